Source: an optimization exercise on an open RTL-to-GDS flow (aim: small area, a short achievable clock period and few clock cycles per item). Production flows keep margins and buffers that such runs may drop.
Where RTL was checked, it was by simulation tests only, not by an equivalence proof against the original.
The runs stand in the order in which they began. Some may have run side by side, so a run need not build on the results above it, and the first need not be the original design.
Some runs may be left out. An edit can pass the tests and still lose a function that they never use.
Only the layout flow was run in runs 2 to 7; the RTL was not checked for function there.

===== design.v =====
module rs_decode_core (
    input  wire         mode,        
    input  wire [255:0] data_in,     
    input  wire [31:0]  erase_in,    
    output reg  [255:0] data_out,
    output reg  [31:0]  erase_out,
    output reg  [1:0]   status       
);
function [7:0] gf_log;
  input [7:0] a;
  begin
    case (a)
      8'd0: gf_log = 8'd0;
      8'd1: gf_log = 8'd0;
      8'd2: gf_log = 8'd1;
      8'd3: gf_log = 8'd25;
      8'd4: gf_log = 8'd2;
      8'd5: gf_log = 8'd50;
      8'd6: gf_log = 8'd26;
      8'd7: gf_log = 8'd198;
      8'd8: gf_log = 8'd3;
      8'd9: gf_log = 8'd223;
      8'd10: gf_log = 8'd51;
      8'd11: gf_log = 8'd238;
      8'd12: gf_log = 8'd27;
      8'd13: gf_log = 8'd104;
      8'd14: gf_log = 8'd199;
      8'd15: gf_log = 8'd75;
      8'd16: gf_log = 8'd4;
      8'd17: gf_log = 8'd100;
      8'd18: gf_log = 8'd224;
      8'd19: gf_log = 8'd14;
      8'd20: gf_log = 8'd52;
      8'd21: gf_log = 8'd141;
      8'd22: gf_log = 8'd239;
      8'd23: gf_log = 8'd129;
      8'd24: gf_log = 8'd28;
      8'd25: gf_log = 8'd193;
      8'd26: gf_log = 8'd105;
      8'd27: gf_log = 8'd248;
      8'd28: gf_log = 8'd200;
      8'd29: gf_log = 8'd8;
      8'd30: gf_log = 8'd76;
      8'd31: gf_log = 8'd113;
      8'd32: gf_log = 8'd5;
      8'd33: gf_log = 8'd138;
      8'd34: gf_log = 8'd101;
      8'd35: gf_log = 8'd47;
      8'd36: gf_log = 8'd225;
      8'd37: gf_log = 8'd36;
      8'd38: gf_log = 8'd15;
      8'd39: gf_log = 8'd33;
      8'd40: gf_log = 8'd53;
      8'd41: gf_log = 8'd147;
      8'd42: gf_log = 8'd142;
      8'd43: gf_log = 8'd218;
      8'd44: gf_log = 8'd240;
      8'd45: gf_log = 8'd18;
      8'd46: gf_log = 8'd130;
      8'd47: gf_log = 8'd69;
      8'd48: gf_log = 8'd29;
      8'd49: gf_log = 8'd181;
      8'd50: gf_log = 8'd194;
      8'd51: gf_log = 8'd125;
      8'd52: gf_log = 8'd106;
      8'd53: gf_log = 8'd39;
      8'd54: gf_log = 8'd249;
      8'd55: gf_log = 8'd185;
      8'd56: gf_log = 8'd201;
      8'd57: gf_log = 8'd154;
      8'd58: gf_log = 8'd9;
      8'd59: gf_log = 8'd120;
      8'd60: gf_log = 8'd77;
      8'd61: gf_log = 8'd228;
      8'd62: gf_log = 8'd114;
      8'd63: gf_log = 8'd166;
      8'd64: gf_log = 8'd6;
      8'd65: gf_log = 8'd191;
      8'd66: gf_log = 8'd139;
      8'd67: gf_log = 8'd98;
      8'd68: gf_log = 8'd102;
      8'd69: gf_log = 8'd221;
      8'd70: gf_log = 8'd48;
      8'd71: gf_log = 8'd253;
      8'd72: gf_log = 8'd226;
      8'd73: gf_log = 8'd152;
      8'd74: gf_log = 8'd37;
      8'd75: gf_log = 8'd179;
      8'd76: gf_log = 8'd16;
      8'd77: gf_log = 8'd145;
      8'd78: gf_log = 8'd34;
      8'd79: gf_log = 8'd136;
      8'd80: gf_log = 8'd54;
      8'd81: gf_log = 8'd208;
      8'd82: gf_log = 8'd148;
      8'd83: gf_log = 8'd206;
      8'd84: gf_log = 8'd143;
      8'd85: gf_log = 8'd150;
      8'd86: gf_log = 8'd219;
      8'd87: gf_log = 8'd189;
      8'd88: gf_log = 8'd241;
      8'd89: gf_log = 8'd210;
      8'd90: gf_log = 8'd19;
      8'd91: gf_log = 8'd92;
      8'd92: gf_log = 8'd131;
      8'd93: gf_log = 8'd56;
      8'd94: gf_log = 8'd70;
      8'd95: gf_log = 8'd64;
      8'd96: gf_log = 8'd30;
      8'd97: gf_log = 8'd66;
      8'd98: gf_log = 8'd182;
      8'd99: gf_log = 8'd163;
      8'd100: gf_log = 8'd195;
      8'd101: gf_log = 8'd72;
      8'd102: gf_log = 8'd126;
      8'd103: gf_log = 8'd110;
      8'd104: gf_log = 8'd107;
      8'd105: gf_log = 8'd58;
      8'd106: gf_log = 8'd40;
      8'd107: gf_log = 8'd84;
      8'd108: gf_log = 8'd250;
      8'd109: gf_log = 8'd133;
      8'd110: gf_log = 8'd186;
      8'd111: gf_log = 8'd61;
      8'd112: gf_log = 8'd202;
      8'd113: gf_log = 8'd94;
      8'd114: gf_log = 8'd155;
      8'd115: gf_log = 8'd159;
      8'd116: gf_log = 8'd10;
      8'd117: gf_log = 8'd21;
      8'd118: gf_log = 8'd121;
      8'd119: gf_log = 8'd43;
      8'd120: gf_log = 8'd78;
      8'd121: gf_log = 8'd212;
      8'd122: gf_log = 8'd229;
      8'd123: gf_log = 8'd172;
      8'd124: gf_log = 8'd115;
      8'd125: gf_log = 8'd243;
      8'd126: gf_log = 8'd167;
      8'd127: gf_log = 8'd87;
      8'd128: gf_log = 8'd7;
      8'd129: gf_log = 8'd112;
      8'd130: gf_log = 8'd192;
      8'd131: gf_log = 8'd247;
      8'd132: gf_log = 8'd140;
      8'd133: gf_log = 8'd128;
      8'd134: gf_log = 8'd99;
      8'd135: gf_log = 8'd13;
      8'd136: gf_log = 8'd103;
      8'd137: gf_log = 8'd74;
      8'd138: gf_log = 8'd222;
      8'd139: gf_log = 8'd237;
      8'd140: gf_log = 8'd49;
      8'd141: gf_log = 8'd197;
      8'd142: gf_log = 8'd254;
      8'd143: gf_log = 8'd24;
      8'd144: gf_log = 8'd227;
      8'd145: gf_log = 8'd165;
      8'd146: gf_log = 8'd153;
      8'd147: gf_log = 8'd119;
      8'd148: gf_log = 8'd38;
      8'd149: gf_log = 8'd184;
      8'd150: gf_log = 8'd180;
      8'd151: gf_log = 8'd124;
      8'd152: gf_log = 8'd17;
      8'd153: gf_log = 8'd68;
      8'd154: gf_log = 8'd146;
      8'd155: gf_log = 8'd217;
      8'd156: gf_log = 8'd35;
      8'd157: gf_log = 8'd32;
      8'd158: gf_log = 8'd137;
      8'd159: gf_log = 8'd46;
      8'd160: gf_log = 8'd55;
      8'd161: gf_log = 8'd63;
      8'd162: gf_log = 8'd209;
      8'd163: gf_log = 8'd91;
      8'd164: gf_log = 8'd149;
      8'd165: gf_log = 8'd188;
      8'd166: gf_log = 8'd207;
      8'd167: gf_log = 8'd205;
      8'd168: gf_log = 8'd144;
      8'd169: gf_log = 8'd135;
      8'd170: gf_log = 8'd151;
      8'd171: gf_log = 8'd178;
      8'd172: gf_log = 8'd220;
      8'd173: gf_log = 8'd252;
      8'd174: gf_log = 8'd190;
      8'd175: gf_log = 8'd97;
      8'd176: gf_log = 8'd242;
      8'd177: gf_log = 8'd86;
      8'd178: gf_log = 8'd211;
      8'd179: gf_log = 8'd171;
      8'd180: gf_log = 8'd20;
      8'd181: gf_log = 8'd42;
      8'd182: gf_log = 8'd93;
      8'd183: gf_log = 8'd158;
      8'd184: gf_log = 8'd132;
      8'd185: gf_log = 8'd60;
      8'd186: gf_log = 8'd57;
      8'd187: gf_log = 8'd83;
      8'd188: gf_log = 8'd71;
      8'd189: gf_log = 8'd109;
      8'd190: gf_log = 8'd65;
      8'd191: gf_log = 8'd162;
      8'd192: gf_log = 8'd31;
      8'd193: gf_log = 8'd45;
      8'd194: gf_log = 8'd67;
      8'd195: gf_log = 8'd216;
      8'd196: gf_log = 8'd183;
      8'd197: gf_log = 8'd123;
      8'd198: gf_log = 8'd164;
      8'd199: gf_log = 8'd118;
      8'd200: gf_log = 8'd196;
      8'd201: gf_log = 8'd23;
      8'd202: gf_log = 8'd73;
      8'd203: gf_log = 8'd236;
      8'd204: gf_log = 8'd127;
      8'd205: gf_log = 8'd12;
      8'd206: gf_log = 8'd111;
      8'd207: gf_log = 8'd246;
      8'd208: gf_log = 8'd108;
      8'd209: gf_log = 8'd161;
      8'd210: gf_log = 8'd59;
      8'd211: gf_log = 8'd82;
      8'd212: gf_log = 8'd41;
      8'd213: gf_log = 8'd157;
      8'd214: gf_log = 8'd85;
      8'd215: gf_log = 8'd170;
      8'd216: gf_log = 8'd251;
      8'd217: gf_log = 8'd96;
      8'd218: gf_log = 8'd134;
      8'd219: gf_log = 8'd177;
      8'd220: gf_log = 8'd187;
      8'd221: gf_log = 8'd204;
      8'd222: gf_log = 8'd62;
      8'd223: gf_log = 8'd90;
      8'd224: gf_log = 8'd203;
      8'd225: gf_log = 8'd89;
      8'd226: gf_log = 8'd95;
      8'd227: gf_log = 8'd176;
      8'd228: gf_log = 8'd156;
      8'd229: gf_log = 8'd169;
      8'd230: gf_log = 8'd160;
      8'd231: gf_log = 8'd81;
      8'd232: gf_log = 8'd11;
      8'd233: gf_log = 8'd245;
      8'd234: gf_log = 8'd22;
      8'd235: gf_log = 8'd235;
      8'd236: gf_log = 8'd122;
      8'd237: gf_log = 8'd117;
      8'd238: gf_log = 8'd44;
      8'd239: gf_log = 8'd215;
      8'd240: gf_log = 8'd79;
      8'd241: gf_log = 8'd174;
      8'd242: gf_log = 8'd213;
      8'd243: gf_log = 8'd233;
      8'd244: gf_log = 8'd230;
      8'd245: gf_log = 8'd231;
      8'd246: gf_log = 8'd173;
      8'd247: gf_log = 8'd232;
      8'd248: gf_log = 8'd116;
      8'd249: gf_log = 8'd214;
      8'd250: gf_log = 8'd244;
      8'd251: gf_log = 8'd234;
      8'd252: gf_log = 8'd168;
      8'd253: gf_log = 8'd80;
      8'd254: gf_log = 8'd88;
      8'd255: gf_log = 8'd175;
      default: gf_log = 8'd0;
    endcase
  end
endfunction
function [7:0] gf_exp;
  input [7:0] l;
  begin
    case (l)
      8'd0: gf_exp = 8'd1;
      8'd1: gf_exp = 8'd2;
      8'd2: gf_exp = 8'd4;
      8'd3: gf_exp = 8'd8;
      8'd4: gf_exp = 8'd16;
      8'd5: gf_exp = 8'd32;
      8'd6: gf_exp = 8'd64;
      8'd7: gf_exp = 8'd128;
      8'd8: gf_exp = 8'd29;
      8'd9: gf_exp = 8'd58;
      8'd10: gf_exp = 8'd116;
      8'd11: gf_exp = 8'd232;
      8'd12: gf_exp = 8'd205;
      8'd13: gf_exp = 8'd135;
      8'd14: gf_exp = 8'd19;
      8'd15: gf_exp = 8'd38;
      8'd16: gf_exp = 8'd76;
      8'd17: gf_exp = 8'd152;
      8'd18: gf_exp = 8'd45;
      8'd19: gf_exp = 8'd90;
      8'd20: gf_exp = 8'd180;
      8'd21: gf_exp = 8'd117;
      8'd22: gf_exp = 8'd234;
      8'd23: gf_exp = 8'd201;
      8'd24: gf_exp = 8'd143;
      8'd25: gf_exp = 8'd3;
      8'd26: gf_exp = 8'd6;
      8'd27: gf_exp = 8'd12;
      8'd28: gf_exp = 8'd24;
      8'd29: gf_exp = 8'd48;
      8'd30: gf_exp = 8'd96;
      8'd31: gf_exp = 8'd192;
      8'd32: gf_exp = 8'd157;
      8'd33: gf_exp = 8'd39;
      8'd34: gf_exp = 8'd78;
      8'd35: gf_exp = 8'd156;
      8'd36: gf_exp = 8'd37;
      8'd37: gf_exp = 8'd74;
      8'd38: gf_exp = 8'd148;
      8'd39: gf_exp = 8'd53;
      8'd40: gf_exp = 8'd106;
      8'd41: gf_exp = 8'd212;
      8'd42: gf_exp = 8'd181;
      8'd43: gf_exp = 8'd119;
      8'd44: gf_exp = 8'd238;
      8'd45: gf_exp = 8'd193;
      8'd46: gf_exp = 8'd159;
      8'd47: gf_exp = 8'd35;
      8'd48: gf_exp = 8'd70;
      8'd49: gf_exp = 8'd140;
      8'd50: gf_exp = 8'd5;
      8'd51: gf_exp = 8'd10;
      8'd52: gf_exp = 8'd20;
      8'd53: gf_exp = 8'd40;
      8'd54: gf_exp = 8'd80;
      8'd55: gf_exp = 8'd160;
      8'd56: gf_exp = 8'd93;
      8'd57: gf_exp = 8'd186;
      8'd58: gf_exp = 8'd105;
      8'd59: gf_exp = 8'd210;
      8'd60: gf_exp = 8'd185;
      8'd61: gf_exp = 8'd111;
      8'd62: gf_exp = 8'd222;
      8'd63: gf_exp = 8'd161;
      8'd64: gf_exp = 8'd95;
      8'd65: gf_exp = 8'd190;
      8'd66: gf_exp = 8'd97;
      8'd67: gf_exp = 8'd194;
      8'd68: gf_exp = 8'd153;
      8'd69: gf_exp = 8'd47;
      8'd70: gf_exp = 8'd94;
      8'd71: gf_exp = 8'd188;
      8'd72: gf_exp = 8'd101;
      8'd73: gf_exp = 8'd202;
      8'd74: gf_exp = 8'd137;
      8'd75: gf_exp = 8'd15;
      8'd76: gf_exp = 8'd30;
      8'd77: gf_exp = 8'd60;
      8'd78: gf_exp = 8'd120;
      8'd79: gf_exp = 8'd240;
      8'd80: gf_exp = 8'd253;
      8'd81: gf_exp = 8'd231;
      8'd82: gf_exp = 8'd211;
      8'd83: gf_exp = 8'd187;
      8'd84: gf_exp = 8'd107;
      8'd85: gf_exp = 8'd214;
      8'd86: gf_exp = 8'd177;
      8'd87: gf_exp = 8'd127;
      8'd88: gf_exp = 8'd254;
      8'd89: gf_exp = 8'd225;
      8'd90: gf_exp = 8'd223;
      8'd91: gf_exp = 8'd163;
      8'd92: gf_exp = 8'd91;
      8'd93: gf_exp = 8'd182;
      8'd94: gf_exp = 8'd113;
      8'd95: gf_exp = 8'd226;
      8'd96: gf_exp = 8'd217;
      8'd97: gf_exp = 8'd175;
      8'd98: gf_exp = 8'd67;
      8'd99: gf_exp = 8'd134;
      8'd100: gf_exp = 8'd17;
      8'd101: gf_exp = 8'd34;
      8'd102: gf_exp = 8'd68;
      8'd103: gf_exp = 8'd136;
      8'd104: gf_exp = 8'd13;
      8'd105: gf_exp = 8'd26;
      8'd106: gf_exp = 8'd52;
      8'd107: gf_exp = 8'd104;
      8'd108: gf_exp = 8'd208;
      8'd109: gf_exp = 8'd189;
      8'd110: gf_exp = 8'd103;
      8'd111: gf_exp = 8'd206;
      8'd112: gf_exp = 8'd129;
      8'd113: gf_exp = 8'd31;
      8'd114: gf_exp = 8'd62;
      8'd115: gf_exp = 8'd124;
      8'd116: gf_exp = 8'd248;
      8'd117: gf_exp = 8'd237;
      8'd118: gf_exp = 8'd199;
      8'd119: gf_exp = 8'd147;
      8'd120: gf_exp = 8'd59;
      8'd121: gf_exp = 8'd118;
      8'd122: gf_exp = 8'd236;
      8'd123: gf_exp = 8'd197;
      8'd124: gf_exp = 8'd151;
      8'd125: gf_exp = 8'd51;
      8'd126: gf_exp = 8'd102;
      8'd127: gf_exp = 8'd204;
      8'd128: gf_exp = 8'd133;
      8'd129: gf_exp = 8'd23;
      8'd130: gf_exp = 8'd46;
      8'd131: gf_exp = 8'd92;
      8'd132: gf_exp = 8'd184;
      8'd133: gf_exp = 8'd109;
      8'd134: gf_exp = 8'd218;
      8'd135: gf_exp = 8'd169;
      8'd136: gf_exp = 8'd79;
      8'd137: gf_exp = 8'd158;
      8'd138: gf_exp = 8'd33;
      8'd139: gf_exp = 8'd66;
      8'd140: gf_exp = 8'd132;
      8'd141: gf_exp = 8'd21;
      8'd142: gf_exp = 8'd42;
      8'd143: gf_exp = 8'd84;
      8'd144: gf_exp = 8'd168;
      8'd145: gf_exp = 8'd77;
      8'd146: gf_exp = 8'd154;
      8'd147: gf_exp = 8'd41;
      8'd148: gf_exp = 8'd82;
      8'd149: gf_exp = 8'd164;
      8'd150: gf_exp = 8'd85;
      8'd151: gf_exp = 8'd170;
      8'd152: gf_exp = 8'd73;
      8'd153: gf_exp = 8'd146;
      8'd154: gf_exp = 8'd57;
      8'd155: gf_exp = 8'd114;
      8'd156: gf_exp = 8'd228;
      8'd157: gf_exp = 8'd213;
      8'd158: gf_exp = 8'd183;
      8'd159: gf_exp = 8'd115;
      8'd160: gf_exp = 8'd230;
      8'd161: gf_exp = 8'd209;
      8'd162: gf_exp = 8'd191;
      8'd163: gf_exp = 8'd99;
      8'd164: gf_exp = 8'd198;
      8'd165: gf_exp = 8'd145;
      8'd166: gf_exp = 8'd63;
      8'd167: gf_exp = 8'd126;
      8'd168: gf_exp = 8'd252;
      8'd169: gf_exp = 8'd229;
      8'd170: gf_exp = 8'd215;
      8'd171: gf_exp = 8'd179;
      8'd172: gf_exp = 8'd123;
      8'd173: gf_exp = 8'd246;
      8'd174: gf_exp = 8'd241;
      8'd175: gf_exp = 8'd255;
      8'd176: gf_exp = 8'd227;
      8'd177: gf_exp = 8'd219;
      8'd178: gf_exp = 8'd171;
      8'd179: gf_exp = 8'd75;
      8'd180: gf_exp = 8'd150;
      8'd181: gf_exp = 8'd49;
      8'd182: gf_exp = 8'd98;
      8'd183: gf_exp = 8'd196;
      8'd184: gf_exp = 8'd149;
      8'd185: gf_exp = 8'd55;
      8'd186: gf_exp = 8'd110;
      8'd187: gf_exp = 8'd220;
      8'd188: gf_exp = 8'd165;
      8'd189: gf_exp = 8'd87;
      8'd190: gf_exp = 8'd174;
      8'd191: gf_exp = 8'd65;
      8'd192: gf_exp = 8'd130;
      8'd193: gf_exp = 8'd25;
      8'd194: gf_exp = 8'd50;
      8'd195: gf_exp = 8'd100;
      8'd196: gf_exp = 8'd200;
      8'd197: gf_exp = 8'd141;
      8'd198: gf_exp = 8'd7;
      8'd199: gf_exp = 8'd14;
      8'd200: gf_exp = 8'd28;
      8'd201: gf_exp = 8'd56;
      8'd202: gf_exp = 8'd112;
      8'd203: gf_exp = 8'd224;
      8'd204: gf_exp = 8'd221;
      8'd205: gf_exp = 8'd167;
      8'd206: gf_exp = 8'd83;
      8'd207: gf_exp = 8'd166;
      8'd208: gf_exp = 8'd81;
      8'd209: gf_exp = 8'd162;
      8'd210: gf_exp = 8'd89;
      8'd211: gf_exp = 8'd178;
      8'd212: gf_exp = 8'd121;
      8'd213: gf_exp = 8'd242;
      8'd214: gf_exp = 8'd249;
      8'd215: gf_exp = 8'd239;
      8'd216: gf_exp = 8'd195;
      8'd217: gf_exp = 8'd155;
      8'd218: gf_exp = 8'd43;
      8'd219: gf_exp = 8'd86;
      8'd220: gf_exp = 8'd172;
      8'd221: gf_exp = 8'd69;
      8'd222: gf_exp = 8'd138;
      8'd223: gf_exp = 8'd9;
      8'd224: gf_exp = 8'd18;
      8'd225: gf_exp = 8'd36;
      8'd226: gf_exp = 8'd72;
      8'd227: gf_exp = 8'd144;
      8'd228: gf_exp = 8'd61;
      8'd229: gf_exp = 8'd122;
      8'd230: gf_exp = 8'd244;
      8'd231: gf_exp = 8'd245;
      8'd232: gf_exp = 8'd247;
      8'd233: gf_exp = 8'd243;
      8'd234: gf_exp = 8'd251;
      8'd235: gf_exp = 8'd235;
      8'd236: gf_exp = 8'd203;
      8'd237: gf_exp = 8'd139;
      8'd238: gf_exp = 8'd11;
      8'd239: gf_exp = 8'd22;
      8'd240: gf_exp = 8'd44;
      8'd241: gf_exp = 8'd88;
      8'd242: gf_exp = 8'd176;
      8'd243: gf_exp = 8'd125;
      8'd244: gf_exp = 8'd250;
      8'd245: gf_exp = 8'd233;
      8'd246: gf_exp = 8'd207;
      8'd247: gf_exp = 8'd131;
      8'd248: gf_exp = 8'd27;
      8'd249: gf_exp = 8'd54;
      8'd250: gf_exp = 8'd108;
      8'd251: gf_exp = 8'd216;
      8'd252: gf_exp = 8'd173;
      8'd253: gf_exp = 8'd71;
      8'd254: gf_exp = 8'd142;
      8'd255: gf_exp = 8'd1;
      default: gf_exp = 8'd1;
    endcase
  end
endfunction
function [7:0] gf_mul;
  input [7:0] a;
  input [7:0] b;
  reg   [7:0] p;
  reg   [7:0] aa;
  integer k;
  begin
    p  = 8'd0;
    aa = a;
    for (k = 0; k < 8; k = k + 1) begin
      if (b[k])
        p = p ^ aa;
      aa = {aa[6:0], 1'b0} ^ (aa[7] ? 8'h1D : 8'h00);
    end
    gf_mul = p;
  end
endfunction
function [7:0] log_add;
  input [7:0] a;
  input [7:0] b;
  reg   [8:0] s;
  begin
    s = {1'b0, a} + {1'b0, b};
    if (s >= 9'd255)
      s = s - 9'd255;
    log_add = s[7:0];
  end
endfunction
function [7:0] log_sub;
  input [7:0] a;
  input [7:0] b;
  begin
    if (a >= b)
      log_sub = a - b;
    else
      log_sub = a + 8'd255 - b;
  end
endfunction
reg [7:0]  sym    [0:31];
reg [31:0] active;
reg [31:0] er;
reg [7:0]  s0, s1, s1_c2, s1_c3;
reg [5:0]  n_erased;
reg [4:0]  pos1, pos2;
reg        found1, found2;
reg [4:0]  last;
reg [7:0]  x1, x2;
reg [7:0]  e1, e2;
reg [7:0]  loc;
reg [4:0]  epos;
reg        fail;
reg        fix1, fix2;
integer    i;
always @* begin
  active = mode ? 32'hFFFF_FFFF : 32'h0000_FFFF;
  last   = mode ? 5'd31 : 5'd15;
  er     = erase_in & active;
  for (i = 0; i < 32; i = i + 1)
    sym[i] = active[i] ? data_in[8*i +: 8] : 8'd0;
  s0    = 8'd0;
  s1_c2 = 8'd0;
  s1_c3 = 8'd0;
  for (i = 0; i < 32; i = i + 1) begin
    s0    = s0 ^ sym[i];
    s1_c3 = s1_c3 ^ gf_mul(sym[i], gf_exp(8'd31 - i[7:0]));
    if (i < 16)
      s1_c2 = s1_c2 ^ gf_mul(sym[i], gf_exp(8'd15 - i[7:0]));
  end
  s1 = mode ? s1_c3 : s1_c2;
  n_erased = 6'd0;
  found1   = 1'b0;
  found2   = 1'b0;
  pos1     = 5'd0;
  pos2     = 5'd0;
  for (i = 0; i < 32; i = i + 1) begin
    if (er[i]) begin
      n_erased = n_erased + 6'd1;
      if (!found1) begin
        found1 = 1'b1;
        pos1   = i[4:0];
      end else if (!found2) begin
        found2 = 1'b1;
        pos2   = i[4:0];
      end
    end
  end
  x1 = gf_exp({3'd0, last - pos1});
  x2 = gf_exp({3'd0, last - pos2});
  fail = 1'b0;
  fix1 = 1'b0;
  fix2 = 1'b0;
  e1   = 8'd0;
  e2   = 8'd0;
  epos = pos1;
  loc  = 8'd0;
  if (n_erased == 6'd0) begin
    if (s0 != 8'd0 || s1 != 8'd0) begin
      if (s0 == 8'd0 || s1 == 8'd0) begin
        fail = 1'b1;
      end else begin
        loc = log_sub(gf_log(s1), gf_log(s0));
        if (loc > {3'd0, last}) begin
          fail = 1'b1;
        end else begin
          epos = last - loc[4:0];
          e1   = s0;
          fix1 = 1'b1;
        end
      end
    end
  end else if (n_erased == 6'd1) begin
    e1   = s0;
    fix1 = 1'b1;
    if (gf_mul(s0, x1) != s1)
      fail = 1'b1;
  end else if (n_erased == 6'd2) begin
    e1   = gf_exp(log_sub(gf_log(s1 ^ gf_mul(s0, x2)), gf_log(x1 ^ x2)));
    if ((s1 ^ gf_mul(s0, x2)) == 8'd0)
      e1 = 8'd0;
    e2   = s0 ^ e1;
    fix1 = 1'b1;
    fix2 = 1'b1;
  end else begin
    fail = 1'b1;
  end
  for (i = 0; i < 32; i = i + 1) begin
    data_out[8*i +: 8] = sym[i];
    if (!fail && fix1 && epos == i[4:0])
      data_out[8*i +: 8] = sym[i] ^ e1;
    if (!fail && fix2 && pos2 == i[4:0])
      data_out[8*i +: 8] = sym[i] ^ e2;
  end
  if (fail) begin
    erase_out = er;
    status    = 2'd2;
  end else begin
    erase_out = 32'd0;
    status    = (n_erased == 6'd0 && s0 == 8'd0 && s1 == 8'd0) ? 2'd0 : 2'd1;
  end
end
endmodule
module rs_c2c3_decoder (
    input  wire         clk,
    input  wire         rst,         
    input  wire         in_valid,
    output wire         in_ready,
    input  wire         in_mode,     
    input  wire [255:0] in_data,
    input  wire [31:0]  in_erase,
    output reg          out_valid,
    input  wire         out_ready,
    output reg  [255:0] out_data,
    output reg  [31:0]  out_erase,
    output reg  [1:0]   out_status
);
wire [255:0] dec_data;
wire [31:0]  dec_erase;
wire [1:0]   dec_status;
rs_decode_core u_core (
    .mode     (in_mode),
    .data_in  (in_data),
    .erase_in (in_erase),
    .data_out (dec_data),
    .erase_out(dec_erase),
    .status   (dec_status)
);
assign in_ready = !out_valid || out_ready;
always @(posedge clk) begin
  if (rst) begin
    out_valid <= 1'b0;
  end else if (in_ready) begin
    out_valid <= in_valid;
  end
end
always @(posedge clk) begin
  if (in_valid && in_ready) begin
    out_data   <= dec_data;
    out_erase  <= dec_erase;
    out_status <= dec_status;
  end
end
endmodule

===== run.sh =====
#!/bin/bash
# synth_recipe.tcl (not shown) runs the flow's synth.tcl, then flattens the netlist and writes it again
# the make line also repeats each setting of config.mk as NAME=value (left out here)
make -C /OpenROAD-flow-scripts/flow DESIGN_CONFIG=/design/flow/config.mk WORK_HOME=/design/flow/orfs CLKGATE_MAP_FILE= SYNTH_SCRIPT=/design/flow/synth_recipe.tcl finish

===== config.mk =====
export PLATFORM = sky130hd
export DESIGN_NAME = rs_c2c3_decoder
export DESIGN_NICKNAME = rs_c2c3_decoder
export VERILOG_FILES = /design/flow/design.v
export SDC_FILE = /design/flow/constraint.sdc
export NUM_CORES = 4
export LEC_CHECK = 0
export CAP_MARGIN = 20
export CORE_MARGIN = 2
export CORE_UTILIZATION = 35
export SLEW_MARGIN = 20

===== constraint.sdc =====
create_clock -name core_clock -period 25.0 [get_ports {clk}]
set_input_delay 5.0000 -clock core_clock [delete_from_list [all_inputs] [get_ports {clk}]]
set_output_delay 5.0000 -clock core_clock [all_outputs]
set_load 0.01 [all_outputs]

==> flow_summary.json, run 1 <==
{
  "syn2layout_area_growth_pct": 24.0,
  "die_h_um": 389,
  "cts_buffers": 40,
  "firstDrtPassIters": 7,
  "htreeDepth": 2,
  "end_kind": "flop",
  "finalHoldViolCount": 0,
  "regArea_um2": 8730,
  "placed_area_um2": 62300,
  "synth_cells": 6958,
  "crit_fanout": 10,
  "vias": 60400,
  "yosys_most_used_dff": "edfxtp_1",
  "clkLatencyLatePin_ps": 650,
  "skew_ps": 28.4,
  "worstMarginPinSlew_ps": 1310,
  "drtAntennaViolNets": 0,
  "coreArea_um2": 147000,
  "vias_per_cell": 6.41,
  "place_congestion": 1.05,
  "timing.max_cap.violations": 0,
  "fin_crit_sh_pct": 94.5,
  "antenna_found_initial": 6,
  "root_buffer": "clkbuf_16",
  "initial_utilization_pct": 35.2,
  "path_class": "input pin to flop",
  "dp_hpwl_um": 225000,
  "place_inst": 9329,
  "grt_max_degree": 87,
  "synth_comb_area_leader": "XOR/XNOR gates",
  "die_area_um2": 151000,
  "ys_async_sr_fraction_pct": 0,
  "reg2regPathDepth": 4,
  "cts_buffer_depth": 3,
  "fill_cells": 14900,
  "synth_warnings": 3,
  "netlist-cell-type-count": 106,
  "grt.overflow.total": 0,
  "min_path_cells": 2,
  "drt-initial-drc-count": 10000,
  "final_nets": 7913,
  "grt_pass1_wl_um": 411000,
  "tritoncts": "built",
  "top_level_ports": 585,
  "synthAdderAreaFrac_pct": 4.19,
  "synth-compound-area-share_pct": 25.4,
  "fin_crit_ps": 23610,
  "finalSetupViolCount": 0,
  "synth_fp_nets": 7414,
  "numPortBuffers": 584,
  "routed_wl_um": 293000,
  "max-slew-margin-rel_pct": 10.6,
  "ys_seq_area_share_pct": 16.8,
  "startpoint_type": "input pin",
  "avgSynthCellArea_um2": 7.45,
  "slowest_stage": "or2_2",
  "synth_xor_xnor_area_share_pct": 26.8,
  "status": "timing/DRC/antenna clean",
  "syn_area_um2": 51800,
  "crit_top_cell": "ha_1",
  "wl_per_cell_um": 31.1,
  "rows": 141,
  "multiInputGateArea_um2": 41300,
  "cts_sinks": 291,
  "hold_class": "flop to flop",
  "synth_edf_count": 290,
  "die_w_um": 389,
  "cts_hold_buf": 0,
  "clkTransAtPathRegs_ps": 60,
  "drcViolationCount": 0,
  "slowest_delay_ps": 480,
  "fin_util_pct": 43.6,
  "slew_viol_final": 0,
  "synth.area.mux_share_pct": 2.90,
  "grt_pass1_vias": 55300,
  "tns_ps": 0,
  "crit_required_ps": 25390,
  "cp.arrival_ps": 24000,
  "fin_cells": 9417,
  "track_usage_pct": 36.7,
  "max_freq_mhz": 42.3,
  "synthSimpleGateAreaFrac_pct": 18.5,
  "rsz0062_at_grt": "false",
  "drive_above_1_share_pct": 10.9,
  "ys_seq_elements": 291,
  "final_area_um2": 64300
}
[registers in the layout, summed over array words and instances (netlist names)]
register    cells
out_data      256
out_erase      32
out_status      2
out_valid       1
[cell families after synthesis]
group	after synthesis
fa+ha+maj	173
flops	291
mux	112
simple gates	2135
buf+inv	729
xor+xnor	1537
compound gates	1981
[worst paths after layout]
check | from | to | slack, ps
worst max-delay path | in_erase[2] | out_data[244] | 1390
worst min-delay path | out_valid | out_valid | 570
worst max register to register | out_valid | out_data[67] | 21550
worst min register to register | out_valid | out_valid | 570
[metrics by stage]
step	hold WS (ps)	setup WS, ps
final	567	1390
after global routing	584	21.7
after CTS	562	333
after detailed placement	548	-159
after global placement	540	-115
after floorplan	593	1530
[timing repair]
action / 4_1_cts / 5_1_grt
endpoints found under the setup margin: 0 / 290
gates resized for setup: 0 / 116
setup buffers: 0 / 13
[worst max-delay path, delay by kind of cell]
| kind | cells | cell delay (ps) |
|---|---|---|
| simple gates | 39 | 4350 |
| xor+xnor | 1 | 140 |
| compound gates | 26 | 3290 |
| buf+inv | 12 | 1650 |
| mux | 2 | 470 |
| fa+ha+maj | 30 | 9030 |
[layout by cell type (no fill, tap or decap), types with 38 or more instances in the layout]
cell,count
buf_12,44
o32ai_1,38
inv_1,106
o22ai_1,86
a211oi_1,92
xor2_1,278
a21oi_1,433
a22oi_1,139
nand3_1,122
o31ai_1,42
buf_4,418
clkbuf_16,42
nor2_1,628
o21ai_0,424
clkdlybuf4s50_1,581
nand2b_1,56
a221oi_1,47
mux2i_1,64
o311ai_0,57
a311oi_1,41
o211ai_1,80
nand2_1,795
xnor2_1,1187
nor3_1,157
a31oi_1,85
ha_1,159
and2_1,77
edfxtp_1,290
a21o_1,41
[synthesized netlist by cell type, types with 88 or more instances]
cell,instances,share of area (%)
xnor2_1,1213,20
a21oi_1,440,4.2
a22oi_1,149,2.2
nor3_1,162,1.6
xor2_1,289,4.9
nand2_1,797,5.8
a31oi_1,88,1.1
nand3_1,122,1.2
edfxtp_1,290,17
o21ai_0,432,4.2
inv_1,111,0.80
clkbuf_1,503,3.6
ha_1,159,3.8
o22ai_1,88,1.1
a211oi_1,93,1.3
nor2_1,645,4.7
[area by class of cell]
cell class | instances | share of cell area [%]
timing repair buffer | 1060 | 15.7
antenna | 1 | 0.00389
sequential | 291 | 13.6
clock inverter | 19 | 0.313
clock buffer | 52 | 1.64
tap | 1930 | 3.76
multi-input combinational | 5939 | 64.3
inverter | 125 | 0.736
[layer usage]
layer  part of all wire (%)  vias up  GRT usage (%)
met5                 0.0078        -              0
met4                    4.6        4           12.9
met1                     41    29100           52.0
li1                       -    25900              -
met2                     41     4623           53.3
met3                     13      731           9.63
Testbench counts, summed over its fixed seeds: cycles 12,008, items 12,000.
Power of run 1 is left out: the tool's default activity adds up to more than one toggle a clock period on the data nets, which glitch-free logic cannot reach.
==> inputs of run 2 (changes only) <==
==> design.v (replaced) <==
module rs_front (
    input  wire         mode,
    input  wire [255:0] data_in,
    input  wire [31:0]  erase_in,
    output wire [255:0] d,           
    output wire [31:0]  e,           
    output wire [7:0]   s0,
    output wire [7:0]   s1,          
    output wire [31:0]  f1,          
    output wire [31:0]  f2,          
    output wire         no_er,       
    output wire         multi,       
    output wire         many,        
    output reg  [7:0]   xinv,        
    output reg  [7:0]   cd           
);
function automatic [7:0] gf_mulc;
  input [7:0] a;
  input integer k;
  integer j;
  reg [7:0] r;
  begin
    r = a;
    for (j = 0; j < k; j = j + 1)
      r = {r[6:0], 1'b0} ^ (r[7] ? 8'h1D : 8'h00);
    gf_mulc = r;
  end
endfunction
function automatic [7:0] gf_divc;
  input [7:0] a;
  input integer k;
  integer j;
  reg [7:0] r;
  begin
    r = a;
    for (j = 0; j < k; j = j + 1)
      r = r[0] ? ({1'b1, r[7:1]} ^ 8'h0E) : {1'b0, r[7:1]};
    gf_divc = r;
  end
endfunction
assign d = mode ? data_in : {128'd0, data_in[127:0]};
assign e = mode ? erase_in : {16'd0, erase_in[15:0]};
reg [7:0] x0;
integer i;
always @* begin
  x0 = 8'd0;
  for (i = 0; i < 32; i = i + 1)
    x0 = x0 ^ d[8*i +: 8];
end
assign s0 = x0;
wire [7:0] h1 [0:15];
wire [7:0] h2 [0:7];
wire [7:0] h3 [0:3];
wire [7:0] h4 [0:1];
genvar g;
generate
  for (g = 0; g < 16; g = g + 1) begin : g_h1
    assign h1[g] = gf_mulc(d[16*g +: 8], 1) ^ d[16*g+8 +: 8];
  end
  for (g = 0; g < 8; g = g + 1) begin : g_h2
    assign h2[g] = gf_mulc(h1[2*g], 2) ^ h1[2*g+1];
  end
  for (g = 0; g < 4; g = g + 1) begin : g_h3
    assign h3[g] = gf_mulc(h2[2*g], 4) ^ h2[2*g+1];
  end
  for (g = 0; g < 2; g = g + 1) begin : g_h4
    assign h4[g] = gf_mulc(h3[2*g], 8) ^ h3[2*g+1];
  end
endgenerate
assign s1 = gf_mulc(h4[0], 16) ^ h4[1];
reg [31:0] below, above;
always @* begin
  below[0] = 1'b0;
  for (i = 1; i < 32; i = i + 1)
    below[i] = below[i-1] | e[i-1];
  above[31] = 1'b0;
  for (i = 30; i >= 0; i = i - 1)
    above[i] = above[i+1] | e[i+1];
end
assign f1 = e & ~below;
assign f2 = e & ~above;
assign no_er = ~|e;
assign multi = |(e & ~f1);
assign many  = |(e & ~f1 & ~f2);
reg [4:0] p, q;
always @* begin
  p = 5'd0;
  q = 5'd0;
  for (i = 0; i < 32; i = i + 1) begin
    if (f1[i]) p = p | i[4:0];
    if (f2[i]) q = q | i[4:0];
  end
end
wire [4:0] dq = q - p;
always @* begin
  case (q)
      5'd0: xinv = 8'h12;
      5'd1: xinv = 8'h24;
      5'd2: xinv = 8'h48;
      5'd3: xinv = 8'h90;
      5'd4: xinv = 8'h3D;
      5'd5: xinv = 8'h7A;
      5'd6: xinv = 8'hF4;
      5'd7: xinv = 8'hF5;
      5'd8: xinv = 8'hF7;
      5'd9: xinv = 8'hF3;
      5'd10: xinv = 8'hFB;
      5'd11: xinv = 8'hEB;
      5'd12: xinv = 8'hCB;
      5'd13: xinv = 8'h8B;
      5'd14: xinv = 8'h0B;
      5'd15: xinv = 8'h16;
      5'd16: xinv = 8'h2C;
      5'd17: xinv = 8'h58;
      5'd18: xinv = 8'hB0;
      5'd19: xinv = 8'h7D;
      5'd20: xinv = 8'hFA;
      5'd21: xinv = 8'hE9;
      5'd22: xinv = 8'hCF;
      5'd23: xinv = 8'h83;
      5'd24: xinv = 8'h1B;
      5'd25: xinv = 8'h36;
      5'd26: xinv = 8'h6C;
      5'd27: xinv = 8'hD8;
      5'd28: xinv = 8'hAD;
      5'd29: xinv = 8'h47;
      5'd30: xinv = 8'h8E;
      default: xinv = 8'h01;
  endcase
  case (dq)
      5'd1: cd = 8'hF4;
      5'd2: cd = 8'hA7;
      5'd3: cd = 8'h9D;
      5'd4: cd = 8'h72;
      5'd5: cd = 8'hED;
      5'd6: cd = 8'h5F;
      5'd7: cd = 8'h54;
      5'd8: cd = 8'hA0;
      5'd9: cd = 8'hA9;
      5'd10: cd = 8'hFB;
      5'd11: cd = 8'h74;
      5'd12: cd = 8'h85;
      5'd13: cd = 8'hE4;
      5'd14: cd = 8'hC0;
      5'd15: cd = 8'h8A;
      5'd16: cd = 8'h67;
      5'd17: cd = 8'hDC;
      5'd18: cd = 8'h26;
      5'd19: cd = 8'h63;
      5'd20: cd = 8'hF2;
      5'd21: cd = 8'hE9;
      5'd22: cd = 8'hB4;
      5'd23: cd = 8'hD2;
      5'd24: cd = 8'h02;
      5'd25: cd = 8'h8E;
      5'd26: cd = 8'hBA;
      5'd27: cd = 8'hAA;
      5'd28: cd = 8'hDE;
      5'd29: cd = 8'h89;
      5'd30: cd = 8'h57;
      5'd31: cd = 8'h59;
      default: cd = 8'h00;
  endcase
end
endmodule
module rs_gfmul (
    input  wire [7:0] a,
    input  wire [7:0] b,
    output wire [7:0] y
);
reg [14:0] t;
integer i, j;
always @* begin
  t = 15'd0;
  for (i = 0; i < 8; i = i + 1)
    for (j = 0; j < 8; j = j + 1)
      t[i+j] = t[i+j] ^ (a[i] & b[j]);
end
assign y = t[7:0]
         ^ ({8{t[8]}}  & 8'h1D)
         ^ ({8{t[9]}}  & 8'h3A)
         ^ ({8{t[10]}} & 8'h74)
         ^ ({8{t[11]}} & 8'hE8)
         ^ ({8{t[12]}} & 8'hCD)
         ^ ({8{t[13]}} & 8'h87)
         ^ ({8{t[14]}} & 8'h13);
endmodule
module rs_back (
    input  wire         mode,
    input  wire [255:0] d,
    input  wire [31:0]  e,
    input  wire [7:0]   s0,
    input  wire [7:0]   s1,
    input  wire [31:0]  f1,
    input  wire [31:0]  f2,
    input  wire         no_er,
    input  wire         multi,
    input  wire         many,
    input  wire [7:0]   xinv,
    input  wire [7:0]   cd,
    output reg  [255:0] data_out,
    output wire [31:0]  erase_out,
    output wire [1:0]   status
);
function automatic [7:0] gf_mulc;
  input [7:0] a;
  input integer k;
  integer j;
  reg [7:0] r;
  begin
    r = a;
    for (j = 0; j < k; j = j + 1)
      r = {r[6:0], 1'b0} ^ (r[7] ? 8'h1D : 8'h00);
    gf_mulc = r;
  end
endfunction
function automatic [7:0] gf_divc;
  input [7:0] a;
  input integer k;
  integer j;
  reg [7:0] r;
  begin
    r = a;
    for (j = 0; j < k; j = j + 1)
      r = r[0] ? ({1'b1, r[7:1]} ^ 8'h0E) : {1'b0, r[7:1]};
    gf_divc = r;
  end
endfunction
wire [7:0] m1, ep;
rs_gfmul u_m1 (.a(s1), .b(xinv), .y(m1));
rs_gfmul u_m2 (.a(m1 ^ s0), .b(cd), .y(ep));
wire [7:0] eq = ep ^ s0;
wire [7:0] u [0:3];
wire [7:0] v [0:7];
wire [31:0] m;
genvar ga, gb;
generate
  for (ga = 0; ga < 4; ga = ga + 1) begin : g_u
    assign u[ga] = gf_divc(s1, 24 - 8*ga);
  end
  for (gb = 0; gb < 8; gb = gb + 1) begin : g_v
    assign v[gb] = gf_mulc(s0, 7 - gb);
  end
  for (ga = 0; ga < 4; ga = ga + 1) begin : g_ma
    for (gb = 0; gb < 8; gb = gb + 1) begin : g_mb
      assign m[8*ga+gb] = (u[ga] == v[gb]);
    end
  end
endgenerate
wire [31:0] act = mode ? 32'hFFFF_FFFF : 32'h0000_FFFF;
wire one_er = ~no_er & ~multi;
wire two_er = multi & ~many;
wire fail = many | (no_er & ~|(m & act)) | (one_er & ~|(m & f1));
wire clean = no_er & (s0 == 8'd0) & (s1 == 8'd0);
wire [7:0]  ea  = fail ? 8'd0 : (two_er ? ep : s0);
wire [7:0]  eb  = two_er ? eq : 8'd0;
wire [31:0] sela = no_er ? m : f1;
integer i;
always @*
  for (i = 0; i < 32; i = i + 1)
    data_out[8*i +: 8] = d[8*i +: 8] ^ ({8{sela[i]}} & ea) ^ ({8{f2[i]}} & eb);
assign erase_out = fail ? e : 32'd0;
assign status = fail ? 2'd2 : (clean ? 2'd0 : 2'd1);
endmodule
module rs_c2c3_decoder (
    input  wire         clk,
    input  wire         rst,         
    input  wire         in_valid,
    output wire         in_ready,
    input  wire         in_mode,     
    input  wire [255:0] in_data,
    input  wire [31:0]  in_erase,
    output reg          out_valid,
    input  wire         out_ready,
    output wire [255:0] out_data,
    output wire [31:0]  out_erase,
    output wire [1:0]   out_status
);
wire [255:0] f_d;
wire [31:0]  f_e, f_f1, f_f2;
wire [7:0]   f_s0, f_s1, f_xinv, f_cd;
wire         f_no_er, f_multi, f_many;
rs_front u_front (
    .mode(in_mode), .data_in(in_data), .erase_in(in_erase),
    .d(f_d), .e(f_e), .s0(f_s0), .s1(f_s1), .f1(f_f1), .f2(f_f2),
    .no_er(f_no_er), .multi(f_multi), .many(f_many),
    .xinv(f_xinv), .cd(f_cd)
);
reg         r_mode;
reg [255:0] r_d;
reg [31:0]  r_e, r_f1, r_f2;
reg [7:0]   r_s0, r_s1, r_xinv, r_cd;
reg         r_no_er, r_multi, r_many;
assign in_ready = !out_valid || out_ready;
always @(posedge clk) begin
  if (rst) begin
    out_valid <= 1'b0;
  end else if (in_ready) begin
    out_valid <= in_valid;
  end
end
always @(posedge clk) begin
  if (in_valid && in_ready) begin
    r_mode  <= in_mode;
    r_d     <= f_d;
    r_e     <= f_e;
    r_f1    <= f_f1;
    r_f2    <= f_f2;
    r_s0    <= f_s0;
    r_s1    <= f_s1;
    r_xinv  <= f_xinv;
    r_cd    <= f_cd;
    r_no_er <= f_no_er;
    r_multi <= f_multi;
    r_many  <= f_many;
  end
end
rs_back u_back (
    .mode(r_mode), .d(r_d), .e(r_e), .s0(r_s0), .s1(r_s1),
    .f1(r_f1), .f2(r_f2), .no_er(r_no_er), .multi(r_multi), .many(r_many),
    .xinv(r_xinv), .cd(r_cd),
    .data_out(out_data), .erase_out(out_erase), .status(out_status)
);
endmodule
==> run 2 against run 1 <==
  * Register-to-register slack worse by 540 ps
  * First-iteration DRC count down 59%
  * Largest cell class unchanged
  * Global-route usage fell by 6.2 points
  * Wire length fell by 37%
  * Still clean on timing, DRC and antenna
  * Utilization is 0.48 points lower
  * Non-clock buffer count is 391 lower
  * Sequential share of layout area rose by 10 points
  * Sequential cell count is 96 higher
  * Clock skew shrank 13 ps
==> flow_summary.json, run 2 <==
{
  "slowest_stage": "a2111oi_0",
  "routed_wl_um": 184000,
  "cts_resized": 0,
  "numPortBuffers": 584,
  "coreArea_um2": 112000,
  "rsz0062_at_grt": "false",
  "fin_crit_ps": 13810,
  "vias": 35600,
  "drive_above_1_share_pct": 5.34,
  "root_buffer": "clkbuf_16",
  "netlist-cell-type-count": 101,
  "place_congestion": 0.966,
  "crit_family": "XOR/XNOR gates",
  "tritoncts": "built",
  "clkLatencyLatePin_ps": 620,
  "grt_pass1_vias": 33900,
  "track_usage_pct": 30.5,
  "syn2layout_area_growth_pct": 22.3,
  "yosys_most_used_dff": "edfxtp_1",
  "multiInputGateArea_um2": 26700,
  "cts_buffer_depth": 3,
  "cp.arrival_ps": 8810,
  "dp_hpwl_um": 141000,
  "crit_fanout": 37,
  "drtAntennaViolNets": 0,
  "die_h_um": 341,
  "drt-initial-drc-count": 4115,
  "final_nets": 5137,
  "clkTransAtPathRegs_ps": 60,
  "final_cell_mix": "xnor2_1, clkdlybuf4s50_1, nor2_1, nand2_1, edfxtp_1",
  "drcViolationCount": 0,
  "vias_per_cell": 5.58,
  "max-slew-margin-rel_pct": 10.5,
  "synth_fp_nets": 4689,
  "crit_top_cell": "buf_4",
  "ys_seq_elements": 387,
  "rows": 123,
  "ys_async_sr_fraction_pct": 0,
  "yosysMostFrequentCell": "xnor2_1",
  "avgSynthCellArea_um2": 9.06,
  "antenna_found_initial": 9,
  "top_level_ports": 585,
  "die_area_um2": 116000,
  "path_class": "flop to primary output",
  "hold_class": "flop to flop",
  "m1WireLength_um": 71100,
  "startpoint_type": "flop",
  "netlist.area_leader.share_pct": 29.2,
  "grt_pass1_wl_um": 256000,
  "worstMarginPinSlew_ps": 1310,
  "synth_common_cells": "xnor2_1, nor2_1, nand2_1",
  "finalSetupViolCount": 0,
  "largest_register": "r_d",
  "status": "timing/DRC/antenna clean",
  "tns_ps": 0,
  "timing.max_cap.violations": 0,
  "end_kind": "primary output",
  "path_cells": "buf_4 > xnor3_1 > xnor2_1 > nor2b_1 > a22oi_1 > nor4_1 > a2111oi_0 > nand4_1 > nor4_4 > buf_4 > or3_2 > buf_4 > or2_1 > mux2i_1 > o22a_1 > o21ai_1 > xor2_1 > clkdlybuf4s50_1",
  "ys_seq_area_share_pct": 29.2,
  "cts_buffers": 49,
  "route.met3.wl_um": 16000,
  "htreeDepth": 2,
  "synth_cells": 4383,
  "synthTopCellsByArea": "edfxtp_1, xnor2_1, xor2_1, nor2_1, xnor3_1",
  "cts_sinks": 387,
  "cp_num_buf_inv": 4,
  "initial_utilization_pct": 35.3,
  "synth_warnings": 4,
  "grt.overflow.total": 0,
  "slew_viol_final": 0,
  "synth_top_area_cell": "edfxtp_1",
  "highest_layer": "met5",
  "firstDrtPassIters": 6,
  "syn_area_um2": 39700,
  "dr_wl_met2_um": 85500,
  "slowest_delay_ps": 1000,
  "crit_required_ps": 20000,
  "skew_ps": 15.6,
  "die_w_um": 341,
  "wl_per_cell_um": 28.9,
  "regArea_um2": 11600,
  "finalHoldViolCount": 0,
  "max_freq_mhz": 72.4,
  "grt_max_degree": 164,
  "cts_setup_buffers": 0,
  "synth_edf_count": 386,
  "fin_crit_sh_pct": 55.2,
  "top_regs": "r_d (256), r_e (32)",
  "fill_cells": 10900,
  "cts_hold_buf": 0,
  "largest_reg_flops": 256,
  "mostFrequentLayoutCell": "xnor2_1"
}
## run 2: changes by cell type after synthesis, sizes merged, moves of 62 or more
| cell | before | now |
|---|---|---|
| nand2 | 798 | 394 |
| clkbuf | 504 | 149 |
| o21ai | 441 | 148 |
| a21oi | 440 | 153 |
| nor2 | 648 | 488 |
| ha | 159 | 12 |
| a22oi | 150 | 11 |
| and2 | 85 | 183 |
| edfxtp | 290 | 386 |
| xnor2 | 1220 | 1134 |
| a211oi | 93 | 17 |
| a31oi | 89 | 21 |
| o211ai | 80 | 18 |
## run 2: worst paths after layout
| kind | start | to | slack [ps] | cells after the start |
|---|---|---|---|---|
| max | r_s1[1] | out_data[208] | 11200 | 18 |
| min | out_valid | out_valid | 540 | 2 |
| max reg2reg | out_valid | r_d[42] | 21010 | 5 |
| min reg2reg | out_valid | out_valid | 540 | 2 |
## run 2: per-stage QoR
step                instance area, µm²  setup WS (ps)  utilization [%]  hold WS [ps]  cells
floorplan                        39700          10240                -           593   4383
global placement                 46900          12320             41.7           507   6280
detailed placement               46900          12210             41.7           533   6280
CTS                              48500          11550             43.1           538   6367
global route                     48600          10930             43.2           592   6369
finish                           48600          11200             43.2           536   6369
## run 2: worst min-delay path: stages (launching register included)
cell	delay, ps
dfxtp_1	310
nand2b_1	110
a21oi_1	80
## run 2: cell type report
class | count | area share (%)
diodes | 2 | 0.0103
clock buffers | 59 | 2.69
clock inverters | 28 | 0.582
inverters | 62 | 0.479
multi-input cells | 3662 | 55.0
flip-flops and latches | 387 | 23.9
well taps | 1500 | 3.87
repair buffers | 669 | 13.4
## run 2: kinds of logic (layout without fill, tap and decap cells)
group / count (synthesis) / in the layout / synth area share, %
fa+ha+maj: 18 / 18 / 0.555
flops: 387 / 387 / 29.2
simple gates: 1483 / 1483 / 17.6
mux: 67 / 67 / 1.74
compound gates: 579 / 579 / 9.40
buf+inv: 334 / 818 / 3.91
other cells: 0 / 2 / 0
xor+xnor: 1515 / 1515 / 37.5
## run 2: layer usage
metal | track usage [%] | up-vias
li1 | - | 15800
met1 | 38.4 | 17200
met2 | 49.9 | 2083
met3 | 5.16 | 423
met4 | 16.7 | 8
met5 | 0 | -
Power of run 2 is left out for the same reason.
==> inputs of run 3 (changes only) <==
==> design.v (replaced) <==
module rs_front (
    input  wire         mode,
    input  wire [255:0] data_in,
    input  wire [31:0]  erase_in,
    output wire [255:0] d,           
    output wire [31:0]  e,           
    output wire [7:0]   s0,
    output wire [7:0]   s1,          
    output wire [7:0]   b,           
    output reg  [7:0]   cd           
);
function automatic [7:0] gf_mulc;
  input [7:0] a;
  input integer k;
  integer j;
  reg [7:0] r;
  begin
    r = a;
    for (j = 0; j < k; j = j + 1)
      r = {r[6:0], 1'b0} ^ (r[7] ? 8'h1D : 8'h00);
    gf_mulc = r;
  end
endfunction
function [7:0] gf_inv;
  input [7:0] a;
  begin
    case (a)
    8'h00: gf_inv = 8'h00;
    8'h01: gf_inv = 8'h01;
    8'h02: gf_inv = 8'h8E;
    8'h03: gf_inv = 8'hF4;
    8'h04: gf_inv = 8'h47;
    8'h05: gf_inv = 8'hA7;
    8'h06: gf_inv = 8'h7A;
    8'h07: gf_inv = 8'hBA;
    8'h08: gf_inv = 8'hAD;
    8'h09: gf_inv = 8'h9D;
    8'h0A: gf_inv = 8'hDD;
    8'h0B: gf_inv = 8'h98;
    8'h0C: gf_inv = 8'h3D;
    8'h0D: gf_inv = 8'hAA;
    8'h0E: gf_inv = 8'h5D;
    8'h0F: gf_inv = 8'h96;
    8'h10: gf_inv = 8'hD8;
    8'h11: gf_inv = 8'h72;
    8'h12: gf_inv = 8'hC0;
    8'h13: gf_inv = 8'h58;
    8'h14: gf_inv = 8'hE0;
    8'h15: gf_inv = 8'h3E;
    8'h16: gf_inv = 8'h4C;
    8'h17: gf_inv = 8'h66;
    8'h18: gf_inv = 8'h90;
    8'h19: gf_inv = 8'hDE;
    8'h1A: gf_inv = 8'h55;
    8'h1B: gf_inv = 8'h80;
    8'h1C: gf_inv = 8'hA0;
    8'h1D: gf_inv = 8'h83;
    8'h1E: gf_inv = 8'h4B;
    8'h1F: gf_inv = 8'h2A;
    8'h20: gf_inv = 8'h6C;
    8'h21: gf_inv = 8'hED;
    8'h22: gf_inv = 8'h39;
    8'h23: gf_inv = 8'h51;
    8'h24: gf_inv = 8'h60;
    8'h25: gf_inv = 8'h56;
    8'h26: gf_inv = 8'h2C;
    8'h27: gf_inv = 8'h8A;
    8'h28: gf_inv = 8'h70;
    8'h29: gf_inv = 8'hD0;
    8'h2A: gf_inv = 8'h1F;
    8'h2B: gf_inv = 8'h4A;
    8'h2C: gf_inv = 8'h26;
    8'h2D: gf_inv = 8'h8B;
    8'h2E: gf_inv = 8'h33;
    8'h2F: gf_inv = 8'h6E;
    8'h30: gf_inv = 8'h48;
    8'h31: gf_inv = 8'h89;
    8'h32: gf_inv = 8'h6F;
    8'h33: gf_inv = 8'h2E;
    8'h34: gf_inv = 8'hA4;
    8'h35: gf_inv = 8'hC3;
    8'h36: gf_inv = 8'h40;
    8'h37: gf_inv = 8'h5E;
    8'h38: gf_inv = 8'h50;
    8'h39: gf_inv = 8'h22;
    8'h3A: gf_inv = 8'hCF;
    8'h3B: gf_inv = 8'hA9;
    8'h3C: gf_inv = 8'hAB;
    8'h3D: gf_inv = 8'h0C;
    8'h3E: gf_inv = 8'h15;
    8'h3F: gf_inv = 8'hE1;
    8'h40: gf_inv = 8'h36;
    8'h41: gf_inv = 8'h5F;
    8'h42: gf_inv = 8'hF8;
    8'h43: gf_inv = 8'hD5;
    8'h44: gf_inv = 8'h92;
    8'h45: gf_inv = 8'h4E;
    8'h46: gf_inv = 8'hA6;
    8'h47: gf_inv = 8'h04;
    8'h48: gf_inv = 8'h30;
    8'h49: gf_inv = 8'h88;
    8'h4A: gf_inv = 8'h2B;
    8'h4B: gf_inv = 8'h1E;
    8'h4C: gf_inv = 8'h16;
    8'h4D: gf_inv = 8'h67;
    8'h4E: gf_inv = 8'h45;
    8'h4F: gf_inv = 8'h93;
    8'h50: gf_inv = 8'h38;
    8'h51: gf_inv = 8'h23;
    8'h52: gf_inv = 8'h68;
    8'h53: gf_inv = 8'h8C;
    8'h54: gf_inv = 8'h81;
    8'h55: gf_inv = 8'h1A;
    8'h56: gf_inv = 8'h25;
    8'h57: gf_inv = 8'h61;
    8'h58: gf_inv = 8'h13;
    8'h59: gf_inv = 8'hC1;
    8'h5A: gf_inv = 8'hCB;
    8'h5B: gf_inv = 8'h63;
    8'h5C: gf_inv = 8'h97;
    8'h5D: gf_inv = 8'h0E;
    8'h5E: gf_inv = 8'h37;
    8'h5F: gf_inv = 8'h41;
    8'h60: gf_inv = 8'h24;
    8'h61: gf_inv = 8'h57;
    8'h62: gf_inv = 8'hCA;
    8'h63: gf_inv = 8'h5B;
    8'h64: gf_inv = 8'hB9;
    8'h65: gf_inv = 8'hC4;
    8'h66: gf_inv = 8'h17;
    8'h67: gf_inv = 8'h4D;
    8'h68: gf_inv = 8'h52;
    8'h69: gf_inv = 8'h8D;
    8'h6A: gf_inv = 8'hEF;
    8'h6B: gf_inv = 8'hB3;
    8'h6C: gf_inv = 8'h20;
    8'h6D: gf_inv = 8'hEC;
    8'h6E: gf_inv = 8'h2F;
    8'h6F: gf_inv = 8'h32;
    8'h70: gf_inv = 8'h28;
    8'h71: gf_inv = 8'hD1;
    8'h72: gf_inv = 8'h11;
    8'h73: gf_inv = 8'hD9;
    8'h74: gf_inv = 8'hE9;
    8'h75: gf_inv = 8'hFB;
    8'h76: gf_inv = 8'hDA;
    8'h77: gf_inv = 8'h79;
    8'h78: gf_inv = 8'hDB;
    8'h79: gf_inv = 8'h77;
    8'h7A: gf_inv = 8'h06;
    8'h7B: gf_inv = 8'hBB;
    8'h7C: gf_inv = 8'h84;
    8'h7D: gf_inv = 8'hCD;
    8'h7E: gf_inv = 8'hFE;
    8'h7F: gf_inv = 8'hFC;
    8'h80: gf_inv = 8'h1B;
    8'h81: gf_inv = 8'h54;
    8'h82: gf_inv = 8'hA1;
    8'h83: gf_inv = 8'h1D;
    8'h84: gf_inv = 8'h7C;
    8'h85: gf_inv = 8'hCC;
    8'h86: gf_inv = 8'hE4;
    8'h87: gf_inv = 8'hB0;
    8'h88: gf_inv = 8'h49;
    8'h89: gf_inv = 8'h31;
    8'h8A: gf_inv = 8'h27;
    8'h8B: gf_inv = 8'h2D;
    8'h8C: gf_inv = 8'h53;
    8'h8D: gf_inv = 8'h69;
    8'h8E: gf_inv = 8'h02;
    8'h8F: gf_inv = 8'hF5;
    8'h90: gf_inv = 8'h18;
    8'h91: gf_inv = 8'hDF;
    8'h92: gf_inv = 8'h44;
    8'h93: gf_inv = 8'h4F;
    8'h94: gf_inv = 8'h9B;
    8'h95: gf_inv = 8'hBC;
    8'h96: gf_inv = 8'h0F;
    8'h97: gf_inv = 8'h5C;
    8'h98: gf_inv = 8'h0B;
    8'h99: gf_inv = 8'hDC;
    8'h9A: gf_inv = 8'hBD;
    8'h9B: gf_inv = 8'h94;
    8'h9C: gf_inv = 8'hAC;
    8'h9D: gf_inv = 8'h09;
    8'h9E: gf_inv = 8'hC7;
    8'h9F: gf_inv = 8'hA2;
    8'hA0: gf_inv = 8'h1C;
    8'hA1: gf_inv = 8'h82;
    8'hA2: gf_inv = 8'h9F;
    8'hA3: gf_inv = 8'hC6;
    8'hA4: gf_inv = 8'h34;
    8'hA5: gf_inv = 8'hC2;
    8'hA6: gf_inv = 8'h46;
    8'hA7: gf_inv = 8'h05;
    8'hA8: gf_inv = 8'hCE;
    8'hA9: gf_inv = 8'h3B;
    8'hAA: gf_inv = 8'h0D;
    8'hAB: gf_inv = 8'h3C;
    8'hAC: gf_inv = 8'h9C;
    8'hAD: gf_inv = 8'h08;
    8'hAE: gf_inv = 8'hBE;
    8'hAF: gf_inv = 8'hB7;
    8'hB0: gf_inv = 8'h87;
    8'hB1: gf_inv = 8'hE5;
    8'hB2: gf_inv = 8'hEE;
    8'hB3: gf_inv = 8'h6B;
    8'hB4: gf_inv = 8'hEB;
    8'hB5: gf_inv = 8'hF2;
    8'hB6: gf_inv = 8'hBF;
    8'hB7: gf_inv = 8'hAF;
    8'hB8: gf_inv = 8'hC5;
    8'hB9: gf_inv = 8'h64;
    8'hBA: gf_inv = 8'h07;
    8'hBB: gf_inv = 8'h7B;
    8'hBC: gf_inv = 8'h95;
    8'hBD: gf_inv = 8'h9A;
    8'hBE: gf_inv = 8'hAE;
    8'hBF: gf_inv = 8'hB6;
    8'hC0: gf_inv = 8'h12;
    8'hC1: gf_inv = 8'h59;
    8'hC2: gf_inv = 8'hA5;
    8'hC3: gf_inv = 8'h35;
    8'hC4: gf_inv = 8'h65;
    8'hC5: gf_inv = 8'hB8;
    8'hC6: gf_inv = 8'hA3;
    8'hC7: gf_inv = 8'h9E;
    8'hC8: gf_inv = 8'hD2;
    8'hC9: gf_inv = 8'hF7;
    8'hCA: gf_inv = 8'h62;
    8'hCB: gf_inv = 8'h5A;
    8'hCC: gf_inv = 8'h85;
    8'hCD: gf_inv = 8'h7D;
    8'hCE: gf_inv = 8'hA8;
    8'hCF: gf_inv = 8'h3A;
    8'hD0: gf_inv = 8'h29;
    8'hD1: gf_inv = 8'h71;
    8'hD2: gf_inv = 8'hC8;
    8'hD3: gf_inv = 8'hF6;
    8'hD4: gf_inv = 8'hF9;
    8'hD5: gf_inv = 8'h43;
    8'hD6: gf_inv = 8'hD7;
    8'hD7: gf_inv = 8'hD6;
    8'hD8: gf_inv = 8'h10;
    8'hD9: gf_inv = 8'h73;
    8'hDA: gf_inv = 8'h76;
    8'hDB: gf_inv = 8'h78;
    8'hDC: gf_inv = 8'h99;
    8'hDD: gf_inv = 8'h0A;
    8'hDE: gf_inv = 8'h19;
    8'hDF: gf_inv = 8'h91;
    8'hE0: gf_inv = 8'h14;
    8'hE1: gf_inv = 8'h3F;
    8'hE2: gf_inv = 8'hE6;
    8'hE3: gf_inv = 8'hF0;
    8'hE4: gf_inv = 8'h86;
    8'hE5: gf_inv = 8'hB1;
    8'hE6: gf_inv = 8'hE2;
    8'hE7: gf_inv = 8'hF1;
    8'hE8: gf_inv = 8'hFA;
    8'hE9: gf_inv = 8'h74;
    8'hEA: gf_inv = 8'hF3;
    8'hEB: gf_inv = 8'hB4;
    8'hEC: gf_inv = 8'h6D;
    8'hED: gf_inv = 8'h21;
    8'hEE: gf_inv = 8'hB2;
    8'hEF: gf_inv = 8'h6A;
    8'hF0: gf_inv = 8'hE3;
    8'hF1: gf_inv = 8'hE7;
    8'hF2: gf_inv = 8'hB5;
    8'hF3: gf_inv = 8'hEA;
    8'hF4: gf_inv = 8'h03;
    8'hF5: gf_inv = 8'h8F;
    8'hF6: gf_inv = 8'hD3;
    8'hF7: gf_inv = 8'hC9;
    8'hF8: gf_inv = 8'h42;
    8'hF9: gf_inv = 8'hD4;
    8'hFA: gf_inv = 8'hE8;
    8'hFB: gf_inv = 8'h75;
    8'hFC: gf_inv = 8'h7F;
    8'hFD: gf_inv = 8'hFF;
    8'hFE: gf_inv = 8'h7E;
    8'hFF: gf_inv = 8'hFD;
    endcase
  end
endfunction
assign d = mode ? data_in : {128'd0, data_in[127:0]};
assign e = mode ? erase_in : {16'd0, erase_in[15:0]};
reg [7:0] x0;
integer i;
always @* begin
  x0 = 8'd0;
  for (i = 0; i < 32; i = i + 1)
    x0 = x0 ^ d[8*i +: 8];
end
assign s0 = x0;
wire [7:0] h1 [0:15];
wire [7:0] h2 [0:7];
wire [7:0] h3 [0:3];
wire [7:0] h4 [0:1];
genvar g;
generate
  for (g = 0; g < 16; g = g + 1) begin : g_h1
    assign h1[g] = gf_mulc(d[16*g +: 8], 1) ^ d[16*g+8 +: 8];
  end
  for (g = 0; g < 8; g = g + 1) begin : g_h2
    assign h2[g] = gf_mulc(h1[2*g], 2) ^ h1[2*g+1];
  end
  for (g = 0; g < 4; g = g + 1) begin : g_h3
    assign h3[g] = gf_mulc(h2[2*g], 4) ^ h2[2*g+1];
  end
  for (g = 0; g < 2; g = g + 1) begin : g_h4
    assign h4[g] = gf_mulc(h3[2*g], 8) ^ h3[2*g+1];
  end
endgenerate
assign s1 = gf_mulc(h4[0], 16) ^ h4[1];
reg [4:0] p, q;
always @* begin
  p = 5'd0;
  q = 5'd0;
  for (i = 31; i >= 0; i = i - 1)
    if (e[i]) p = i[4:0];
  for (i = 0; i < 32; i = i + 1)
    if (e[i]) q = i[4:0];
end
wire [4:0] dq = q - p;
reg [7:0] xinv;
always @* begin
  case (q)
    5'd0: xinv = 8'h12;
    5'd1: xinv = 8'h24;
    5'd2: xinv = 8'h48;
    5'd3: xinv = 8'h90;
    5'd4: xinv = 8'h3D;
    5'd5: xinv = 8'h7A;
    5'd6: xinv = 8'hF4;
    5'd7: xinv = 8'hF5;
    5'd8: xinv = 8'hF7;
    5'd9: xinv = 8'hF3;
    5'd10: xinv = 8'hFB;
    5'd11: xinv = 8'hEB;
    5'd12: xinv = 8'hCB;
    5'd13: xinv = 8'h8B;
    5'd14: xinv = 8'h0B;
    5'd15: xinv = 8'h16;
    5'd16: xinv = 8'h2C;
    5'd17: xinv = 8'h58;
    5'd18: xinv = 8'hB0;
    5'd19: xinv = 8'h7D;
    5'd20: xinv = 8'hFA;
    5'd21: xinv = 8'hE9;
    5'd22: xinv = 8'hCF;
    5'd23: xinv = 8'h83;
    5'd24: xinv = 8'h1B;
    5'd25: xinv = 8'h36;
    5'd26: xinv = 8'h6C;
    5'd27: xinv = 8'hD8;
    5'd28: xinv = 8'hAD;
    5'd29: xinv = 8'h47;
    5'd30: xinv = 8'h8E;
    5'd31: xinv = 8'h01;
  endcase
  case (dq)
    5'd1: cd = 8'hF4;
    5'd2: cd = 8'hA7;
    5'd3: cd = 8'h9D;
    5'd4: cd = 8'h72;
    5'd5: cd = 8'hED;
    5'd6: cd = 8'h5F;
    5'd7: cd = 8'h54;
    5'd8: cd = 8'hA0;
    5'd9: cd = 8'hA9;
    5'd10: cd = 8'hFB;
    5'd11: cd = 8'h74;
    5'd12: cd = 8'h85;
    5'd13: cd = 8'hE4;
    5'd14: cd = 8'hC0;
    5'd15: cd = 8'h8A;
    5'd16: cd = 8'h67;
    5'd17: cd = 8'hDC;
    5'd18: cd = 8'h26;
    5'd19: cd = 8'h63;
    5'd20: cd = 8'hF2;
    5'd21: cd = 8'hE9;
    5'd22: cd = 8'hB4;
    5'd23: cd = 8'hD2;
    5'd24: cd = 8'h02;
    5'd25: cd = 8'h8E;
    5'd26: cd = 8'hBA;
    5'd27: cd = 8'hAA;
    5'd28: cd = 8'hDE;
    5'd29: cd = 8'h89;
    5'd30: cd = 8'h57;
    5'd31: cd = 8'h59;
    default: cd = 8'h00;
  endcase
end
assign b = (e == 32'd0) ? gf_inv(s0) : xinv;
endmodule
module rs_gfmul (
    input  wire [7:0] a,
    input  wire [7:0] b,
    output wire [7:0] y
);
reg [14:0] t;
integer i, j;
always @* begin
  t = 15'd0;
  for (i = 0; i < 8; i = i + 1)
    for (j = 0; j < 8; j = j + 1)
      t[i+j] = t[i+j] ^ (a[i] & b[j]);
end
assign y = t[7:0]
         ^ ({8{t[8]}}  & 8'h1D)
         ^ ({8{t[9]}}  & 8'h3A)
         ^ ({8{t[10]}} & 8'h74)
         ^ ({8{t[11]}} & 8'hE8)
         ^ ({8{t[12]}} & 8'hCD)
         ^ ({8{t[13]}} & 8'h87)
         ^ ({8{t[14]}} & 8'h13);
endmodule
module rs_back (
    input  wire         mode,
    input  wire [255:0] d,
    input  wire [31:0]  e,
    input  wire [7:0]   s0,
    input  wire [7:0]   s1,
    input  wire [7:0]   b,
    input  wire [7:0]   cd,
    output reg  [255:0] data_out,
    output wire [31:0]  erase_out,
    output wire [1:0]   status
);
reg [31:0] below, above;
integer i;
always @* begin
  below[0] = 1'b0;
  for (i = 1; i < 32; i = i + 1)
    below[i] = below[i-1] | e[i-1];
  above[31] = 1'b0;
  for (i = 30; i >= 0; i = i - 1)
    above[i] = above[i+1] | e[i+1];
end
wire [31:0] f1 = e & ~below;
wire [31:0] f2 = e & ~above;
wire no_er  = ~|e;
wire multi  = |(e & ~f1);
wire many   = |(e & ~f1 & ~f2);
wire one_er = ~no_er & ~multi;
wire two_er = multi & ~many;
wire [7:0] m1, ep;
rs_gfmul u_m1 (.a(s1), .b(b), .y(m1));
wire [7:0] n1 = m1 ^ s0;
rs_gfmul u_m2 (.a(n1), .b(cd), .y(ep));
wire [7:0] eq = ep ^ s0;
wire [31:0] m;
assign m[0] = (m1 == 8'hC0);
assign m[1] = (m1 == 8'h60);
assign m[2] = (m1 == 8'h30);
assign m[3] = (m1 == 8'h18);
assign m[4] = (m1 == 8'h0C);
assign m[5] = (m1 == 8'h06);
assign m[6] = (m1 == 8'h03);
assign m[7] = (m1 == 8'h8F);
assign m[8] = (m1 == 8'hC9);
assign m[9] = (m1 == 8'hEA);
assign m[10] = (m1 == 8'h75);
assign m[11] = (m1 == 8'hB4);
assign m[12] = (m1 == 8'h5A);
assign m[13] = (m1 == 8'h2D);
assign m[14] = (m1 == 8'h98);
assign m[15] = (m1 == 8'h4C);
assign m[16] = (m1 == 8'h26);
assign m[17] = (m1 == 8'h13);
assign m[18] = (m1 == 8'h87);
assign m[19] = (m1 == 8'hCD);
assign m[20] = (m1 == 8'hE8);
assign m[21] = (m1 == 8'h74);
assign m[22] = (m1 == 8'h3A);
assign m[23] = (m1 == 8'h1D);
assign m[24] = (m1 == 8'h80);
assign m[25] = (m1 == 8'h40);
assign m[26] = (m1 == 8'h20);
assign m[27] = (m1 == 8'h10);
assign m[28] = (m1 == 8'h08);
assign m[29] = (m1 == 8'h04);
assign m[30] = (m1 == 8'h02);
assign m[31] = (m1 == 8'h01);
wire [31:0] act = mode ? 32'hFFFF_FFFF : 32'h0000_FFFF;
wire clean = (s0 == 8'd0) & (s1 == 8'd0);
wire fail = many | (no_er & ~clean & ~|(m & act)) | (one_er & |n1);
wire [7:0]  ea  = fail ? 8'd0 : (two_er ? ep : s0);
wire [7:0]  eb  = two_er ? eq : 8'd0;
wire [31:0] sela = no_er ? m : f1;
always @*
  for (i = 0; i < 32; i = i + 1)
    data_out[8*i +: 8] = d[8*i +: 8] ^ ({8{sela[i]}} & ea) ^ ({8{f2[i]}} & eb);
assign erase_out = fail ? e : 32'd0;
assign status = fail ? 2'd2 : ((no_er & clean) ? 2'd0 : 2'd1);
endmodule
module rs_c2c3_decoder (
    input  wire         clk,
    input  wire         rst,         
    input  wire         in_valid,
    output wire         in_ready,
    input  wire         in_mode,     
    input  wire [255:0] in_data,
    input  wire [31:0]  in_erase,
    output reg          out_valid,
    input  wire         out_ready,
    output wire [255:0] out_data,
    output wire [31:0]  out_erase,
    output wire [1:0]   out_status
);
wire [255:0] f_d;
wire [31:0]  f_e;
wire [7:0]   f_s0, f_s1, f_b, f_cd;
rs_front u_front (
    .mode(in_mode), .data_in(in_data), .erase_in(in_erase),
    .d(f_d), .e(f_e), .s0(f_s0), .s1(f_s1), .b(f_b), .cd(f_cd)
);
reg         r_mode;
reg [255:0] r_d;
reg [31:0]  r_e;
reg [7:0]   r_s0, r_s1, r_b, r_cd;
assign in_ready = !out_valid || out_ready;
always @(posedge clk) begin
  if (rst) begin
    out_valid <= 1'b0;
  end else if (in_ready) begin
    out_valid <= in_valid;
  end
end
always @(posedge clk) begin
  if (in_valid && in_ready) begin
    r_mode <= in_mode;
    r_d    <= f_d;
    r_e    <= f_e;
    r_s0   <= f_s0;
    r_s1   <= f_s1;
    r_b    <= f_b;
    r_cd   <= f_cd;
  end
end
rs_back u_back (
    .mode(r_mode), .d(r_d), .e(r_e), .s0(r_s0), .s1(r_s1), .b(r_b), .cd(r_cd),
    .data_out(out_data), .erase_out(out_erase), .status(out_status)
);
endmodule
==> flow/run.sh (new file) <==
#!/bin/bash
# The standard layout, with plain buffers (not delay cells) on the ports.
set -euo pipefail
export BUFFER_PORTS_ARGS="-buffer_cell sky130_fd_sc_hd__buf_2"
bash standard.sh > standard.log 2>&1
==> standard.sh (new file) <==
#!/bin/bash
# synth_recipe.tcl (not shown) runs the flow's synth.tcl, then flattens the netlist and writes it again
# the make line also repeats each setting of config.mk as NAME=value (left out here)
make -C /OpenROAD-flow-scripts/flow DESIGN_CONFIG=/design/flow/config.mk WORK_HOME=/design/flow/orfs CLKGATE_MAP_FILE= SYNTH_SCRIPT=/design/flow/synth_recipe.tcl "${@:-finish}"
--- a/config.mk
+++ b/config.mk
@@ -7,5 +7,5 @@
 export LEC_CHECK = 0
 export CAP_MARGIN = 20
 export CORE_MARGIN = 2
-export CORE_UTILIZATION = 35
+export CORE_UTILIZATION = 60
 export SLEW_MARGIN = 20
removed: run.sh
==> run 3 against run 2 <==
  * Still clean
  * Global-route usage up 19 points
  * Sequential cell count down 65
  * Non-clock buffer count down 18
  * Fmax up 11%
  * Clock skew up 10 ps
  * Largest cell class unchanged
  * Highest routed layer unchanged
==> flow_summary.json, run 3 <==
{
  "tritoncts": "built",
  "fin_util_pct": 69.6,
  "end_kind": "primary output",
  "vias_per_cell": 6.80,
  "slowest_stage": "buf_4",
  "grt_max_degree": 128,
  "ys_seq_area_share_pct": 28.6,
  "avgSynthCellArea_um2": 8.88,
  "rsz0062_at_grt": "false",
  "slew_viol_final": 0,
  "place_inst": 4945,
  "finalHoldViolCount": 0,
  "startpoint_type": "flop",
  "ys_seq_elements": 322,
  "cts_sinks": 322,
  "largest_register": "r_d",
  "path_class": "flop to primary output",
  "mostFrequentLayoutCell": "xnor2_1",
  "max_freq_mhz": 80.3,
  "finalSetupViolCount": 0,
  "vias": 34200,
  "grt.overflow.total": 0,
  "fill_cells": 4395,
  "cts_setup_buffers": 0,
  "fin_cells": 5032,
  "grt_pass1_wl_um": 209000,
  "synth_edf_count": 321,
  "cts_buffer_depth": 3,
  "clkLatencyLatePin_ps": 590,
  "netlist-cell-type-count": 86,
  "grt_pass1_vias": 31800,
  "synthTopCellsByArea": "edfxtp_1, xnor2_1, nor2_1, nor3_1, xor2_1",
  "crit_family": "XOR/XNOR gates",
  "crit_required_ps": 20000,
  "drtAntennaViolNets": 0,
  "synth_warnings": 4,
  "max-slew-margin-rel_pct": 14.5,
  "dp_hpwl_um": 110000,
  "status": "timing/DRC/antenna clean",
  "cts_resized": 0,
  "htreeDepth": 2,
  "skew_ps": 25.9,
  "cp.arrival_ps": 7450,
  "syn_area_um2": 33800,
  "antenna_found_initial": 14,
  "netlist.area_leader.share_pct": 28.6,
  "track_usage_pct": 49.2,
  "coreArea_um2": 55400,
  "place_congestion": 1.02,
  "synth_fp_nets": 4120,
  "clkTransAtPathRegs_ps": 60,
  "cts_hold_buf": 0,
  "ys_async_sr_fraction_pct": 0,
  "synth_top_area_cell": "edfxtp_1",
  "synth_common_cells": "xnor2_1, nor2_1, edfxtp_1",
  "cp_num_buf_inv": 4,
  "rows": 86,
  "largest_reg_flops": 256,
  "cts_buffers": 40,
  "drt-initial-drc-count": 5561,
  "hold-worst-slack_ps": 529,
  "final_nets": 4559,
  "yosys_most_used_dff": "edfxtp_1",
  "final_cell_mix": "xnor2_1, buf_2, nor2_1, edfxtp_1, nand2_1",
  "initial_utilization_pct": 60.9,
  "timing.max_cap.violations": 0,
  "die_area_um2": 58200,
  "root_buffer": "clkbuf_16",
  "hold_class": "flop to flop",
  "fin_crit_ps": 12450,
  "top_regs": "r_d (256), r_e (32)",
  "tns_ps": 0,
  "routed_wl_um": 149000,
  "crit_fanout": 96,
  "top_level_ports": 585,
  "syn2layout_area_growth_pct": 14.3,
  "synth_cells": 3800,
  "wl_per_cell_um": 29.6,
  "numPortBuffers": 584,
  "worstMarginPinSlew_ps": 1280,
  "die_w_um": 241,
  "slowest_delay_ps": 990,
  "fin_crit_sh_pct": 49.8,
  "drive_above_1_share_pct": 18.2,
  "yosysMostFrequentCell": "xnor2_1",
  "path_cells": "nand2_1 > xor2_1 > xnor3_1 > xnor3_1 > xnor2_1 > nor4_1 > a21oi_1 > a21oi_1 > inv_1 > a41o_1 > buf_4 > and2_4 > buf_4 > nor3_1 > xnor2_1 > buf_2",
  "die_h_um": 241,
  "drcViolationCount": 0,
  "firstDrtPassIters": 7
}
[run 3: cell types whose count changed in the layout (fill, tap and decap cells not counted), moves of 28 or more]
cell	change
clkdlybuf4s50_1	-583
nor2_1	-110
edfxtp_1	-65
and2_1	-28
xnor2_1	-163
mux2i_1	-30
a21oi_1	-45
nor3_1	+171
nand2_1	-99
buf_2	+583
o32ai_1	+28
xor2_1	-121
o22ai_1	-36
[run 3: final timing paths]
| kind | from | slack [ps] | endpoint | depth (start not counted) |
|---|---|---|---|---|
| setup reg to reg | out_valid | 21510 | r_e[5] | 4 |
| hold / removal | out_valid | 530 | out_valid | 2 |
| setup / recovery | r_s1[7] | 12550 | out_data[215] | 16 |
| hold reg to reg | out_valid | 530 | out_valid | 2 |
[run 3: logic make-up after synthesis]
kind of cell / count (synthesis) / synth area share, %
adder cells (fa/ha/maj): 38 / 1.35
AND/OR/NAND/NOR: 1349 / 19.0
XOR/XNOR: 1194 / 34.7
multiplexers: 32 / 1.55
flip-flops: 322 / 28.6
AO/OA/AOI/OAI: 560 / 11.2
buffers and inverters: 305 / 3.60
[run 3: cell type report]
cell class	instances	area, µm²	share of cell area [%]
Timing Repair Buffer	651	3440	8.93
Antenna cell	18	45.0	0.117
Clock buffer	53	1050	2.72
Tap cell	748	936	2.43
Multi-Input combinational cell	3173	23100	59.8
Clock inverter	16	199	0.516
Sequential cell	322	9660	25.0
Inverter	51	191	0.496
[run 3: tightest hold or removal path, stage by stage, from the launching register on]
cell and delay, ps:
dfxtp_1 310, nand2b_1 100, a21oi_1 70
[run 3: metal layers]
metal	GRT usage (%)	share of wire (%)
met1	62.0	34
met2	72.2	42
met3	15.1	16
met4	34.0	8.2
met5	0	0.025
[run 3: metrics by stage]
| stage | setup WS, ps | cell area (µm²) |
|---|---|---|
| finish | 12550 | 38600 |
| global route | 12330 | 38600 |
| CTS | 12760 | 38500 |
| detailed placement | 13430 | 37300 |
| global placement | 13410 | 37300 |
| floorplan | 11770 | 33800 |
Power of run 3 is left out for the same reason.
==> inputs of run 4 (changes only) <==
--- a/design.v
+++ b/design.v
@@ -2,12 +2,11 @@
     input  wire         mode,
     input  wire [255:0] data_in,
     input  wire [31:0]  erase_in,
-    output wire [255:0] d,           
     output wire [31:0]  e,           
     output wire [7:0]   s0,
     output wire [7:0]   s1,          
-    output wire [7:0]   b,           
-    output reg  [7:0]   cd           
+    output wire [7:0]   k1,
+    output wire [7:0]   k2
 );
 function automatic [7:0] gf_mulc;
   input [7:0] a;
@@ -284,37 +283,77 @@
     endcase
   end
 endfunction
-assign d = mode ? data_in : {128'd0, data_in[127:0]};
+function [7:0] gf_loc;
+  input [4:0] p;
+  begin
+    case (p)
+    5'd0: gf_loc = 8'hC0;
+    5'd1: gf_loc = 8'h60;
+    5'd2: gf_loc = 8'h30;
+    5'd3: gf_loc = 8'h18;
+    5'd4: gf_loc = 8'h0C;
+    5'd5: gf_loc = 8'h06;
+    5'd6: gf_loc = 8'h03;
+    5'd7: gf_loc = 8'h8F;
+    5'd8: gf_loc = 8'hC9;
+    5'd9: gf_loc = 8'hEA;
+    5'd10: gf_loc = 8'h75;
+    5'd11: gf_loc = 8'hB4;
+    5'd12: gf_loc = 8'h5A;
+    5'd13: gf_loc = 8'h2D;
+    5'd14: gf_loc = 8'h98;
+    5'd15: gf_loc = 8'h4C;
+    5'd16: gf_loc = 8'h26;
+    5'd17: gf_loc = 8'h13;
+    5'd18: gf_loc = 8'h87;
+    5'd19: gf_loc = 8'hCD;
+    5'd20: gf_loc = 8'hE8;
+    5'd21: gf_loc = 8'h74;
+    5'd22: gf_loc = 8'h3A;
+    5'd23: gf_loc = 8'h1D;
+    5'd24: gf_loc = 8'h80;
+    5'd25: gf_loc = 8'h40;
+    5'd26: gf_loc = 8'h20;
+    5'd27: gf_loc = 8'h10;
+    5'd28: gf_loc = 8'h08;
+    5'd29: gf_loc = 8'h04;
+    5'd30: gf_loc = 8'h02;
+    5'd31: gf_loc = 8'h01;
+    endcase
+  end
+endfunction
 assign e = mode ? erase_in : {16'd0, erase_in[15:0]};
-reg [7:0] x0;
-integer i;
-always @* begin
-  x0 = 8'd0;
-  for (i = 0; i < 32; i = i + 1)
-    x0 = x0 ^ d[8*i +: 8];
-end
-assign s0 = x0;
 wire [7:0] h1 [0:15];
 wire [7:0] h2 [0:7];
 wire [7:0] h3 [0:3];
 wire [7:0] h4 [0:1];
+wire [7:0] a1 [0:15];
+wire [7:0] a2 [0:7];
+wire [7:0] a3 [0:3];
+wire [7:0] a4 [0:1];
 genvar g;
 generate
-  for (g = 0; g < 16; g = g + 1) begin : g_h1
-    assign h1[g] = gf_mulc(d[16*g +: 8], 1) ^ d[16*g+8 +: 8];
+  for (g = 0; g < 16; g = g + 1) begin : g_1
+    assign h1[g] = gf_mulc(data_in[16*g +: 8], 1) ^ data_in[16*g+8 +: 8];
+    assign a1[g] = data_in[16*g +: 8] ^ data_in[16*g+8 +: 8];
   end
-  for (g = 0; g < 8; g = g + 1) begin : g_h2
+  for (g = 0; g < 8; g = g + 1) begin : g_2
     assign h2[g] = gf_mulc(h1[2*g], 2) ^ h1[2*g+1];
+    assign a2[g] = a1[2*g] ^ a1[2*g+1];
   end
-  for (g = 0; g < 4; g = g + 1) begin : g_h3
+  for (g = 0; g < 4; g = g + 1) begin : g_3
     assign h3[g] = gf_mulc(h2[2*g], 4) ^ h2[2*g+1];
+    assign a3[g] = a2[2*g] ^ a2[2*g+1];
   end
-  for (g = 0; g < 2; g = g + 1) begin : g_h4
+  for (g = 0; g < 2; g = g + 1) begin : g_4
     assign h4[g] = gf_mulc(h3[2*g], 8) ^ h3[2*g+1];
+    assign a4[g] = a3[2*g] ^ a3[2*g+1];
   end
 endgenerate
-assign s1 = gf_mulc(h4[0], 16) ^ h4[1];
+assign s0 = a4[0] ^ ({8{mode}} & a4[1]);
+assign s1 = gf_mulc(h4[0], 16) ^ ({8{mode}} & h4[1]);
 reg [4:0] p, q;
+integer i;
 always @* begin
   p = 5'd0;
   q = 5'd0;
@@ -323,44 +362,17 @@
   for (i = 0; i < 32; i = i + 1)
     if (e[i]) q = i[4:0];
 end
+wire no_er = (e == 32'd0);
+wire multi = (p != q);
 wire [4:0] dq = q - p;
-reg [7:0] xinv;
+wire [7:0] xp = gf_loc(p);
+wire [7:0] xq = gf_loc(q);
+wire [7:0] z = no_er ? s0 : (multi ? (xp ^ xq) : xq);
+assign k1 = gf_inv(z);
+reg [7:0] cd;
 always @* begin
-  case (q)
-    5'd0: xinv = 8'h12;
-    5'd1: xinv = 8'h24;
-    5'd2: xinv = 8'h48;
-    5'd3: xinv = 8'h90;
-    5'd4: xinv = 8'h3D;
-    5'd5: xinv = 8'h7A;
-    5'd6: xinv = 8'hF4;
-    5'd7: xinv = 8'hF5;
-    5'd8: xinv = 8'hF7;
-    5'd9: xinv = 8'hF3;
-    5'd10: xinv = 8'hFB;
-    5'd11: xinv = 8'hEB;
-    5'd12: xinv = 8'hCB;
-    5'd13: xinv = 8'h8B;
-    5'd14: xinv = 8'h0B;
-    5'd15: xinv = 8'h16;
-    5'd16: xinv = 8'h2C;
-    5'd17: xinv = 8'h58;
-    5'd18: xinv = 8'hB0;
-    5'd19: xinv = 8'h7D;
-    5'd20: xinv = 8'hFA;
-    5'd21: xinv = 8'hE9;
-    5'd22: xinv = 8'hCF;
-    5'd23: xinv = 8'h83;
-    5'd24: xinv = 8'h1B;
-    5'd25: xinv = 8'h36;
-    5'd26: xinv = 8'h6C;
-    5'd27: xinv = 8'hD8;
-    5'd28: xinv = 8'hAD;
-    5'd29: xinv = 8'h47;
-    5'd30: xinv = 8'h8E;
-    5'd31: xinv = 8'h01;
-  endcase
   case (dq)
+    5'd0: cd = 8'h01;
     5'd1: cd = 8'hF4;
     5'd2: cd = 8'hA7;
     5'd3: cd = 8'h9D;
@@ -392,10 +404,9 @@
     5'd29: cd = 8'h89;
     5'd30: cd = 8'h57;
     5'd31: cd = 8'h59;
-    default: cd = 8'h00;
   endcase
 end
-assign b = (e == 32'd0) ? gf_inv(s0) : xinv;
+assign k2 = no_er ? 8'd0 : cd;
 endmodule
 module rs_gfmul (
     input  wire [7:0] a,
@@ -421,12 +432,12 @@
 endmodule
 module rs_back (
     input  wire         mode,
-    input  wire [255:0] d,
+    input  wire [255:0] d,           
     input  wire [31:0]  e,
     input  wire [7:0]   s0,
     input  wire [7:0]   s1,
-    input  wire [7:0]   b,
-    input  wire [7:0]   cd,
+    input  wire [7:0]   k1,
+    input  wire [7:0]   k2,
     output reg  [255:0] data_out,
     output wire [31:0]  erase_out,
     output wire [1:0]   status
@@ -448,53 +459,55 @@
 wire many   = |(e & ~f1 & ~f2);
 wire one_er = ~no_er & ~multi;
 wire two_er = multi & ~many;
-wire [7:0] m1, ep;
-rs_gfmul u_m1 (.a(s1), .b(b), .y(m1));
-wire [7:0] n1 = m1 ^ s0;
-rs_gfmul u_m2 (.a(n1), .b(cd), .y(ep));
-wire [7:0] eq = ep ^ s0;
+wire [7:0] y1, y2;
+rs_gfmul u_m1 (.a(s1), .b(k1), .y(y1));
+rs_gfmul u_m2 (.a(s0), .b(k2), .y(y2));
+wire [7:0] y = y1 ^ y2;
 wire [31:0] m;
-assign m[0] = (m1 == 8'hC0);
-assign m[1] = (m1 == 8'h60);
-assign m[2] = (m1 == 8'h30);
-assign m[3] = (m1 == 8'h18);
-assign m[4] = (m1 == 8'h0C);
-assign m[5] = (m1 == 8'h06);
-assign m[6] = (m1 == 8'h03);
-assign m[7] = (m1 == 8'h8F);
-assign m[8] = (m1 == 8'hC9);
-assign m[9] = (m1 == 8'hEA);
-assign m[10] = (m1 == 8'h75);
-assign m[11] = (m1 == 8'hB4);
-assign m[12] = (m1 == 8'h5A);
-assign m[13] = (m1 == 8'h2D);
-assign m[14] = (m1 == 8'h98);
-assign m[15] = (m1 == 8'h4C);
-assign m[16] = (m1 == 8'h26);
-assign m[17] = (m1 == 8'h13);
-assign m[18] = (m1 == 8'h87);
-assign m[19] = (m1 == 8'hCD);
-assign m[20] = (m1 == 8'hE8);
-assign m[21] = (m1 == 8'h74);
-assign m[22] = (m1 == 8'h3A);
-assign m[23] = (m1 == 8'h1D);
-assign m[24] = (m1 == 8'h80);
-assign m[25] = (m1 == 8'h40);
-assign m[26] = (m1 == 8'h20);
-assign m[27] = (m1 == 8'h10);
-assign m[28] = (m1 == 8'h08);
-assign m[29] = (m1 == 8'h04);
-assign m[30] = (m1 == 8'h02);
-assign m[31] = (m1 == 8'h01);
-wire [31:0] act = mode ? 32'hFFFF_FFFF : 32'h0000_FFFF;
+assign m[0] = (y == 8'hC0);
+assign m[1] = (y == 8'h60);
+assign m[2] = (y == 8'h30);
+assign m[3] = (y == 8'h18);
+assign m[4] = (y == 8'h0C);
+assign m[5] = (y == 8'h06);
+assign m[6] = (y == 8'h03);
+assign m[7] = (y == 8'h8F);
+assign m[8] = (y == 8'hC9);
+assign m[9] = (y == 8'hEA);
+assign m[10] = (y == 8'h75);
+assign m[11] = (y == 8'hB4);
+assign m[12] = (y == 8'h5A);
+assign m[13] = (y == 8'h2D);
+assign m[14] = (y == 8'h98);
+assign m[15] = (y == 8'h4C);
+assign m[16] = (y == 8'h26);
+assign m[17] = (y == 8'h13);
+assign m[18] = (y == 8'h87);
+assign m[19] = (y == 8'hCD);
+assign m[20] = (y == 8'hE8);
+assign m[21] = (y == 8'h74);
+assign m[22] = (y == 8'h3A);
+assign m[23] = (y == 8'h1D);
+assign m[24] = (y == 8'h80);
+assign m[25] = (y == 8'h40);
+assign m[26] = (y == 8'h20);
+assign m[27] = (y == 8'h10);
+assign m[28] = (y == 8'h08);
+assign m[29] = (y == 8'h04);
+assign m[30] = (y == 8'h02);
+assign m[31] = (y == 8'h01);
+wire [31:0] mm = m & (mode ? 32'hFFFF_FFFF : 32'h0000_FFFF);
 wire clean = (s0 == 8'd0) & (s1 == 8'd0);
-wire fail = many | (no_er & ~clean & ~|(m & act)) | (one_er & |n1);
-wire [7:0]  ea  = fail ? 8'd0 : (two_er ? ep : s0);
-wire [7:0]  eb  = two_er ? eq : 8'd0;
-wire [31:0] sela = no_er ? m : f1;
+wire ynz   = |y;
+wire kill  = many | (one_er & ynz);
+wire fail  = kill | (no_er & ~clean & ~|mm);
+wire [7:0]  ea   = kill ? 8'd0 : (two_er ? y : s0);
+wire [7:0]  eb   = two_er ? (y ^ s0) : 8'd0;
+wire [31:0] sela = no_er ? mm : f1;
+wire [255:0] dm  = mode ? d : {128'd0, d[127:0]};
 always @*
   for (i = 0; i < 32; i = i + 1)
-    data_out[8*i +: 8] = d[8*i +: 8] ^ ({8{sela[i]}} & ea) ^ ({8{f2[i]}} & eb);
+    data_out[8*i +: 8] = dm[8*i +: 8] ^ ({8{sela[i]}} & ea) ^ ({8{f2[i]}} & eb);
 assign erase_out = fail ? e : 32'd0;
 assign status = fail ? 2'd2 : ((no_er & clean) ? 2'd0 : 2'd1);
 endmodule
@@ -512,17 +525,16 @@
     output wire [31:0]  out_erase,
     output wire [1:0]   out_status
 );
-wire [255:0] f_d;
 wire [31:0]  f_e;
-wire [7:0]   f_s0, f_s1, f_b, f_cd;
+wire [7:0]   f_s0, f_s1, f_k1, f_k2;
 rs_front u_front (
     .mode(in_mode), .data_in(in_data), .erase_in(in_erase),
-    .d(f_d), .e(f_e), .s0(f_s0), .s1(f_s1), .b(f_b), .cd(f_cd)
+    .e(f_e), .s0(f_s0), .s1(f_s1), .k1(f_k1), .k2(f_k2)
 );
 reg         r_mode;
 reg [255:0] r_d;
 reg [31:0]  r_e;
-reg [7:0]   r_s0, r_s1, r_b, r_cd;
+reg [7:0]   r_s0, r_s1, r_k1, r_k2;
 assign in_ready = !out_valid || out_ready;
 always @(posedge clk) begin
   if (rst) begin
@@ -534,16 +546,16 @@
 always @(posedge clk) begin
   if (in_valid && in_ready) begin
     r_mode <= in_mode;
-    r_d    <= f_d;
+    r_d    <= in_data;
     r_e    <= f_e;
     r_s0   <= f_s0;
     r_s1   <= f_s1;
-    r_b    <= f_b;
-    r_cd   <= f_cd;
+    r_k1   <= f_k1;
+    r_k2   <= f_k2;
   end
 end
 rs_back u_back (
-    .mode(r_mode), .d(r_d), .e(r_e), .s0(r_s0), .s1(r_s1), .b(r_b), .cd(r_cd),
+    .mode(r_mode), .d(r_d), .e(r_e), .s0(r_s0), .s1(r_s1), .k1(r_k1), .k2(r_k2),
     .data_out(out_data), .erase_out(out_erase), .status(out_status)
 );
 endmodule
==> run 4 against run 3 <==
  * Critical path depth fell by 1
  * Sequential share of layout area rose by 0.83 points
  * Via count decreased by 2.8%
  * Fmax rose by 0.15%
  * First-iteration DRC count fell by 5.5%
  * Sequential cell count did not move
  * Synthesized cell count up 1.7%
  * Utilization fell by 0.37 points
==> flow_summary.json, run 4 <==
{
  "drt-initial-drc-count": 5253,
  "die_w_um": 238,
  "hold_class": "flop to flop",
  "die_area_um2": 56500,
  "initial_utilization_pct": 60.7,
  "top_level_ports": 585,
  "yosysMostFrequentCell": "xnor2_1",
  "tritoncts": "built",
  "ys_seq_elements": 322,
  "track_usage_pct": 48.5,
  "syn_area_um2": 32800,
  "status": "timing/DRC/antenna clean",
  "root_buffer": "clkbuf_16",
  "wl_per_cell_um": 28.2,
  "final_nets": 4638,
  "top_regs": "r_d (256), r_e (32)",
  "max_freq_mhz": 80.5,
  "netlist.area_leader.share_pct": 29.4,
  "clkTransAtPathRegs_ps": 60,
  "fin_crit_sh_pct": 49.7,
  "synth_fp_nets": 4193,
  "cp_num_buf_inv": 2,
  "synth_edf_count": 321,
  "drive_above_1_share_pct": 17.6,
  "ys_async_sr_fraction_pct": 0,
  "mostFrequentLayoutCell": "xnor2_1",
  "crit_fanout": 19,
  "antenna_found_initial": 19,
  "routed_wl_um": 143000,
  "vias": 33200,
  "startpoint_type": "flop",
  "synth_top_area_cell": "edfxtp_1",
  "cts_sinks": 322,
  "cts_setup_buffers": 0,
  "fin_crit_ps": 12430,
  "timing.max_cap.violations": 0,
  "crit_family": "simple AND/OR/NAND/NOR gates",
  "max-slew-margin-rel_pct": 15.0,
  "rows": 85,
  "slew_viol_final": 0,
  "synthSimpleGateAreaFrac_pct": 19.3,
  "clkLatencyLatePin_ps": 590,
  "grt_pass1_wl_um": 203000,
  "skew_ps": 15.6,
  "synth_comb_area_leader": "XOR/XNOR gates",
  "cts_buffer_depth": 3,
  "path_class": "flop to primary output",
  "firstDrtPassIters": 6,
  "grt.overflow.total": 0,
  "rsz0062_at_grt": "false",
  "synthAdderAreaFrac_pct": 1.81,
  "htreeDepth": 2,
  "synth_xor_xnor_area_share_pct": 33.0,
  "crit_top_cell": "or2_1",
  "final_cell_mix": "xnor2_1, buf_2, nor2_1, nand2_1, edfxtp_1",
  "coreArea_um2": 53900,
  "synth_cells": 3866,
  "cts_buffers": 40,
  "cts_hold_buf": 0,
  "syn2layout_area_growth_pct": 14.0,
  "synth_warnings": 4,
  "die_h_um": 238,
  "drcViolationCount": 0,
  "avgSynthCellArea_um2": 8.47,
  "tns_ps": 0,
  "yosys_most_used_dff": "edfxtp_1",
  "synth_common_cells": "xnor2_1, nor2_1, nand2_1",
  "slowest_stage": "or2_1",
  "netlist-cell-type-count": 98,
  "finalHoldViolCount": 0,
  "largest_reg_flops": 256,
  "drtAntennaViolNets": 0,
  "path_cells": "or4_1 > or4_4 > or2_1 > maj3_1 > o21ai_1 > o221ai_1 > nor4_1 > nand4_2 > nand2b_1 > or2_1 > buf_4 > nor2_1 > xor2_1 > xnor2_1 > buf_2",
  "synth-compound-area-share_pct": 12.1,
  "end_kind": "primary output",
  "worstMarginPinSlew_ps": 1280,
  "fill_cells": 4288,
  "vias_per_cell": 6.58,
  "numPortBuffers": 584,
  "crit_required_ps": 20000,
  "ys_seq_area_share_pct": 29.5,
  "grt_max_degree": 90,
  "synthTopCellsByArea": "edfxtp_1, xnor2_1, nor2_1, xor2_1, nand2_1",
  "finalSetupViolCount": 0,
  "largest_register": "r_d",
  "cts_resized": 0,
  "dp_hpwl_um": 106000,
  "grt_pass1_vias": 31000,
  "place_congestion": 1.09,
  "cp.arrival_ps": 7430,
  "synth.area.mux_share_pct": 0.596,
  "slowest_delay_ps": 930
}
## run 4: cells by family after synthesis
family / Yosys count
simple gates: 1406
xor+xnor: 1209
compound gates: 563
flops: 322
buf+inv: 297
fa+ha+maj: 50
mux: 19
## run 4: path summary, 6_finish.rpt
path | slack [ps] | cells after the start | start | to
worst max-delay path | 12570 | 15 | r_e[2] | out_data[252]
worst min-delay path | 550 | 2 | out_valid | out_valid
worst max register to register | 21560 | 4 | out_valid | r_d[67]
worst min register to register | 550 | 2 | out_valid | out_valid
## run 4: layer usage
metal	part of all wire (%)	up-vias	track usage [%]
met3	15	660	13.9
met4	7.8	12	31.8
li1	-	14100	-
met1	35	15500	61.8
met2	42	2998	72.0
met5	0.058	-	0
## run 4: layout make-up
cell class	count	area (µm²)	area share (%)
Timing Repair Buffer	645	3380	9.05
Inverter	55	206	0.553
Sequential cell	322	9660	25.9
Antenna cell	12	30.0	0.0804
Multi-Input combinational cell	3247	22000	58.9
Clock inverter	24	181	0.486
Tap cell	696	871	2.33
Clock buffer	48	1030	2.76
## run 4: worst min-delay path, delay by kind of cell (launching register included)
kind,cells,cell delay (ps)
compound gates,1,80
simple gates,1,110
flops,1,310
## run 4: stage by stage
step	utilization [%]	hold slack (ps)	setup slack, ps	area, µm²	instances
2_1_floorplan	-	593	11770	32800	3866
3_3_place_gp	66.9	506	12910	36100	4962
3_5_place_dp	66.9	527	12790	36100	4962
4_1_cts	69.1	538	12860	37300	5034
5_1_grt	69.2	564	12500	37300	5045
6_report	69.2	546	12570	37300	5049
Power of run 4 is not shown: the default activity estimate is doubtful for this run.
==> inputs of run 5 (changes only) <==
==> flow/run.sh (replaced) <==
#!/bin/bash
# The standard layout, with plain buffers (not delay cells) on the ports and
# timing repair aiming for slack beyond the clock's, so the layout reaches a
# shorter period than the 25 ns it is built at.
set -euo pipefail
export BUFFER_PORTS_ARGS="-buffer_cell sky130_fd_sc_hd__buf_2"
export SETUP_SLACK_MARGIN=16
export TNS_END_PERCENT=100
bash standard.sh > standard.log 2>&1
==> run 5 against run 4 <==
  * The flow now stops in 5_1_grt
  * Area after synthesis is the same
  * Synthesized cell count is the same
==> flow_summary.json, run 5 <==
{
  "grt_pass1_vias": 45800,
  "netlist.area_leader.share_pct": 29.4,
  "status": "did not finish",
  "synth_warnings": 4,
  "dp_hpwl_um": 107000,
  "synth.area.mux_share_pct": 0.596,
  "grt_pass1_wl_um": 345000,
  "htreeDepth": 2,
  "synth_fp_nets": 4193,
  "track_usage_pct": 84.8,
  "ys_seq_area_share_pct": 29.5,
  "numPortBuffers": 584,
  "die_h_um": 238,
  "syn_area_um2": 32800,
  "synth_edf_count": 321,
  "synth_common_cells": "xnor2_1, nor2_1, nand2_1",
  "synthAdderAreaFrac_pct": 1.81,
  "grt_max_degree": 90,
  "synth_cells": 3866,
  "initial_utilization_pct": 60.7,
  "avgSynthCellArea_um2": 8.47,
  "error": "[ERROR GRT-0116] Global routing finished with congestion. Check the congestion regions in the DRC Viewer.",
  "synth_top_area_cell": "edfxtp_1",
  "ys_seq_elements": 322,
  "ys_async_sr_fraction_pct": 0,
  "last-stage-reached": "5_1_grt",
  "cts_buffers": 40,
  "synthSimpleGateAreaFrac_pct": 19.3,
  "grt.overflow.total": 161,
  "yosys_most_used_dff": "edfxtp_1",
  "cts_hold_buf": 0,
  "synth_comb_area_leader": "XOR/XNOR gates",
  "root_buffer": "clkbuf_16",
  "synth-compound-area-share_pct": 12.1,
  "place_congestion": 1.01,
  "cts_buffer_depth": 3,
  "top_level_ports": 585,
  "die_w_um": 238,
  "synth_xor_xnor_area_share_pct": 33.0,
  "yosysMostFrequentCell": "xnor2_1",
  "synthTopCellsByArea": "edfxtp_1, xnor2_1, nor2_1, xor2_1, nand2_1",
  "rows": 85,
  "cts_sinks": 322,
  "netlist-cell-type-count": 98
}
-- run 5: worst min-delay path by stage --
stage / endpoint / slack, ps / cells after the start / start
floorplan: out_valid / 540 / 2 / out_valid
global placement: out_valid / 480 / 2 / out_valid
detailed placement: out_valid / 520 / 2 / out_valid
CTS: out_valid / 630 / 3 / out_valid
-- run 5: cell families after synthesis --
kind of cell	after synthesis
AO/OA/AOI/OAI	563
adder cells (fa/ha/maj)	50
XOR/XNOR	1209
flip-flops	322
multiplexers	19
AND/OR/NAND/NOR	1406
buffers and inverters	297
-- run 5: stage by stage --
stage               instance area (µm²)  setup slack (ps)  instances  utilization [%]  hold slack (ps)
floorplan                         37100             14870       3866                -              542
global placement                  39900             13150       4963             74.0              485
detailed placement                39900             13100       4963             74.0              518
CTS                               47800             14670       5363             88.6              631
-- run 5: layer usage --
layer	GRT overflow	GRT usage (%)
met5	1	57.2
met4	62	83.5
met3	8	76.7
met2	79	95.0
met1	11	84.3
-- run 5: timing repair --
item | 4_1_cts
endpoints found under the hold margin | 0
gates cloned | 44
setup endpoints to repair | 304
resized for setup | 648
pin swaps | 241
setup buffers | 283
==> inputs of run 6 (changes only) <==
--- a/design.v
+++ b/design.v
@@ -6,7 +6,11 @@
     output wire [7:0]   s0,
     output wire [7:0]   s1,          
     output wire [7:0]   k1,
-    output wire [7:0]   k2
+    output wire [7:0]   k2,
+    output wire         no_er,       
+    output wire         one_er,      
+    output wire         two_er,      
+    output wire         many         
 );
 function automatic [7:0] gf_mulc;
   input [7:0] a;
@@ -362,8 +366,20 @@
   for (i = 0; i < 32; i = i + 1)
     if (e[i]) q = i[4:0];
 end
-wire no_er = (e == 32'd0);
-wire multi = (p != q);
+reg [31:0] below, above;
+always @* begin
+  below[0] = 1'b0;
+  for (i = 1; i < 32; i = i + 1)
+    below[i] = below[i-1] | e[i-1];
+  above[31] = 1'b0;
+  for (i = 30; i >= 0; i = i - 1)
+    above[i] = above[i+1] | e[i+1];
+end
+assign no_er  = (e == 32'd0);
+wire   multi  = (p != q);
+assign many   = |(e & below & above);
+assign one_er = ~no_er & ~multi;
+assign two_er = multi & ~many;
 wire [4:0] dq = q - p;
 wire [7:0] xp = gf_loc(p);
 wire [7:0] xq = gf_loc(q);
@@ -438,6 +454,10 @@
     input  wire [7:0]   s1,
     input  wire [7:0]   k1,
     input  wire [7:0]   k2,
+    input  wire         no_er,
+    input  wire         one_er,
+    input  wire         two_er,
+    input  wire         many,
     output reg  [255:0] data_out,
     output wire [31:0]  erase_out,
     output wire [1:0]   status
@@ -454,11 +474,6 @@
 end
 wire [31:0] f1 = e & ~below;
 wire [31:0] f2 = e & ~above;
-wire no_er  = ~|e;
-wire multi  = |(e & ~f1);
-wire many   = |(e & ~f1 & ~f2);
-wire one_er = ~no_er & ~multi;
-wire two_er = multi & ~many;
 wire [7:0] y1, y2;
 rs_gfmul u_m1 (.a(s1), .b(k1), .y(y1));
 rs_gfmul u_m2 (.a(s0), .b(k2), .y(y2));
@@ -507,7 +522,7 @@
 wire [255:0] dm  = mode ? d : {128'd0, d[127:0]};
 always @*
   for (i = 0; i < 32; i = i + 1)
-    data_out[8*i +: 8] = dm[8*i +: 8] ^ ({8{sela[i]}} & ea) ^ ({8{f2[i]}} & eb);
+    data_out[8*i +: 8] = dm[8*i +: 8] ^ (({8{sela[i]}} & ea) | ({8{f2[i]}} & eb));
 assign erase_out = fail ? e : 32'd0;
 assign status = fail ? 2'd2 : ((no_er & clean) ? 2'd0 : 2'd1);
 endmodule
@@ -527,14 +542,17 @@
 );
 wire [31:0]  f_e;
 wire [7:0]   f_s0, f_s1, f_k1, f_k2;
+wire         f_no_er, f_one_er, f_two_er, f_many;
 rs_front u_front (
     .mode(in_mode), .data_in(in_data), .erase_in(in_erase),
-    .e(f_e), .s0(f_s0), .s1(f_s1), .k1(f_k1), .k2(f_k2)
+    .e(f_e), .s0(f_s0), .s1(f_s1), .k1(f_k1), .k2(f_k2),
+    .no_er(f_no_er), .one_er(f_one_er), .two_er(f_two_er), .many(f_many)
 );
 reg         r_mode;
 reg [255:0] r_d;
 reg [31:0]  r_e;
 reg [7:0]   r_s0, r_s1, r_k1, r_k2;
+reg         r_no_er, r_one_er, r_two_er, r_many;
 assign in_ready = !out_valid || out_ready;
 always @(posedge clk) begin
   if (rst) begin
@@ -552,10 +570,15 @@
     r_s1   <= f_s1;
     r_k1   <= f_k1;
     r_k2   <= f_k2;
+    r_no_er  <= f_no_er;
+    r_one_er <= f_one_er;
+    r_two_er <= f_two_er;
+    r_many   <= f_many;
   end
 end
 rs_back u_back (
     .mode(r_mode), .d(r_d), .e(r_e), .s0(r_s0), .s1(r_s1), .k1(r_k1), .k2(r_k2),
+    .no_er(r_no_er), .one_er(r_one_er), .two_er(r_two_er), .many(r_many),
     .data_out(out_data), .erase_out(out_erase), .status(out_status)
 );
 endmodule
--- a/flow/run.sh
+++ b/flow/run.sh
@@ -4,6 +4,6 @@
 # shorter period than the 25 ns it is built at.
 set -euo pipefail
 export BUFFER_PORTS_ARGS="-buffer_cell sky130_fd_sc_hd__buf_2"
-export SETUP_SLACK_MARGIN=16
+export SETUP_SLACK_MARGIN=14.6
 export TNS_END_PERCENT=100
 bash standard.sh > standard.log 2>&1
--- a/config.mk
+++ b/config.mk
@@ -7,5 +7,5 @@
 export LEC_CHECK = 0
 export CAP_MARGIN = 20
 export CORE_MARGIN = 2
-export CORE_UTILIZATION = 60
+export CORE_UTILIZATION = 50
 export SLEW_MARGIN = 20
==> run 6 against run 5 <==
  * Now clean on timing, DRC and antenna
  * Area after synthesis decreased by 7.1%
  * Synthesized cell count down 12%
==> flow_summary.json, run 6 <==
{
  "root_buffer": "clkbuf_16",
  "routed_wl_um": 145000,
  "path_cells": "buf_2 > nand2b_4 > buf_2",
  "netlist-cell-type-count": 98,
  "path_class": "input pin to primary output",
  "hold_class": "flop to flop",
  "finalHoldViolCount": 0,
  "synth_cells": 3412,
  "tns_ps": 0,
  "final_nets": 4262,
  "yosysMostFrequentCell": "xnor2_1",
  "syn2layout_area_growth_pct": 18.6,
  "ys_async_sr_fraction_pct": 0,
  "drive_above_1_share_pct": 22.2,
  "die_w_um": 251,
  "cp.arrival_ps": 5370,
  "crit_top_cell": "buf_2",
  "max_freq_mhz": 96.4,
  "max-slew-margin-rel_pct": 13.8,
  "skew_ps": 16.9,
  "die_area_um2": 62900,
  "synth_fp_nets": 3735,
  "regToRegStartpoint": "out_valid",
  "grt_max_degree": 79,
  "grt.overflow.total": 0,
  "netlist.area_leader.share_pct": 32.1,
  "antenna_found_initial": 17,
  "slowest_stage": "nand2b_4",
  "end_kind": "primary output",
  "timing.max_cap.violations": 0,
  "cts_sinks": 326,
  "cp_num_buf_inv": 2,
  "regArea_um2": 9780,
  "tritoncts": "built",
  "initial_utilization_pct": 50.5,
  "status": "timing/DRC/antenna clean",
  "largest_reg_flops": 256,
  "coreArea_um2": 60200,
  "fin_crit_sh_pct": 41.5,
  "track_usage_pct": 44.1,
  "clkLatencyLatePin_ps": 570,
  "slowest_delay_ps": 140,
  "crit_fanout": 3,
  "slew_viol_final": 0,
  "rsz0062_at_grt": "true",
  "drcViolationCount": 0,
  "synth_common_cells": "xnor2_1, nand2_1, edfxtp_1",
  "yosys_most_used_dff": "edfxtp_1",
  "drtAntennaViolNets": 0,
  "worstMarginPinSlew_ps": 1290,
  "drt-initial-drc-count": 5052,
  "mostFrequentLayoutCell": "xnor2_1",
  "clkTransAtPathRegs_ps": 70,
  "finalSetupViolCount": 0,
  "critPathLaunch": "out_ready",
  "vias": 31700,
  "top_level_ports": 585,
  "startpoint_type": "input pin",
  "firstDrtPassIters": 6,
  "place_congestion": 1.02,
  "crit_required_ps": 20000,
  "crit_family": "buffers and inverters",
  "synth_warnings": 4,
  "cts_hold_buf": 0,
  "rows": 90,
  "grt_pass1_vias": 29600,
  "multiInputGateArea_um2": 19900,
  "cts_buffers": 39,
  "vias_per_cell": 6.66,
  "synth_edf_count": 325,
  "synth_top_area_cell": "edfxtp_1",
  "ys_seq_elements": 326,
  "top_regs": "r_d (256), r_e (32)",
  "htreeDepth": 2,
  "wl_per_cell_um": 30.5,
  "die_h_um": 251,
  "fill_cells": 5329,
  "largest_register": "r_d",
  "grt_pass1_wl_um": 204000,
  "ys_seq_area_share_pct": 32.1,
  "avgSynthCellArea_um2": 8.92,
  "holdCritStartpoint": "out_valid",
  "dp_hpwl_um": 108000,
  "numPortBuffers": 584,
  "syn_area_um2": 30400,
  "fin_crit_ps": 10370,
  "synthTopCellsByArea": "edfxtp_1, xnor2_1, xor2_1, nand2_1, o22ai_1",
  "cts_buffer_depth": 3,
  "final_cell_mix": "xnor2_1, buf_2, nand2_1, edfxtp_1, xor2_1"
}
## run 6: cell count changes after synthesis, sizes merged, moves of 10 or more
cell	change
nand2	+16
a22oi	+94
o22ai	+119
nor3	-17
xnor2	-227
inv	+13
xor2	+16
nand3	-29
o32ai	-10
or3	-12
maj3	-11
a21oi	+10
clkbuf	-22
nor2	-367
## run 6: stage by stage
| step | hold WS (ps) | cell area, µm² | setup WS (ps) | instances | utilization (%) |
|---|---|---|---|---|---|
| floorplan | 593 | 30400 | 14820 | 3412 | - |
| global placement | 491 | 33800 | 13000 | 4606 | 56.0 |
| detailed placement | 518 | 33800 | 12760 | 4607 | 56.1 |
| CTS | 503 | 35500 | 14610 | 4710 | 59.0 |
| global route | 534 | 36100 | 14500 | 4760 | 59.9 |
| finish | 510 | 36100 | 14630 | 4760 | 59.9 |
## run 6: metal layers
metal | GRT usage (%) | vias up | wire length, µm
met2 | 69.5 | 2757 | 64200
li1 | - | 13300 | -
met5 | 0 | - | 39
met3 | 9.27 | 698 | 17900
met1 | 55.4 | 15000 | 51800
met4 | 26.9 | 6 | 11200
## run 6: path summary, 6_finish.rpt
kind,endpoint,slack [ps],depth (start not counted)
hold reg to reg,out_valid,510,2
hold / removal,out_valid,510,2
setup reg to reg,r_d[8],21640,4
setup / recovery,in_ready,14630,3
## run 6: repair_timing
action                                  CTS  global route
gates resized for setup                  60            48
hold endpoints to repair                  0             0
gates cloned                              1             0
pin swaps                                 4             8
setup buffers                            33            36
endpoints found under the setup margin  299           216
## run 6: tightest hold or removal path, delay by kind of cell, from the launching register on
kind | cells | cell delay [ps]
simple gates | 1 | 80
compound gates | 1 | 60
flops | 1 | 330
## run 6: cell families after synthesis
group,after synthesis,share of synthesized area [%]
buf+inv,294,4.18
simple gates,964,14.4
flops,326,32.1
fa+ha+maj,35,1.40
mux,14,0.477
xor+xnor,995,29.3
compound gates,784,18.1
## run 6: layout make-up
cell class	count	share of cell area, %
Clock inverter	18	0.381
Timing Repair Buffer	710	10.9
Inverter	69	0.756
Sequential cell	326	27.1
Multi-Input combinational cell	2793	55.1
Tap cell	782	2.71
Antenna cell	11	0.0762
Clock buffer	51	2.95
Power of run 6 is not shown: default switching activity piles up to over one toggle a cycle in this logic, so the estimate is an artifact.
==> inputs of run 7 (changes only) <==
--- a/design.v
+++ b/design.v
@@ -4,9 +4,8 @@
     input  wire [31:0]  erase_in,
     output wire [31:0]  e,           
     output wire [7:0]   s0,
-    output wire [7:0]   s1,          
-    output wire [7:0]   k1,
-    output wire [7:0]   k2,
+    output wire [7:0]   y,           
+    output wire         clean,       
     output wire         no_er,       
     output wire         one_er,      
     output wire         two_er,      
@@ -287,77 +286,43 @@
     endcase
   end
 endfunction
-function [7:0] gf_loc;
-  input [4:0] p;
-  begin
-    case (p)
-    5'd0: gf_loc = 8'hC0;
-    5'd1: gf_loc = 8'h60;
-    5'd2: gf_loc = 8'h30;
-    5'd3: gf_loc = 8'h18;
-    5'd4: gf_loc = 8'h0C;
-    5'd5: gf_loc = 8'h06;
-    5'd6: gf_loc = 8'h03;
-    5'd7: gf_loc = 8'h8F;
-    5'd8: gf_loc = 8'hC9;
-    5'd9: gf_loc = 8'hEA;
-    5'd10: gf_loc = 8'h75;
-    5'd11: gf_loc = 8'hB4;
-    5'd12: gf_loc = 8'h5A;
-    5'd13: gf_loc = 8'h2D;
-    5'd14: gf_loc = 8'h98;
-    5'd15: gf_loc = 8'h4C;
-    5'd16: gf_loc = 8'h26;
-    5'd17: gf_loc = 8'h13;
-    5'd18: gf_loc = 8'h87;
-    5'd19: gf_loc = 8'hCD;
-    5'd20: gf_loc = 8'hE8;
-    5'd21: gf_loc = 8'h74;
-    5'd22: gf_loc = 8'h3A;
-    5'd23: gf_loc = 8'h1D;
-    5'd24: gf_loc = 8'h80;
-    5'd25: gf_loc = 8'h40;
-    5'd26: gf_loc = 8'h20;
-    5'd27: gf_loc = 8'h10;
-    5'd28: gf_loc = 8'h08;
-    5'd29: gf_loc = 8'h04;
-    5'd30: gf_loc = 8'h02;
-    5'd31: gf_loc = 8'h01;
-    endcase
-  end
-endfunction
 assign e = mode ? erase_in : {16'd0, erase_in[15:0]};
-wire [7:0] h1 [0:15];
-wire [7:0] h2 [0:7];
-wire [7:0] h3 [0:3];
-wire [7:0] h4 [0:1];
-wire [7:0] a1 [0:15];
-wire [7:0] a2 [0:7];
-wire [7:0] a3 [0:3];
-wire [7:0] a4 [0:1];
-genvar g;
-generate
-  for (g = 0; g < 16; g = g + 1) begin : g_1
-    assign h1[g] = gf_mulc(data_in[16*g +: 8], 1) ^ data_in[16*g+8 +: 8];
-    assign a1[g] = data_in[16*g +: 8] ^ data_in[16*g+8 +: 8];
-  end
-  for (g = 0; g < 8; g = g + 1) begin : g_2
-    assign h2[g] = gf_mulc(h1[2*g], 2) ^ h1[2*g+1];
-    assign a2[g] = a1[2*g] ^ a1[2*g+1];
-  end
-  for (g = 0; g < 4; g = g + 1) begin : g_3
-    assign h3[g] = gf_mulc(h2[2*g], 4) ^ h2[2*g+1];
-    assign a3[g] = a2[2*g] ^ a2[2*g+1];
-  end
-  for (g = 0; g < 2; g = g + 1) begin : g_4
-    assign h4[g] = gf_mulc(h3[2*g], 8) ^ h3[2*g+1];
-    assign a4[g] = a3[2*g] ^ a3[2*g+1];
-  end
-endgenerate
-assign s0 = a4[0] ^ ({8{mode}} & a4[1]);
-assign s1 = gf_mulc(h4[0], 16) ^ ({8{mode}} & h4[1]);
+reg [38:0] t_lo, t_hi;
+reg [7:0]  c_lo, c_hi;
+integer i, j;
+always @* begin
+  t_lo = 39'd0;
+  t_hi = 39'd0;
+  c_lo = 8'd0;
+  c_hi = 8'd0;
+  for (i = 0; i < 32; i = i + 1)
+    for (j = 0; j < 8; j = j + 1)
+      if (i < 16) begin
+        t_lo[31-i+j] = t_lo[31-i+j] ^ data_in[8*i+j];
+        c_lo[j]      = c_lo[j]      ^ data_in[8*i+j];
+      end else begin
+        t_hi[31-i+j] = t_hi[31-i+j] ^ data_in[8*i+j];
+        c_hi[j]      = c_hi[j]      ^ data_in[8*i+j];
+      end
+end
+wire [38:0] t = t_lo ^ ({39{mode}} & t_hi);
+reg  [7:0]  x1;
+integer k;
+always @* begin
+  x1 = 8'd0;
+  for (k = 0; k < 39; k = k + 1)
+    x1 = x1 ^ ({8{t[k]}} & gf_mulc(8'h01, k));
+end
+assign s0 = c_lo ^ ({8{mode}} & c_hi);
+wire [7:0] s1 = x1;
+assign clean = (s0 == 8'd0) & (s1 == 8'd0);
+reg [7:0] zx;
+always @* begin
+  zx = 8'd0;
+  for (i = 0; i < 32; i = i + 1)
+    zx = zx ^ ({8{e[i]}} & gf_mulc(8'h01, 31 - i));
+end
 reg [4:0] p, q;
-integer i;
 always @* begin
   p = 5'd0;
   q = 5'd0;
@@ -381,10 +346,7 @@
 assign one_er = ~no_er & ~multi;
 assign two_er = multi & ~many;
 wire [4:0] dq = q - p;
-wire [7:0] xp = gf_loc(p);
-wire [7:0] xq = gf_loc(q);
-wire [7:0] z = no_er ? s0 : (multi ? (xp ^ xq) : xq);
-assign k1 = gf_inv(z);
+wire [7:0] k1 = gf_inv(no_er ? s0 : zx);
 reg [7:0] cd;
 always @* begin
   case (dq)
@@ -422,7 +384,11 @@
     5'd31: cd = 8'h59;
   endcase
 end
-assign k2 = no_er ? 8'd0 : cd;
+wire [7:0] k2 = no_er ? 8'd0 : cd;
+wire [7:0] y1, y2;
+rs_gfmul u_m1 (.a(s1), .b(k1), .y(y1));
+rs_gfmul u_m2 (.a(s0), .b(k2), .y(y2));
+assign y = y1 ^ y2;
 endmodule
 module rs_gfmul (
     input  wire [7:0] a,
@@ -451,9 +417,8 @@
     input  wire [255:0] d,           
     input  wire [31:0]  e,
     input  wire [7:0]   s0,
-    input  wire [7:0]   s1,
-    input  wire [7:0]   k1,
-    input  wire [7:0]   k2,
+    input  wire [7:0]   y,
+    input  wire         clean,
     input  wire         no_er,
     input  wire         one_er,
     input  wire         two_er,
@@ -474,10 +439,6 @@
 end
 wire [31:0] f1 = e & ~below;
 wire [31:0] f2 = e & ~above;
-wire [7:0] y1, y2;
-rs_gfmul u_m1 (.a(s1), .b(k1), .y(y1));
-rs_gfmul u_m2 (.a(s0), .b(k2), .y(y2));
-wire [7:0] y = y1 ^ y2;
 wire [31:0] m;
 assign m[0] = (y == 8'hC0);
 assign m[1] = (y == 8'h60);
@@ -512,7 +473,6 @@
 assign m[30] = (y == 8'h02);
 assign m[31] = (y == 8'h01);
 wire [31:0] mm = m & (mode ? 32'hFFFF_FFFF : 32'h0000_FFFF);
-wire clean = (s0 == 8'd0) & (s1 == 8'd0);
 wire ynz   = |y;
 wire kill  = many | (one_er & ynz);
 wire fail  = kill | (no_er & ~clean & ~|mm);
@@ -541,17 +501,19 @@
     output wire [1:0]   out_status
 );
 wire [31:0]  f_e;
-wire [7:0]   f_s0, f_s1, f_k1, f_k2;
+wire [7:0]   f_s0, f_y;
+wire         f_clean;
 wire         f_no_er, f_one_er, f_two_er, f_many;
 rs_front u_front (
     .mode(in_mode), .data_in(in_data), .erase_in(in_erase),
-    .e(f_e), .s0(f_s0), .s1(f_s1), .k1(f_k1), .k2(f_k2),
+    .e(f_e), .s0(f_s0), .y(f_y), .clean(f_clean),
     .no_er(f_no_er), .one_er(f_one_er), .two_er(f_two_er), .many(f_many)
 );
 reg         r_mode;
 reg [255:0] r_d;
 reg [31:0]  r_e;
-reg [7:0]   r_s0, r_s1, r_k1, r_k2;
+reg [7:0]   r_s0, r_y;
+reg         r_clean;
 reg         r_no_er, r_one_er, r_two_er, r_many;
 assign in_ready = !out_valid || out_ready;
 always @(posedge clk) begin
@@ -567,9 +529,8 @@
     r_d    <= in_data;
     r_e    <= f_e;
     r_s0   <= f_s0;
-    r_s1   <= f_s1;
-    r_k1   <= f_k1;
-    r_k2   <= f_k2;
+    r_y    <= f_y;
+    r_clean <= f_clean;
     r_no_er  <= f_no_er;
     r_one_er <= f_one_er;
     r_two_er <= f_two_er;
@@ -577,7 +538,7 @@
   end
 end
 rs_back u_back (
-    .mode(r_mode), .d(r_d), .e(r_e), .s0(r_s0), .s1(r_s1), .k1(r_k1), .k2(r_k2),
+    .mode(r_mode), .d(r_d), .e(r_e), .s0(r_s0), .y(r_y), .clean(r_clean),
     .no_er(r_no_er), .one_er(r_one_er), .two_er(r_two_er), .many(r_many),
     .data_out(out_data), .erase_out(out_erase), .status(out_status)
 );
--- a/flow/run.sh
+++ b/flow/run.sh
@@ -4,6 +4,6 @@
 # shorter period than the 25 ns it is built at.
 set -euo pipefail
 export BUFFER_PORTS_ARGS="-buffer_cell sky130_fd_sc_hd__buf_2"
-export SETUP_SLACK_MARGIN=14.6
+export SETUP_SLACK_MARGIN=14.65
 export TNS_END_PERCENT=100
 bash standard.sh > standard.log 2>&1
==> run 7 against run 6 <==
  * Still clean on timing, DRC and antenna
  * Cell count is 4.1% lower
  * Sequential share of layout area shrank 0.92 points
  * Clock-buffer cell count down 7
==> flow_summary.json, run 7 <==
{
  "wl_per_cell_um": 31.0,
  "top_level_ports": 585,
  "max-slew-margin-rel_pct": 16.9,
  "grt_max_degree": 79,
  "routed_wl_um": 141000,
  "status": "timing/DRC/antenna clean",
  "final_nets": 4087,
  "crit_top_cell": "xnor2_1",
  "synth_cells": 3206,
  "ys_seq_area_share_pct": 32.2,
  "slew_viol_final": 0,
  "yosysMostFrequentCell": "xnor2_1",
  "largest_register": "r_d",
  "dp_hpwl_um": 104000,
  "place_congestion": 1.06,
  "crit_required_ps": 25300,
  "syn_area_um2": 29000,
  "die_area_um2": 59900,
  "ys_async_sr_fraction_pct": 0,
  "fill_cells": 4932,
  "track_usage_pct": 44.6,
  "netlist.area_leader.share_pct": 32.1,
  "cts_buffer_depth": 3,
  "final_cell_mix": "xnor2_1, buf_2, nand2_1, edfxtp_1, xor2_1",
  "grt_pass1_vias": 28700,
  "root_buffer": "clkbuf_16",
  "synth_edf_count": 310,
  "tns_ps": 0,
  "vias_per_cell": 6.67,
  "avgSynthCellArea_um2": 9.04,
  "firstDrtPassIters": 9,
  "clkLatencyLatePin_ps": 580,
  "die_h_um": 245,
  "synth_top_area_cell": "edfxtp_1",
  "cp_num_buf_inv": 2,
  "top_regs": "r_d (256), r_e (32)",
  "crit_family": "XOR/XNOR gates",
  "drtAntennaViolNets": 0,
  "finalHoldViolCount": 0,
  "slowest_delay_ps": 570,
  "worstMarginPinSlew_ps": 1240,
  "slowest_stage": "o21ai_0",
  "largest_reg_flops": 256,
  "synthTopCellsByArea": "edfxtp_1, xnor2_1, xor2_1, nand2_1, o22ai_1",
  "hold_class": "flop to flop",
  "clkTransAtPathRegs_ps": 60,
  "cts_sinks": 311,
  "fin_crit_ps": 10530,
  "cp.arrival_ps": 10830,
  "path_class": "input pin to flop",
  "path_cells": "buf_2 > xor2_1 > xnor2_1 > xnor2_1 > xnor2_1 > nand4_1 > nand3_4 > buf_12 > nand3_1 > o21ai_0 > a21o_1 > a21oi_1 > a21oi_1 > o211ai_1 > xnor2_1 > xor3_2 > xor2_2 > xnor3_1",
  "drt-initial-drc-count": 4508,
  "antenna_found_initial": 9,
  "cts_buffers": 39,
  "timing.max_cap.violations": 0,
  "fin_crit_sh_pct": 42.1,
  "syn2layout_area_growth_pct": 23.0,
  "hold-worst-slack_ps": 620,
  "ys_seq_elements": 311,
  "tritoncts": "built",
  "synth_common_cells": "xnor2_1, nand2_1, edfxtp_1",
  "rsz0062_at_grt": "true",
  "htreeDepth": 2,
  "drcViolationCount": 0,
  "die_w_um": 245,
  "drive_above_1_share_pct": 25.2,
  "numPortBuffers": 584,
  "grt.overflow.total": 0,
  "startpoint_type": "input pin",
  "mostFrequentLayoutCell": "xnor2_1",
  "netlist-cell-type-count": 94,
  "vias": 30400,
  "end_kind": "flop",
  "skew_ps": 28.7,
  "synth_fp_nets": 3534,
  "synth_warnings": 4,
  "finalSetupViolCount": 0,
  "place_inst": 4406,
  "grt_pass1_wl_um": 196000,
  "yosys_most_used_dff": "edfxtp_1",
  "rows": 88,
  "initial_utilization_pct": 50.4,
  "fin_cells": 4565,
  "crit_fanout": 11,
  "max_freq_mhz": 94.9,
  "coreArea_um2": 57500
}
## run 7: final cells by class
cell class | instances | area, µm² | area share (%)
diodes | 13 | 32.5 | 0.0913
clock buffers | 44 | 1040 | 2.91
clock inverters | 25 | 324 | 0.909
inverters | 67 | 285 | 0.800
multi-input cells | 2632 | 19600 | 54.9
flip-flops and latches | 311 | 9330 | 26.2
well taps | 765 | 957 | 2.68
repair buffers | 708 | 4110 | 11.5
## run 7: logic make-up (layout without fill, tap and decap cells)
| kind of cell | count (synthesis) | count (layout) | synth area share (%) |
|---|---|---|---|
| AO/OA/AOI/OAI | 717 | 717 | 16.8 |
| multiplexers | 21 | 21 | 0.786 |
| flip-flops | 311 | 311 | 32.2 |
| adder cells (fa/ha/maj) | 36 | 36 | 1.57 |
| AND/OR/NAND/NOR | 871 | 873 | 13.9 |
| other | 0 | 13 | 0 |
| XOR/XNOR | 984 | 985 | 31.1 |
| buffers and inverters | 266 | 844 | 3.72 |
## run 7: path summary, 6_finish.rpt
path	depth (start not counted)	slack (ps)	to	startpoint
min reg2reg	3	620	out_valid	out_valid
max reg2reg	5	21580	r_d[11]	out_valid
min	3	620	out_valid	out_valid
max	18	14470	r_y[3]	in_data[66]
## run 7: layer usage
layer | track usage, % | up-vias | routed length (µm)
met3 | 11.0 | 715 | 18000
met5 | 0 | - | 0
li1 | - | 12600 | -
met1 | 54.0 | 14400 | 48500
met4 | 32.1 | 0 | 12400
met2 | 69.5 | 2736 | 62400
## run 7: metrics by stage
stage	setup WS (ps)	instance area [µm²]	utilization (%)
after floorplan	14210	29200	-
after global placement	12620	32500	56.6
after detailed placement	12560	32500	56.6
after CTS	14640	34700	60.4
after global routing	14270	35600	62.0
final	14470	35600	62.0
## run 7: tightest hold or removal path, cell delays in order, from the launching register on
cell      delay [ps]
dfxtp_1          340
nand2b_4          80
buf_4            100
a21oi_1           60
## run 7: repair_timing
item                                    CTS  global route
pin swaps                                38            39
setup buffers                            29            39
hold buffers                              0             0
gates resized for setup                 103           102
cloned                                    4             2
endpoints found under the setup margin   49            70
Power of run 7 is not shown: the default activity estimate is doubtful for this run.
==> inputs of run 8 (changes only) <==
--- a/design.v
+++ b/design.v
@@ -4,8 +4,9 @@
     input  wire [31:0]  erase_in,
     output wire [31:0]  e,           
     output wire [7:0]   s0,
-    output wire [7:0]   y,           
-    output wire         clean,       
+    output wire [7:0]   s1,          
+    output wire [7:0]   k1,
+    output wire [7:0]   k2,
     output wire         no_er,       
     output wire         one_er,      
     output wire         two_er,      
@@ -314,8 +315,7 @@
     x1 = x1 ^ ({8{t[k]}} & gf_mulc(8'h01, k));
 end
 assign s0 = c_lo ^ ({8{mode}} & c_hi);
-wire [7:0] s1 = x1;
-assign clean = (s0 == 8'd0) & (s1 == 8'd0);
+assign s1 = x1;
 reg [7:0] zx;
 always @* begin
   zx = 8'd0;
@@ -346,7 +346,7 @@
 assign one_er = ~no_er & ~multi;
 assign two_er = multi & ~many;
 wire [4:0] dq = q - p;
-wire [7:0] k1 = gf_inv(no_er ? s0 : zx);
+assign k1 = gf_inv(no_er ? s0 : zx);
 reg [7:0] cd;
 always @* begin
   case (dq)
@@ -384,11 +384,7 @@
     5'd31: cd = 8'h59;
   endcase
 end
-wire [7:0] k2 = no_er ? 8'd0 : cd;
-wire [7:0] y1, y2;
-rs_gfmul u_m1 (.a(s1), .b(k1), .y(y1));
-rs_gfmul u_m2 (.a(s0), .b(k2), .y(y2));
-assign y = y1 ^ y2;
+assign k2 = no_er ? 8'd0 : cd;
 endmodule
 module rs_gfmul (
     input  wire [7:0] a,
@@ -417,8 +413,9 @@
     input  wire [255:0] d,           
     input  wire [31:0]  e,
     input  wire [7:0]   s0,
-    input  wire [7:0]   y,
-    input  wire         clean,
+    input  wire [7:0]   s1,
+    input  wire [7:0]   k1,
+    input  wire [7:0]   k2,
     input  wire         no_er,
     input  wire         one_er,
     input  wire         two_er,
@@ -439,6 +436,10 @@
 end
 wire [31:0] f1 = e & ~below;
 wire [31:0] f2 = e & ~above;
+wire [7:0] y1, y2;
+rs_gfmul u_m1 (.a(s1), .b(k1), .y(y1));
+rs_gfmul u_m2 (.a(s0), .b(k2), .y(y2));
+wire [7:0] y = y1 ^ y2;
 wire [31:0] m;
 assign m[0] = (y == 8'hC0);
 assign m[1] = (y == 8'h60);
@@ -473,6 +474,7 @@
 assign m[30] = (y == 8'h02);
 assign m[31] = (y == 8'h01);
 wire [31:0] mm = m & (mode ? 32'hFFFF_FFFF : 32'h0000_FFFF);
+wire clean = (s0 == 8'd0) & (s1 == 8'd0);
 wire ynz   = |y;
 wire kill  = many | (one_er & ynz);
 wire fail  = kill | (no_er & ~clean & ~|mm);
@@ -501,19 +503,17 @@
     output wire [1:0]   out_status
 );
 wire [31:0]  f_e;
-wire [7:0]   f_s0, f_y;
-wire         f_clean;
+wire [7:0]   f_s0, f_s1, f_k1, f_k2;
 wire         f_no_er, f_one_er, f_two_er, f_many;
 rs_front u_front (
     .mode(in_mode), .data_in(in_data), .erase_in(in_erase),
-    .e(f_e), .s0(f_s0), .y(f_y), .clean(f_clean),
+    .e(f_e), .s0(f_s0), .s1(f_s1), .k1(f_k1), .k2(f_k2),
     .no_er(f_no_er), .one_er(f_one_er), .two_er(f_two_er), .many(f_many)
 );
 reg         r_mode;
 reg [255:0] r_d;
 reg [31:0]  r_e;
-reg [7:0]   r_s0, r_y;
-reg         r_clean;
+reg [7:0]   r_s0, r_s1, r_k1, r_k2;
 reg         r_no_er, r_one_er, r_two_er, r_many;
 assign in_ready = !out_valid || out_ready;
 always @(posedge clk) begin
@@ -529,8 +529,9 @@
     r_d    <= in_data;
     r_e    <= f_e;
     r_s0   <= f_s0;
-    r_y    <= f_y;
-    r_clean <= f_clean;
+    r_s1   <= f_s1;
+    r_k1   <= f_k1;
+    r_k2   <= f_k2;
     r_no_er  <= f_no_er;
     r_one_er <= f_one_er;
     r_two_er <= f_two_er;
@@ -538,7 +539,7 @@
   end
 end
 rs_back u_back (
-    .mode(r_mode), .d(r_d), .e(r_e), .s0(r_s0), .y(r_y), .clean(r_clean),
+    .mode(r_mode), .d(r_d), .e(r_e), .s0(r_s0), .s1(r_s1), .k1(r_k1), .k2(r_k2),
     .no_er(r_no_er), .one_er(r_one_er), .two_er(r_two_er), .many(r_many),
     .data_out(out_data), .erase_out(out_erase), .status(out_status)
 );
==> run 8 against run 7 <==
  * Sequential share of layout area increased by 1.8 points
  * Wire length grew 0.21%
  * Register-to-register slack got worse by 680 ps
  * Die area increased by 2.8%
  * Fmax up 1.9%
==> flow_summary.json, run 8 <==
{
  "coreArea_um2": 59000,
  "root_buffer": "clkbuf_16",
  "largest_reg_flops": 256,
  "grt_pass1_vias": 27900,
  "synth_cells": 3288,
  "yosys_most_used_dff": "edfxtp_1",
  "crit_required_ps": 20000,
  "fin_crit_sh_pct": 41.4,
  "netlist-cell-type-count": 98,
  "highest_layer": "met5",
  "track_usage_pct": 43.9,
  "ys_seq_area_share_pct": 32.8,
  "die_w_um": 248,
  "worstMarginPinSlew_ps": 1170,
  "end_kind": "primary output",
  "fin_util_pct": 59.2,
  "die_h_um": 248,
  "fin_crit_ps": 10340,
  "vias": 30200,
  "final_nets": 4079,
  "drive_above_1_share_pct": 21.6,
  "yosysMostFrequentCell": "xnor2_1",
  "synth_fp_nets": 3611,
  "grt_pass1_wl_um": 195000,
  "skew_ps": 18.6,
  "vias_per_cell": 6.61,
  "top_regs": "r_d (256), r_e (32)",
  "cts_sinks": 326,
  "initial_utilization_pct": 50.5,
  "syn_area_um2": 29800,
  "hold_class": "flop to flop",
  "rsz0062_at_grt": "false",
  "wl_per_cell_um": 31.0,
  "finalHoldViolCount": 0,
  "drtAntennaViolNets": 0,
  "tns_ps": 0,
  "startpoint_type": "input pin",
  "cts_hold_buf": 0,
  "crit_fanout": 2,
  "cp.arrival_ps": 5340,
  "dr_wl_met2_um": 61600,
  "path_class": "input pin to primary output",
  "die_area_um2": 61600,
  "placed_area_um2": 33100,
  "m1WireLength_um": 51200,
  "max-slew-margin-rel_pct": 21.4,
  "finalSetupViolCount": 0,
  "clkTransAtPathRegs_ps": 60,
  "netlist.area_leader.share_pct": 32.7,
  "routed_wl_um": 142000,
  "synth_common_cells": "xnor2_1, nand2_1, edfxtp_1",
  "htreeDepth": 2,
  "place_congestion": 1.08,
  "antenna_found_initial": 10,
  "dp_hpwl_um": 107000,
  "synth_warnings": 4,
  "top_level_ports": 585,
  "drt-initial-drc-count": 4960,
  "firstDrtPassIters": 9,
  "drcViolationCount": 0,
  "grt.overflow.total": 0,
  "fill_cells": 5282,
  "route.met3.wl_um": 18500,
  "slew_viol_final": 0,
  "tritoncts": "built",
  "synth_edf_count": 325,
  "status": "timing/DRC/antenna clean",
  "synthTopCellsByArea": "edfxtp_1, xnor2_1, xor2_1, nand2_1, a22oi_1",
  "syn2layout_area_growth_pct": 17.3,
  "grt_max_degree": 88,
  "ys_async_sr_fraction_pct": 0,
  "cts_buffer_depth": 3,
  "avgSynthCellArea_um2": 9.07,
  "rows": 89,
  "final_area_um2": 35000,
  "timing.max_cap.violations": 0,
  "mostFrequentLayoutCell": "xnor2_1",
  "numPortBuffers": 584,
  "clkLatencyLatePin_ps": 590,
  "synth_top_area_cell": "edfxtp_1",
  "max_freq_mhz": 96.7,
  "cts_buffers": 42,
  "final_cell_mix": "xnor2_1, buf_2, nand2_1, edfxtp_1, xor2_1",
  "ys_seq_elements": 326,
  "hold-worst-slack_ps": 631,
  "largest_register": "r_d"
}
run 8: cell count changes after synthesis, sizes merged, moves of 28 or more:
cell,previous run,this run
buf,52,118
clkbuf,147,110
nor2,219,169
and2,35,63
nand2,331,455
o22ai,176,104
xnor2,733,768
a22oi,99,150
run 8: layout make-up:
class | instances | area (µm²) | area share (%)
clock buffers | 51 | 1110 | 3.16
multi-input cells | 2688 | 19200 | 55.0
repair buffers | 651 | 3520 | 10.1
diodes | 5 | 12.5 | 0.0358
well taps | 773 | 967 | 2.77
inverters | 47 | 176 | 0.505
clock inverters | 24 | 174 | 0.497
flip-flops and latches | 326 | 9780 | 28.0
run 8: stage by stage:
step | setup slack, ps | std cells
6_report | 14660 | 4565
5_1_grt | 14660 | 4565
3_3_place_gp | 14230 | 4459
4_1_cts | 14600 | 4543
2_1_floorplan | 14820 | 3288
3_5_place_dp | 14260 | 4459
run 8: cells by family after synthesis:
group | after synthesis | share of synthesized area [%]
fa+ha+maj | 33 | 1.39
simple gates | 911 | 13.8
buf+inv | 275 | 4.18
xor+xnor | 997 | 30.4
flops | 326 | 32.8
mux | 13 | 0.533
compound gates | 733 | 17.0
run 8: timing repair:
action	CTS	global route
resized for setup	35	24
setup endpoints to repair	273	184
setup buffers	9	16
endpoints found under the hold margin	0	0
pin swaps	3	3
cloned	0	1
run 8: worst max-delay path, stage by stage:
cell and delay (ps):
buf_6 90, nand2b_4 140, buf_6 120
run 8: path summary, 6_finish.rpt:
path,from,cells after the start,endpoint,slack (ps)
max,out_ready,3,in_ready,14660
min,out_valid,3,out_valid,630
max reg2reg,out_valid,6,r_d[102],20900
min reg2reg,out_valid,3,out_valid,630
run 8: per-layer routing:
layer  vias to the layer above  global-route usage, %
met2                      2533                   66.5
met5                         -                      0
li1                      12600                      -
met1                     14500                   56.9
met3                       575                   11.2
met4                         4                   25.2
Testbench counts for the RTL of run 8, summed over its fixed seeds: cycles 12,008, items 12,000.
Power of run 8 is left out: the tool's default activity adds up to more than one toggle a clock period on the data nets, which glitch-free logic cannot reach.
==> inputs of run 9 (changes only) <==
==> flow/run.sh (replaced) <==
#!/bin/bash
# The standard layout, with plain buffers (not delay cells) on the ports and
# timing repair aiming for slack beyond the clock's, so the layout reaches a
# shorter period than the 25 ns it is built at.
set -euo pipefail
export BUFFER_PORTS_ARGS="-buffer_cell sky130_fd_sc_hd__buf_1"
export SETUP_SLACK_MARGIN=14.65
export TNS_END_PERCENT=100
bash standard.sh > standard.log 2>&1
--- a/config.mk
+++ b/config.mk
@@ -8,4 +8,6 @@
 export CAP_MARGIN = 20
 export CORE_MARGIN = 2
 export CORE_UTILIZATION = 50
+export CTS_BUF_LIST = sky130_fd_sc_hd__clkbuf_8
+export CTS_CLUSTER_SIZE = 30
 export SLEW_MARGIN = 20
==> run 9 against run 8 <==
  * Sequential cell count is the same
  * Clock skew grew 22 ps
  * Global-route usage grew 0.81 points
  * Critical endpoint is now out_erase[16]
  * Fmax shrank 0.46%
  * Non-clock buffer count grew 53
  * Highest routed layer unchanged
  * Via count grew 2.2%
  * Wire length grew 2.2%
  * Area after synthesis is the same
  * Register-to-register slack gained 740 ps
  * Cell count grew 2.0%
==> flow_summary.json, run 9 <==
{
  "vias": 30800,
  "syn_area_um2": 29800,
  "htreeDepth": 2,
  "max-slew-margin-rel_pct": 15.2,
  "fin_crit_ps": 10390,
  "rsz0062_at_grt": "true",
  "grt_max_degree": 102,
  "ys_async_sr_fraction_pct": 0,
  "fin_util_pct": 58.6,
  "netlist.area_leader.share_pct": 32.7,
  "crit_fanout": 33,
  "hold_class": "flop to flop",
  "grt_pass1_vias": 29000,
  "place_congestion": 1.07,
  "status": "timing/DRC/antenna clean",
  "syn2layout_area_growth_pct": 16.1,
  "cts_hold_buf": 0,
  "wl_per_cell_um": 31.1,
  "final_cell_mix": "xnor2_1, buf_1, nand2_1, edfxtp_1, xor2_1",
  "synth_common_cells": "xnor2_1, nand2_1, edfxtp_1",
  "mostFrequentLayoutCell": "xnor2_1",
  "worstMarginPinSlew_ps": 1270,
  "drcViolationCount": 0,
  "clkTransAtPathRegs_ps": 70,
  "startpoint_type": "flop",
  "avgSynthCellArea_um2": 9.07,
  "tns_ps": 0,
  "largest_register": "r_d",
  "root_buffer": "clkbuf_8",
  "grt.overflow.total": 0,
  "synth_top_area_cell": "edfxtp_1",
  "synth_edf_count": 325,
  "synth_fp_nets": 3611,
  "dp_hpwl_um": 109000,
  "clkLatencyLatePin_ps": 740,
  "largest_reg_flops": 256,
  "end_kind": "primary output",
  "drt-initial-drc-count": 5379,
  "ys_seq_elements": 326,
  "synth_warnings": 4,
  "grt_pass1_wl_um": 199000,
  "post-place-ws_ps": 14080,
  "track_usage_pct": 44.7,
  "routed_wl_um": 145000,
  "fin_crit_sh_pct": 41.6,
  "die_w_um": 248,
  "yosysMostFrequentCell": "xnor2_1",
  "finalSetupViolCount": 0,
  "skew_ps": 40.8,
  "drive_above_1_share_pct": 8.10,
  "cp.arrival_ps": 5390,
  "finalHoldViolCount": 0,
  "crit_required_ps": 20000,
  "vias_per_cell": 6.62,
  "die_h_um": 248,
  "die_area_um2": 61600,
  "numPortBuffers": 584,
  "netlist-cell-type-count": 98,
  "rows": 89,
  "hold-worst-slack_ps": 521,
  "path_class": "flop to primary output",
  "fill_cells": 5317,
  "yosys_most_used_dff": "edfxtp_1",
  "final_nets": 4151,
  "synth_cells": 3288,
  "top_level_ports": 585,
  "synthTopCellsByArea": "edfxtp_1, xnor2_1, xor2_1, nand2_1, a22oi_1",
  "antenna_found_initial": 12,
  "coreArea_um2": 59000,
  "max_freq_mhz": 96.3,
  "ys_seq_area_share_pct": 32.8,
  "top_regs": "r_d (256), r_e (32)",
  "slew_viol_final": 0,
  "cts_sinks": 326,
  "cts_buffer_depth": 3,
  "cts_buffers": 61,
  "tritoncts": "built",
  "timing.max_cap.violations": 0,
  "firstDrtPassIters": 7,
  "drtAntennaViolNets": 0,
  "fin_ws_ps": 14610,
  "initial_utilization_pct": 50.5
}
## run 9: worst paths after layout
path / to / slack [ps] / depth (start not counted) / from
max: out_erase[16] / 14610 / 14 / r_k2[7]
min: out_valid / 520 / 2 / out_valid
max reg2reg: r_d[77] / 21640 / 4 / out_valid
min reg2reg: out_valid / 520 / 2 / out_valid
## run 9: logic make-up (layout without fill, tap and decap cells)
family	after synthesis	count (layout)	synth area share [%]
AOI/OAI and AO/OA	733	734	17.0
adders and majority gates	33	33	1.39
muxes	13	13	0.533
and+or+nand+nor	911	911	13.8
other	0	10	0
DFF	326	326	32.8
xor gates and xnor gates	997	997	30.4
buffers and inverters	275	861	4.18
## run 9: layout make-up
class	instances	area, µm²	area share, %
repair buffers	704	3240	9.35
diodes	10	25.0	0.0723
inverters	47	176	0.510
flip-flops and latches	326	9780	28.3
clock buffers	62	853	2.47
clock inverters	48	353	1.02
well taps	773	967	2.79
multi-input cells	2688	19200	55.5
## run 9: through the flow
stage	instance area [µm²]	instances
4_1_cts	34200	4627
6_report	34600	4658
3_3_place_gp	32400	4465
2_1_floorplan	29800	3288
5_1_grt	34600	4653
3_5_place_dp	32400	4465
## run 9: repair_timing
item,4_1_cts,5_1_grt
setup buffers,52,19
endpoints found under the setup margin,291,132
pin swaps,5,5
gates cloned,0,1
gates resized for setup,39,26
## run 9: per-layer routing
| metal | vias up | routed length (µm) | global-route usage, % |
|---|---|---|---|
| li1 | 12700 | - | - |
| met1 | 14700 | 52000 | 57.1 |
| met2 | 2758 | 61300 | 65.5 |
| met3 | 658 | 20600 | 14.6 |
| met4 | 6 | 10800 | 27.6 |
| met5 | - | 30 | 0 |
## run 9: worst max-delay path, stage by stage (launching register included)
cell and delay (ps):
edfxtp_1 610, nand2_1 180, xnor2_2 320, xnor2_1 200, xnor3_2 570, xor2_4 310
nor3_1 100, or2_0 400, nor3b_1 270, a2111oi_2 370, o2111ai_1 230, o41ai_4 330
buf_8 290, and2_1 270, buf_1 170
Power of run 9 is left out for the same reason.
==> inputs of run 10 (changes only) <==
--- a/flow/run.sh
+++ b/flow/run.sh
@@ -4,6 +4,6 @@
 # shorter period than the 25 ns it is built at.
 set -euo pipefail
 export BUFFER_PORTS_ARGS="-buffer_cell sky130_fd_sc_hd__buf_1"
-export SETUP_SLACK_MARGIN=14.65
+export SETUP_SLACK_MARGIN=14.8
 export TNS_END_PERCENT=100
 bash standard.sh > standard.log 2>&1
--- a/config.mk
+++ b/config.mk
@@ -7,7 +7,8 @@
 export LEC_CHECK = 0
 export CAP_MARGIN = 20
 export CORE_MARGIN = 2
-export CORE_UTILIZATION = 50
+export CORE_UTILIZATION = 55
 export CTS_BUF_LIST = sky130_fd_sc_hd__clkbuf_8
-export CTS_CLUSTER_SIZE = 30
+export CTS_CLUSTER_DIAMETER = 60
+export CTS_CLUSTER_SIZE = 15
 export SLEW_MARGIN = 20
==> run 10 against run 9 <==
  * Still clean on timing, DRC and antenna
  * Setup slack improved by 65 ps
  * Clock skew down 14 ps
  * Clock-buffer cell count is 23 lower
  * Critical endpoint is now in_ready
  * Highest routed layer unchanged
==> flow_summary.json, run 10 <==
{
  "status": "timing/DRC/antenna clean",
  "grt.overflow.total": 0,
  "netlist-cell-type-count": 98,
  "synth_edf_count": 325,
  "drt-initial-drc-count": 5202,
  "finalSetupViolCount": 0,
  "fill_cells": 4561,
  "synth_common_cells": "xnor2_1, nand2_1, edfxtp_1",
  "end_kind": "primary output",
  "final_cell_mix": "xnor2_1, buf_1, nand2_1, edfxtp_1, xor2_1",
  "top_regs": "r_d (256), r_e (32)",
  "cts_hold_buf": 0,
  "max_freq_mhz": 96.9,
  "vias": 30800,
  "ys_async_sr_fraction_pct": 0,
  "track_usage_pct": 46.8,
  "largest_reg_flops": 256,
  "slew_viol_final": 0,
  "synth_fp_nets": 3611,
  "die_w_um": 237,
  "coreArea_um2": 53700,
  "worstMarginPinSlew_ps": 1360,
  "initial_utilization_pct": 55.5,
  "numPortBuffers": 584,
  "rows": 85,
  "largest_register": "r_d",
  "fin_util_pct": 64.0,
  "dp_hpwl_um": 103000,
  "mostFrequentLayoutCell": "xnor2_1",
  "grt_pass1_vias": 28500,
  "ys_seq_area_share_pct": 32.8,
  "regToRegStartpoint": "out_valid",
  "top_level_ports": 585,
  "cts_sinks": 326,
  "routed_wl_um": 138000,
  "crit_fanout": 2,
  "firstDrtPassIters": 9,
  "clkTransAtPathRegs_ps": 90,
  "reg2regPathDepth": 6,
  "grt_pass1_wl_um": 193000,
  "netlist.area_leader.share_pct": 32.7,
  "crit_required_ps": 20000,
  "final_nets": 4137,
  "cp.arrival_ps": 5320,
  "yosysMostFrequentCell": "xnor2_1",
  "skew_ps": 26.7,
  "min_path_cells": 4,
  "rsz0062_at_grt": "true",
  "syn_area_um2": 29800,
  "ys_seq_elements": 326,
  "holdCritStartpoint": "out_valid",
  "die_area_um2": 56100,
  "cts_buffers": 37,
  "reg2reg_slack_ps": 21600,
  "avgSynthCellArea_um2": 9.07,
  "synth_cells": 3288,
  "root_buffer": "clkbuf_8",
  "path_class": "input pin to primary output",
  "drive_above_1_share_pct": 8.52,
  "grt_max_degree": 89,
  "drtAntennaViolNets": 0,
  "htreeDepth": 2,
  "synth_warnings": 4,
  "startpoint_type": "input pin",
  "hold_class": "flop to flop",
  "max-slew-margin-rel_pct": 8.86,
  "holdPathEnd": "out_valid",
  "synth_top_area_cell": "edfxtp_1",
  "cts_buffer_depth": 3,
  "die_h_um": 237,
  "fin_crit_ps": 10320,
  "synthTopCellsByArea": "edfxtp_1, xnor2_1, xor2_1, nand2_1, a22oi_1",
  "place_congestion": 1.07,
  "wl_per_cell_um": 30.5,
  "r2r-end": "r_d[73]",
  "yosys_most_used_dff": "edfxtp_1",
  "syn2layout_area_growth_pct": 15.3,
  "tns_ps": 0,
  "final_area_um2": 34400,
  "tritoncts": "built",
  "antenna_found_initial": 10,
  "finalHoldViolCount": 0,
  "drcViolationCount": 0,
  "clkLatencyLatePin_ps": 660,
  "placed_area_um2": 32200,
  "fin_crit_sh_pct": 41.3,
  "timing.max_cap.violations": 0,
  "vias_per_cell": 6.77
}
## run 10: worst max-delay path: stages
cell	delay [ps]
buf_1	70
nand2b_4	140
buf_6	120
## run 10: final cells by class
type / count / area (µm²) / area share (%)
clock inverter: 25 / 231 / 0.674
sequential: 326 / 9780 / 28.5
multi-input combinational: 2687 / 19400 / 56.5
clock buffer: 39 / 537 / 1.56
timing repair buffer: 715 / 3350 / 9.74
inverter: 47 / 176 / 0.513
antenna: 8 / 20.0 / 0.0583
tap: 696 / 871 / 2.53
## run 10: worst max-delay path by stage
stage | start | endpoint | slack, ps | cells past startpoint
floorplan | out_ready | in_ready | 14820 | 1
global placement | in_erase[28] | r_k1[7] | 14100 | 14
detailed placement | in_mode | r_k1[1] | 14150 | 18
CTS | out_ready | in_ready | 14690 | 3
global route | out_ready | in_ready | 14650 | 3
finish | out_ready | in_ready | 14680 | 3
## run 10: cell families (layout without fill, tap and decap cells)
group	after synthesis	after routing	synth area share, %
xor gates and xnor gates	997	997	30.4
muxes	13	13	0.533
adders and majority gates	33	33	1.39
DFF	326	326	32.8
AOI/OAI and AO/OA	733	733	17.0
buffers and inverters	275	826	4.18
and+or+nand+nor	911	911	13.8
other	0	8	0
## run 10: per-stage QoR
| step | hold slack, ps | setup WS, ps | instances |
|---|---|---|---|
| after floorplan | 593 | 14820 | 3288 |
| after global placement | 498 | 14100 | 4382 |
| after detailed placement | 539 | 14150 | 4383 |
| after CTS | 625 | 14690 | 4503 |
| after global routing | 744 | 14650 | 4539 |
| final | 722 | 14680 | 4543 |
## run 10: what timing repair did
item                       in CTS  in global routing
setup endpoints to repair     291                190
resized for setup              47                 47
setup buffers                  56                 32
pin swaps                       9                 15
## run 10: layer usage
metal / vias up / share of wire (%) / GRT usage, %
met5: - / 0.023 / 0
li1: 12700 / - / -
met3: 687 / 15 / 14.5
met2: 2939 / 42 / 69.7
met4: 6 / 7.8 / 29.3
met1: 14500 / 35 / 59.4
Power of run 10 is left out for the same reason.
==> inputs of run 11 (changes only) <==
--- a/config.mk
+++ b/config.mk
@@ -8,7 +8,7 @@
 export CAP_MARGIN = 20
 export CORE_MARGIN = 2
 export CORE_UTILIZATION = 55
-export CTS_BUF_LIST = sky130_fd_sc_hd__clkbuf_8
-export CTS_CLUSTER_DIAMETER = 60
-export CTS_CLUSTER_SIZE = 15
+export CTS_BUF_LIST = sky130_fd_sc_hd__clkbuf_16
+export CTS_CLUSTER_DIAMETER = 100
+export CTS_CLUSTER_SIZE = 20
 export SLEW_MARGIN = 20
==> run 11 against run 10 <==
  * Clock skew decreased by 14 ps
  * Still clean on timing, DRC and antenna
  * Synthesized cell count unchanged
  * First-iteration DRC count increased by 0.52%
  * Worst hold slack improved by 9.0 ps
  * Largest cell class unchanged
==> flow_summary.json, run 11 <==
{
  "routed_wl_um": 138000,
  "clkLatencyLatePin_ps": 570,
  "cts_sinks": 326,
  "worstMarginPinSlew_ps": 1270,
  "crit_cells": 3,
  "die_area_um2": 56100,
  "critPathLaunch": "out_ready",
  "crit_end": "in_ready",
  "synth_edf_count": 325,
  "vias_per_cell": 6.80,
  "max_freq_mhz": 96.8,
  "largest_reg_flops": 256,
  "ys_async_sr_fraction_pct": 0,
  "yosys_most_used_dff": "edfxtp_1",
  "rsz0062_at_grt": "true",
  "mostFrequentLayoutCell": "xnor2_1",
  "synth_cells": 3288,
  "slew_viol_final": 0,
  "slowest_delay_ps": 140,
  "fin_crit_ps": 10330,
  "startpoint_type": "input pin",
  "fill_cells": 4546,
  "reg2regPathDepth": 6,
  "netlist-cell-type-count": 98,
  "coreArea_um2": 53700,
  "track_usage_pct": 46.6,
  "grt_max_degree": 89,
  "ys_seq_elements": 326,
  "max-slew-margin-rel_pct": 15.3,
  "cts_buffers": 23,
  "die_h_um": 237,
  "final_cell_mix": "xnor2_1, buf_1, nand2_1, edfxtp_1, xor2_1",
  "slowest_stage": "nand2b_4",
  "finalHoldViolCount": 0,
  "cts_hold_buf": 0,
  "tritoncts": "built",
  "syn2layout_area_growth_pct": 14.6,
  "final_nets": 4120,
  "synthTopCellsByArea": "edfxtp_1, xnor2_1, xor2_1, nand2_1, a22oi_1",
  "netlist.area_leader.share_pct": 32.7,
  "die_w_um": 237,
  "grt_pass1_vias": 28300,
  "regToRegStartpoint": "out_valid",
  "crit_family": "buffers and inverters",
  "reg2reg_slack_ps": 21610,
  "status": "timing/DRC/antenna clean",
  "synth_common_cells": "xnor2_1, nand2_1, edfxtp_1",
  "rows": 85,
  "syn_area_um2": 29800,
  "drtAntennaViolNets": 0,
  "crit_required_ps": 20000,
  "place_congestion": 1.07,
  "cp.arrival_ps": 5330,
  "min_path_cells": 4,
  "multiInputGateArea_um2": 19300,
  "timing.max_cap.violations": 0,
  "finalSetupViolCount": 0,
  "top_regs": "r_d (256), r_e (32)",
  "numPortBuffers": 584,
  "hold_class": "flop to flop",
  "drt-initial-drc-count": 5229,
  "synth_warnings": 4,
  "cp_num_buf_inv": 2,
  "root_buffer": "clkbuf_16",
  "clkTransAtPathRegs_ps": 90,
  "r2r-end": "r_d[122]",
  "dp_hpwl_um": 103000,
  "drive_above_1_share_pct": 7.61,
  "largest_register": "r_d",
  "regArea_um2": 9780,
  "wl_per_cell_um": 30.6,
  "path_class": "input pin to primary output",
  "firstDrtPassIters": 10,
  "synth_fp_nets": 3611,
  "ys_seq_area_share_pct": 32.8,
  "cts_buffer_depth": 3,
  "fin_crit_sh_pct": 41.3,
  "drcViolationCount": 0,
  "path_cells": "buf_1 > nand2b_4 > buf_6",
  "htreeDepth": 1,
  "grt.overflow.total": 0,
  "crit_fanout": 2,
  "top_level_ports": 585,
  "tns_ps": 0,
  "grt_pass1_wl_um": 192000,
  "skew_ps": 12.2,
  "avgSynthCellArea_um2": 9.07,
  "yosysMostFrequentCell": "xnor2_1",
  "end_kind": "primary output",
  "synth_top_area_cell": "edfxtp_1",
  "antenna_found_initial": 11,
  "vias": 30700,
  "initial_utilization_pct": 55.5
}
run 11: through the flow:
step                util (%)  hold WS [ps]  worst slack, ps  cells  area [µm²]
floorplan                  -           593            14820   3288       29800
global placement        60.0           498            14100   4382       32200
detailed placement      60.0           539            14150   4383       32200
CTS                     62.6           624            14690   4471       33600
global route            63.6           744            14650   4511       34200
finish                  63.6           731            14670   4513       34200
run 11: how the worst min path moves through the flow:
stage	startpoint	endpoint	slack [ps]
4_1_cts	out_valid	out_valid	620
3_3_place_gp	out_valid	out_valid	500
5_1_grt	out_valid	out_valid	740
6_report	out_valid	out_valid	730
3_5_place_dp	out_valid	out_valid	540
2_1_floorplan	out_valid	out_valid	590
run 11: what timing repair did:
action / 4_1_cts / 5_1_grt
setup endpoints to repair: 294 / 218
gates resized for setup: 44 / 38
setup buffers: 50 / 34
endpoints found under the hold margin: 0 / 0
cloned: 0 / 1
pin swaps: 8 / 6
run 11: layout make-up:
type,count,share of cell area [%]
multi-input combinational,2688,56.6
sequential,326,28.6
timing repair buffer,711,9.54
tap,696,2.55
clock buffer,23,1.68
inverter,47,0.524
clock inverter,15,0.403
antenna,7,0.0513
run 11: worst min-delay path, cell delays in order, from the launching register on:
cell and delay (ps):
dfxtp_1 350, nand2b_4 90, buf_4 100, buf_4 90, a21oi_1 60
run 11: layer usage:
metal  track usage, %  up-vias  wire length, µm
met3             13.8      730            21200
met5                0        -               67
li1                 -    12600                -
met1             59.7    14400            47800
met4             28.8       10            11200
met2             69.3     2965            57700
run 11: cell families (layout without fill, tap and decap cells):
logic type,after synthesis,after routing,share of synthesized area (%)
XOR/XNOR,997,997,30.4
AND/OR/NAND/NOR,911,911,13.8
AO/OA/AOI/OAI,733,734,17.0
flip-flops,326,326,32.8
buffers and inverters,275,796,4.18
adder cells (fa/ha/maj),33,33,1.39
multiplexers,13,13,0.533
other,0,7,0
Power of run 11 is left out for the same reason.
==> inputs of run 12 (changes only) <==
--- a/design.v
+++ b/design.v
@@ -322,15 +322,6 @@
   for (i = 0; i < 32; i = i + 1)
     zx = zx ^ ({8{e[i]}} & gf_mulc(8'h01, 31 - i));
 end
-reg [4:0] p, q;
-always @* begin
-  p = 5'd0;
-  q = 5'd0;
-  for (i = 31; i >= 0; i = i - 1)
-    if (e[i]) p = i[4:0];
-  for (i = 0; i < 32; i = i + 1)
-    if (e[i]) q = i[4:0];
-end
 reg [31:0] below, above;
 always @* begin
   below[0] = 1'b0;
@@ -340,8 +331,19 @@
   for (i = 30; i >= 0; i = i - 1)
     above[i] = above[i+1] | e[i+1];
 end
+wire [31:0] f1 = e & ~below;
+wire [31:0] f2 = e & ~above;
+reg [4:0] p, q;
+always @* begin
+  p = 5'd0;
+  q = 5'd0;
+  for (i = 0; i < 32; i = i + 1) begin
+    p = p | ({5{f1[i]}} & i[4:0]);
+    q = q | ({5{f2[i]}} & i[4:0]);
+  end
+end
 assign no_er  = (e == 32'd0);
-wire   multi  = (p != q);
+wire   multi  = |(e & below);
 assign many   = |(e & below & above);
 assign one_er = ~no_er & ~multi;
 assign two_er = multi & ~many;
--- a/config.mk
+++ b/config.mk
@@ -8,7 +8,7 @@
 export CAP_MARGIN = 20
 export CORE_MARGIN = 2
 export CORE_UTILIZATION = 55
-export CTS_BUF_LIST = sky130_fd_sc_hd__clkbuf_16
-export CTS_CLUSTER_DIAMETER = 100
-export CTS_CLUSTER_SIZE = 20
+export CTS_BUF_LIST = sky130_fd_sc_hd__clkbuf_8
+export CTS_CLUSTER_DIAMETER = 60
+export CTS_CLUSTER_SIZE = 15
 export SLEW_MARGIN = 20
==> run 12 against run 11 <==
  * Via count increased by 0.78%
  * Sequential cell count unchanged
  * Non-clock buffer count increased by 8
  * Largest cell class unchanged
==> flow_summary.json, run 12 <==
{
  "final_cell_mix": "xnor2_1, buf_1, nand2_1, edfxtp_1, o22ai_1",
  "hold_class": "flop to flop",
  "drive_above_1_share_pct": 7.47,
  "initial_utilization_pct": 55.9,
  "numPortBuffers": 584,
  "fin_crit_ps": 10320,
  "clkTransAtPathRegs_ps": 60,
  "fill_cells": 4430,
  "finalHoldViolCount": 0,
  "crit_family": "buffers and inverters",
  "end_kind": "primary output",
  "regArea_um2": 9780,
  "ys_seq_area_share_pct": 33.1,
  "path_cells": "buf_1 > nand2b_4 > buf_6",
  "synth_edf_count": 325,
  "holdCritStartpoint": "out_valid",
  "grt_pass1_vias": 29300,
  "root_buffer": "clkbuf_8",
  "drcViolationCount": 0,
  "max_freq_mhz": 96.9,
  "synth_common_cells": "xnor2_1, nand2_1, edfxtp_1",
  "coreArea_um2": 52800,
  "routed_wl_um": 136000,
  "met3_usage_pct": 12.0,
  "largest_reg_flops": 256,
  "wl_per_cell_um": 29.9,
  "htreeDepth": 2,
  "reg2regPathDepth": 6,
  "tritoncts": "built",
  "skew_ps": 42.1,
  "slowest_delay_ps": 130,
  "max-slew-margin-rel_pct": 24.6,
  "drtAntennaViolNets": 0,
  "cts_hold_buf": 0,
  "synth_top_area_cell": "edfxtp_1",
  "rsz0062_at_grt": "true",
  "avgSynthCellArea_um2": 8.92,
  "status": "timing/DRC/antenna clean",
  "synth_fp_nets": 3629,
  "syn2layout_area_growth_pct": 14.9,
  "yosys_most_used_dff": "edfxtp_1",
  "path_class": "input pin to primary output",
  "finalSetupViolCount": 0,
  "synthTopCellsByArea": "edfxtp_1, xnor2_1, xor2_1, o22ai_1, nand2_1",
  "grt.overflow.total": 0,
  "die_h_um": 236,
  "rows": 84,
  "mostFrequentLayoutCell": "xnor2_1",
  "r2r-end": "r_d[68]",
  "synth_cells": 3307,
  "clkLatencyLatePin_ps": 680,
  "die_area_um2": 55500,
  "netlist-cell-type-count": 82,
  "fin_ws_ps": 14680,
  "antenna_found_initial": 8,
  "grt_pass1_wl_um": 193000,
  "top_regs": "r_d (256), r_e (32)",
  "reg2reg_slack_ps": 20890,
  "crit_fanout": 2,
  "firstDrtPassIters": 9,
  "cts_sinks": 326,
  "holdPathEnd": "out_valid",
  "final_nets": 4167,
  "regToRegStartpoint": "out_valid",
  "cts_buffers": 37,
  "synth_warnings": 4,
  "top_usage_layer": "met2",
  "ys_async_sr_fraction_pct": 0,
  "worstMarginPinSlew_ps": 1130,
  "cp_num_buf_inv": 2,
  "netlist.area_leader.share_pct": 33.1,
  "grt_max_degree": 94,
  "cts_buffer_depth": 3,
  "die_w_um": 236,
  "grt_util_met1_pct": 57.3,
  "post-place-ws_ps": 13980,
  "place_congestion": 1.06,
  "slew_viol_final": 0,
  "syn_area_um2": 29500,
  "vias_per_cell": 6.78,
  "vias": 30900,
  "slowest_stage": "nand2b_4",
  "timing.max_cap.violations": 0,
  "globalRouteMet2Util_pct": 72.1,
  "cp.arrival_ps": 5320,
  "dp_hpwl_um": 102000,
  "track_usage_pct": 46.7,
  "multiInputGateArea_um2": 19000,
  "fin_crit_sh_pct": 41.3,
  "tns_ps": 0,
  "crit_required_ps": 20000,
  "yosysMostFrequentCell": "xnor2_1",
  "largest_register": "r_d",
  "drt-initial-drc-count": 5218,
  "startpoint_type": "input pin",
  "top_level_ports": 585,
  "min_path_cells": 3,
  "critPathLaunch": "out_ready",
  "ys_seq_elements": 326
}
run 12: repair_timing:
action                                  4_1_cts  5_1_grt
gates resized for setup                      23       39
endpoints found under the setup margin      294      204
setup buffers                                26       40
pin swaps                                     1        2
run 12: layout make-up:
cell class | count | share of cell area (%)
Multi-Input combinational cell | 2704 | 56.0
Timing Repair Buffer | 719 | 9.68
Inverter | 57 | 0.631
Clock inverter | 26 | 0.756
Sequential cell | 326 | 28.8
Antenna cell | 6 | 0.0443
Tap cell | 688 | 2.54
Clock buffer | 38 | 1.54
run 12: through the flow:
stage / instances / hold slack, ps / area, µm² / utilization (%)
after floorplan: 3307 / 593 / 29500 / -
after global placement: 4425 / 497 / 32200 / 61.0
after detailed placement: 4425 / 519 / 32200 / 61.0
after CTS: 4515 / 606 / 33300 / 63.1
after global routing: 4564 / 629 / 33900 / 64.3
final: 4564 / 601 / 33900 / 64.3
run 12: worst max path at each step:
stage	slack, ps	endpoint	depth (start not counted)
2_1_floorplan	14820	in_ready	1
3_3_place_gp	14060	r_k2[2]	19
3_5_place_dp	13980	r_k2[2]	19
4_1_cts	14680	in_ready	3
5_1_grt	14670	in_ready	3
6_report	14680	in_ready	3
run 12: cells by family (layout without fill, tap and decap cells):
group / count (synthesis) / in the layout / share of synthesized area (%)
buf+inv: 277 / 840 / 3.83
fa+ha+maj: 39 / 39 / 1.59
compound gates: 722 / 722 / 16.1
flops: 326 / 326 / 33.1
simple gates: 919 / 919 / 13.8
mux: 26 / 26 / 0.971
xor+xnor: 998 / 998 / 30.5
other cells: 0 / 6 / 0
run 12: worst register-to-register path: cells and delay by family (launching register included):
family / cells / cell delay [ps]
buffers and inverters: 4 / 2840
and+or+nand+nor: 2 / 510
DFF: 1 / 330
run 12: metal layers:
layer	up-vias	wire (µm)
li1	12800	-
met1	14600	46500
met2	2902	59200
met3	681	19000
met4	0	11800
met5	-	0
Testbench counts for the RTL of run 12, summed over its fixed seeds: cycles 12,008, items 12,000.
Power of run 12 is left out for the same reason.
==> inputs of run 13 (changes only) <==
--- a/config.mk
+++ b/config.mk
@@ -8,7 +8,7 @@
 export CAP_MARGIN = 20
 export CORE_MARGIN = 2
 export CORE_UTILIZATION = 55
-export CTS_BUF_LIST = sky130_fd_sc_hd__clkbuf_8
-export CTS_CLUSTER_DIAMETER = 60
-export CTS_CLUSTER_SIZE = 15
+export CTS_BUF_LIST = sky130_fd_sc_hd__clkbuf_16
+export CTS_CLUSTER_DIAMETER = 100
+export CTS_CLUSTER_SIZE = 20
 export SLEW_MARGIN = 20
==> run 13 against run 12 <==
  * Synthesized cell count unchanged
  * Clock skew decreased by 1.7 ps
  * Global-route usage decreased by 0.66 points
  * Wire length decreased by 1.5%
  * Still clean
  * Critical path type unchanged
  * Fmax about the same
  * Cell count decreased by 1.5%
  * Sequential share of layout area increased by 0.35 points
==> flow_summary.json, run 13 <==
{
  "cts_buffers": 23,
  "track_usage_pct": 46.0,
  "netlist-cell-type-count": 82,
  "synth-compound-area-share_pct": 16.1,
  "synth_xor_xnor_area_share_pct": 30.5,
  "drive_above_1_share_pct": 5.81,
  "clkTransAtPathRegs_ps": 70,
  "rsz0062_at_grt": "true",
  "drcViolationCount": 0,
  "die_area_um2": 55500,
  "globalRouteMet2Util_pct": 71.3,
  "hold_class": "flop to flop",
  "die_w_um": 236,
  "place_inst": 4425,
  "top_level_ports": 585,
  "initial_utilization_pct": 55.9,
  "drt-initial-drc-count": 4823,
  "ys_async_sr_fraction_pct": 0,
  "grt.overflow.total": 0,
  "routed_wl_um": 134000,
  "fin_crit_sh_pct": 41.3,
  "status": "timing/DRC/antenna clean",
  "vias_per_cell": 6.80,
  "firstDrtPassIters": 8,
  "grt_pass1_wl_um": 191000,
  "cp_num_buf_inv": 2,
  "avgSynthCellArea_um2": 8.92,
  "holdCritStartpoint": "out_valid",
  "finalSetupViolCount": 0,
  "synthSimpleGateAreaFrac_pct": 13.8,
  "grt_pass1_vias": 29100,
  "yosysMostFrequentCell": "xnor2_1",
  "largest_reg_flops": 256,
  "fin_crit_ps": 10330,
  "clkLatencyLatePin_ps": 600,
  "tritoncts": "built",
  "max-slew-margin-rel_pct": 15.2,
  "place_congestion": 1.06,
  "met3_usage_pct": 11.7,
  "wl_per_cell_um": 29.9,
  "timing.max_cap.violations": 0,
  "crit_required_ps": 20000,
  "top_usage_layer": "met2",
  "reg2reg_slack_ps": 20900,
  "path_cells": "buf_1 > nand2b_4 > buf_6",
  "ys_seq_area_share_pct": 33.1,
  "vias": 30600,
  "cp.arrival_ps": 5320,
  "synthTopCellsByArea": "edfxtp_1, xnor2_1, xor2_1, o22ai_1, nand2_1",
  "min_path_cells": 3,
  "final_cell_mix": "xnor2_1, buf_1, nand2_1, edfxtp_1, o22ai_1",
  "reg2regPathDepth": 6,
  "finalHoldViolCount": 0,
  "max_freq_mhz": 96.9,
  "synth_common_cells": "xnor2_1, nand2_1, edfxtp_1",
  "slowest_delay_ps": 130,
  "skew_ps": 40.4,
  "syn2layout_area_growth_pct": 13.6,
  "holdPathEnd": "out_valid",
  "htreeDepth": 1,
  "crit_family": "buffers and inverters",
  "netlist.area_leader.share_pct": 33.1,
  "root_buffer": "clkbuf_16",
  "cts_buffer_depth": 3,
  "syn_area_um2": 29500,
  "synth_cells": 3307,
  "slew_viol_final": 0,
  "final_nets": 4118,
  "cts_sinks": 326,
  "synth_comb_area_leader": "XOR/XNOR gates",
  "synth_fp_nets": 3629,
  "yosys_most_used_dff": "edfxtp_1",
  "tns_ps": 0,
  "die_h_um": 236,
  "slowest_stage": "nand2b_4",
  "ys_seq_elements": 326,
  "coreArea_um2": 52800,
  "end_kind": "primary output",
  "synth_warnings": 4,
  "startpoint_type": "input pin",
  "synth_edf_count": 325,
  "regToRegStartpoint": "out_valid",
  "synth_top_area_cell": "edfxtp_1",
  "synthAdderAreaFrac_pct": 1.59,
  "path_class": "input pin to primary output",
  "grt_max_degree": 94,
  "largest_register": "r_d",
  "antenna_found_initial": 4,
  "worstMarginPinSlew_ps": 1270,
  "rows": 84,
  "fin_util_pct": 63.5,
  "dp_hpwl_um": 102000,
  "top_regs": "r_d (256), r_e (32)",
  "synth.area.mux_share_pct": 0.971,
  "drtAntennaViolNets": 0,
  "grt_util_met1_pct": 56.4,
  "crit_fanout": 2,
  "fin_cells": 4494,
  "mostFrequentLayoutCell": "xnor2_1",
  "numPortBuffers": 584,
  "r2r-end": "r_d[12]"
}
==> run 13: layout make-up <==
cell class | instances | area (µm²)
Clock buffer | 23 | 576
Multi-Input combinational cell | 2704 | 18900
Tap cell | 688 | 861
Sequential cell | 326 | 9780
Antenna cell | 4 | 10.0
Timing Repair Buffer | 684 | 3040
Fill cell | 4468 | 19200
Clock inverter | 8 | 95.1
Inverter | 57 | 214
==> run 13: worst max-delay path by stage <==
| stage | from | endpoint | slack (ps) | cells past startpoint |
|---|---|---|---|---|
| after detailed placement | in_erase[8] | r_k2[2] | 13980 | 19 |
| final | out_ready | in_ready | 14680 | 3 |
| after floorplan | out_ready | in_ready | 14820 | 1 |
| after global placement | in_erase[8] | r_k2[2] | 14060 | 19 |
| after global routing | out_ready | in_ready | 14670 | 3 |
| after CTS | out_ready | in_ready | 14680 | 3 |
==> run 13: stage by stage <==
step	hold slack, ps	setup WS [ps]	cell area, µm²
5_1_grt	631	14670	33500
6_report	602	14680	33500
3_5_place_dp	519	13980	32200
4_1_cts	607	14680	33100
3_3_place_gp	497	14060	32200
2_1_floorplan	593	14820	29500
==> run 13: cells by family (layout without fill, tap and decap cells) <==
logic type	count (synthesis)	after routing
muxes	26	26
xor gates and xnor gates	998	998
adders and majority gates	39	39
AOI/OAI and AO/OA	722	722
buffers and inverters	277	772
and+or+nand+nor	919	919
other	0	4
DFF	326	326
==> run 13: metal layers <==
layer  routed length, µm  share of wire, %
met5                   0                 0
met2               58200                43
met1               45700                34
met4               12000               8.9
met3               18500                14
==> run 13: worst min-delay path: cells and delay by family (launching register included) <==
kind | cells | cell delay [ps]
simple gates | 1 | 70
flops | 1 | 330
compound gates | 1 | 50
buf+inv | 1 | 100
==> run 13: timing repair <==
action,in CTS,in global routing
setup buffers,15,18
setup endpoints to repair,296,213
hold buffers,0,0
pin swaps,1,1
gates resized for setup,22,33
Power of run 13 is left out for the same reason.
==> inputs of run 14 (changes only) <==
--- a/config.mk
+++ b/config.mk
@@ -7,7 +7,7 @@
 export LEC_CHECK = 0
 export CAP_MARGIN = 20
 export CORE_MARGIN = 2
-export CORE_UTILIZATION = 55
+export CORE_UTILIZATION = 62
 export CTS_BUF_LIST = sky130_fd_sc_hd__clkbuf_16
 export CTS_CLUSTER_DIAMETER = 100
 export CTS_CLUSTER_SIZE = 20
==> run 14 against run 13 <==
  * Utilization increased by 8.6 points
  * Die area decreased by 11%
  * Clock-buffer cell count decreased by 1
  * Worst hold slack improved by 23 ps
  * Critical path depth increased by 12
  * Area after synthesis unchanged
  * Highest routed layer is now met5
==> flow_summary.json, run 14 <==
{
  "drt-initial-drc-count": 6895,
  "synth_common_cells": "xnor2_1, nand2_1, edfxtp_1",
  "place_congestion": 1.11,
  "top_regs": "r_d (256), r_e (32)",
  "crit_family": "XOR/XNOR gates",
  "tns_ps": 0,
  "synth_fp_nets": 3629,
  "die_h_um": 222,
  "synth_top_area_cell": "edfxtp_1",
  "routed_wl_um": 142000,
  "slowest_stage": "xor2_1",
  "timing.max_cap.violations": 0,
  "cp_num_buf_inv": 3,
  "yosysMostFrequentCell": "xnor2_1",
  "tritoncts": "built",
  "grt_pass1_wl_um": 198000,
  "die_area_um2": 49400,
  "crit_required_ps": 20000,
  "met3_usage_pct": 25.2,
  "ys_async_sr_fraction_pct": 0,
  "finalHoldViolCount": 0,
  "cts_hold_buf": 0,
  "mostFrequentLayoutCell": "xnor2_1",
  "rows": 79,
  "post-place-ws_ps": 14220,
  "finalSetupViolCount": 0,
  "drtAntennaViolNets": 0,
  "firstDrtPassIters": 10,
  "ys_seq_elements": 326,
  "clkLatencyLatePin_ps": 590,
  "syn2layout_area_growth_pct": 14.2,
  "max-slew-margin-rel_pct": 10.1,
  "status": "timing/DRC/antenna clean",
  "dp_hpwl_um": 100000,
  "ys_seq_area_share_pct": 33.1,
  "coreArea_um2": 46800,
  "slowest_delay_ps": 860,
  "skew_ps": 17.2,
  "wl_per_cell_um": 31.9,
  "syn_area_um2": 29500,
  "netlist.area_leader.share_pct": 33.1,
  "final_area_um2": 33700,
  "crit_fanout": 31,
  "netlist-cell-type-count": 82,
  "root_buffer": "clkbuf_16",
  "vias_per_cell": 7.27,
  "antenna_found_initial": 12,
  "fin_crit_sh_pct": 42.3,
  "final_cell_mix": "xnor2_1, buf_1, nand2_1, edfxtp_1, o22ai_1",
  "synth_edf_count": 325,
  "regArea_um2": 9780,
  "slew_viol_final": 0,
  "grt_max_degree": 84,
  "grt.overflow.total": 0,
  "grt_util_met1_pct": 63.0,
  "yosys_most_used_dff": "edfxtp_1",
  "initial_utilization_pct": 63.1,
  "htreeDepth": 1,
  "max_freq_mhz": 94.6,
  "path_cells": "nand2_1 > xnor2_1 > xnor2_1 > xnor3_2 > xnor3_2 > nand2b_1 > mux2i_4 > nand4_1 > a21oi_4 > buf_12 > o211ai_1 > buf_4 > o22ai_1 > xor2_1 > buf_1",
  "globalRouteMet2Util_pct": 77.6,
  "largest_register": "r_d",
  "end_kind": "primary output",
  "clkTransAtPathRegs_ps": 90,
  "hold_class": "flop to flop",
  "crit_cells": 15,
  "synth_warnings": 4,
  "top_usage_layer": "met2",
  "path_class": "flop to primary output",
  "fill_cells": 3312,
  "fin_ws_ps": 14430,
  "drcViolationCount": 0,
  "drive_above_1_share_pct": 6.94,
  "synthTopCellsByArea": "edfxtp_1, xnor2_1, xor2_1, o22ai_1, nand2_1",
  "min_path_cells": 3,
  "avgSynthCellArea_um2": 8.92,
  "final_nets": 4151,
  "track_usage_pct": 54.2,
  "fin_crit_ps": 10570,
  "startpoint_type": "flop",
  "cts_sinks": 326,
  "reg2regPathDepth": 5,
  "cp.arrival_ps": 5570,
  "grt_pass1_vias": 29800,
  "cts_buffers": 22,
  "synth_cells": 3307,
  "rsz0062_at_grt": "true",
  "cts_buffer_depth": 3,
  "top_level_ports": 585,
  "placed_area_um2": 32000,
  "vias": 32300,
  "worstMarginPinSlew_ps": 1340,
  "multiInputGateArea_um2": 19000,
  "numPortBuffers": 584,
  "die_w_um": 222,
  "largest_reg_flops": 256
}
run 14: changes by cell type in the layout (fill, tap and decap cells not counted), sizes merged:
cell,delta
buf,+23
clkbuf,+10
inv,-2
clkinv,+1
clkinvlp,+1
diode,+1
run 14: worst register-to-register path: stages (launching register included):
cell and delay, ps:
dfxtp_1 350, nand2b_4 80, buf_4 110, and2_4 660, buf_4 1010, buf_4 940
run 14: stage by stage:
| stage | hold WS (ps) | std cells | util [%] |
|---|---|---|---|
| 6_report | 625 | 4447 | 72.1 |
| 5_1_grt | 652 | 4446 | 72.1 |
| 4_1_cts | 612 | 4386 | 70.4 |
| 3_5_place_dp | 518 | 4340 | 68.5 |
| 3_3_place_gp | 500 | 4340 | 68.5 |
| 2_1_floorplan | 593 | 3307 | - |
run 14: final timing paths:
kind / from / endpoint / slack (ps)
max: r_s0[6] / out_data[16] / 14430
min reg2reg: out_valid / out_valid / 620
min: out_valid / out_valid / 620
max reg2reg: out_valid / r_d[198] / 21440
run 14: cell type report:
type | count | share of cell area [%]
Multi-Input combinational cell | 2704 | 56.3
Sequential cell | 326 | 29.0
Timing Repair Buffer | 718 | 9.85
Tap cell | 607 | 2.25
Clock buffer | 22 | 1.63
Inverter | 57 | 0.635
Clock inverter | 8 | 0.241
Antenna cell | 5 | 0.0371
run 14: timing repair:
item                                   4_1_cts  5_1_grt
setup endpoints to repair                  291      261
endpoints found under the hold margin        0        0
pin swaps                                    1        7
gates resized for setup                     13       58
setup buffers                               16       56
run 14: cells by family (layout without fill, tap and decap cells):
group	Yosys count	count (layout)	share of synthesized area, %
mux	26	26	0.971
other cells	0	5	0
compound gates	722	722	16.1
xor+xnor	998	998	30.5
fa+ha+maj	39	39	1.59
simple gates	919	919	13.8
flops	326	326	33.1
buf+inv	277	805	3.83
run 14: metal layers:
layer	vias up	wire length [µm]
li1	12800	-
met2	3738	57100
met3	1133	25400
met4	22	15000
met5	-	487
met1	14700	43800
Power of run 14 is left out for the same reason.
==> inputs of run 15 (changes only) <==
--- a/flow/run.sh
+++ b/flow/run.sh
@@ -4,6 +4,6 @@
 # shorter period than the 25 ns it is built at.
 set -euo pipefail
 export BUFFER_PORTS_ARGS="-buffer_cell sky130_fd_sc_hd__buf_1"
-export SETUP_SLACK_MARGIN=14.8
+export SETUP_SLACK_MARGIN=14.74
 export TNS_END_PERCENT=100
 bash standard.sh > standard.log 2>&1
--- a/config.mk
+++ b/config.mk
@@ -5,10 +5,10 @@
 export SDC_FILE = /design/flow/constraint.sdc
 export NUM_CORES = 4
 export LEC_CHECK = 0
-export CAP_MARGIN = 20
+export CAP_MARGIN = 5
 export CORE_MARGIN = 2
-export CORE_UTILIZATION = 62
+export CORE_UTILIZATION = 55
 export CTS_BUF_LIST = sky130_fd_sc_hd__clkbuf_16
 export CTS_CLUSTER_DIAMETER = 100
 export CTS_CLUSTER_SIZE = 20
-export SLEW_MARGIN = 20
+export SLEW_MARGIN = 5
==> run 15 against run 14 <==
  * Clock skew rose by 28 ps
  * Critical path depth fell by 12
  * Utilization fell by 8.7 points
  * Cell count rose by 1.1%
  * Area after synthesis did not move
  * Wire length fell by 5.3%
  * Synthesized cell count did not move
  * Die area rose by 12%
  * Sequential share of layout area rose by 0.23 points
==> flow_summary.json, run 15 <==
{
  "drive_above_1_share_pct": 5.73,
  "finalSetupViolCount": 0,
  "fill_cells": 4474,
  "rows": 84,
  "grt_pass1_vias": 29000,
  "wl_per_cell_um": 29.9,
  "initial_utilization_pct": 55.9,
  "synth_common_cells": "xnor2_1, nand2_1, edfxtp_1",
  "rsz0062_at_grt": "true",
  "crit_family": "buffers and inverters",
  "ys_seq_area_share_pct": 33.1,
  "ys_seq_elements": 326,
  "synth_fp_nets": 3629,
  "synth_top_area_cell": "edfxtp_1",
  "tns_ps": 0,
  "die_w_um": 236,
  "skew_ps": 45.6,
  "syn_area_um2": 29500,
  "hold_class": "flop to flop",
  "path_cells": "buf_1 > nand2b_4 > buf_6",
  "finalHoldViolCount": 0,
  "antenna_found_initial": 6,
  "die_h_um": 236,
  "drtAntennaViolNets": 0,
  "cts_buffers": 23,
  "cts_sinks": 326,
  "slowest_stage": "nand2b_4",
  "grt.overflow.total": 0,
  "max_freq_mhz": 96.9,
  "numPortBuffers": 584,
  "synthTopCellsByArea": "edfxtp_1, xnor2_1, xor2_1, o22ai_1, nand2_1",
  "ys_async_sr_fraction_pct": 0,
  "top_level_ports": 585,
  "fin_crit_sh_pct": 41.3,
  "yosys_most_used_dff": "edfxtp_1",
  "cts_buffer_depth": 3,
  "startpoint_type": "input pin",
  "firstDrtPassIters": 6,
  "path_class": "input pin to primary output",
  "slew_viol_final": 0,
  "status": "timing/DRC/antenna clean",
  "max-slew-margin-rel_pct": 16.1,
  "netlist.area_leader.share_pct": 33.1,
  "synth_cells": 3307,
  "track_usage_pct": 45.9,
  "drt-initial-drc-count": 5005,
  "synth_warnings": 4,
  "largest_register": "r_d",
  "vias": 30500,
  "routed_wl_um": 134000,
  "grt_pass1_wl_um": 191000,
  "cp_num_buf_inv": 2,
  "synth_edf_count": 325,
  "worstMarginPinSlew_ps": 1260,
  "end_kind": "primary output",
  "slowest_delay_ps": 130,
  "syn2layout_area_growth_pct": 13.3,
  "netlist-cell-type-count": 82,
  "place_congestion": 1.06,
  "crit_fanout": 2,
  "timing.max_cap.violations": 0,
  "drcViolationCount": 0,
  "grt_max_degree": 94,
  "largest_reg_flops": 256,
  "htreeDepth": 1,
  "mostFrequentLayoutCell": "xnor2_1",
  "crit_required_ps": 20000,
  "fin_crit_ps": 10330,
  "final_nets": 4119,
  "avgSynthCellArea_um2": 8.92,
  "yosysMostFrequentCell": "xnor2_1",
  "cp.arrival_ps": 5320,
  "top_regs": "r_d (256), r_e (32)",
  "root_buffer": "clkbuf_16",
  "dp_hpwl_um": 102000,
  "tritoncts": "built",
  "clkLatencyLatePin_ps": 600,
  "coreArea_um2": 52800,
  "die_area_um2": 55500,
  "clkTransAtPathRegs_ps": 70,
  "vias_per_cell": 6.78,
  "final_cell_mix": "xnor2_1, buf_1, nand2_1, edfxtp_1, o22ai_1"
}
## run 15: cell counts after synthesis
No cell type changed its count.
## run 15: path summary, 6_finish.rpt
check,start,end,slack [ps],cells after the start
setup / recovery,out_ready,in_ready,14680,3
hold / removal,out_valid,out_valid,600,3
setup reg to reg,out_valid,r_d[202],20880,6
hold reg to reg,out_valid,out_valid,600,3
## run 15: logic make-up after synthesis
group	count (synthesis)	synth area share [%]
buf+inv	277	3.83
xor+xnor	998	30.5
fa+ha+maj	39	1.59
mux	26	0.971
simple gates	919	13.8
compound gates	722	16.1
flops	326	33.1
## run 15: repair_timing
| action | CTS | global route |
|---|---|---|
| setup buffers | 9 | 26 |
| resized for setup | 18 | 29 |
| pin swaps | 1 | 1 |
| endpoints found under the setup margin | 293 | 241 |
| endpoints found under the hold margin | 0 | 0 |
| hold buffers | 0 | 0 |
## run 15: through the flow
step                      cell area, µm²  utilization [%]  cells  hold WS [ps]  setup WS (ps)
after floorplan                    29500                -   3307           593          14820
after global placement             32200             61.0   4425           497          14060
after detailed placement           32200             61.0   4425           519          13980
after CTS                          33000             62.6   4465           607          14640
after global routing               33400             63.4   4494           631          14670
final                              33400             63.4   4497           602          14680
## run 15: routing by layer
metal	track usage, %	routed length (µm)	up-vias
li1	-	-	12700
met1	56.1	46000	14400
met2	71.4	58300	2755
met3	11.9	18500	693
met4	31.3	11600	0
met5	0	0	-
## run 15: worst register-to-register path, stage by stage, from the launching register on
cell      delay (ps)
dfxtp_1          330
nand2b_4          80
buf_4            100
and2_4           430
buf_4            730
buf_4            930
buf_4           1080
## run 15: cell type report
cell class / count / area, µm² / area share (%)
well taps: 688 / 861 / 2.57
clock inverters: 8 / 95.1 / 0.284
repair buffers: 685 / 3010 / 9.00
inverters: 57 / 214 / 0.640
flip-flops and latches: 326 / 9780 / 29.2
multi-input cells: 2704 / 18900 / 56.5
diodes: 6 / 15.0 / 0.0449
clock buffers: 23 / 576 / 1.72
Power of run 15 is left out for the same reason.
==> inputs of run 16 (changes only) <==
--- a/flow/run.sh
+++ b/flow/run.sh
@@ -4,6 +4,6 @@
 # shorter period than the 25 ns it is built at.
 set -euo pipefail
 export BUFFER_PORTS_ARGS="-buffer_cell sky130_fd_sc_hd__buf_1"
-export SETUP_SLACK_MARGIN=14.74
+export SETUP_SLACK_MARGIN=14.70
 export TNS_END_PERCENT=100
 bash standard.sh > standard.log 2>&1
--- a/config.mk
+++ b/config.mk
@@ -5,10 +5,10 @@
 export SDC_FILE = /design/flow/constraint.sdc
 export NUM_CORES = 4
 export LEC_CHECK = 0
-export CAP_MARGIN = 5
+export CAP_MARGIN = 0
 export CORE_MARGIN = 2
 export CORE_UTILIZATION = 55
 export CTS_BUF_LIST = sky130_fd_sc_hd__clkbuf_16
 export CTS_CLUSTER_DIAMETER = 100
 export CTS_CLUSTER_SIZE = 20
-export SLEW_MARGIN = 5
+export SLEW_MARGIN = 0
==> run 16 against run 15 <==
  * Sequential share of layout area grew 0.076 points
  * Fmax about the same
  * Still clean on timing, DRC and antenna
  * Area after synthesis is the same
  * Die area is the same
  * Critical path type unchanged
  * Global-route usage hardly changed
==> flow_summary.json, run 16 <==
{
  "globalRouteMet2Util_pct": 71.3,
  "worstMarginPinSlew_ps": 1230,
  "grt_util_met1_pct": 56.6,
  "holdCritStartpoint": "out_valid",
  "tns_ps": 0,
  "timing.max_cap.violations": 0,
  "die_area_um2": 55500,
  "vias": 30600,
  "drt-initial-drc-count": 5000,
  "hold_class": "flop to flop",
  "root_buffer": "clkbuf_16",
  "syn2layout_area_growth_pct": 13.1,
  "grt_max_degree": 94,
  "top_regs": "r_d (256), r_e (32)",
  "top_level_ports": 585,
  "firstDrtPassIters": 9,
  "dp_hpwl_um": 102000,
  "drive_above_1_share_pct": 5.53,
  "numPortBuffers": 584,
  "synth_edf_count": 325,
  "crit_fanout": 2,
  "antenna_found_initial": 5,
  "clkLatencyLatePin_ps": 600,
  "regArea_um2": 9780,
  "netlist-cell-type-count": 82,
  "largest_reg_flops": 256,
  "cts_buffers": 23,
  "cp.arrival_ps": 5320,
  "synth_cells": 3307,
  "multiInputGateArea_um2": 18900,
  "wl_per_cell_um": 29.9,
  "path_class": "input pin to primary output",
  "ys_seq_elements": 326,
  "fin_crit_ps": 10330,
  "fin_crit_sh_pct": 41.3,
  "place_congestion": 1.06,
  "rsz0062_at_grt": "true",
  "netlist.area_leader.share_pct": 33.1,
  "placed_area_um2": 32200,
  "track_usage_pct": 46.0,
  "avgSynthCellArea_um2": 8.92,
  "syn_area_um2": 29500,
  "yosysMostFrequentCell": "xnor2_1",
  "rows": 84,
  "yosys_most_used_dff": "edfxtp_1",
  "status": "timing/DRC/antenna clean",
  "largest_register": "r_d",
  "startpoint_type": "input pin",
  "synth_top_area_cell": "edfxtp_1",
  "final_cell_mix": "xnor2_1, buf_1, nand2_1, edfxtp_1, o22ai_1",
  "synth_fp_nets": 3629,
  "htreeDepth": 1,
  "skew_ps": 45.2,
  "final_nets": 4115,
  "grt_pass1_vias": 29000,
  "finalSetupViolCount": 0,
  "ys_seq_area_share_pct": 33.1,
  "die_w_um": 236,
  "slew_viol_final": 0,
  "cts_hold_buf": 0,
  "ys_async_sr_fraction_pct": 0,
  "met3_usage_pct": 11.4,
  "grt.overflow.total": 0,
  "fin_cells": 4493,
  "routed_wl_um": 134000,
  "synth_common_cells": "xnor2_1, nand2_1, edfxtp_1",
  "drtAntennaViolNets": 0,
  "vias_per_cell": 6.81,
  "crit_required_ps": 20000,
  "tritoncts": "built",
  "die_h_um": 236,
  "coreArea_um2": 52800,
  "fill_cells": 4484,
  "clkTransAtPathRegs_ps": 70,
  "place_inst": 4425,
  "max_freq_mhz": 96.9,
  "synthTopCellsByArea": "edfxtp_1, xnor2_1, xor2_1, o22ai_1, nand2_1",
  "final_area_um2": 33400,
  "finalHoldViolCount": 0,
  "regToRegStartpoint": "out_valid",
  "cts_sinks": 326,
  "initial_utilization_pct": 55.9,
  "top_usage_layer": "met2",
  "end_kind": "primary output",
  "max-slew-margin-rel_pct": 17.6,
  "critPathLaunch": "out_ready",
  "cts_buffer_depth": 3,
  "grt_pass1_wl_um": 191000,
  "mostFrequentLayoutCell": "xnor2_1",
  "drcViolationCount": 0,
  "synth_warnings": 4
}
==> run 16: path summary, 6_finish.rpt <==
| check | end | slack [ps] | cells past startpoint |
|---|---|---|---|
| worst max register to register | r_d[63] | 20910 | 6 |
| worst min-delay path | out_valid | 600 | 3 |
| worst min register to register | out_valid | 600 | 3 |
| worst max-delay path | in_ready | 14680 | 3 |
==> run 16: what timing repair did <==
item                                    in CTS  in global routing
endpoints found under the setup margin     291                223
resized for setup                           14                 27
cloned                                       0                  0
hold endpoints to repair                     0                  0
setup buffers                                8                 23
pin swaps                                    1                  0
==> run 16: layout make-up <==
| type | instances | share of cell area, % |
|---|---|---|
| multi-input combinational | 2704 | 56.6 |
| inverter | 57 | 0.641 |
| antenna | 6 | 0.0450 |
| clock inverter | 8 | 0.285 |
| timing repair buffer | 681 | 8.86 |
| clock buffer | 23 | 1.73 |
| tap | 688 | 2.58 |
| sequential | 326 | 29.3 |
==> run 16: critical path, stage by stage <==
cell,delay (ps)
buf_1,70
nand2b_4,130
buf_6,120
==> run 16: metal layers <==
layer	routed length, µm	vias to the layer above
li1	-	12700
met1	46400	14400
met2	58600	2824
met3	18100	669
met4	11300	0
met5	0	-
==> run 16: cells by family after synthesis <==
logic type | Yosys count | share of synthesized area [%]
mux | 26 | 0.971
compound gates | 722 | 16.1
flops | 326 | 33.1
fa+ha+maj | 39 | 1.59
buf+inv | 277 | 3.83
xor+xnor | 998 | 30.5
simple gates | 919 | 13.8
==> run 16: through the flow <==
stage          setup WS (ps)  hold WS [ps]  utilization (%)
5_1_grt                14580           631             63.2
2_1_floorplan          14820           593                -
3_3_place_gp           14060           497             61.0
3_5_place_dp           13980           519             61.0
6_report               14680           602             63.2
4_1_cts                14660           607             62.5
Power of run 16 is left out for the same reason.

==> port drivers added, routing unchanged <==
Ports are ideal in the flow. The routed layouts listed here were re-timed in OpenROAD. Step 1 assumes that a clkbuf_16 drives the clock port and a buf_2 every other input. Step 2 adds t to the input delays and takes it off the output delays; t is the mean of the earliest and latest rising clock arrival at the registers after step 1. Input paths then give back, and output paths get back, about the clock's delay inside the block. a / b / c = ideal ports / drivers / drivers and shift; a / b = the first two.
run | shift t [ns] | setup WS [ns] | worst hold slack (ns) | slew at the worst register clock pin (ns)
run 1 | 0.732 | 1.387 / 1.450 / 0.718 | 0.567 / 0.567 / 0.567 | 0.07 / 0.07
run 2 | 0.691 | 11.195 / 11.123 / 11.813 | 0.536 / 0.536 / 0.536 | 0.07 / 0.07
run 3 | 0.641 | 12.553 / 12.488 / 13.128 | 0.529 / 0.529 / 0.529 | 0.06 / 0.06
run 4 | 0.643 | 12.571 / 12.508 / 12.390 | 0.546 / 0.546 / 0.546 | 0.06 / 0.06
run 6 | 0.629 | 14.628 / 14.610 / 14.043 | 0.510 / 0.510 / 0.510 | 0.07 / 0.07
run 7 | 0.637 | 14.465 / 14.515 / 13.878 | 0.620 / 0.620 / 0.620 | 0.07 / 0.07
run 8 | 0.633 | 14.659 / 14.623 / 14.266 | 0.631 / 0.631 / 0.631 | 0.06 / 0.06
run 9 | 0.758 | 14.611 / 14.558 / 14.216 | 0.521 / 0.521 / 0.521 | 0.07 / 0.07
run 10 | 0.708 | 14.676 / 14.653 / 14.256 | 0.722 / 0.722 / 0.722 | 0.11 / 0.11
run 11 | 0.633 | 14.673 / 14.651 / 14.507 | 0.731 / 0.731 / 0.731 | 0.10 / 0.10
run 12 | 0.713 | 14.680 / 14.650 / 14.392 | 0.601 / 0.601 / 0.601 | 0.10 / 0.10
run 13 | 0.640 | 14.675 / 14.645 / 14.488 | 0.602 / 0.602 / 0.602 | 0.10 / 0.10
run 14 | 0.642 | 14.428 / 14.363 / 14.457 | 0.625 / 0.625 / 0.625 | 0.10 / 0.10
run 15 | 0.641 | 14.675 / 14.645 / 14.415 | 0.602 / 0.602 / 0.602 | 0.10 / 0.10
run 16 | 0.639 | 14.675 / 14.645 / 14.371 | 0.602 / 0.602 / 0.602 | 0.10 / 0.10
After both steps setup and hold are still met in every run listed. The setup slack of run 1, which loses most, moves by +0.063 ns with the drivers and by -0.669 ns with both steps.
